What follows belongs to an exercise in optimizing a design on an open flow for small area, a short achievable clock period and few clock cycles per item; a production flow would make more cautious choices.
Where RTL was checked, it was by simulation tests only, not by an equivalence proof against the original.
Order is by start time. A run may have started before the one above it ended, and the first run may already hold edits.
Not every run is shown, and edits may drop behaviour that the tests do not exercise.
No functional check of the RTL was part of runs 4 to 8 and 11 to 18.

File: flow/config.mk
export PLATFORM = sky130hd
export DESIGN_NAME = serac_cascade
export DESIGN_NICKNAME = serac_cascade
export VERILOG_FILES = /design/flow/design.v
export SDC_FILE = /design/flow/constraint.sdc
export NUM_CORES = 8
export LEC_CHECK = 0
export CAP_MARGIN = 20
export CORE_MARGIN = 2
export CORE_UTILIZATION = 40
export PLACE_DENSITY = 0.6
export SETUP_SLACK_MARGIN = 0.5
export SLEW_MARGIN = 20
File: flow/constraint.sdc
create_clock -name core_clock -period 20.0 [get_ports {clk}]
set_input_delay 4.0000 -clock core_clock [delete_from_list [all_inputs] [get_ports {clk}]]
set_output_delay 4.0000 -clock core_clock [all_outputs]
set_load 0.01 [all_outputs]
File: flow/design.v
module serac_cascade (
    input  wire        clk,
    input  wire        rst,         
    input  wire        cfg_we,
    input  wire [5:0]  cfg_addr,    
    input  wire [31:0] cfg_data,
    input  wire        clr_state,   
    input  wire        in_valid,
    output wire        in_ready,
    input  wire [31:0] in_x,
    output reg         out_valid,
    output reg  [31:0] out_y
);
    localparam [1:0] S_IDLE = 2'd0, S_A = 2'd1, S_B = 2'd2;
    reg [31:0] b0 [0:7];
    reg [31:0] b1 [0:7];
    reg [31:0] b2 [0:7];
    reg [31:0] a1 [0:7];
    reg [31:0] a2 [0:7];
    reg [2:0]  shift [0:7];
    reg [2:0]  last_sec;            
    reg [47:0] s1 [0:7];
    reg [47:0] s2 [0:7];
    reg [1:0]  state;
    reg [2:0]  sec;
    reg [31:0] x_r;                 
    reg [31:0] y_r;                 
    reg [61:0] pb1_r;               
    reg [61:0] pb2_r;               
    assign in_ready = (state == S_IDLE);
    localparam signed [65:0] ACC_MAX = 66'sh0_7FFF_FFFF_FFFF_FFFF;
    localparam signed [65:0] ACC_MIN = -66'sh0_8000_0000_0000_0000;
    function signed [63:0] sat_acc(input signed [65:0] v);
        if (v > ACC_MAX)
            sat_acc = ACC_MAX[63:0];
        else if (v < ACC_MIN)
            sat_acc = ACC_MIN[63:0];
        else
            sat_acc = v[63:0];
    endfunction
    function signed [31:0] rnd_sig(input signed [63:0] acc);
        reg signed [64:0] t;
        reg signed [36:0] q;
        begin
            t = {acc[63], acc} + 65'sd134217728 - {64'd0, acc[63]};
            q = t[64:28];
            if (q > 37'sh0_7FFF_FFFF)
                rnd_sig = 32'h7FFF_FFFF;
            else if (q < -37'sh0_8000_0000)
                rnd_sig = 32'h8000_0000;
            else
                rnd_sig = q[31:0];
        end
    endfunction
    function signed [47:0] rnd_state(input signed [63:0] acc);
        reg signed [64:0] t;
        reg signed [48:0] q;
        begin
            t = {acc[63], acc} + 65'sd32768 - {64'd0, acc[63]};
            q = t[64:16];
            if (q > 49'sh0_7FFF_FFFF_FFFF)
                rnd_state = 48'h7FFF_FFFF_FFFF;
            else if (q < -49'sh0_8000_0000_0000)
                rnd_state = 48'h8000_0000_0000;
            else
                rnd_state = q[47:0];
        end
    endfunction
    wire signed [38:0] x_sh = $signed({{7{x_r[31]}}, x_r}) <<< shift[sec];
    wire signed [31:0] xs   = (x_sh > 39'sh0_7FFF_FFFF)  ? 32'sh7FFF_FFFF :
                              (x_sh < -39'sh0_8000_0000) ? -32'sh8000_0000 :
                              x_sh[31:0];
    wire signed [63:0] prod_b0 = $signed(b0[sec]) * xs;
    wire signed [63:0] prod_b1 = $signed(b1[sec]) * xs;
    wire signed [63:0] prod_b2 = $signed(b2[sec]) * xs;
    wire signed [65:0] sum_y = $signed(prod_b0[63:2]) +
                               $signed({s1[sec], 16'd0});
    wire signed [31:0] y_new = rnd_sig(sat_acc(sum_y));
    wire signed [63:0] prod_a1 = $signed(a1[sec]) * $signed(y_r);
    wire signed [63:0] prod_a2 = $signed(a2[sec]) * $signed(y_r);
    wire signed [65:0] sum_s1 = $signed(pb1_r) - $signed(prod_a1[63:2]) +
                                $signed({s2[sec], 16'd0});
    wire signed [65:0] sum_s2 = $signed(pb2_r) - $signed(prod_a2[63:2]);
    wire signed [47:0] s1_new = rnd_state(sat_acc(sum_s1));
    wire signed [47:0] s2_new = rnd_state(sat_acc(sum_s2));
    always @(posedge clk) begin
        if (cfg_we) begin
            case (cfg_addr[2:0])
                3'd0: b0[cfg_addr[5:3]] <= cfg_data;
                3'd1: b1[cfg_addr[5:3]] <= cfg_data;
                3'd2: b2[cfg_addr[5:3]] <= cfg_data;
                3'd3: a1[cfg_addr[5:3]] <= cfg_data;
                3'd4: a2[cfg_addr[5:3]] <= cfg_data;
                3'd5: shift[cfg_addr[5:3]] <= cfg_data[10:8];
                default: ;
            endcase
        end
    end
    always @(posedge clk) begin
        if (rst)
            last_sec <= 3'd0;
        else if (cfg_we && cfg_addr[2:0] == 3'd7)
            last_sec <= cfg_data[2:0];
    end
    integer i;
    always @(posedge clk) begin
        if (rst || clr_state) begin
            for (i = 0; i < 8; i = i + 1) begin
                s1[i] <= 48'd0;
                s2[i] <= 48'd0;
            end
        end else if (state == S_B) begin
            s1[sec] <= s1_new;
            s2[sec] <= s2_new;
        end
    end
    always @(posedge clk) begin
        if (rst) begin
            state     <= S_IDLE;
            sec       <= 3'd0;
            out_valid <= 1'b0;
            out_y     <= 32'd0;
        end else begin
            out_valid <= 1'b0;
            case (state)
                S_IDLE: begin
                    if (in_valid) begin
                        x_r   <= in_x;
                        sec   <= 3'd0;
                        state <= S_A;
                    end
                end
                S_A: begin
                    y_r   <= y_new;
                    pb1_r <= prod_b1[63:2];
                    pb2_r <= prod_b2[63:2];
                    state <= S_B;
                end
                S_B: begin
                    if (sec == last_sec) begin
                        out_y     <= y_r;
                        out_valid <= 1'b1;
                        state     <= S_IDLE;
                    end else begin
                        x_r   <= y_r;
                        sec   <= sec + 3'd1;
                        state <= S_A;
                    end
                end
                default: state <= S_IDLE;
            endcase
        end
    end
endmodule
File: flow/run.sh
#!/bin/bash
# synth_recipe.tcl (not shown) runs the flow's synth.tcl, then flattens the netlist and writes it again
# the make line also repeats each setting of config.mk as NAME=value (left out here)
make -C /OpenROAD-flow-scripts/flow DESIGN_CONFIG=/design/flow/config.mk WORK_HOME=/design/flow/orfs CLKGATE_MAP_FILE= SYNTH_SCRIPT=/design/flow/synth_recipe.tcl finish
==> key figures, run 1 <==
Cells and area
  • Highest-count cells in the layout ignoring fill and taps: 5819 x inv_1, 5460 x fa_1, 4180 x nand2_1
  • FF+latch area: 68760 um2
  • Core Util, Final: 43.28%
  • Area growth syn-to-layout: 7.806%
  • Design Area, Final: 312600 um2
  • Net count, final: 34220
  • Commonest non-fill, non-tap cell in the layout: inv_1
  • Layout cell share with drive strength beyond 1: 7.862%
  • Fill cells: 68370
  • Area of the multi-input gates: 195700 um2

Floorplan
  • Die Y: 855.4 um
  • Die Span X: 855.4 um
  • Row cnt: 312
  • Core footprint: 722200 um2
  • Initial Util: 40.15%
  • # IOs: 109
  • Die area: 731600 um2

STA
  • Max Slew Vio Count: 0
  • Min cycle time layout: 19.03 ns
  • TNS Setup: 0 ns
  • Fin. Hold Viols: 0
  • Unrepaired setup endpoints after global routing: true
  • # setup viols final: 0
  • Hold Slack: 0.4527 ns
  • Rel. slew slack: 16.26%
  • Worst-Margin Slew: 1.232 ns
  • Crit share post-route: 95.13%
  • FMAX: 52.56 MHz
  • Clock skew: 0.1096 ns

Drt
  • Router iterations before antenna repair: 9
  • Routed Antenna Nets: 0
  • Initial drt markers: 19530
  • Via count: 204100
  • # DRC: 0
  • Via density: 5.483
  • Final WL: 979100 um
  • Routed WL per cell: 26.31 um

Yosys
  • Syn Std Cell Area: 289900 um2
  • Share of async-settable or async-resettable flops after synthesis: 0%
  • Ys flop type: edfxtp_1
  • Post-synthesis sequential area ratio: 23.71%
  • Post-synth EDFFs: 2260
  • Seq cells post-synth: 2304
  • Mapped Cells: 27760
  • Post-synth cell types: 119
  • Synth Warn #: 1
  • Syn Area/Cell: 10.44 um2

Clock tree
  • H-tree depth: 4
  • Worst-path clk slew: 0.07 ns
  • Num CTS Buffers: 244
  • Clk latency of the worst-skew pair: 1.06 ns
  • TritonCTS clock tree: built
  • CTS root buf: clkbuf_16
  • Clk buf depth: 4
  • Number of clock sinks: 2304

Critical path
  • WP data arrival: 19.73 ns
  • Crit Path Class: reg -> reg
  • FF-to-FF path depth: 73
  • Slowest CP cell: o311ai_2
  • Kind of start point of the critical path: register
  • Most used cell, CP: ha_1
  • Required @ worst endpoint: 20.71 ns
  • Largest stage delay, worst path: 0.72 ns
  • Maximum fanout along the worst path: 32
  • Endpoint kind of the worst setup timing path: register

Placement
  • Buffers on Ports: 108
  • Dpl hpwl: 751600 um
  • Dpl cell area: 303900 um2
  • Gp weighted congestion: 0.9841

Global route
  • Vias in the first global route: 214900
  • First-pass GRT wire length: 1444000 um
  • Initial antenna violation count: 73
  • Largest net degree at the start of global routing: 75
  • Total gr overflow: 0
  • GRT Total Usage: 26.85%

Worst hold path
  • HP Start: out_y[23]$_SDFFE_PP0P_
  • Worst Hold Depth: 2
  • Min-Delay Path Class: reg -> reg

Status
  • Status: timing/DRC/antenna clean

Flow run
  • Max-cap violation count: 0
## synth_stat cells, types with 207 or more instances
cell type | instances | area, um2
ha_1 | 1285 | 16080
a21o_1 | 444 | 3333
clkbuf_1 | 1091 | 4095
a21oi_1 | 699 | 3498
xor2_1 | 207 | 1813
nand2_1 | 4199 | 15760
and2_1 | 474 | 2965
o21ai_0 | 403 | 2017
mux4_2 | 518 | 11670
nor2_1 | 2120 | 7958
mux2_2 | 248 | 2793
fa_1 | 5461 | 109300
inv_1 | 5821 | 21850
edfxtp_1 | 2260 | 67870
xnor2_1 | 404 | 3538
## kinds of logic after synthesis
group / count (synthesis) / synth area share [%]
simple gates: 7734 / 11.21
buf+inv: 7167 / 9.358
fa+ha+maj: 6760 / 43.30
flops: 2304 / 23.71
compound gates: 2257 / 5.022
mux: 923 / 5.531
xor+xnor: 614 / 1.863
## final cells by class
class                      instances  area share, %
tap                             9577          3.834
inverter                        5825          6.997
clock inverter                   131         0.4103
clock buffer                     318          2.087
multi-input combinational      18290          62.61
antenna                           37        0.02962
sequential                      2304          22.00
timing repair buffer             735          2.038
## worst max-delay path: cells and delay by family (launching register included)
family | cells | cell delay (ns)
AOI/OAI and AO/OA | 31 | 7.91
adders and majority gates | 11 | 4.03
buffers and inverters | 13 | 2.30
and+or+nand+nor | 12 | 2.16
muxes | 5 | 1.40
DFF | 1 | 0.54
xor gates and xnor gates | 1 | 0.26
## routing by layer
metal	global-route usage (%)	vias up	part of all wire (%)
met2	41.60	9761	45
met3	6.528	1915	10
met1	35.66	107300	39
met4	12.72	34	5.8
li1	-	85080	-
met5	0	-	0.022
## registers in the layout, summed over array words and instances, names as in the netlist, 62 cells and up, named ones only
name and count:
s1 384, s2 384, a1 256, a2 256
b0 256, b1 256, b2 256, pb1_r 62
pb2_r 62
## metrics by stage
stage          std cells  worst slack (ns)
6_report           37220            0.9730
5_1_grt            37190            0.3150
4_1_cts            37150            0.5066
3_5_place_dp       36700            0.1853
3_3_place_gp       36690           -0.3391
2_1_floorplan      27760             2.241
## worst paths after layout
path,endpoint,slack (ns)
max reg2reg,y_r[4]$_SDFFCE_PN1P_,0.97
max,y_r[4]$_SDFFCE_PN1P_,0.97
min reg2reg,out_y[23]$_SDFFE_PP0P_,0.45
min,out_y[23]$_SDFFE_PP0P_,0.45
## timing repair
| action | in CTS | in global routing |
|---|---|---|
| cloned | 0 | 1 |
| setup buffers | 5 | 22 |
| hold endpoints to repair | 0 | 0 |
| endpoints found under the setup margin | 262 | 723 |
| pin swaps | 0 | 10 |
| resized for setup | 1 | 75 |
| hold buffers | 0 | 0 |
Testbench counts, summed over its fixed seeds: cycles 36,752, items 3,840.
Power of run 1 is left out: the tool's default activity adds up to more than one toggle a clock period on the data nets, which glitch-free logic cannot reach.
--- run 2: outline of the changes from run 1 ---
flow/design.v: 154 -> 3079 lines; modules unchanged: 0
  serac_cascade: edited, 154 -> 3079 lines, shown in part
==> module serac_cascade, changes in run 2, first 51 of 3180 lines <==
@@ -12,85 +12,62 @@
     output reg  [31:0] out_y
 );
-    localparam [1:0] S_IDLE = 2'd0, S_A = 2'd1, S_B = 2'd2;
-    reg [31:0] b0 [0:7];
-    reg [31:0] b1 [0:7];
-    reg [31:0] b2 [0:7];
-    reg [31:0] a1 [0:7];
-    reg [31:0] a2 [0:7];
-    reg [2:0]  shift [0:7];
-    reg [2:0]  last_sec;            
-    reg [47:0] s1 [0:7];
-    reg [47:0] s2 [0:7];
-    reg [1:0]  state;
-    reg [2:0]  sec;
-    reg [31:0] x_r;                 
-    reg [31:0] y_r;                 
-    reg [61:0] pb1_r;               
-    reg [61:0] pb2_r;               
-    assign in_ready = (state == S_IDLE);
-    localparam signed [65:0] ACC_MAX = 66'sh0_7FFF_FFFF_FFFF_FFFF;
-    localparam signed [65:0] ACC_MIN = -66'sh0_8000_0000_0000_0000;
-    function signed [63:0] sat_acc(input signed [65:0] v);
-        if (v > ACC_MAX)
-            sat_acc = ACC_MAX[63:0];
-        else if (v < ACC_MIN)
-            sat_acc = ACC_MIN[63:0];
-        else
-            sat_acc = v[63:0];
+    function [1:0] fa(input a, input b, input c);
+        fa = {(a & b) | (c & (a ^ b)), a ^ b ^ c};
     endfunction
-    function signed [31:0] rnd_sig(input signed [63:0] acc);
-        reg signed [64:0] t;
-        reg signed [36:0] q;
+    function [47:0] booth(input [31:0] x);
+        integer j;
+        reg h, m, l;
         begin
-            t = {acc[63], acc} + 65'sd134217728 - {64'd0, acc[63]};
-            q = t[64:28];
-            if (q > 37'sh0_7FFF_FFFF)
-                rnd_sig = 32'h7FFF_FFFF;
-            else if (q < -37'sh0_8000_0000)
-                rnd_sig = 32'h8000_0000;
-            else
-                rnd_sig = q[31:0];
+            for (j = 0; j < 16; j = j + 1) begin
+                h = x[2*j+1];
+                m = x[2*j];
+                l = (j == 0) ? 1'b0 : x[2*j-1];
==> run 2 against run 1 <==
  * Register-to-register slack improved by 11 ns
  * Die area decreased by 20%
  * Critical endpoint is now xd_A[8]$_DFF_P_
  * First-iteration DRC count increased by 11%
  * Largest cell class unchanged
==> key figures, run 2 <==
Yosys
  • Share of async-settable or async-resettable flops after synthesis: 0% (unchanged)
  • Top cell type's share of synthesized area: 27.56% (-10 points)
  • Most common cell in the netlist: a22oi_1
  • Syn Std Cell Area: 230800 um2 (-20%)
  • Syn Area/Cell: 11.66 um2 (+12%)
  • Ys flop type: edfxtp_1
  • Mapped Cells: 19790 (-29%)
  • Synth top cells by count: 2476 x a22oi_1, 2421 x fa_1, 2399 x inv_1
  • Post-synth EDFFs: 2118 (-6.3%)
  • Post-synthesis sequential area ratio: 36.96% (+13 points)
  • Seq cells post-synth: 3202 (+39%)
  • Area contributors post-synth: edfxtp_1 28%, fa_1 21%, dfxtp_1 9.4%
  • Post-synth cell types: 102 (-14%)
  • Leading area contributor after synthesis: edfxtp_1
  • Synth Warn #: 1 (unchanged)

STA
  • Crit share post-route: 38.42% (-57 points)
  • # setup viols final: 0 (unchanged)
  • TNS Setup: 0 ns (unchanged)
  • Max Slew Vio Count: 0 (unchanged)
  • Hold Slack: 0.3262 ns (-0.1264 ns)
  • Min cycle time layout: 7.683 ns (-11.34 ns)
  • Worst-Margin Slew: 1.306 ns (+0.07392 ns)
  • Unrepaired setup endpoints after global routing: false
  • Fin. Hold Viols: 0 (unchanged)
  • Clock skew: 0.09462 ns (-0.01501 ns)
  • Rel. slew slack: 12.33% (-3.9 points)
  • FMAX: 130.2 MHz (+150%)
  • Worst setup margin: 12.32 ns (+11.34 ns)

Cells and area
  • Fill cells: 52750 (-23%)
  • Commonest non-fill, non-tap cell in the layout: a22oi_1
  • Most flops, register: s1r
  • Area growth syn-to-layout: 9.101%
  • Net count, final: 22130 (-35%)
  • Core Util, Final: 43.87% (+0.59 points)
  • Layout cell share with drive strength beyond 1: 10.79% (+2.9 points)
  • Highest-count cells in the layout ignoring fill and taps: 2476 x a22oi_1, 2421 x fa_1, 2394 x inv_1
  • Area of the multi-input gates: 130600 um2 (-33%)
  • Max reg flops: 376
  • Largest registers: s1r x376, s2r x368
  • FF+latch area: 85560 um2 (+24%)

Floorplan
  • Row cnt: 278 (-11%)
  • Core footprint: 573900 um2 (-21%)
  • Die area: 583100 um2 (-20%)
  • Initial Util: 40.21% (+0.068 points)
  • Die Y: 763.6 um (-11%)
  • Die Span X: 763.6 um (-11%)
  • # IOs: 109 (unchanged)

Drt
  • Via density: 6.082 (+11%)
  • Router iterations before antenna repair: 10 (+1)
  • # DRC: 0 (unchanged)
  • Final WL: 871900 um (-11%)
  • Routed Antenna Nets: 0 (unchanged)
  • Routed WL per cell: 32.31 um (+23%)
  • Initial drt markers: 21660 (+11%)
  • Via count: 164100 (-20%)

Placement
  • Pre-CTS WS: 12.36 ns (+12.17 ns)
  • Gp weighted congestion: 0.9952 (+1.1%)
  • Buffers on Ports: 108 (unchanged)
  • Dpl hpwl: 567100 um (-25%)

Critical path
  • WP buf/inv: 3 (-10)
  • WP data arrival: 8.62 ns (-11.11 ns)
  • Required @ worst endpoint: 20.93 ns (+0.22 ns)
  • Largest stage delay, worst path: 0.66 ns (-0.06 ns)
  • Reg2Reg Setup Slack: 12.32 ns (+11.34 ns)
  • Worst path top cell family by delay: compound AO/OA/AOI/OAI gates
  • Maximum fanout along the worst path: 47 (+47%)
  • Kind of start point of the critical path: register
  • Endpoint kind of the worst setup timing path: register
  • Crit Path Class: reg -> reg
  • Slowest CP cell: a21oi_2
  • Crit-path cells: fa_1, ha_1, inv_1, fa_1, nand2b_1, a211oi_4, o211a_1, o211ai_1, nand3b_1, xor2_1, and4_1, nand4_1, o31a_1, a21oi_2, a21oi_1, inv_1, or3_1, a211oi_1, a31oi_4, buf_4, mux2_1

Clock tree
  • H-tree depth: 5 (+1)
  • Post-CTS Setup Bufs: 0 (-5)
  • Num CTS Buffers: 351 (+44%)
  • Number of clock sinks: 3202 (+39%)
  • Worst-path clk slew: 0.07 ns (about the same)
  • CTS root buf: clkbuf_16
  • Clk buf depth: 4 (unchanged)
  • Clk latency of the worst-skew pair: 1.06 ns (about the same)
  • Cts repair resizes: 0 (-1)
  • Cts hold-fix bufs: 0 (unchanged)
  • TritonCTS clock tree: built

Flow run
  • Max-cap violation count: 0 (unchanged)

Global route
  • GRT Total Usage: 29.22% (+2.4 points)
  • First-pass GRT wire length: 1236000 um (-14%)
  • Initial antenna violation count: 73 (unchanged)
  • Vias in the first global route: 168300 (-22%)
  • Total gr overflow: 0 (unchanged)
  • Largest net degree at the start of global routing: 106 (+41%)

Worst hold path
  • Min-Delay Path Class: reg -> reg

Status
  • Status: timing/DRC/antenna clean
[run 2: worst reg2reg max path: cells and delay by family (launching register included)]
kind	cells	cell delay, ns
AO/OA/AOI/OAI	8	2.72
AND/OR/NAND/NOR	5	1.31
adder cells (fa/ha/maj)	3	1.16
buffers and inverters	3	1.06
XOR/XNOR	1	0.61
multiplexers	1	0.41
flip-flops	1	0.32
[run 2: final cells by class]
cell class / count / area share (%)
diodes: 55 / 0.05466
well taps: 7560 / 3.757
inverters: 2414 / 3.603
multi-input cells: 12450 / 51.87
flip-flops and latches: 3202 / 33.98
clock inverters: 183 / 0.8010
repair buffers: 649 / 2.062
clock buffers: 473 / 3.870
[run 2: path summary, 6_finish.rpt]
| kind | from | end | cells after the start |
|---|---|---|---|
| max | p0_B[28]$_DFF_P_ | xd_A[8]$_DFF_P_ | 21 |
| min | secC[2]$_DFF_P_ | secD[2]$_DFF_P_ | 0 |
| max reg2reg | p0_B[28]$_DFF_P_ | xd_A[8]$_DFF_P_ | 21 |
| min reg2reg | secC[2]$_DFF_P_ | secD[2]$_DFF_P_ | 0 |
[run 2: cells by family after synthesis]
logic type	Yosys count	share of synthesized area, %
XOR/XNOR	2933	11.14
adder cells (fa/ha/maj)	2988	24.07
buffers and inverters	4136	6.746
multiplexers	801	6.026
AO/OA/AOI/OAI	3531	10.94
AND/OR/NAND/NOR	2197	4.114
flip-flops	3202	36.96
[run 2: routing by layer]
| layer | up-vias | GRT usage, % | wire, um |
|---|---|---|---|
| met2 | 11560 | 44.04 | 376300 |
| met3 | 3129 | 10.45 | 114300 |
| met1 | 83720 | 36.79 | 323000 |
| met5 | - | 0.2048 | 713 |
| li1 | 65680 | - | - |
| met4 | 40 | 15.59 | 57630 |
[run 2: metrics by stage]
stage / area (um2) / instances
after floorplan: 230800 / 19790
after global placement: 239800 / 26270
after detailed placement: 239900 / 26280
after CTS: 251600 / 26930
after global routing: 251700 / 26960
final: 251800 / 26990
Testbench counts for the RTL of run 2, summed over its fixed seeds: cycles 18,690, items 3,840.
Power of run 2 is left out for the same reason.
==> inputs of run 3 (changes only) <==
==> flow/flow/run.sh (new file) <==
#!/bin/bash
set -euo pipefail
bash standard.sh SETUP_SLACK_MARGIN=14 finish > standard_flow.log 2>&1
==> flow/standard.sh (new file) <==
#!/bin/bash
# synth_recipe.tcl (not shown) runs the flow's synth.tcl, then flattens the netlist and writes it again
# the make line also repeats each setting of config.mk as NAME=value (left out here)
make -C /OpenROAD-flow-scripts/flow DESIGN_CONFIG=/design/flow/config.mk WORK_HOME=/design/flow/orfs CLKGATE_MAP_FILE= SYNTH_SCRIPT=/design/flow/synth_recipe.tcl "${@:-finish}"
removed: flow/run.sh
==> run 3 against run 2 <==
  * Clock-buffer cell count did not move
  * Sequential share of layout area fell by 0.27 points
  * Register-to-register slack improved by 1.7 ns
  * Cell count rose by 0.29%
  * Critical path depth rose by 1
  * Sequential cell count did not move
  * Die area did not move
  * Non-clock buffer count rose by 82
  * Synthesized cell count did not move
  * Worst hold slack got worse by 0.0019 ns
  * Global-route usage barely moved
  * First-iteration DRC count fell by 0.88%
  * Critical endpoint is now xd_A[17]$_DFF_P_
  * Highest routed layer unchanged
==> key figures, run 3 <==
Clock tree
  • H-tree depth: 5 (unchanged)
  • TritonCTS clock tree: built
  • Num CTS Buffers: 351 (unchanged)
  • Clk buf depth: 4 (unchanged)
  • Worst-path clk slew: 0.07 ns (about the same)
  • Clk latency of the worst-skew pair: 1.06 ns (about the same)
  • Cts hold-fix bufs: 0 (unchanged)
  • Number of clock sinks: 3202 (unchanged)
  • CTS root buf: clkbuf_16

Cells and area
  • Net count, final: 22210 (+0.38%)
  • Commonest non-fill, non-tap cell in the layout: a22oi_1
  • Most flops, register: s1r
  • Area of the multi-input gates: 131900 um2 (+0.95%)
  • FF+latch area: 85560 um2 (about the same)
  • Fill cells: 52580 (-0.34%)
  • Max reg flops: 376 (unchanged)
  • Area growth syn-to-layout: 9.975%
  • Largest registers: s1r x376, s2r x368
  • Layout cell share with drive strength beyond 1: 12.09% (+1.3 points)
  • Non-filler cells in the finished layout: 27070 (+0.29%)
  • Highest-count cells in the layout ignoring fill and taps: 2476 x a22oi_1, 2420 x fa_1, 2392 x inv_1

STA
  • # setup viols final: 0 (unchanged)
  • TNS Setup: 0 ns (unchanged)
  • FMAX: 166.5 MHz (+28%)
  • Crit share post-route: 30.03% (-8.4 points)
  • Min cycle time layout: 6.007 ns (-1.676 ns)
  • Fin. Hold Viols: 0 (unchanged)
  • Worst setup margin: 13.99 ns (+1.676 ns)
  • Rel. slew slack: 12.89% (+0.56 points)
  • Unrepaired setup endpoints after global routing: true
  • Max Slew Vio Count: 0 (unchanged)
  • Clock skew: 0.09522 ns (+0.0006021 ns)
  • Worst-Margin Slew: 1.297 ns (-0.008274 ns)

Worst hold path
  • Min-Delay Path Class: reg -> reg

Critical path
  • Reg2reg end: xd_A[17]$_DFF_P_
  • Largest stage delay, worst path: 0.54 ns (-0.12 ns)
  • Kind of start point of the critical path: register
  • Reg2Reg Setup Slack: 13.99 ns (+1.68 ns)
  • Maximum fanout along the worst path: 8 (-83%)
  • Endpoint kind of the worst setup timing path: register
  • WP data arrival: 6.94 ns (-1.68 ns)
  • Required @ worst endpoint: 20.94 ns (about the same)
  • Most used cell, CP: buf_4
  • Critical path startpoint: p0_B[36]$_DFF_P_
  • Crit-path cells: fa_1, ha_1, nand4_1, o22ai_2, nor2_1, a21boi_2, o221a_2, o211ai_1, nor4bb_4, buf_4, buf_4, nand3_1, or3_1, a31oi_2, o21ai_1, a32o_2, o2111ai_4, a211oi_4, a31oi_4, buf_6, buf_12, mux2_4
  • R2R Path Start: p0_B[36]$_DFF_P_
  • Crit Path Class: reg -> reg
  • Crit path to: xd_A[17]$_DFF_P_
  • Slowest CP cell: ha_1
  • FF-to-FF path depth: 22 (+4.8%)

Yosys
  • Most common cell in the netlist: a22oi_1
  • Post-synth EDFFs: 2118 (unchanged)
  • Synth Warn #: 1 (unchanged)
  • Xor and xnor area share after synthesis: 11.14% (unchanged)
  • Leading area contributor after synthesis: edfxtp_1
  • Ys flop type: edfxtp_1
  • Area contributors post-synth: edfxtp_1 28%, fa_1 21%, dfxtp_1 9.4%
  • Adder-cell area share of the yosys netlist: 24.07% (unchanged)
  • Synth top cells by count: 2476 x a22oi_1, 2421 x fa_1, 2399 x inv_1
  • Fraction of the mapped netlist area in compound gates: 10.94% (unchanged)
  • Largest family of logic cells by synthesized area: adder cells
  • Syn Std Cell Area: 230800 um2 (unchanged)
  • Post-synth cell types: 102 (unchanged)
  • Top cell type's share of synthesized area: 27.56% (unchanged)
  • Post-synthesis sequential area ratio: 36.96% (unchanged)
  • Mapped Cells: 19790 (unchanged)
  • Share of async-settable or async-resettable flops after synthesis: 0% (unchanged)
  • Post-synthesis simple-gate area fraction: 4.114% (unchanged)
  • Mux cell area share after synthesis: 6.026% (unchanged)
  • Seq cells post-synth: 3202 (unchanged)
  • Syn Area/Cell: 11.66 um2 (unchanged)

Drt
  • Router iterations before antenna repair: 9 (-1)
  • Routed WL per cell: 32.30 um (about the same)
  • Via density: 6.081 (about the same)
  • Via count: 164600 (+0.27%)
  • Final WL: 874100 um (+0.26%)
  • Routed Antenna Nets: 0 (unchanged)
  • Initial drt markers: 21470 (-0.88%)
  • # DRC: 0 (unchanged)

Floorplan
  • Die Span X: 763.6 um (unchanged)
  • Die area: 583100 um2 (unchanged)
  • Die Y: 763.6 um (unchanged)
  • Row cnt: 278 (unchanged)
  • Core footprint: 573900 um2 (unchanged)
  • Initial Util: 40.21% (unchanged)
  • # IOs: 109 (unchanged)

Placement
  • Cell Count Post-Placement: 26280 (unchanged)
  • Gp weighted congestion: 0.9952 (unchanged)
  • Dpl hpwl: 567100 um (unchanged)
  • Buffers on Ports: 108 (unchanged)
  • Pre-CTS WS: 12.36 ns (unchanged)

Global route
  • GRT Total Usage: 29.26% (+0.035 points)
  • M2 GR Usage: 44.12% (+0.081 points)
  • Met1 GRT Util: 36.86% (+0.069 points)
  • Met3 GRT Util: 10.40% (-0.054 points)
  • Gr busiest metal: met2
  • First-pass GRT wire length: 1238000 um (+0.13%)
  • Vias in the first global route: 168500 (+0.13%)
  • Largest net degree at the start of global routing: 106 (unchanged)
  • Initial antenna violation count: 71 (-2.7%)
  • Total gr overflow: 0 (unchanged)

Flow run
  • Max-cap violation count: 0 (unchanged)

Status
  • Status: timing/DRC/antenna clean
[run 3: worst max-delay path, delay by kind of cell (launching register included)]
kind / cells / cell delay [ns]
AOI/OAI and AO/OA: 10 / 2.51
muxes: 1 / 0.30
buffers and inverters: 4 / 0.66
adders and majority gates: 2 / 1.01
and+or+nand+nor: 5 / 1.10
DFF: 1 / 0.32
[run 3: logic make-up after synthesis]
logic type,Yosys count
multiplexers,801
XOR/XNOR,2933
AND/OR/NAND/NOR,2197
adder cells (fa/ha/maj),2988
flip-flops,3202
AO/OA/AOI/OAI,3531
buffers and inverters,4136
[run 3: metal layers]
layer,up-vias,part of all wire (%)
met1,83840,37
met5,-,0.056
li1,65830,-
met3,3131,13
met4,36,6.7
met2,11750,43
[run 3: cell type report]
class	instances	share of cell area, %
multi-input cells	12450	51.95
inverters	2414	3.576
flip-flops and latches	3202	33.71
clock inverters	183	0.7946
diodes	51	0.05028
repair buffers	731	2.352
clock buffers	473	3.839
well taps	7560	3.727
[run 3: metrics by stage]
stage	hold slack, ns	cell area [um2]	utilization (%)
5_1_grt	0.3397	253800	44.22
2_1_floorplan	0.3096	230800	-
6_report	0.3244	253800	44.22
3_5_place_dp	0.3150	239900	41.79
4_1_cts	0.3290	252700	44.03
3_3_place_gp	0.3131	239800	41.78
[run 3: worst min path at each step]
stage                                  to            start  cells after the start
after global routing      secD[2]$_DFF_P_  secC[2]$_DFF_P_                      0
after global placement      lastB$_DFF_P_    lastA$_DFF_P_                      0
after detailed placement    lastB$_DFF_P_    lastA$_DFF_P_                      0
after floorplan             lastB$_DFF_P_    lastA$_DFF_P_                      0
after CTS                   lastB$_DFF_P_    lastA$_DFF_P_                      0
final                     secD[2]$_DFF_P_  secC[2]$_DFF_P_                      0
[run 3: timing repair]
action	4_1_cts	5_1_grt
setup endpoints to repair	344	553
gates cloned	3	2
setup buffers	45	33
resized for setup	133	137
pin swaps	33	36
Power of run 3 is left out for the same reason.
==> inputs of run 4 (changes only) <==
--- a/flow/design.v
+++ b/flow/design.v
@@ -690,9 +690,11 @@
     wire [35:0] h0  = r0a[63:28] + r0b[63:28];
     wire [35:0] h1  = r0a[63:28] + r0b[63:28] + 36'd1;
-    wire [35:0] ua  = l0c ? h1 : h0;                             
-    wire [35:0] ub  = l0d ? h1 : h0;                             
-    wire [35:0] yn  = ua[35] ? ua : ub;                          
-    wire [31:0] y   = (yn[35:31] == 5'h00 || yn[35:31] == 5'h1F) ? yn[31:0] :
-                      yn[35] ? 32'h8000_0000 : 32'h7FFF_FFFF;
+    wire        sgn  = l0c ? h1[35] : h0[35];
+    wire        sel0 = l0c | (l0d & ~sgn);
+    wire [31:0] y0   = shsat(h0, 3'd0);
+    wire [31:0] y1   = shsat(h1, 3'd0);
+    wire [31:0] y    = sel0 ? y1 : y0;
+    wire [47:0] yd0  = booth(y0);
+    wire [47:0] yd1  = booth(y1);
     wire [527:0] ppb1, ppb2;
     wire [15:0]  ppb1_n, ppb2_n;
@@ -2981,7 +2983,6 @@
     wire [46:0] h10 = r1a[62:16] + r1b[62:16];
     wire [46:0] h11 = r1a[62:16] + r1b[62:16] + 47'd1;
-    wire [46:0] u1a = l1c ? h11 : h10;
-    wire [46:0] u1b = l1d ? h11 : h10;
-    wire [46:0] s1_new = u1a[46] ? u1a : u1b;
+    wire        sg1 = l1c ? h11[46] : h10[46];
+    wire [46:0] s1_new = (l1c | (l1d & ~sg1)) ? h11 : h10;
     wire [61:0] r2a = v2_D[61:0];
     wire [61:0] r2b = v2_D[123:62];
@@ -2991,7 +2992,6 @@
     wire [45:0] h20 = r2a[61:16] + r2b[61:16];
     wire [45:0] h21 = r2a[61:16] + r2b[61:16] + 46'd1;
-    wire [45:0] u2a = l2c ? h21 : h20;
-    wire [45:0] u2b = l2d ? h21 : h20;
-    wire [45:0] s2_new = u2a[45] ? u2a : u2b;
+    wire        sg2 = l2c ? h21[45] : h20[45];
+    wire [45:0] s2_new = (l2c | (l2d & ~sg2)) ? h21 : h20;
     integer i;
     always @(posedge clk) begin
@@ -3013,6 +3013,9 @@
     wire [2:0]  sec_n  = start ? 3'd0 : nsec_t;
     wire        last_n = (sec_n == last_sec);
-    wire [35:0] x_src  = start ? {{4{inbuf_x[31]}}, inbuf_x} : yn;
-    wire [31:0] xs_n   = shsat(x_src, shr[sec_n]);
+    wire [2:0]  sh_n   = shr[sec_n];
+    wire [47:0] xd0    = booth(shsat(h0, sh_n));
+    wire [47:0] xd1    = booth(shsat(h1, sh_n));
+    wire [47:0] xdi    = booth(shsat({{4{inbuf_x[31]}}, inbuf_x}, sh_n));
+    wire [47:0] xd_n   = start ? xdi : sel0 ? xd1 : xd0;
     wire        fwd    = vD && secD == secA;
     wire accept = in_valid & in_ready_r;
@@ -3055,5 +3058,5 @@
         secA  <= sec_n;
         lastA <= last_n;
-        xd_A  <= booth(xs_n);
+        xd_A  <= xd_n;
         b0_A  <= b0r[sec_n];
         secB  <= secA;
@@ -3066,5 +3069,5 @@
         s2_B  <= fwd ? s2_new : s2r[secA];
         secC  <= secB;
-        yd_C  <= booth(y);
+        yd_C  <= sel0 ? yd1 : yd0;
         w1_C  <= w1_cs;
         w2_C  <= w2_cs;
==> run 4 against run 3 <==
  * The layout now fails its checks (antenna violations)
  * Cell area is 2.5% higher
  * Fmax shrank 1.5%
  * Clock skew grew 0.025 ns
  * Critical path depth fell by 5
  * Via count up 6.0%
==> key figures, run 4 <==
Flow run
  • Max-cap violation count: 0 (unchanged)

Drt
  • Routed Antenna Nets: 1 (+1)
  • Initial drt markers: 23350 (+8.8%)
  • # DRC: 0 (unchanged)
  • Via density: 6.189 (+1.8%)
  • Routed WL per cell: 34.08 um (+5.5%)
  • Router iterations before antenna repair: 9 (unchanged)
  • Final WL: 960800 um (+9.9%)
  • Via count: 174500 (+6.0%)

Status
  • Status: failed layout checks
  • SO Faults: antenna violations

Placement
  • Gp weighted congestion: 0.9839 (-1.1%)
  • Dpl cell area: 245100 um2 (+2.2%)
  • Buffers on Ports: 108 (unchanged)
  • Dpl hpwl: 627100 um (+11%)

STA
  • Crit share post-route: 30.48% (+0.45 points)
  • Max Slew Vio Count: 0 (unchanged)
  • Min cycle time layout: 6.096 ns (+0.08950 ns)
  • FMAX: 164.0 MHz (-1.5%)
  • Unrepaired setup endpoints after global routing: true
  • Rel. slew slack: 10.74% (-2.1 points)
  • Clock skew: 0.1198 ns (+0.02459 ns)
  • Worst-Margin Slew: 1.339 ns (+0.04151 ns)
  • Hold Slack: 0.3226 ns (-0.001787 ns)
  • # setup viols final: 0 (unchanged)
  • TNS Setup: 0 ns (unchanged)
  • Fin. Hold Viols: 0 (unchanged)

Floorplan
  • # IOs: 109 (unchanged)
  • Initial Util: 40.15% (-0.058 points)
  • Row cnt: 281 (+1.1%)
  • Die Y: 770.8 um (+0.95%)
  • Core footprint: 585700 um2 (+2.1%)
  • Die area: 594200 um2 (+1.9%)
  • Die Span X: 770.8 um (+0.95%)

Yosys
  • Synth top cells by count: 2492 x a22oi_1, 2421 x fa_1, 2392 x inv_1
  • Mapped Cells: 20560 (+3.9%)
  • Synth Warn #: 1 (unchanged)
  • Share of async-settable or async-resettable flops after synthesis: 0% (unchanged)
  • Most common cell in the netlist: a22oi_1
  • Leading area contributor after synthesis: edfxtp_1
  • Seq cells post-synth: 3202 (unchanged)
  • Post-synth cell types: 98 (-3.9%)
  • Ys flop type: edfxtp_1
  • Post-synth EDFFs: 2118 (unchanged)
  • Post-synthesis sequential area ratio: 36.27% (-0.69 points)
  • Top cell type's share of synthesized area: 27.04% (-0.52 points)
  • Syn Std Cell Area: 235200 um2 (+1.9%)
  • Area contributors post-synth: edfxtp_1 27%, fa_1 21%, dfxtp_1 9.2%
  • Syn Area/Cell: 11.44 um2 (-1.9%)

Cells and area
  • Net count, final: 23040 (+3.7%)
  • Max reg flops: 376 (unchanged)
  • Largest registers: s1r x376, s2r x368
  • Most flops, register: s1r
  • Highest-count cells in the layout ignoring fill and taps: 2488 x a22oi_1, 2419 x fa_1, 2389 x inv_1
  • Layout cell share with drive strength beyond 1: 12.17% (+0.075 points)
  • Core Util, Final: 44.42% (+0.20 points)
  • Design Area, Final: 260200 um2 (+2.5%)
  • Area growth syn-to-layout: 10.63%
  • Commonest non-fill, non-tap cell in the layout: a22oi_1

Clock tree
  • TritonCTS clock tree: built
  • CTS root buf: clkbuf_16
  • H-tree depth: 5 (unchanged)
  • Cts hold-fix bufs: 0 (unchanged)
  • Clk buf depth: 4 (unchanged)
  • Worst-path clk slew: 0.06 ns (about the same)
  • Number of clock sinks: 3202 (unchanged)
  • Num CTS Buffers: 357 (+1.7%)
  • Clk latency of the worst-skew pair: 1.08 ns (+0.02 ns)

Critical path
  • Required @ worst endpoint: 20.76 ns (-0.18 ns)
  • Endpoint kind of the worst setup timing path: register
  • Kind of start point of the critical path: register
  • Maximum fanout along the worst path: 9 (+1)
  • Reg2reg end: s1_B[13]$_DFF_P_
  • Crit Path Class: reg -> reg
  • WP data arrival: 6.86 ns (-0.08 ns)
  • FF-to-FF path depth: 17 (-23%)
  • Reg2Reg Setup Slack: 13.90 ns (-0.09 ns)
  • R2R Path Start: v1_D[55]$_DFF_P_

Worst hold path
  • Worst Hold Depth: 0 (unchanged)
  • Min-Delay Path Class: reg -> reg
  • HP Start: secC[0]$_DFF_P_
  • Worst Hold Path EP: secD[0]$_DFF_P_

Global route
  • First-pass GRT wire length: 1342000 um (+8.4%)
  • Largest net degree at the start of global routing: 89 (-16%)
  • Vias in the first global route: 177100 (+5.1%)
  • Initial antenna violation count: 99 (+39%)
  • Total gr overflow: 0 (unchanged)
  • GRT Total Usage: 31.53% (+2.3 points)
## run 4: how the worst max path moves through the flow
stage,startpoint,end,slack [ns],cells past startpoint
final,v1_D[55]$_DFF_P_,s1_B[13]$_DFF_P_,13.90,17
after global routing,p0_B[33]$_DFF_P_,xd_A[8]$_DFF_P_,13.82,20
after CTS,v1_D[16]$_DFF_P_,s1_B[31]$_DFF_P_,14.00,17
after detailed placement,p0_B[28]$_DFF_P_,xd_A[9]$_DFF_P_,11.93,18
after global placement,p0_B[28]$_DFF_P_,xd_A[28]$_DFF_P_,11.83,18
after floorplan,p0_B[28]$_DFF_P_,yd_C[13]$_DFF_P_,14.05,20
## run 4: cells by family after synthesis
group | Yosys count | share of synthesized area (%)
XOR/XNOR | 2970 | 11.06
flip-flops | 3202 | 36.27
AO/OA/AOI/OAI | 3780 | 11.41
adder cells (fa/ha/maj) | 2988 | 23.62
multiplexers | 859 | 6.145
AND/OR/NAND/NOR | 2581 | 4.805
buffers and inverters | 4181 | 6.689
## run 4: worst max-delay path: stages, from the launching register on
cell,delay (ns)
dfxtp_1,0.30
ha_1,0.38
a21o_1,0.19
a21oi_1,0.13
nor2_1,0.05
nor2_1,0.17
o21ai_0,0.12
a21o_1,0.18
a21oi_1,0.65
mux2i_1,0.88
a221oi_1,0.20
buf_4,0.24
nand3_1,0.17
o21ai_0,0.24
nand2b_1,0.27
or3b_2,0.49
xor2_2,0.23
o21ai_1,0.97
## run 4: cell type report
| class | instances | area, um2 |
|---|---|---|
| Sequential cell | 3202 | 85580 |
| Antenna cell | 122 | 305.3 |
| Tap cell | 7782 | 9737 |
| Inverter | 2408 | 9060 |
| Clock buffer | 495 | 10020 |
| Timing Repair Buffer | 823 | 6839 |
| Clock inverter | 174 | 2048 |
| Fill cell | 54070 | 325500 |
| Multi-Input combinational cell | 13190 | 136600 |
## run 4: per-stage QoR
| stage | cells | setup WS [ns] |
|---|---|---|
| global placement | 27310 | 11.83 |
| floorplan | 20560 | 14.05 |
| CTS | 28020 | 14.00 |
| detailed placement | 27310 | 11.93 |
| finish | 28190 | 13.90 |
| global route | 28100 | 13.82 |
## run 4: repair_timing
item                       in CTS  in global routing
setup endpoints to repair     405                331
setup buffers                  35                 40
resized for setup             153                205
pin swaps                      24                 77
gates cloned                    3                  6
hold endpoints to repair        0                  0
## run 4: layer usage
metal  track usage, %  wire, um  vias up
met3            11.47    131600     3758
met2            46.29    403700    13090
met1            39.29    345600    88600
li1                 -         -    68980
met5           0.3571       530        -
met4            20.10     79370       54
Power of run 4 is left out for the same reason.
==> inputs of run 5 (changes only) <==
==> flow/flow/run.sh (replaced) <==
#!/bin/bash
set -euo pipefail
bash standard.sh SETUP_SLACK_MARGIN=14.5 \
    "BUFFER_PORTS_ARGS=-buffer_cell sky130_fd_sc_hd__buf_4" \
    finish > standard_flow.log 2>&1
==> run 5 against run 4 <==
  * Critical path depth grew 4
  * Highest routed layer unchanged
  * Non-clock buffer count grew 73
  * Worst hold slack gained 0.0083 ns
  * Register-to-register slack gained 0.15 ns
  * Critical endpoint is now yd_C[25]$_DFF_P_
  * Sequential share of layout area shrank 0.24 points
  * Cell count grew 0.25%
  * First-iteration DRC count grew 1.7%
  * Die area is the same
  * Utilization grew 0.33 points
  * Synthesized cell count is the same
  * The run now finishes clean
  * Clock skew grew 0.016 ns
==> key figures, run 5 <==
Status
  • Status: timing/DRC/antenna clean

STA
  • Clock skew: 0.1354 ns (+0.01556 ns)
  • TNS Setup: 0 ns (unchanged)
  • FMAX: 168.3 MHz (+2.6%)
  • Min cycle time layout: 5.943 ns (-0.1536 ns)
  • Worst-Margin Slew: 1.268 ns (-0.07108 ns)
  • Fin. Hold Viols: 0 (unchanged)
  • Unrepaired setup endpoints after global routing: true
  • Worst setup margin: 14.06 ns (+0.1536 ns)
  • # setup viols final: 0 (unchanged)
  • Rel. slew slack: 14.59% (+3.8 points)
  • Max Slew Vio Count: 0 (unchanged)
  • Crit share post-route: 29.71% (-0.77 points)

Yosys
  • Ys flop type: edfxtp_1
  • Syn Area/Cell: 11.44 um2 (unchanged)
  • Syn Std Cell Area: 235200 um2 (unchanged)
  • Top cell type's share of synthesized area: 27.04% (unchanged)
  • Synth top cells by count: 2492 x a22oi_1, 2421 x fa_1, 2392 x inv_1
  • Share of async-settable or async-resettable flops after synthesis: 0% (unchanged)
  • Most common cell in the netlist: a22oi_1
  • Synth Warn #: 1 (unchanged)
  • Mapped Cells: 20560 (unchanged)
  • Post-synth EDFFs: 2118 (unchanged)
  • Area contributors post-synth: edfxtp_1 27%, fa_1 21%, dfxtp_1 9.2%
  • Seq cells post-synth: 3202 (unchanged)
  • Leading area contributor after synthesis: edfxtp_1
  • Post-synthesis sequential area ratio: 36.27% (unchanged)
  • Post-synth cell types: 98 (unchanged)

Placement
  • Pre-CTS WS: 12.09 ns (+0.1586 ns)
  • Dpl hpwl: 614900 um (-1.9%)
  • Gp weighted congestion: 1.010 (+2.6%)
  • Buffers on Ports: 108 (unchanged)

Clock tree
  • H-tree depth: 5 (unchanged)
  • Clk latency of the worst-skew pair: 1.07 ns (about the same)
  • Worst-path clk slew: 0.06 ns (about the same)
  • Number of clock sinks: 3202 (unchanged)
  • TritonCTS clock tree: built
  • CTS root buf: clkbuf_16
  • Clk buf depth: 4 (unchanged)
  • Num CTS Buffers: 355 (-0.56%)
  • Cts hold-fix bufs: 0 (unchanged)

Drt
  • Via count: 174500 (+0.018%)
  • Routed WL per cell: 33.47 um (-1.8%)
  • Routed Antenna Nets: 0 (-1)
  • Via density: 6.175 (-0.23%)
  • Initial drt markers: 23760 (+1.7%)
  • # DRC: 0 (unchanged)
  • Final WL: 946000 um (-1.5%)
  • Router iterations before antenna repair: 10 (+1)

Floorplan
  • Die Span X: 770.8 um (unchanged)
  • Die Y: 770.8 um (unchanged)
  • Core footprint: 585700 um2 (unchanged)
  • Die area: 594200 um2 (unchanged)
  • Row cnt: 281 (unchanged)
  • Initial Util: 40.15% (unchanged)
  • # IOs: 109 (unchanged)

Critical path
  • WP data arrival: 6.82 ns (-0.04 ns)
  • Crit Path Class: reg -> reg
  • Kind of start point of the critical path: register
  • Maximum fanout along the worst path: 8 (-1)
  • Endpoint kind of the worst setup timing path: register
  • Required @ worst endpoint: 20.88 ns (+0.12 ns)

Flow run
  • Max-cap violation count: 0 (unchanged)

Global route
  • Initial antenna violation count: 102 (+3.0%)
  • GRT Total Usage: 31.12% (-0.42 points)
  • First-pass GRT wire length: 1331000 um (-0.83%)
  • Vias in the first global route: 176800 (-0.18%)
  • Largest net degree at the start of global routing: 129 (+45%)
  • Total gr overflow: 0 (unchanged)

Cells and area
  • Area growth syn-to-layout: 11.45%
  • Highest-count cells in the layout ignoring fill and taps: 2488 x a22oi_1, 2417 x fa_1, 2388 x inv_1
  • Net count, final: 23120 (+0.34%)
  • Most flops, register: s1r
  • Fill cells: 54080 (+0.024%)
  • Layout cell share with drive strength beyond 1: 13.69% (+1.5 points)
  • Commonest non-fill, non-tap cell in the layout: a22oi_1
  • Max reg flops: 376 (unchanged)
  • Largest registers: s1r x376, s2r x368

Worst hold path
  • Min-Delay Path Class: reg -> reg
[run 5: changes by cell type in the layout (fill, tap and decap cells not counted), moves of 15 or more]
cell             before   now
buf_6                15    99
o21ai_0             429   375
o21ai_1              36    68
clkdlybuf4s50_1      96     0
buf_12               14    29
buf_4               675   753
xnor2_1            2067  2040
xnor2_2              26    41
[run 5: cell type report]
| class | instances | area, um2 | area share [%] |
|---|---|---|---|
| Antenna cell | 121 | 302.8 | 0.1155 |
| Clock buffer | 471 | 9756 | 3.722 |
| Clock inverter | 190 | 2036 | 0.7766 |
| Inverter | 2408 | 9079 | 3.463 |
| Multi-Input combinational cell | 13190 | 137900 | 52.62 |
| Sequential cell | 3202 | 85590 | 32.65 |
| Tap cell | 7782 | 9737 | 3.715 |
| Timing Repair Buffer | 896 | 7689 | 2.933 |
[run 5: cells by family (layout without fill, tap and decap cells)]
logic type                 count (synthesis)  count (layout)  synth area share, %
adders and majority gates               2988            2988                23.62
xor gates and xnor gates                2970            2971                11.06
buffers and inverters                   4181            3965                6.689
other                                      0             121                    0
AOI/OAI and AO/OA                       3780            3784                11.41
muxes                                    859             862                6.145
DFF                                     3202            3202                36.27
and+or+nand+nor                         2581            2587                4.805
[run 5: timing repair]
item                       CTS  global route
setup endpoints to repair  838           683
gates cloned                17             1
gates resized for setup    441           250
setup buffers               91            63
pin swaps                   72            71
[run 5: path summary, 6_finish.rpt]
| kind | end | slack, ns | from | cells past startpoint |
|---|---|---|---|---|
| max | yd_C[25]$_DFF_P_ | 14.06 | s1_B[12]$_DFF_P_ | 21 |
| min | secD[1]$_DFF_P_ | 0.33 | secC[1]$_DFF_P_ | 0 |
| max reg2reg | yd_C[25]$_DFF_P_ | 14.06 | s1_B[12]$_DFF_P_ | 21 |
| min reg2reg | secD[1]$_DFF_P_ | 0.33 | secC[1]$_DFF_P_ | 0 |
[run 5: routing by layer]
layer / track usage [%] / vias to the layer above / wire [um] / part of all wire (%)
met3: 10.81 / 3653 / 124500 / 13
met1: 38.77 / 88770 / 340900 / 36
li1: - / 69180 / - / -
met5: 0.2760 / - / 412 / 0.044
met2: 45.37 / 12850 / 399700 / 42
met4: 21.35 / 56 / 80540 / 8.5
[run 5: metrics by stage]
step / hold slack [ns] / std cells / util, % / cell area, um2
after detailed placement: 0.3146 / 27310 / 41.81 / 244900
after CTS: 0.3281 / 28070 / 44.37 / 259900
after global routing: 0.3446 / 28210 / 44.73 / 262000
after floorplan: 0.3096 / 20560 / - / 235400
after global placement: 0.3113 / 27300 / 41.79 / 244800
final: 0.3309 / 28260 / 44.75 / 262100
[run 5: critical path, cell delays in order (launching register included)]
cell       delay [ns]
dfxtp_2          0.32
fa_2             0.49
ha_4             0.19
fa_2             0.37
a21o_4           0.26
a221oi_4         0.23
buf_6            0.17
xnor2_4          0.19
nand4bb_4        0.24
nor3_4           0.25
nand4_1          0.12
buf_6            0.15
or4_4            0.59
buf_6            0.16
nor4_4           0.25
xor2_4           0.17
or4_4            0.64
mux2_8           0.42
o21ai_4          0.18
and3b_1          0.20
a21oi_1          0.11
o22ai_1          0.08
Power of run 5 is left out for the same reason.
==> inputs of run 6 (changes only) <==
--- a/flow/design.v
+++ b/flow/design.v
@@ -32,4 +32,55 @@
         pprow = (({33{d[0]}} & {m[31], m}) | ({33{d[1]}} & {m, 1'b0})) ^ {33{d[2]}};
     endfunction
+    function [127:0] ks2(input [63:0] a, input [63:0] b);
+        reg [63:0] g, p, g2, p2;
+        integer l, k;
+        begin
+            g = a & b;
+            p = a ^ b;
+            for (l = 1; l < 64; l = l * 2) begin
+                g2 = g;
+                p2 = p;
+                for (k = l; k < 64; k = k + 1) begin
+                    g2[k] = g[k] | (p[k] & g[k-l]);
+                    p2[k] = p[k] & p[k-l];
+                end
+                g = g2;
+                p = p2;
+            end
+            ks2 = {(a ^ b) ^ {g[62:0] | p[62:0], 1'b1}, (a ^ b) ^ {g[62:0], 1'b0}};
+        end
+    endfunction
+    function [46:0] rd47(input [7:0] oh, input [375:0] v);
+        integer e;
+        begin
+            rd47 = 47'd0;
+            for (e = 0; e < 8; e = e + 1)
+                rd47 = rd47 | ({47{oh[e]}} & v[47*e +: 47]);
+        end
+    endfunction
+    function [45:0] rd46(input [7:0] oh, input [367:0] v);
+        integer e;
+        begin
+            rd46 = 46'd0;
+            for (e = 0; e < 8; e = e + 1)
+                rd46 = rd46 | ({46{oh[e]}} & v[46*e +: 46]);
+        end
+    endfunction
+    function [31:0] rd32(input [7:0] oh, input [255:0] v);
+        integer e;
+        begin
+            rd32 = 32'd0;
+            for (e = 0; e < 8; e = e + 1)
+                rd32 = rd32 | ({32{oh[e]}} & v[32*e +: 32]);
+        end
+    endfunction
+    function [2:0] rd3(input [7:0] oh, input [23:0] v);
+        integer e;
+        begin
+            rd3 = 3'd0;
+            for (e = 0; e < 8; e = e + 1)
+                rd3 = rd3 | ({3{oh[e]}} & v[3*e +: 3]);
+        end
+    endfunction
     function [31:0] shsat(input [35:0] x, input [2:0] sh);
         reg [42:0] t;
@@ -51,4 +102,12 @@
     reg [46:0] s1r [0:7];
     reg [45:0] s2r [0:7];
+    wire [255:0] b0v = {b0r[7], b0r[6], b0r[5], b0r[4], b0r[3], b0r[2], b0r[1], b0r[0]};
+    wire [255:0] b1v = {b1r[7], b1r[6], b1r[5], b1r[4], b1r[3], b1r[2], b1r[1], b1r[0]};
+    wire [255:0] b2v = {b2r[7], b2r[6], b2r[5], b2r[4], b2r[3], b2r[2], b2r[1], b2r[0]};
+    wire [255:0] a1v = {a1r[7], a1r[6], a1r[5], a1r[4], a1r[3], a1r[2], a1r[1], a1r[0]};
+    wire [255:0] a2v = {a2r[7], a2r[6], a2r[5], a2r[4], a2r[3], a2r[2], a2r[1], a2r[0]};
+    wire [23:0]  shv = {shr[7], shr[6], shr[5], shr[4], shr[3], shr[2], shr[1], shr[0]};
+    wire [375:0] s1v = {s1r[7], s1r[6], s1r[5], s1r[4], s1r[3], s1r[2], s1r[1], s1r[0]};
+    wire [367:0] s2v = {s2r[7], s2r[6], s2r[5], s2r[4], s2r[3], s2r[2], s2r[1], s2r[0]};
     reg        we_r;
     reg [5:0]  wa_r;
@@ -89,13 +148,14 @@
     reg         vA, lastA;
     reg  [2:0]  secA;
+    reg  [7:0]  ohA;                
     reg  [47:0] xd_A;               
     reg  [31:0] b0_A;
     reg         vB, lastB;
     reg  [2:0]  secB;
+    reg  [7:0]  ohB;
     reg  [127:0] p0_B;              
     reg  [47:0] xd_B;
     reg  [31:0] b1_B, b2_B;
     reg  [46:0] s1_B;               
-    reg  [45:0] s2_B;
     reg         vC;
     reg  [2:0]  secC;
@@ -684,12 +744,10 @@
     wire [63:0] r0a = v0_cs[63:0];
     wire [63:0] r0b = v0_cs[127:64];
-    wire [28:0] l0  = {1'b0, r0a[27:0]} + {1'b0, r0b[27:0]};
-    wire        l0c = l0[28];                                    
-    wire        l0d = l0c | ((r0a[27:0] ^ r0b[27:0]) ==
-                             {r0a[26:0] | r0b[26:0], 1'b1});     
-    wire [35:0] h0  = r0a[63:28] + r0b[63:28];
-    wire [35:0] h1  = r0a[63:28] + r0b[63:28] + 36'd1;
-    wire        sgn  = l0c ? h1[35] : h0[35];
-    wire        sel0 = l0c | (l0d & ~sgn);
+    wire [127:0] sa = ks2(r0a, r0b);
+    wire [63:0] sa0 = sa[63:0];
+    wire [63:0] sa1 = sa[127:64];
+    wire [35:0] h0   = sa0[63:28];
+    wire [35:0] h1   = sa1[63:28];
+    wire        sel0 = ~sa0[63];
     wire [31:0] y0   = shsat(h0, 3'd0);
     wire [31:0] y1   = shsat(h1, 3'd0);
@@ -707,4 +765,5 @@
         end
     endgenerate
+    wire [45:0]  s2_B = rd46(ohB, s2v);
     wire [125:0] w1_cs;
     wire [1073:0] tb1_w;
@@ -791,85 +850,85 @@
     assign {tb1_w[161], tb1_w[160]} = fa(ppb1[178], ppb1[209], ppb1[240]);
     assign {tb1_w[163], tb1_w[162]} = fa(ppb1[271], ppb1[302], ppb1[333]);
-    assign {tb1_w[165], tb1_w[164]} = fa(ppb1[364], s2_B[5], tb1_w[1]);
+    assign {tb1_w[165], tb1_w[164]} = fa(ppb1[364], tb1_w[1], tb1_w[2]);
     assign {tb1_w[167], tb1_w[166]} = fa(ppb1[179], ppb1[210], ppb1[241]);
     assign {tb1_w[169], tb1_w[168]} = fa(ppb1[272], ppb1[303], ppb1[334]);
     assign {tb1_w[171], tb1_w[170]} = fa(ppb1[365], ppb1[396], ppb1_n[12]);
-    assign {tb1_w[173], tb1_w[172]} = fa(s2_B[6], tb1_w[3], tb1_w[4]);
+    assign {tb1_w[173], tb1_w[172]} = fa(tb1_w[3], tb1_w[4], tb1_w[6]);
     assign {tb1_w[175], tb1_w[174]} = fa(ppb1[180], ppb1[211], ppb1[242]);
     assign {tb1_w[177], tb1_w[176]} = fa(ppb1[273], ppb1[304], ppb1[335]);
-    assign {tb1_w[179], tb1_w[178]} = fa(ppb1[366], ppb1[397], s2_B[7]);
-    assign {tb1_w[181], tb1_w[180]} = fa(tb1_w[5], tb1_w[7], tb1_w[8]);
+    assign {tb1_w[179], tb1_w[178]} = fa(ppb1[366], ppb1[397], tb1_w[5]);
+    assign {tb1_w[181], tb1_w[180]} = fa(tb1_w[7], tb1_w[8], tb1_w[10]);
     assign {tb1_w[183], tb1_w[182]} = fa(ppb1[274], ppb1[305], ppb1[336]);
     assign {tb1_w[185], tb1_w[184]} = fa(ppb1[367], ppb1[398], ppb1[429]);
-    assign {tb1_w[187], tb1_w[186]} = fa(ppb1_n[13], s2_B[8], tb1_w[9]);
-    assign {tb1_w[189], tb1_w[188]} = fa(tb1_w[11], tb1_w[12], tb1_w[14]);
+    assign {tb1_w[187], tb1_w[186]} = fa(ppb1_n[13], tb1_w[9], tb1_w[11]);
+    assign {tb1_w[189], tb1_w[188]} = fa(tb1_w[12], tb1_w[14], tb1_w[16]);
     assign {tb1_w[191], tb1_w[190]} = fa(ppb1[275], ppb1[306], ppb1[337]);
     assign {tb1_w[193], tb1_w[192]} = fa(ppb1[368], ppb1[399], ppb1[430]);
-    assign {tb1_w[195], tb1_w[194]} = fa(s2_B[9], tb1_w[13], tb1_w[15]);
-    assign {tb1_w[197], tb1_w[196]} = fa(tb1_w[17], tb1_w[18], tb1_w[20]);
+    assign {tb1_w[195], tb1_w[194]} = fa(tb1_w[13], tb1_w[15], tb1_w[17]);
+    assign {tb1_w[197], tb1_w[196]} = fa(tb1_w[18], tb1_w[20], tb1_w[22]);
     assign {tb1_w[199], tb1_w[198]} = fa(ppb1[369], ppb1[400], ppb1[431]);
-    assign {tb1_w[201], tb1_w[200]} = fa(ppb1[462], ppb1_n[14], s2_B[10]);
-    assign {tb1_w[203], tb1_w[202]} = fa(tb1_w[19], tb1_w[21], tb1_w[23]);
-    assign {tb1_w[205], tb1_w[204]} = fa(tb1_w[24], tb1_w[26], tb1_w[28]);
+    assign {tb1_w[201], tb1_w[200]} = fa(ppb1[462], ppb1_n[14], tb1_w[19]);
+    assign {tb1_w[203], tb1_w[202]} = fa(tb1_w[21], tb1_w[23], tb1_w[24]);
+    assign {tb1_w[205], tb1_w[204]} = fa(tb1_w[26], tb1_w[28], tb1_w[30]);
     assign {tb1_w[207], tb1_w[206]} = fa(ppb1[370], ppb1[401], ppb1[432]);
-    assign {tb1_w[209], tb1_w[208]} = fa(ppb1[463], s2_B[11], tb1_w[25]);
-    assign {tb1_w[211], tb1_w[210]} = fa(tb1_w[27], tb1_w[29], tb1_w[31]);
-    assign {tb1_w[213], tb1_w[212]} = fa(tb1_w[32], tb1_w[34], tb1_w[36]);
+    assign {tb1_w[209], tb1_w[208]} = fa(ppb1[463], tb1_w[25], tb1_w[27]);
+    assign {tb1_w[211], tb1_w[210]} = fa(tb1_w[29], tb1_w[31], tb1_w[32]);
+    assign {tb1_w[213], tb1_w[212]} = fa(tb1_w[34], tb1_w[36], tb1_w[38]);
     assign {tb1_w[215], tb1_w[214]} = fa(ppb1[464], ppb1[495], ppb1_n[15]);
-    assign {tb1_w[217], tb1_w[216]} = fa(s2_B[12], tb1_w[33], tb1_w[35]);
-    assign {tb1_w[219], tb1_w[218]} = fa(tb1_w[37], tb1_w[39], tb1_w[40]);
-    assign {tb1_w[221], tb1_w[220]} = fa(tb1_w[42], tb1_w[44], tb1_w[46]);
-    assign {tb1_w[223], tb1_w[222]} = fa(ppb1[465], ppb1[496], s2_B[13]);
-    assign {tb1_w[225], tb1_w[224]} = fa(tb1_w[41], tb1_w[43], tb1_w[45]);
-    assign {tb1_w[227], tb1_w[226]} = fa(tb1_w[47], tb1_w[49], tb1_w[50]);
-    assign {tb1_w[229], tb1_w[228]} = fa(tb1_w[52], tb1_w[54], tb1_w[56]);
-    assign {tb1_w[231], tb1_w[230]} = fa(ppb1[497], s2_B[14], 1'b1);
-    assign {tb1_w[233], tb1_w[232]} = fa(tb1_w[51], tb1_w[53], tb1_w[55]);
-    assign {tb1_w[235], tb1_w[234]} = fa(tb1_w[57], tb1_w[59], tb1_w[60]);
-    assign {tb1_w[237], tb1_w[236]} = fa(tb1_w[62], tb1_w[64], tb1_w[66]);
-    assign {tb1_w[239], tb1_w[238]} = fa(ppb1[498], s2_B[15], 1'b1);
-    assign {tb1_w[241], tb1_w[240]} = fa(tb1_w[61], tb1_w[63], tb1_w[65]);
-    assign {tb1_w[243], tb1_w[242]} = fa(tb1_w[67], tb1_w[69], tb1_w[70]);
-    assign {tb1_w[245], tb1_w[244]} = fa(tb1_w[72], tb1_w[74], tb1_w[76]);
+    assign {tb1_w[217], tb1_w[216]} = fa(tb1_w[33], tb1_w[35], tb1_w[37]);
+    assign {tb1_w[219], tb1_w[218]} = fa(tb1_w[39], tb1_w[40], tb1_w[42]);
+    assign {tb1_w[221], tb1_w[220]} = fa(tb1_w[44], tb1_w[46], tb1_w[48]);
+    assign {tb1_w[223], tb1_w[222]} = fa(ppb1[465], ppb1[496], tb1_w[41]);
+    assign {tb1_w[225], tb1_w[224]} = fa(tb1_w[43], tb1_w[45], tb1_w[47]);
+    assign {tb1_w[227], tb1_w[226]} = fa(tb1_w[49], tb1_w[50], tb1_w[52]);
+    assign {tb1_w[229], tb1_w[228]} = fa(tb1_w[54], tb1_w[56], tb1_w[58]);
+    assign {tb1_w[231], tb1_w[230]} = fa(ppb1[497], 1'b1, tb1_w[51]);
+    assign {tb1_w[233], tb1_w[232]} = fa(tb1_w[53], tb1_w[55], tb1_w[57]);
+    assign {tb1_w[235], tb1_w[234]} = fa(tb1_w[59], tb1_w[60], tb1_w[62]);
+    assign {tb1_w[237], tb1_w[236]} = fa(tb1_w[64], tb1_w[66], tb1_w[68]);
+    assign {tb1_w[239], tb1_w[238]} = fa(ppb1[498], 1'b1, tb1_w[61]);
+    assign {tb1_w[241], tb1_w[240]} = fa(tb1_w[63], tb1_w[65], tb1_w[67]);
+    assign {tb1_w[243], tb1_w[242]} = fa(tb1_w[69], tb1_w[70], tb1_w[72]);
+    assign {tb1_w[245], tb1_w[244]} = fa(tb1_w[74], tb1_w[76], tb1_w[78]);
     assign {tb1_w[247], tb1_w[246]} = fa(ppb1[437], ppb1[468], ppb1[499]);
-    assign {tb1_w[249], tb1_w[248]} = fa(s2_B[16], tb1_w[71], tb1_w[73]);
-    assign {tb1_w[251], tb1_w[250]} = fa(tb1_w[75], tb1_w[77], tb1_w[79]);
-    assign {tb1_w[253], tb1_w[252]} = fa(tb1_w[80], tb1_w[82], tb1_w[84]);
+    assign {tb1_w[249], tb1_w[248]} = fa(tb1_w[71], tb1_w[73], tb1_w[75]);
+    assign {tb1_w[251], tb1_w[250]} = fa(tb1_w[77], tb1_w[79], tb1_w[80]);
+    assign {tb1_w[253], tb1_w[252]} = fa(tb1_w[82], tb1_w[84], tb1_w[86]);
     assign {tb1_w[255], tb1_w[254]} = fa(ppb1[438], ppb1[469], ppb1[500]);
-    assign {tb1_w[257], tb1_w[256]} = fa(s2_B[17], 1'b1, tb1_w[81]);
-    assign {tb1_w[259], tb1_w[258]} = fa(tb1_w[83], tb1_w[85], tb1_w[87]);
-    assign {tb1_w[261], tb1_w[260]} = fa(tb1_w[88], tb1_w[90], tb1_w[92]);
+    assign {tb1_w[257], tb1_w[256]} = fa(1'b1, tb1_w[81], tb1_w[83]);
+    assign {tb1_w[259], tb1_w[258]} = fa(tb1_w[85], tb1_w[87], tb1_w[88]);
+    assign {tb1_w[261], tb1_w[260]} = fa(tb1_w[90], tb1_w[92], tb1_w[94]);
     assign {tb1_w[263], tb1_w[262]} = fa(ppb1[377], ppb1[408], ppb1[439]);
-    assign {tb1_w[265], tb1_w[264]} = fa(ppb1[470], ppb1[501], s2_B[18]);
-    assign {tb1_w[267], tb1_w[266]} = fa(tb1_w[89], tb1_w[91], tb1_w[93]);
-    assign {tb1_w[269], tb1_w[268]} = fa(tb1_w[95], tb1_w[96], tb1_w[98]);
+    assign {tb1_w[265], tb1_w[264]} = fa(ppb1[470], ppb1[501], tb1_w[89]);
+    assign {tb1_w[267], tb1_w[266]} = fa(tb1_w[91], tb1_w[93], tb1_w[95]);
+    assign {tb1_w[269], tb1_w[268]} = fa(tb1_w[96], tb1_w[98], tb1_w[100]);
     assign {tb1_w[271], tb1_w[270]} = fa(ppb1[378], ppb1[409], ppb1[440]);
-    assign {tb1_w[273], tb1_w[272]} = fa(ppb1[471], ppb1[502], s2_B[19]);
-    assign {tb1_w[275], tb1_w[274]} = fa(1'b1, tb1_w[97], tb1_w[99]);
-    assign {tb1_w[277], tb1_w[276]} = fa(tb1_w[101], tb1_w[102], tb1_w[104]);
+    assign {tb1_w[273], tb1_w[272]} = fa(ppb1[471], ppb1[502], 1'b1);
+    assign {tb1_w[275], tb1_w[274]} = fa(tb1_w[97], tb1_w[99], tb1_w[101]);
+    assign {tb1_w[277], tb1_w[276]} = fa(tb1_w[102], tb1_w[104], tb1_w[106]);
     assign {tb1_w[279], tb1_w[278]} = fa(ppb1[317], ppb1[348], ppb1[379]);
     assign {tb1_w[281], tb1_w[280]} = fa(ppb1[410], ppb1[441], ppb1[472]);
-    assign {tb1_w[283], tb1_w[282]} = fa(ppb1[503], s2_B[20], tb1_w[103]);
-    assign {tb1_w[285], tb1_w[284]} = fa(tb1_w[105], tb1_w[107], tb1_w[108]);
+    assign {tb1_w[283], tb1_w[282]} = fa(ppb1[503], tb1_w[103], tb1_w[105]);
+    assign {tb1_w[285], tb1_w[284]} = fa(tb1_w[107], tb1_w[108], tb1_w[110]);
     assign {tb1_w[287], tb1_w[286]} = fa(ppb1[318], ppb1[349], ppb1[380]);
     assign {tb1_w[289], tb1_w[288]} = fa(ppb1[411], ppb1[442], ppb1[473]);
-    assign {tb1_w[291], tb1_w[290]} = fa(ppb1[504], s2_B[21], 1'b1);
-    assign {tb1_w[293], tb1_w[292]} = fa(tb1_w[109], tb1_w[111], tb1_w[112]);
+    assign {tb1_w[291], tb1_w[290]} = fa(ppb1[504], 1'b1, tb1_w[109]);
+    assign {tb1_w[293], tb1_w[292]} = fa(tb1_w[111], tb1_w[112], tb1_w[114]);
     assign {tb1_w[295], tb1_w[294]} = fa(ppb1[257], ppb1[288], ppb1[319]);
     assign {tb1_w[297], tb1_w[296]} = fa(ppb1[350], ppb1[381], ppb1[412]);
     assign {tb1_w[299], tb1_w[298]} = fa(ppb1[443], ppb1[474], ppb1[505]);
-    assign {tb1_w[301], tb1_w[300]} = fa(s2_B[22], tb1_w[113], tb1_w[115]);
+    assign {tb1_w[301], tb1_w[300]} = fa(tb1_w[113], tb1_w[115], tb1_w[116]);
     assign {tb1_w[303], tb1_w[302]} = fa(ppb1[258], ppb1[289], ppb1[320]);
     assign {tb1_w[305], tb1_w[304]} = fa(ppb1[351], ppb1[382], ppb1[413]);
     assign {tb1_w[307], tb1_w[306]} = fa(ppb1[444], ppb1[475], ppb1[506]);
-    assign {tb1_w[309], tb1_w[308]} = fa(s2_B[23], 1'b1, tb1_w[117]);
+    assign {tb1_w[309], tb1_w[308]} = fa(1'b1, tb1_w[117], tb1_w[118]);
     assign {tb1_w[311], tb1_w[310]} = fa(~ppb1[197], ppb1[228], ppb1[259]);
     assign {tb1_w[313], tb1_w[312]} = fa(ppb1[290], ppb1[321], ppb1[352]);
     assign {tb1_w[315], tb1_w[314]} = fa(ppb1[383], ppb1[414], ppb1[445]);
-    assign {tb1_w[317], tb1_w[316]} = fa(ppb1[476], ppb1[507], s2_B[24]);
+    assign {tb1_w[317], tb1_w[316]} = fa(ppb1[476], ppb1[507], tb1_w[119]);
     assign {tb1_w[319], tb1_w[318]} = fa(ppb1[229], ppb1[260], ppb1[291]);
     assign {tb1_w[321], tb1_w[320]} = fa(ppb1[322], ppb1[353], ppb1[384]);
     assign {tb1_w[323], tb1_w[322]} = fa(ppb1[415], ppb1[446], ppb1[477]);
-    assign {tb1_w[325], tb1_w[324]} = {ppb1[508] & s2_B[25], ppb1[508] ^ s2_B[25]};
+    assign {tb1_w[325], tb1_w[324]} = {ppb1[508] & 1'b1, ppb1[508] ^ 1'b1};
     assign {tb1_w[327], tb1_w[326]} = fa(~ppb1[230], ppb1[261], ppb1[292]);
     assign {tb1_w[329], tb1_w[328]} = fa(ppb1[323], ppb1[354], ppb1[385]);
@@ -909,105 +968,105 @@
     assign {tb1_w[397], tb1_w[396]} = fa(tb1_w[125], tb1_w[127], tb1_w[128]);
     assign {tb1_w[399], tb1_w[398]} = fa(ppb1[204], ppb1[235], ppb1[266]);
-    assign {tb1_w[401], tb1_w[400]} = fa(ppb1[297], ppb1_n[9], s2_B[0]);
-    assign {tb1_w[403], tb1_w[402]} = fa(tb1_w[129], tb1_w[130], tb1_w[132]);
+    assign {tb1_w[401], tb1_w[400]} = fa(ppb1[297], ppb1_n[9], tb1_w[129]);
+    assign {tb1_w[403], tb1_w[402]} = fa(tb1_w[130], tb1_w[132], s2_B[0]);
     assign {tb1_w[405], tb1_w[404]} = fa(ppb1[205], ppb1[236], ppb1[267]);
-    assign {tb1_w[407], tb1_w[406]} = fa(ppb1[298], s2_B[1], tb1_w[131]);
-    assign {tb1_w[409], tb1_w[408]} = fa(tb1_w[133], tb1_w[134], tb1_w[136]);
+    assign {tb1_w[407], tb1_w[406]} = fa(ppb1[298], tb1_w[131], tb1_w[133]);
+    assign {tb1_w[409], tb1_w[408]} = fa(tb1_w[134], tb1_w[136], s2_B[1]);
     assign {tb1_w[411], tb1_w[410]} = fa(ppb1[299], ppb1[330], ppb1_n[10]);
-    assign {tb1_w[413], tb1_w[412]} = fa(s2_B[2], tb1_w[135], tb1_w[137]);
-    assign {tb1_w[415], tb1_w[414]} = fa(tb1_w[138], tb1_w[140], tb1_w[142]);
-    assign {tb1_w[417], tb1_w[416]} = fa(ppb1[300], ppb1[331], s2_B[3]);
-    assign {tb1_w[419], tb1_w[418]} = fa(tb1_w[139], tb1_w[141], tb1_w[143]);
-    assign {tb1_w[421], tb1_w[420]} = fa(tb1_w[144], tb1_w[146], tb1_w[148]);
-    assign {tb1_w[423], tb1_w[422]} = fa(s2_B[4], tb1_w[0], tb1_w[145]);
-    assign {tb1_w[425], tb1_w[424]} = fa(tb1_w[147], tb1_w[149], tb1_w[150]);
-    assign {tb1_w[427], tb1_w[426]} = fa(tb1_w[152], tb1_w[154], tb1_w[156]);
-    assign {tb1_w[429], tb1_w[428]} = fa(tb1_w[2], tb1_w[151], tb1_w[153]);
-    assign {tb1_w[431], tb1_w[430]} = fa(tb1_w[155], tb1_w[157], tb1_w[158]);
-    assign {tb1_w[433], tb1_w[432]} = fa(tb1_w[160], tb1_w[162], tb1_w[164]);
-    assign {tb1_w[435], tb1_w[434]} = fa(tb1_w[6], tb1_w[159], tb1_w[161]);
-    assign {tb1_w[437], tb1_w[436]} = fa(tb1_w[163], tb1_w[165], tb1_w[166]);
-    assign {tb1_w[439], tb1_w[438]} = fa(tb1_w[168], tb1_w[170], tb1_w[172]);
-    assign {tb1_w[441], tb1_w[440]} = fa(tb1_w[10], tb1_w[167], tb1_w[169]);
-    assign {tb1_w[443], tb1_w[442]} = fa(tb1_w[171], tb1_w[173], tb1_w[174]);
-    assign {tb1_w[445], tb1_w[444]} = fa(tb1_w[176], tb1_w[178], tb1_w[180]);
-    assign {tb1_w[447], tb1_w[446]} = fa(tb1_w[16], tb1_w[175], tb1_w[177]);
-    assign {tb1_w[449], tb1_w[448]} = fa(tb1_w[179], tb1_w[181], tb1_w[182]);
-    assign {tb1_w[451], tb1_w[450]} = fa(tb1_w[184], tb1_w[186], tb1_w[188]);
-    assign {tb1_w[453], tb1_w[452]} = fa(tb1_w[22], tb1_w[183], tb1_w[185]);
-    assign {tb1_w[455], tb1_w[454]} = fa(tb1_w[187], tb1_w[189], tb1_w[190]);
-    assign {tb1_w[457], tb1_w[456]} = fa(tb1_w[192], tb1_w[194], tb1_w[196]);
-    assign {tb1_w[459], tb1_w[458]} = fa(tb1_w[30], tb1_w[191], tb1_w[193]);
-    assign {tb1_w[461], tb1_w[460]} = fa(tb1_w[195], tb1_w[197], tb1_w[198]);
-    assign {tb1_w[463], tb1_w[462]} = fa(tb1_w[200], tb1_w[202], tb1_w[204]);
-    assign {tb1_w[465], tb1_w[464]} = fa(tb1_w[38], tb1_w[199], tb1_w[201]);
-    assign {tb1_w[467], tb1_w[466]} = fa(tb1_w[203], tb1_w[205], tb1_w[206]);
-    assign {tb1_w[469], tb1_w[468]} = fa(tb1_w[208], tb1_w[210], tb1_w[212]);
-    assign {tb1_w[471], tb1_w[470]} = fa(tb1_w[48], tb1_w[207], tb1_w[209]);
-    assign {tb1_w[473], tb1_w[472]} = fa(tb1_w[211], tb1_w[213], tb1_w[214]);
-    assign {tb1_w[475], tb1_w[474]} = fa(tb1_w[216], tb1_w[218], tb1_w[220]);
-    assign {tb1_w[477], tb1_w[476]} = fa(tb1_w[58], tb1_w[215], tb1_w[217]);
-    assign {tb1_w[479], tb1_w[478]} = fa(tb1_w[219], tb1_w[221], tb1_w[222]);
-    assign {tb1_w[481], tb1_w[480]} = fa(tb1_w[224], tb1_w[226], tb1_w[228]);
-    assign {tb1_w[483], tb1_w[482]} = fa(tb1_w[68], tb1_w[223], tb1_w[225]);
-    assign {tb1_w[485], tb1_w[484]} = fa(tb1_w[227], tb1_w[229], tb1_w[230]);
-    assign {tb1_w[487], tb1_w[486]} = fa(tb1_w[232], tb1_w[234], tb1_w[236]);
-    assign {tb1_w[489], tb1_w[488]} = fa(tb1_w[78], tb1_w[231], tb1_w[233]);
-    assign {tb1_w[491], tb1_w[490]} = fa(tb1_w[235], tb1_w[237], tb1_w[238]);
-    assign {tb1_w[493], tb1_w[492]} = fa(tb1_w[240], tb1_w[242], tb1_w[244]);
-    assign {tb1_w[495], tb1_w[494]} = fa(tb1_w[86], tb1_w[239], tb1_w[241]);
-    assign {tb1_w[497], tb1_w[496]} = fa(tb1_w[243], tb1_w[245], tb1_w[246]);
-    assign {tb1_w[499], tb1_w[498]} = fa(tb1_w[248], tb1_w[250], tb1_w[252]);
-    assign {tb1_w[501], tb1_w[500]} = fa(tb1_w[94], tb1_w[247], tb1_w[249]);
-    assign {tb1_w[503], tb1_w[502]} = fa(tb1_w[251], tb1_w[253], tb1_w[254]);
-    assign {tb1_w[505], tb1_w[504]} = fa(tb1_w[256], tb1_w[258], tb1_w[260]);
-    assign {tb1_w[507], tb1_w[506]} = fa(tb1_w[100], tb1_w[255], tb1_w[257]);
-    assign {tb1_w[509], tb1_w[508]} = fa(tb1_w[259], tb1_w[261], tb1_w[262]);
-    assign {tb1_w[511], tb1_w[510]} = fa(tb1_w[264], tb1_w[266], tb1_w[268]);
-    assign {tb1_w[513], tb1_w[512]} = fa(tb1_w[106], tb1_w[263], tb1_w[265]);
-    assign {tb1_w[515], tb1_w[514]} = fa(tb1_w[267], tb1_w[269], tb1_w[270]);
-    assign {tb1_w[517], tb1_w[516]} = fa(tb1_w[272], tb1_w[274], tb1_w[276]);
-    assign {tb1_w[519], tb1_w[518]} = fa(tb1_w[110], tb1_w[271], tb1_w[273]);
-    assign {tb1_w[521], tb1_w[520]} = fa(tb1_w[275], tb1_w[277], tb1_w[278]);
-    assign {tb1_w[523], tb1_w[522]} = fa(tb1_w[280], tb1_w[282], tb1_w[284]);
-    assign {tb1_w[525], tb1_w[524]} = fa(tb1_w[114], tb1_w[279], tb1_w[281]);
-    assign {tb1_w[527], tb1_w[526]} = fa(tb1_w[283], tb1_w[285], tb1_w[286]);
-    assign {tb1_w[529], tb1_w[528]} = fa(tb1_w[288], tb1_w[290], tb1_w[292]);
-    assign {tb1_w[531], tb1_w[530]} = fa(tb1_w[116], tb1_w[287], tb1_w[289]);
-    assign {tb1_w[533], tb1_w[532]} = fa(tb1_w[291], tb1_w[293], tb1_w[294]);
-    assign {tb1_w[535], tb1_w[534]} = fa(tb1_w[296], tb1_w[298], tb1_w[300]);
-    assign {tb1_w[537], tb1_w[536]} = fa(tb1_w[118], tb1_w[295], tb1_w[297]);
-    assign {tb1_w[539], tb1_w[538]} = fa(tb1_w[299], tb1_w[301], tb1_w[302]);
-    assign {tb1_w[541], tb1_w[540]} = fa(tb1_w[304], tb1_w[306], tb1_w[308]);
-    assign {tb1_w[543], tb1_w[542]} = fa(tb1_w[119], tb1_w[303], tb1_w[305]);
-    assign {tb1_w[545], tb1_w[544]} = fa(tb1_w[307], tb1_w[309], tb1_w[310]);
-    assign {tb1_w[547], tb1_w[546]} = fa(tb1_w[312], tb1_w[314], tb1_w[316]);
-    assign {tb1_w[549], tb1_w[548]} = fa(1'b1, tb1_w[311], tb1_w[313]);
-    assign {tb1_w[551], tb1_w[550]} = fa(tb1_w[315], tb1_w[317], tb1_w[318]);
-    assign {tb1_w[553], tb1_w[552]} = fa(tb1_w[320], tb1_w[322], tb1_w[324]);
-    assign {tb1_w[555], tb1_w[554]} = fa(ppb1[509], s2_B[26], tb1_w[319]);
-    assign {tb1_w[557], tb1_w[556]} = fa(tb1_w[321], tb1_w[323], tb1_w[325]);
-    assign {tb1_w[559], tb1_w[558]} = fa(tb1_w[326], tb1_w[328], tb1_w[330]);
-    assign {tb1_w[561], tb1_w[560]} = fa(ppb1[510], s2_B[27], 1'b1);
-    assign {tb1_w[563], tb1_w[562]} = fa(tb1_w[327], tb1_w[329], tb1_w[331]);
-    assign {tb1_w[565], tb1_w[564]} = fa(tb1_w[332], tb1_w[334], tb1_w[336]);
+    assign {tb1_w[413], tb1_w[412]} = fa(tb1_w[135], tb1_w[137], tb1_w[138]);
+    assign {tb1_w[415], tb1_w[414]} = fa(tb1_w[140], tb1_w[142], s2_B[2]);
+    assign {tb1_w[417], tb1_w[416]} = fa(ppb1[300], ppb1[331], tb1_w[139]);
+    assign {tb1_w[419], tb1_w[418]} = fa(tb1_w[141], tb1_w[143], tb1_w[144]);
+    assign {tb1_w[421], tb1_w[420]} = fa(tb1_w[146], tb1_w[148], s2_B[3]);
+    assign {tb1_w[423], tb1_w[422]} = fa(tb1_w[0], tb1_w[145], tb1_w[147]);
+    assign {tb1_w[425], tb1_w[424]} = fa(tb1_w[149], tb1_w[150], tb1_w[152]);
+    assign {tb1_w[427], tb1_w[426]} = fa(tb1_w[154], tb1_w[156], s2_B[4]);
+    assign {tb1_w[429], tb1_w[428]} = fa(tb1_w[151], tb1_w[153], tb1_w[155]);
+    assign {tb1_w[431], tb1_w[430]} = fa(tb1_w[157], tb1_w[158], tb1_w[160]);
+    assign {tb1_w[433], tb1_w[432]} = fa(tb1_w[162], tb1_w[164], s2_B[5]);
+    assign {tb1_w[435], tb1_w[434]} = fa(tb1_w[159], tb1_w[161], tb1_w[163]);
+    assign {tb1_w[437], tb1_w[436]} = fa(tb1_w[165], tb1_w[166], tb1_w[168]);
+    assign {tb1_w[439], tb1_w[438]} = fa(tb1_w[170], tb1_w[172], s2_B[6]);
+    assign {tb1_w[441], tb1_w[440]} = fa(tb1_w[167], tb1_w[169], tb1_w[171]);
+    assign {tb1_w[443], tb1_w[442]} = fa(tb1_w[173], tb1_w[174], tb1_w[176]);
+    assign {tb1_w[445], tb1_w[444]} = fa(tb1_w[178], tb1_w[180], s2_B[7]);
+    assign {tb1_w[447], tb1_w[446]} = fa(tb1_w[175], tb1_w[177], tb1_w[179]);
+    assign {tb1_w[449], tb1_w[448]} = fa(tb1_w[181], tb1_w[182], tb1_w[184]);
+    assign {tb1_w[451], tb1_w[450]} = fa(tb1_w[186], tb1_w[188], s2_B[8]);
+    assign {tb1_w[453], tb1_w[452]} = fa(tb1_w[183], tb1_w[185], tb1_w[187]);
+    assign {tb1_w[455], tb1_w[454]} = fa(tb1_w[189], tb1_w[190], tb1_w[192]);
+    assign {tb1_w[457], tb1_w[456]} = fa(tb1_w[194], tb1_w[196], s2_B[9]);
+    assign {tb1_w[459], tb1_w[458]} = fa(tb1_w[191], tb1_w[193], tb1_w[195]);
+    assign {tb1_w[461], tb1_w[460]} = fa(tb1_w[197], tb1_w[198], tb1_w[200]);
+    assign {tb1_w[463], tb1_w[462]} = fa(tb1_w[202], tb1_w[204], s2_B[10]);
+    assign {tb1_w[465], tb1_w[464]} = fa(tb1_w[199], tb1_w[201], tb1_w[203]);
+    assign {tb1_w[467], tb1_w[466]} = fa(tb1_w[205], tb1_w[206], tb1_w[208]);
+    assign {tb1_w[469], tb1_w[468]} = fa(tb1_w[210], tb1_w[212], s2_B[11]);
+    assign {tb1_w[471], tb1_w[470]} = fa(tb1_w[207], tb1_w[209], tb1_w[211]);
+    assign {tb1_w[473], tb1_w[472]} = fa(tb1_w[213], tb1_w[214], tb1_w[216]);
+    assign {tb1_w[475], tb1_w[474]} = fa(tb1_w[218], tb1_w[220], s2_B[12]);
+    assign {tb1_w[477], tb1_w[476]} = fa(tb1_w[215], tb1_w[217], tb1_w[219]);
+    assign {tb1_w[479], tb1_w[478]} = fa(tb1_w[221], tb1_w[222], tb1_w[224]);
+    assign {tb1_w[481], tb1_w[480]} = fa(tb1_w[226], tb1_w[228], s2_B[13]);
+    assign {tb1_w[483], tb1_w[482]} = fa(tb1_w[223], tb1_w[225], tb1_w[227]);
+    assign {tb1_w[485], tb1_w[484]} = fa(tb1_w[229], tb1_w[230], tb1_w[232]);
+    assign {tb1_w[487], tb1_w[486]} = fa(tb1_w[234], tb1_w[236], s2_B[14]);
+    assign {tb1_w[489], tb1_w[488]} = fa(tb1_w[231], tb1_w[233], tb1_w[235]);
+    assign {tb1_w[491], tb1_w[490]} = fa(tb1_w[237], tb1_w[238], tb1_w[240]);
+    assign {tb1_w[493], tb1_w[492]} = fa(tb1_w[242], tb1_w[244], s2_B[15]);
+    assign {tb1_w[495], tb1_w[494]} = fa(tb1_w[239], tb1_w[241], tb1_w[243]);
+    assign {tb1_w[497], tb1_w[496]} = fa(tb1_w[245], tb1_w[246], tb1_w[248]);
+    assign {tb1_w[499], tb1_w[498]} = fa(tb1_w[250], tb1_w[252], s2_B[16]);
+    assign {tb1_w[501], tb1_w[500]} = fa(tb1_w[247], tb1_w[249], tb1_w[251]);
+    assign {tb1_w[503], tb1_w[502]} = fa(tb1_w[253], tb1_w[254], tb1_w[256]);
+    assign {tb1_w[505], tb1_w[504]} = fa(tb1_w[258], tb1_w[260], s2_B[17]);
+    assign {tb1_w[507], tb1_w[506]} = fa(tb1_w[255], tb1_w[257], tb1_w[259]);
+    assign {tb1_w[509], tb1_w[508]} = fa(tb1_w[261], tb1_w[262], tb1_w[264]);
+    assign {tb1_w[511], tb1_w[510]} = fa(tb1_w[266], tb1_w[268], s2_B[18]);
+    assign {tb1_w[513], tb1_w[512]} = fa(tb1_w[263], tb1_w[265], tb1_w[267]);
+    assign {tb1_w[515], tb1_w[514]} = fa(tb1_w[269], tb1_w[270], tb1_w[272]);
+    assign {tb1_w[517], tb1_w[516]} = fa(tb1_w[274], tb1_w[276], s2_B[19]);
+    assign {tb1_w[519], tb1_w[518]} = fa(tb1_w[271], tb1_w[273], tb1_w[275]);
+    assign {tb1_w[521], tb1_w[520]} = fa(tb1_w[277], tb1_w[278], tb1_w[280]);
+    assign {tb1_w[523], tb1_w[522]} = fa(tb1_w[282], tb1_w[284], s2_B[20]);
+    assign {tb1_w[525], tb1_w[524]} = fa(tb1_w[279], tb1_w[281], tb1_w[283]);
+    assign {tb1_w[527], tb1_w[526]} = fa(tb1_w[285], tb1_w[286], tb1_w[288]);
+    assign {tb1_w[529], tb1_w[528]} = fa(tb1_w[290], tb1_w[292], s2_B[21]);
+    assign {tb1_w[531], tb1_w[530]} = fa(tb1_w[287], tb1_w[289], tb1_w[291]);
+    assign {tb1_w[533], tb1_w[532]} = fa(tb1_w[293], tb1_w[294], tb1_w[296]);
+    assign {tb1_w[535], tb1_w[534]} = fa(tb1_w[298], tb1_w[300], s2_B[22]);
+    assign {tb1_w[537], tb1_w[536]} = fa(tb1_w[295], tb1_w[297], tb1_w[299]);
+    assign {tb1_w[539], tb1_w[538]} = fa(tb1_w[301], tb1_w[302], tb1_w[304]);
+    assign {tb1_w[541], tb1_w[540]} = fa(tb1_w[306], tb1_w[308], s2_B[23]);
+    assign {tb1_w[543], tb1_w[542]} = fa(tb1_w[303], tb1_w[305], tb1_w[307]);
+    assign {tb1_w[545], tb1_w[544]} = fa(tb1_w[309], tb1_w[310], tb1_w[312]);
+    assign {tb1_w[547], tb1_w[546]} = fa(tb1_w[314], tb1_w[316], s2_B[24]);
+    assign {tb1_w[549], tb1_w[548]} = fa(tb1_w[311], tb1_w[313], tb1_w[315]);
+    assign {tb1_w[551], tb1_w[550]} = fa(tb1_w[317], tb1_w[318], tb1_w[320]);
+    assign {tb1_w[553], tb1_w[552]} = fa(tb1_w[322], tb1_w[324], s2_B[25]);
+    assign {tb1_w[555], tb1_w[554]} = fa(ppb1[509], tb1_w[319], tb1_w[321]);
+    assign {tb1_w[557], tb1_w[556]} = fa(tb1_w[323], tb1_w[325], tb1_w[326]);
+    assign {tb1_w[559], tb1_w[558]} = fa(tb1_w[328], tb1_w[330], s2_B[26]);
+    assign {tb1_w[561], tb1_w[560]} = fa(ppb1[510], 1'b1, tb1_w[327]);
+    assign {tb1_w[563], tb1_w[562]} = fa(tb1_w[329], tb1_w[331], tb1_w[332]);
+    assign {tb1_w[565], tb1_w[564]} = fa(tb1_w[334], tb1_w[336], s2_B[27]);
     assign {tb1_w[567], tb1_w[566]} = fa(ppb1[449], ppb1[480], ppb1[511]);
-    assign {tb1_w[569], tb1_w[568]} = fa(s2_B[28], tb1_w[333], tb1_w[335]);
-    assign {tb1_w[571], tb1_w[570]} = fa(tb1_w[337], tb1_w[338], tb1_w[340]);
+    assign {tb1_w[569], tb1_w[568]} = fa(tb1_w[333], tb1_w[335], tb1_w[337]);
+    assign {tb1_w[571], tb1_w[570]} = fa(tb1_w[338], tb1_w[340], s2_B[28]);
     assign {tb1_w[573], tb1_w[572]} = fa(ppb1[450], ppb1[481], ppb1[512]);
-    assign {tb1_w[575], tb1_w[574]} = fa(s2_B[29], 1'b1, tb1_w[339]);
-    assign {tb1_w[577], tb1_w[576]} = fa(tb1_w[341], tb1_w[342], tb1_w[344]);
+    assign {tb1_w[575], tb1_w[574]} = fa(1'b1, tb1_w[339], tb1_w[341]);
+    assign {tb1_w[577], tb1_w[576]} = fa(tb1_w[342], tb1_w[344], s2_B[29]);
     assign {tb1_w[579], tb1_w[578]} = fa(ppb1[389], ppb1[420], ppb1[451]);
-    assign {tb1_w[581], tb1_w[580]} = fa(ppb1[482], ppb1[513], s2_B[30]);
-    assign {tb1_w[583], tb1_w[582]} = fa(tb1_w[343], tb1_w[345], tb1_w[346]);
+    assign {tb1_w[581], tb1_w[580]} = fa(ppb1[482], ppb1[513], tb1_w[343]);
+    assign {tb1_w[583], tb1_w[582]} = fa(tb1_w[345], tb1_w[346], s2_B[30]);
     assign {tb1_w[585], tb1_w[584]} = fa(ppb1[390], ppb1[421], ppb1[452]);
-    assign {tb1_w[587], tb1_w[586]} = fa(ppb1[483], ppb1[514], s2_B[31]);
-    assign {tb1_w[589], tb1_w[588]} = fa(1'b1, tb1_w[347], tb1_w[348]);
+    assign {tb1_w[587], tb1_w[586]} = fa(ppb1[483], ppb1[514], 1'b1);
+    assign {tb1_w[589], tb1_w[588]} = fa(tb1_w[347], tb1_w[348], s2_B[31]);
     assign {tb1_w[591], tb1_w[590]} = fa(~ppb1[329], ppb1[360], ppb1[391]);
     assign {tb1_w[593], tb1_w[592]} = fa(ppb1[422], ppb1[453], ppb1[484]);
-    assign {tb1_w[595], tb1_w[594]} = fa(ppb1[515], s2_B[32], tb1_w[349]);
+    assign {tb1_w[595], tb1_w[594]} = fa(ppb1[515], tb1_w[349], s2_B[32]);
     assign {tb1_w[597], tb1_w[596]} = fa(ppb1[361], ppb1[392], ppb1[423]);
     assign {tb1_w[599], tb1_w[598]} = fa(ppb1[454], ppb1[485], ppb1[516]);
-    assign {tb1_w[601], tb1_w[600]} = {s2_B[33] & 1'b1, s2_B[33] ^ 1'b1};
+    assign {tb1_w[601], tb1_w[600]} = {1'b1 & s2_B[33], 1'b1 ^ s2_B[33]};
     assign {tb1_w[603], tb1_w[602]} = fa(~ppb1[362], ppb1[393], ppb1[424]);
     assign {tb1_w[605], tb1_w[604]} = fa(ppb1[455], ppb1[486], ppb1[517]);
@@ -1113,14 +1172,14 @@
     assign {tb1_w[805], tb1_w[804]} = fa(s2_B[34], tb1_w[597], tb1_w[599]);
     assign {tb1_w[807], tb1_w[806]} = fa(tb1_w[601], tb1_w[602], tb1_w[604]);
-    assign {tb1_w[809], tb1_w[808]} = fa(s2_B[35], 1'b1, tb1_w[603]);
+    assign {tb1_w[809], tb1_w[808]} = fa(1'b1, s2_B[35], tb1_w[603]);
     assign {tb1_w[811], tb1_w[810]} = fa(tb1_w[605], tb1_w[606], tb1_w[608]);
     assign {tb1_w[813], tb1_w[812]} = fa(ppb1[488], ppb1[519], s2_B[36]);
     assign {tb1_w[815], tb1_w[814]} = fa(tb1_w[607], tb1_w[609], tb1_w[610]);
-    assign {tb1_w[817], tb1_w[816]} = fa(ppb1[489], ppb1[520], s2_B[37]);
-    assign {tb1_w[819], tb1_w[818]} = fa(1'b1, tb1_w[611], tb1_w[612]);
+    assign {tb1_w[817], tb1_w[816]} = fa(ppb1[489], ppb1[520], 1'b1);
+    assign {tb1_w[819], tb1_w[818]} = fa(s2_B[37], tb1_w[611], tb1_w[612]);
     assign {tb1_w[821], tb1_w[820]} = fa(~ppb1[428], ppb1[459], ppb1[490]);
     assign {tb1_w[823], tb1_w[822]} = fa(ppb1[521], s2_B[38], tb1_w[613]);
     assign {tb1_w[825], tb1_w[824]} = fa(ppb1[460], ppb1[491], ppb1[522]);
-    assign {tb1_w[827], tb1_w[826]} = {s2_B[39] & 1'b1, s2_B[39] ^ 1'b1};
+    assign {tb1_w[827], tb1_w[826]} = {1'b1 & s2_B[39], 1'b1 ^ s2_B[39]};
     assign {tb1_w[829], tb1_w[828]} = fa(~ppb1[461], ppb1[492], ppb1[523]);
     assign {tb1_w[831], tb1_w[830]} = {ppb1[493] & ppb1[524], ppb1[493] ^ ppb1[524]};
@@ -1182,7 +1241,7 @@
     assign {tb1_w[943], tb1_w[942]} = fa(tb1_w[821], tb1_w[823], tb1_w[824]);
     assign {tb1_w[945], tb1_w[944]} = fa(s2_B[40], tb1_w[825], tb1_w[827]);
-    assign {tb1_w[947], tb1_w[946]} = fa(s2_B[41], 1'b1, tb1_w[829]);
+    assign {tb1_w[947], tb1_w[946]} = fa(1'b1, s2_B[41], tb1_w[829]);
     assign {tb1_w[949], tb1_w[948]} = fa(~ppb1[494], ppb1[525], s2_B[42]);
-    assign {tb1_w[951], tb1_w[950]} = {ppb1[526] & s2_B[43], ppb1[526] ^ s2_B[43]};
+    assign {tb1_w[951], tb1_w[950]} = {ppb1[526] & 1'b1, ppb1[526] ^ 1'b1};
     assign {tb1_w[953], tb1_w[952]} = {1'b1 & tb1_w[614], 1'b1 ^ tb1_w[614]};
     assign {tb1_w[955], tb1_w[954]} = fa(tb1_w[615], tb1_w[833], tb1_w[834]);
@@ -1244,5 +1303,5 @@
     assign {tb1_w[1067], tb1_w[1066]} = fa(tb1_w[830], tb1_w[945], tb1_w[946]);
     assign {tb1_w[1069], tb1_w[1068]} = fa(tb1_w[831], tb1_w[947], tb1_w[948]);
-    assign {tb1_w[1071], tb1_w[1070]} = fa(1'b1, tb1_w[949], tb1_w[950]);
+    assign {tb1_w[1071], tb1_w[1070]} = fa(s2_B[43], tb1_w[949], tb1_w[950]);
     assign {tb1_w[1073], tb1_w[1072]} = fa(~ppb1[527], s2_B[44], tb1_w[951]);
     assign w1_cs = {1'b0, tb1_w[1073], tb1_w[1072], tb1_w[1070], tb1_w[1068], tb1_w[1066], tb1_w[1064], tb1_w[1062], tb1_w[1060], tb1_w[1058], tb1_w[1056], tb1_w[1054], tb1_w[1052], tb1_w[1050], tb1_w[1048], tb1_w[1046], tb1_w[1044], tb1_w[1042], tb1_w[1040], tb1_w[1038], tb1_w[1036], tb1_w[1034], tb1_w[1032], tb1_w[1030], tb1_w[1028], tb1_w[1026], tb1_w[1024], tb1_w[1022], tb1_w[1020], tb1_w[1018], tb1_w[1016], tb1_w[1014], tb1_w[1012], tb1_w[1010], tb1_w[1008], tb1_w[1006], tb1_w[1004], tb1_w[1002], tb1_w[1000], tb1_w[998], tb1_w[996], tb1_w[994], tb1_w[992], tb1_w[990], tb1_w[988], tb1_w[986], tb1_w[984], tb1_w[982], tb1_w[980], tb1_w[978], tb1_w[976], tb1_w[974], tb1_w[972], tb1_w[970], tb1_w[968], tb1_w[966], tb1_w[964], tb1_w[962], tb1_w[960], tb1_w[958], tb1_w[956], tb1_w[954], tb1_w[952],
@@ -2978,20 +3037,10 @@
     wire [62:0] r1a = v1_D[62:0];
     wire [62:0] r1b = v1_D[125:63];
-    wire [16:0] l1  = {1'b0, r1a[15:0]} + {1'b0, r1b[15:0]};
-    wire        l1c = l1[16];
-    wire        l1d = l1c | ((r1a[15:0] ^ r1b[15:0]) == {r1a[14:0] | r1b[14:0], 1'b1});
-    wire [46:0] h10 = r1a[62:16] + r1b[62:16];
-    wire [46:0] h11 = r1a[62:16] + r1b[62:16] + 47'd1;
-    wire        sg1 = l1c ? h11[46] : h10[46];
-    wire [46:0] s1_new = (l1c | (l1d & ~sg1)) ? h11 : h10;
+    wire [127:0] sb = ks2({1'b0, r1a}, {1'b0, r1b});    
+    wire [46:0] s1_new = sb[62] ? sb[62:16] : sb[126:80];
     wire [61:0] r2a = v2_D[61:0];
     wire [61:0] r2b = v2_D[123:62];
-    wire [16:0] l2  = {1'b0, r2a[15:0]} + {1'b0, r2b[15:0]};
-    wire        l2c = l2[16];
-    wire        l2d = l2c | ((r2a[15:0] ^ r2b[15:0]) == {r2a[14:0] | r2b[14:0], 1'b1});
-    wire [45:0] h20 = r2a[61:16] + r2b[61:16];
-    wire [45:0] h21 = r2a[61:16] + r2b[61:16] + 46'd1;
-    wire        sg2 = l2c ? h21[45] : h20[45];
-    wire [45:0] s2_new = (l2c | (l2d & ~sg2)) ? h21 : h20;
+    wire [127:0] sc = ks2({2'b0, r2a}, {2'b0, r2b});    
+    wire [45:0] s2_new = sc[61] ? sc[61:16] : sc[125:80];
     integer i;
     always @(posedge clk) begin
@@ -3009,16 +3058,18 @@
     wire        cont   = nt ? busy[1] : busy[0];
     wire [2:0]  nsec_t = nt ? nsec1 : nsec0;
-    wire        start  = ~cont & inbuf_v & cnt[1];
+    wire        start  = ~cont & cnt[1] & (inbuf_v | (in_valid & ~we_r));
     wire        issue  = cont | start;
-    wire [2:0]  sec_n  = start ? 3'd0 : nsec_t;
+    wire [2:0]  sec_n  = cont ? nsec_t : 3'd0;
     wire        last_n = (sec_n == last_sec);
-    wire [2:0]  sh_n   = shr[sec_n];
+    wire [7:0]  oh_n   = 8'd1 << sec_n;
+    wire [2:0]  sh_n   = rd3(oh_n, shv);
+    wire [31:0] x_in   = inbuf_v ? inbuf_x : in_x;
     wire [47:0] xd0    = booth(shsat(h0, sh_n));
     wire [47:0] xd1    = booth(shsat(h1, sh_n));
-    wire [47:0] xdi    = booth(shsat({{4{inbuf_x[31]}}, inbuf_x}, sh_n));
-    wire [47:0] xd_n   = start ? xdi : sel0 ? xd1 : xd0;
+    wire [47:0] xdi    = booth(shsat({{4{x_in[31]}}, x_in}, sh_n));
+    wire [47:0] xd_n   = cont ? (sel0 ? xd1 : xd0) : xdi;
     wire        fwd    = vD && secD == secA;
     wire accept = in_valid & in_ready_r;
-    wire inbuf_next = (inbuf_v & ~start) | accept;
+    wire inbuf_next = (inbuf_v | accept) & ~start;
     always @(posedge clk) begin
         if (rst) begin
@@ -3057,21 +3108,22 @@
             inbuf_x <= in_x;
         secA  <= sec_n;
+        ohA   <= oh_n;
         lastA <= last_n;
         xd_A  <= xd_n;
-        b0_A  <= b0r[sec_n];
+        b0_A  <= rd32(oh_n, b0v);
         secB  <= secA;
+        ohB   <= ohA;
         lastB <= lastA;
         p0_B  <= fa_p0;
         xd_B  <= xd_A;
-        b1_B  <= b1r[secA];
-        b2_B  <= b2r[secA];
-        s1_B  <= fwd ? s1_new : s1r[secA];
-        s2_B  <= fwd ? s2_new : s2r[secA];
+        b1_B  <= rd32(ohA, b1v);
+        b2_B  <= rd32(ohA, b2v);
+        s1_B  <= fwd ? s1_new : rd47(ohA, s1v);
         secC  <= secB;
         yd_C  <= sel0 ? yd1 : yd0;
         w1_C  <= w1_cs;
         w2_C  <= w2_cs;
-        a1_C  <= a1r[secB];
-        a2_C  <= a2r[secB];
+        a1_C  <= rd32(ohB, a1v);
+        a2_C  <= rd32(ohB, a2v);
         secD  <= secC;
         v1_D  <= v1_cs;
==> run 6 against run 5 <==
  * Clock-buffer cell count decreased by 2
  * Largest cell class unchanged
  * Fmax increased by 5.6%
  * Wire length decreased by 1.2%
  * Register-to-register slack improved by 0.40 ns
  * Highest routed layer unchanged
  * Synthesized cell count decreased by 0.60%
  * Sequential cell count decreased by 30
==> key figures, run 6 <==
Status
  • Status: timing/DRC/antenna clean

Global route
  • Total gr overflow: 0 (unchanged)
  • First-pass GRT wire length: 1315000 um (-1.2%)
  • Initial antenna violation count: 81 (-21%)
  • Largest net degree at the start of global routing: 83 (-36%)
  • GRT Total Usage: 31.31% (+0.19 points)
  • Vias in the first global route: 177800 (+0.58%)

Yosys
  • Synth Warn #: 1 (unchanged)
  • Share of async-settable or async-resettable flops after synthesis: 0% (unchanged)
  • Post-synth EDFFs: 2118 (unchanged)
  • Syn Std Cell Area: 228100 um2 (-3.0%)
  • Post-synthesis sequential area ratio: 37.13% (+0.86 points)
  • Syn Area/Cell: 11.16 um2 (-2.4%)
  • Post-synth cell types: 110 (+12%)
  • Seq cells post-synth: 3172 (-0.94%)
  • Mapped Cells: 20440 (-0.60%)
  • Ys flop type: edfxtp_1
  • Top cell type's share of synthesized area: 27.88% (+0.84 points)
  • Leading area contributor after synthesis: edfxtp_1
  • Most common cell in the netlist: a22oi_1
  • Synth top cells by count: 3427 x a22oi_1, 2420 x fa_1, 2212 x inv_1
  • Area contributors post-synth: edfxtp_1 28%, fa_1 21%, a22oi_1 11%

Drt
  • Router iterations before antenna repair: 9 (-1)
  • Final WL: 934400 um (-1.2%)
  • Initial drt markers: 24180 (+1.8%)
  • # DRC: 0 (unchanged)
  • Via density: 6.337 (+2.6%)
  • Routed WL per cell: 33.72 um (+0.73%)
  • Via count: 175600 (+0.63%)
  • Routed Antenna Nets: 0 (unchanged)

STA
  • FMAX: 177.7 MHz (+5.6%)
  • Clock skew: 0.1333 ns (-0.002047 ns)
  • Rel. slew slack: 6.892% (-7.7 points)
  • Worst-Margin Slew: 1.382 ns (+0.1142 ns)
  • # setup viols final: 0 (unchanged)
  • Crit share post-route: 28.14% (-1.6 points)
  • Unrepaired setup endpoints after global routing: true
  • Max Slew Vio Count: 0 (unchanged)
  • Min cycle time layout: 5.629 ns (-0.3139 ns)
  • Fin. Hold Viols: 0 (unchanged)
  • TNS Setup: 0 ns (unchanged)

Placement
  • Gp weighted congestion: 0.9920 (-1.7%)
  • Dpl cell area: 237300 um2 (-3.1%)
  • Buffers on Ports: 108 (unchanged)
  • Dpl hpwl: 598300 um (-2.7%)
  • Cell Count Post-Placement: 26900 (-1.5%)

Clock tree
  • Clk buf depth: 4 (unchanged)
  • Num CTS Buffers: 336 (-5.4%)
  • TritonCTS clock tree: built
  • Clk latency of the worst-skew pair: 1.05 ns (-0.02 ns)
  • Number of clock sinks: 3172 (-0.94%)
  • Worst-path clk slew: 0.06 ns (about the same)
  • H-tree depth: 5 (unchanged)
  • Cts hold-fix bufs: 0 (unchanged)
  • CTS root buf: clkbuf_16

Cells and area
  • Most flops, register: s1r
  • Non-filler cells in the finished layout: 27710 (-1.9%)
  • Area growth syn-to-layout: 10.23%
  • Layout cell share with drive strength beyond 1: 9.543% (-4.1 points)
  • Core Util, Final: 44.21% (-0.54 points)
  • Largest registers: s1r x376, s2r x368
  • Max reg flops: 376 (unchanged)
  • Design Area, Final: 251500 um2 (-4.1%)
  • Commonest non-fill, non-tap cell in the layout: a22oi_1
  • Highest-count cells in the layout ignoring fill and taps: 3426 x a22oi_1, 2420 x fa_1, 2207 x inv_1
  • Net count, final: 22780 (-1.5%)

Critical path
  • WP data arrival: 1.63 ns (-5.19 ns)
  • Slowest CP cell: edfxtp_1
  • Worst path top cell family by delay: flip-flops
  • WP buf/inv: 1 (-2)
  • Kind of start point of the critical path: register
  • Required @ worst endpoint: 16.00 ns (-4.88 ns)
  • Largest stage delay, worst path: 0.48 ns (-0.16 ns)
  • Crit-path cells: buf_6
  • Endpoint kind of the worst setup timing path: output pin
  • Maximum fanout along the worst path: 1 (-7)
  • Crit Path Class: reg -> out

Floorplan
  • # IOs: 109 (unchanged)
  • Die Y: 759.2 um (-1.5%)
  • Row cnt: 277 (-1.4%)
  • Core footprint: 568700 um2 (-2.9%)
  • Die area: 576400 um2 (-3.0%)
  • Initial Util: 40.11% (-0.043 points)
  • Die Span X: 759.2 um (-1.5%)

Flow run
  • Max-cap violation count: 0 (unchanged)

Worst hold path
  • Min-Delay Path Class: reg -> reg
-- run 6: cell types whose count changed after synthesis, moves of 51 or more --
cell	previous run	this run
nand4_1	88	260
xor2_1	869	818
nand2_1	783	425
a21oi_1	262	437
mux2_2	249	36
mux4_2	443	27
nand3_1	214	93
inv_1	2392	2212
o21ai_0	473	330
xnor2_1	2101	2033
a22oi_1	2492	3427
ha_1	567	508
-- run 6: cells by family after synthesis --
family          count (synthesis)  synth area share (%)
compound gates               4883                 15.36
buf+inv                      4060                 6.715
flops                        3172                 37.13
fa+ha+maj                    2928                 24.02
xor+xnor                     2853                 10.96
simple gates                 2333                 4.738
mux                           208                 1.080
-- run 6: routing by layer --
metal | up-vias | GRT usage (%) | routed length (um)
met5 | - | 0.05786 | 376
met4 | 30 | 19.41 | 72120
met3 | 3716 | 9.970 | 123800
met2 | 13610 | 47.48 | 403000
met1 | 88720 | 38.85 | 335100
li1 | 69530 | - | -
-- run 6: area by class of cell --
cell class | instances | area [um2]
fill | 52560 | 317300
tap | 7533 | 9425
timing repair inverter | 2 | 10.01
clock buffer | 469 | 9437
multi-input combinational | 13210 | 130100
inverter | 2231 | 8447
timing repair buffer | 824 | 6785
clock inverter | 153 | 1916
antenna | 123 | 307.8
sequential | 3172 | 85000
-- run 6: path summary, 6_finish.rpt --
| check | end | from | slack, ns | depth (start not counted) |
|---|---|---|---|---|
| max | out_y[18] | out_y[18]$_DFFE_PP_ | 14.37 | 1 |
| min | secD[1]$_DFF_P_ | secC[1]$_DFF_P_ | 0.33 | 0 |
| max reg2reg | s1_B[38]$_DFF_P_ | v1_D[55]$_DFF_P_ | 14.46 | 16 |
| min reg2reg | secD[1]$_DFF_P_ | secC[1]$_DFF_P_ | 0.33 | 0 |
-- run 6: metrics by stage --
step / worst slack (ns) / hold slack, ns
floorplan: 14.33 / 0.3096
global placement: 12.23 / 0.3114
detailed placement: 12.29 / 0.3147
CTS: 14.31 / 0.3322
global route: 14.37 / 0.3363
finish: 14.37 / 0.3306
-- run 6: what timing repair did --
action | in CTS | in global routing
hold endpoints to repair | 0 | 0
gates cloned | 3 | 3
pin swaps | 16 | 27
setup buffers | 23 | 38
resized for setup | 203 | 154
setup endpoints to repair | 401 | 251
Power of run 6 is left out for the same reason.
==> inputs of run 7 (changes only) <==
==> flow/flow/run.sh (replaced) <==
#!/bin/bash
set -euo pipefail
bash standard.sh SETUP_SLACK_MARGIN=15 \
    "BUFFER_PORTS_ARGS=-buffer_cell sky130_fd_sc_hd__buf_4" \
    finish > standard_flow.log 2>&1
==> run 7 against run 6 <==
  * Worst hold slack got worse by 0.0085 ns
  * Global-route usage increased by 0.059 points
  * Synthesized cell count unchanged
  * Sequential cell count unchanged
  * First-iteration DRC count increased by 4.2%
  * Utilization increased by 0.74 points
  * Still clean
  * Via count increased by 0.40%
  * Non-clock buffer count increased by 161
  * Synthesized area unchanged
  * Clock skew decreased by 0.0097 ns
  * Critical endpoint unchanged
  * Cell count increased by 0.62%
==> key figures, run 7 <==
Status
  • Status: timing/DRC/antenna clean

Critical path
  • Required @ worst endpoint: 16.00 ns (about the same)
  • Largest stage delay, worst path: 0.46 ns (-0.02 ns)
  • Slowest CP cell: edfxtp_1
  • Endpoint kind of the worst setup timing path: output pin
  • Worst path top cell family by delay: flip-flops
  • WP data arrival: 1.63 ns (about the same)
  • Crit Path Class: reg -> out
  • Kind of start point of the critical path: register
  • Crit-path cells: buf_6
  • WP buf/inv: 1 (unchanged)
  • Maximum fanout along the worst path: 1 (unchanged)

Yosys
  • Top cell type's share of synthesized area: 27.88% (unchanged)
  • Synth Warn #: 1 (unchanged)
  • Syn Std Cell Area: 228100 um2 (unchanged)
  • Ys flop type: edfxtp_1
  • Mapped Cells: 20440 (unchanged)
  • Fraction of the mapped netlist area in compound gates: 15.36% (unchanged)
  • Most common cell in the netlist: a22oi_1
  • Post-synthesis simple-gate area fraction: 4.738% (unchanged)
  • Adder-cell area share of the yosys netlist: 24.02% (unchanged)
  • Largest family of logic cells by synthesized area: adder cells
  • Synth top cells by count: 3427 x a22oi_1, 2420 x fa_1, 2212 x inv_1
  • Syn Area/Cell: 11.16 um2 (unchanged)
  • Mux cell area share after synthesis: 1.080% (unchanged)
  • Post-synth cell types: 110 (unchanged)
  • Post-synth EDFFs: 2118 (unchanged)
  • Seq cells post-synth: 3172 (unchanged)
  • Xor and xnor area share after synthesis: 10.96% (unchanged)
  • Post-synthesis sequential area ratio: 37.13% (unchanged)
  • Area contributors post-synth: edfxtp_1 28%, fa_1 21%, a22oi_1 11%
  • Leading area contributor after synthesis: edfxtp_1
  • Share of async-settable or async-resettable flops after synthesis: 0% (unchanged)

Drt
  • Initial drt markers: 25200 (+4.2%)
  • Routed WL per cell: 33.63 um (-0.26%)
  • # DRC: 0 (unchanged)
  • Final WL: 937800 um (+0.36%)
  • Router iterations before antenna repair: 7 (-2)
  • DR top layer: met5
  • Via density: 6.323 (-0.22%)
  • Via count: 176300 (+0.40%)
  • Met1 Routed Length: 338800 um (+1.1%)
  • Routed Antenna Nets: 0 (unchanged)
  • Met2 wire length: 403500 um (+0.11%)
  • Met3 Wirelength: 123600 um (-0.12%)

STA
  • Fin. Hold Viols: 0 (unchanged)
  • Worst-Margin Slew: 1.240 ns (-0.1417 ns)
  • # setup viols final: 0 (unchanged)
  • Max Slew Vio Count: 0 (unchanged)
  • Unrepaired setup endpoints after global routing: true
  • FMAX: 177.7 MHz (about the same)
  • TNS Setup: 0 ns (unchanged)
  • Crit share post-route: 28.14% (about the same)
  • Min cycle time layout: 5.627 ns (-0.001800 ns)
  • Clock skew: 0.1236 ns (-0.009719 ns)
  • Rel. slew slack: 17.31% (+10 points)

Clock tree
  • CTS root buf: clkbuf_16
  • Cts hold-fix bufs: 0 (unchanged)
  • TritonCTS clock tree: built
  • Clk latency of the worst-skew pair: 1.04 ns (about the same)
  • Clk buf depth: 4 (unchanged)
  • Number of clock sinks: 3172 (unchanged)
  • Worst-path clk slew: 0.06 ns (about the same)
  • Num CTS Buffers: 338 (+0.60%)
  • H-tree depth: 5 (unchanged)

Floorplan
  • Die Y: 759.2 um (unchanged)
  • Initial Util: 40.11% (unchanged)
  • Row cnt: 277 (unchanged)
  • Die area: 576400 um2 (unchanged)
  • Die Span X: 759.2 um (unchanged)
  • # IOs: 109 (unchanged)
  • Core footprint: 568700 um2 (unchanged)

Global route
  • GRT Total Usage: 31.37% (+0.059 points)
  • Vias in the first global route: 178700 (+0.52%)
  • First-pass GRT wire length: 1317000 um (+0.22%)
  • Largest net degree at the start of global routing: 80 (-3.6%)
  • Total gr overflow: 0 (unchanged)
  • Initial antenna violation count: 64 (-21%)

Placement
  • Gp weighted congestion: 0.9967 (+0.47%)
  • Buffers on Ports: 108 (unchanged)
  • Dpl hpwl: 596200 um (-0.35%)
  • Cell Count Post-Placement: 26890 (-0.037%)

Cells and area
  • Non-filler cells in the finished layout: 27890 (+0.62%)
  • Commonest non-fill, non-tap cell in the layout: a22oi_1
  • Most flops, register: s1r
  • Max reg flops: 376 (unchanged)
  • Area growth syn-to-layout: 12.07%
  • Largest registers: s1r x376, s2r x368
  • Layout cell share with drive strength beyond 1: 11.42% (+1.9 points)
  • Highest-count cells in the layout ignoring fill and taps: 3427 x a22oi_1, 2418 x fa_1, 2205 x inv_1
  • Net count, final: 22940 (+0.72%)

Worst hold path
  • Min-Delay Path Class: reg -> reg

Flow run
  • Max-cap violation count: 0 (unchanged)
[run 7: cell counts after synthesis]
No cell type changed its count.
[run 7: stage by stage]
stage | hold slack [ns] | setup slack, ns | utilization, % | instance area [um2]
floorplan | 0.3096 | 14.33 | - | 228200
global placement | 0.3109 | 11.71 | 41.71 | 237200
detailed placement | 0.3143 | 11.82 | 41.72 | 237300
CTS | 0.3167 | 14.33 | 44.47 | 252900
global route | 0.3282 | 14.36 | 44.94 | 255600
finish | 0.3221 | 14.37 | 44.95 | 255700
[run 7: per-layer routing]
layer	vias up	global-route usage, %
li1	69900	-
met4	28	19.36
met1	89000	39.20
met3	3547	10.02
met5	-	0.04133
met2	13830	47.27
[run 7: logic make-up after synthesis]
kind of cell               count (synthesis)
AOI/OAI and AO/OA                       4883
xor gates and xnor gates                2853
adders and majority gates               2928
buffers and inverters                   4060
DFF                                     3172
muxes                                    208
and+or+nand+nor                         2333
[run 7: area by class of cell]
| class | count | area (um2) |
|---|---|---|
| Inverter | 2231 | 8478 |
| Tap cell | 7533 | 9425 |
| Clock buffer | 458 | 9539 |
| Clock inverter | 170 | 1868 |
| Fill cell | 52190 | 313100 |
| Sequential cell | 3172 | 85100 |
| Timing Repair Buffer | 985 | 9135 |
| Multi-Input combinational cell | 13210 | 131800 |
| Antenna cell | 127 | 317.8 |
| Timing Repair inverter | 2 | 10.01 |
[run 7: final timing paths]
check	start	endpoint	slack (ns)	cells after the start
max reg2reg	yd_C[20]$_DFF_P_	v1_D[86]$_DFF_P_	14.92	9
min reg2reg	secC[1]$_DFF_P_	secD[1]$_DFF_P_	0.32	0
min	secC[1]$_DFF_P_	secD[1]$_DFF_P_	0.32	0
max	out_y[18]$_DFFE_PP_	out_y[18]	14.37	1
[run 7: repair_timing]
action | CTS | global route
setup endpoints to repair | 846 | 476
gates resized for setup | 576 | 318
pin swaps | 88 | 109
setup buffers | 134 | 82
hold endpoints to repair | 0 | 0
gates cloned | 15 | 4
Power of run 7 is left out for the same reason.
==> inputs of run 8 (changes only) <==
==> flow/flow/run.sh (replaced) <==
#!/bin/bash
set -euo pipefail
R=$PWD/orfs/results/sky130hd/serac_cascade/base
bash standard.sh synth > synth.log 2>&1
python3 flow/fa_polarity.py $R/1_2_yosys.v $R/1_2_yosys.pol.v > fa_polarity.log 2>&1
cp $R/1_2_yosys.v $R/1_2_yosys.std.v
mv $R/1_2_yosys.pol.v $R/1_2_yosys.v
rm -f $R/1_synth.odb $R/1_synth.sdc
bash standard.sh SETUP_SLACK_MARGIN=15 \
    "BUFFER_PORTS_ARGS=-buffer_cell sky130_fd_sc_hd__buf_4" \
    finish > standard_flow.log 2>&1
==> flow/flow/fa_polarity.py (new file) <==
#!/usr/bin/env python3
"""Remove inverters between full adders in a flat sky130 gate netlist.

A full adder satisfies FA(~a, ~b, ~c) = ~FA(a, b, c) on both outputs. Each
fa cell may therefore be "flipped": its inputs and its outputs complemented.
The pass strips the removable inverters (inv_* cells whose output is not a
port or an assign operand), chooses the flips by local search so that as few
inversions as possible remain, and puts back one inverter per net that still
needs its complement. Registers and every other cell are left as they are.

usage: fa_polarity.py in.v out.v
"""
import re
import sys
from collections import defaultdict

OUT_PINS = {"X", "Y", "Q", "Q_N", "SUM", "COUT", "HI", "LO"}

src = open(sys.argv[1]).read()
m = re.search(r"\bmodule\s+(\S+)\s*\((.*?)\);", src, re.S)
ports = set(p.strip().lstrip("\\") for p in m.group(2).split(","))

inst_re = re.compile(r"^(\s*)(sky130_fd_sc_hd__\w+)\s+(\S+)\s*\((.*?)\);\s*$", re.S | re.M)
pin_re = re.compile(r"\.(\w+)\(\s*(.*?)\s*\)\s*(?:,|$)", re.S)

cells = []          # [type, name, {pin: net}, span]
for mt in inst_re.finditer(src):
    pins = dict(pin_re.findall(mt.group(4)))
    cells.append([mt.group(2), mt.group(3), pins, mt.span()])

def base(n):
    n = n.strip()
    n = re.sub(r"\[\d+\]$", "", n)
    return n.lstrip("\\").strip()

assign_nets = set()
for am in re.finditer(r"^\s*assign\s+(.*?);", src, re.S | re.M):
    for tok in re.findall(r"\\?[A-Za-z_$][\w$.\[\]\\]*(?:\s*\[\d+\])?", am.group(1)):
        assign_nets.add(tok.strip())

def is_port(n):
    return base(n) in ports

drv = {}
for i, (t, name, pins, _) in enumerate(cells):
    for p, n in pins.items():
        if p in OUT_PINS:
            drv[n] = (i, p)

def is_inv(t):
    return re.match(r"sky130_fd_sc_hd__(inv|clkinv)_\d+$", t) is not None

removable = set()
for i, (t, name, pins, _) in enumerate(cells):
    if is_inv(t) and t.endswith("inv_1"):
        y = pins["Y"]
        if not is_port(y) and y not in assign_nets and not y.startswith("\\"):
            removable.add(i)

def logical(n):
    """(source net, parity) following removable inverters."""
    par = 0
    seen = 0
    while n in drv and drv[n][0] in removable:
        n = cells[drv[n][0]][2]["A"]
        par ^= 1
        seen += 1
        if seen > 100:
            break
    return n, par

isfa = [t.startswith("sky130_fd_sc_hd__fa_") for (t, _, _, _) in cells]
XSWAP = {"sky130_fd_sc_hd__xor2_1": "sky130_fd_sc_hd__xnor2_1",
         "sky130_fd_sc_hd__xnor2_1": "sky130_fd_sc_hd__xor2_1"}
isx = [t in XSWAP for (t, _, _, _) in cells]     # output polarity may flip

# loads: (cell index, pin, source net, parity)
loads = []
for i, (t, name, pins, _) in enumerate(cells):
    if i in removable:
        continue
    for p, n in pins.items():
        if p in OUT_PINS:
            continue
        if not n or n.startswith("1'"):
            continue
        s, par = logical(n)
        if par == 0 and s == n:
            continue       # not through a removable inverter: leave alone,
                           # unless the cell is an fa (it may flip)
        loads.append((i, p, s, par))
# fa input pins that are not behind an inverter still matter if the fa flips
for i, (t, name, pins, _) in enumerate(cells):
    if i in removable or not isfa[i]:
        continue
    for p in ("A", "B", "CIN"):
        n = pins[p]
        s, par = logical(n)
        if par == 0 and s == n:
            loads.append((i, p, s, 0))
# loads of fa outputs that are not behind an inverter
fa_out_nets = {}
for i, (t, name, pins, _) in enumerate(cells):
    if isfa[i]:
        for p in ("SUM", "COUT"):
            fa_out_nets[pins[p]] = i
    if isx[i]:
        fa_out_nets[pins["X" if "X" in pins else "Y"]] = i
have = set((l[0], l[1]) for l in loads)
for i, (t, name, pins, _) in enumerate(cells):
    if i in removable:
        continue
    for p, n in pins.items():
        if p in OUT_PINS or (i, p) in have:
            continue
        if n in fa_out_nets:
            loads.append((i, p, n, 0))
# ports / assigns driven by fa outputs can not change polarity: pin the fa
pinned = set()
for n, i in fa_out_nets.items():
    if is_port(n) or n in assign_nets:
        pinned.add(i)
# constants feeding fa inputs: the fa may still flip (use the other constant)

def src_fa(s):
    d = drv.get(s)
    if d and (isfa[d[0]] or isx[d[0]]):
        return d[0]
    return None

by_src = defaultdict(list)
for li, (i, p, s, par) in enumerate(loads):
    by_src[s].append(li)
cell_srcs = defaultdict(set)
for s, lis in by_src.items():
    g = src_fa(s)
    if g is not None:
        cell_srcs[g].add(s)
    for li in lis:
        i = loads[li][0]
        if isfa[i]:
            cell_srcs[i].add(s)

phi = [0] * len(cells)

def need(li):
    i, p, s, par = loads[li]
    r = par
    if isfa[i]:
        r ^= phi[i]
    g = src_fa(s)
    if g is not None:
        r ^= phi[g]
    return r

def cost_src(s):
    if s.startswith("1'"):
        return 0
    return 1 if any(need(li) for li in by_src[s]) else 0

def total():
    return sum(cost_src(s) for s in by_src)

import random
random.seed(1)
before = total()
flippable = [f for f in range(len(cells)) if (isfa[f] or isx[f]) and f not in pinned]
cur = before
best = cur
best_phi = list(phi)
T = 2.0
steps = 60 * len(flippable)
passes = 0
for it in range(steps):
    f = random.choice(flippable)
    ss = cell_srcs[f]
    c0 = sum(cost_src(x) for x in ss)
    phi[f] ^= 1
    c1 = sum(cost_src(x) for x in ss)
    d = c1 - c0
    if d <= 0 or random.random() < pow(2.718, -d / T):
        cur += d
        if cur < best:
            best = cur
            best_phi = list(phi)
    else:
        phi[f] ^= 1
    T = max(0.02, 2.0 * (1 - it / steps))
phi = best_phi
# final greedy cleanup
improved = True
while improved:
    improved = False
    passes += 1
    for f in flippable:
        ss = cell_srcs[f]
        c0 = sum(cost_src(x) for x in ss)
        phi[f] ^= 1
        c1 = sum(cost_src(x) for x in ss)
        if c1 < c0:
            improved = True
        else:
            phi[f] ^= 1
after = total()

# rebuild
newpins = {}
inv_for = {}
extra = []
k = 0
for li, (i, p, s, par) in enumerate(loads):
    r = need(li)
    if r == 0:
        newpins[(i, p)] = s
    else:
        if s.startswith("1'"):
            newpins[(i, p)] = "1'h1" if s.endswith("0") else "1'h0"
            continue
        if s not in inv_for:
            k += 1
            nn = "_fapol_%d_" % k
            inv_for[s] = nn
            extra.append((s, nn))
        newpins[(i, p)] = inv_for[s]

out = []
pos = 0
for i, (t, name, pins, span) in enumerate(cells):
    out.append(src[pos:span[0]])
    pos = span[1]
    if i in removable:
        continue
    ren = {}
    if isx[i] and phi[i]:
        t = XSWAP[t]
        ren = {"X": "Y", "Y": "X"}
    body = []
    for p, n in pins.items():
        p = ren.get(p, p) if p in ("X", "Y") else p
        body.append("    .%s(%s )" % (p, newpins.get((i, ren.get(p, p) if ren else p), n)))
    out.append("  %s %s (\n%s\n  );" % (t, name, ",\n".join(body)))
rest = src[pos:]
decl = "".join("  wire %s;\n" % nn for (_, nn) in extra)
insts = "".join("  sky130_fd_sc_hd__inv_1 _fapol_inv_%d_ (\n    .A(%s ),\n    .Y(%s )\n  );\n"
                % (j + 1, s, nn) for j, (s, nn) in enumerate(extra))
rest = rest.replace("endmodule", insts + "endmodule", 1)
text = "".join(out) + rest
# declare new wires after the module header
text = re.sub(r"(\bmodule\s+\S+\s*\(.*?\);\n)", lambda mm: mm.group(1) + decl, text, count=1, flags=re.S)
open(sys.argv[2], "w").write(text)
nflip = sum(phi)
sys.stderr.write("fa_polarity: %d removable inverters, %d -> %d needed, %d fa flipped, %d passes\n"
                 % (len(removable), before, after, nflip, passes))
==> run 8 against run 7 <==
  * Setup slack worse by 0.026 ns
  * Still clean
  * Utilization about the same
  * Cell area shrank 2.7%
  * Sequential share of layout area up 0.91 points
  * Via count fell by 3.4%
  * Cell count fell by 6.7%
  * Clock skew decreased by 0.046 ns
  * Wire length down 0.53%
==> key figures, run 8 <==
Clock tree
  • Clk latency of the worst-skew pair: 1.02 ns (-0.02 ns)
  • Clk buf depth: 4 (unchanged)
  • TritonCTS clock tree: built
  • CTS root buf: clkbuf_16
  • Worst-path clk slew: 0.06 ns (about the same)
  • Num CTS Buffers: 334 (-1.2%)
  • Number of clock sinks: 3172 (unchanged)
  • H-tree depth: 5 (unchanged)
  • Cts hold-fix bufs: 0 (unchanged)

Cells and area
  • Highest-count cells in the layout ignoring fill and taps: 3424 x a22oi_1, 2418 x fa_1, 2118 x edfxtp_1
  • Max reg flops: 376 (unchanged)
  • Area growth syn-to-layout: 11.91%
  • Largest registers: s1r x376, s2r x368
  • Net count, final: 21300 (-7.2%)
  • Layout cell share with drive strength beyond 1: 12.06% (+0.63 points)
  • Non-filler cells in the finished layout: 26010 (-6.7%)
  • Fill cells: 50040 (-4.1%)
  • Core Util, Final: 44.97% (about the same)
  • Commonest non-fill, non-tap cell in the layout: a22oi_1
  • Most flops, register: s1r

Drt
  • # DRC: 0 (unchanged)
  • Router iterations before antenna repair: 9 (+2)
  • Via density: 6.552 (+3.6%)
  • Met2 wire length: 396600 um (-1.7%)
  • Initial drt markers: 23900 (-5.1%)
  • Met3 Wirelength: 129800 um (+5.0%)
  • Final WL: 932800 um (-0.53%)
  • DR top layer: met5
  • Via count: 170400 (-3.4%)
  • Met1 Routed Length: 333100 um (-1.7%)
  • Routed Antenna Nets: 0 (unchanged)
  • Routed WL per cell: 35.87 um (+6.7%)

Critical path
  • Slowest CP cell: edfxtp_1
  • Maximum fanout along the worst path: 1 (unchanged)
  • Reg2Reg Setup Slack: 14.79 ns (-0.13 ns)
  • Crit-path cells: buf_6
  • Crit Path Class: reg -> out
  • FF-to-FF path depth: 19 (+10)
  • Worst path top cell family by delay: flip-flops
  • WP data arrival: 1.65 ns (+0.02 ns)
  • R2R Path Start: s1_B[7]$_DFF_P_
  • Endpoint kind of the worst setup timing path: output pin
  • WP buf/inv: 1 (unchanged)
  • Reg2reg end: xd_A[43]$_DFF_P_
  • Largest stage delay, worst path: 0.48 ns (+0.02 ns)
  • Required @ worst endpoint: 16.00 ns (about the same)
  • Kind of start point of the critical path: register

Worst hold path
  • Min-Delay Path Class: reg -> reg
  • Worst Hold Depth: 0 (unchanged)
  • Worst Hold Path EP: secD[0]$_DFF_P_
  • HP Start: secC[0]$_DFF_P_

Status
  • Status: timing/DRC/antenna clean

STA
  • Worst-Margin Slew: 1.248 ns (+0.007817 ns)
  • Rel. slew slack: 16.38% (-0.93 points)
  • Crit share post-route: 28.27% (+0.13 points)
  • FMAX: 176.9 MHz (-0.46%)
  • Max Slew Vio Count: 0 (unchanged)
  • # setup viols final: 0 (unchanged)
  • Clock skew: 0.07713 ns (-0.04648 ns)
  • Unrepaired setup endpoints after global routing: true
  • Fin. Hold Viols: 0 (unchanged)
  • Min cycle time layout: 5.653 ns (+0.02610 ns)
  • TNS Setup: 0 ns (unchanged)

Global route
  • First-pass GRT wire length: 1313000 um (-0.31%)
  • GRT Total Usage: 32.37% (+1.0 points)
  • Vias in the first global route: 174900 (-2.1%)
  • Total gr overflow: 0 (unchanged)
  • Largest net degree at the start of global routing: 77 (-3.8%)
  • Initial antenna violation count: 81 (+27%)

Floorplan
  • # IOs: 109 (unchanged)
  • Die Span X: 749.4 um (-1.3%)
  • Core footprint: 553000 um2 (-2.8%)
  • Die Y: 749.4 um (-1.3%)
  • Initial Util: 40.19% (+0.074 points)
  • Die area: 561600 um2 (-2.6%)
  • Row cnt: 273 (-1.4%)

Yosys
  • Synth Warn #: 1 (unchanged)
  • Syn Area/Cell: 11.78 um2 (+5.5%)
  • Syn Std Cell Area: 222200 um2 (-2.6%)
  • Mapped Cells: 18870 (-7.7%)

Placement
  • Gp weighted congestion: 0.9742 (-2.3%)
  • Cell Count Post-Placement: 25030 (-6.9%)
  • Dpl hpwl: 589900 um (-1.0%)
  • Buffers on Ports: 108 (unchanged)

Flow run
  • Max-cap violation count: 0 (unchanged)
run 8: how the worst max path moves through the flow:
| stage | cells past startpoint | from | to | slack, ns |
|---|---|---|---|---|
| 6_report | 1 | out_y[4]$_DFFE_PP_ | out_y[4] | 14.35 |
| 5_1_grt | 1 | out_y[4]$_DFFE_PP_ | out_y[4] | 14.34 |
| 4_1_cts | 1 | out_y[4]$_DFFE_PP_ | out_y[4] | 14.36 |
| 3_5_place_dp | 19 | ph$_SDFF_PP0_ | xd_A[1]$_DFF_P_ | 11.95 |
| 3_3_place_gp | 19 | ph$_SDFF_PP0_ | xd_A[32]$_DFF_P_ | 11.95 |
| 2_1_floorplan | 9 | in_x[27] | xd_A[46]$_DFF_P_ | 14.33 |
run 8: layer usage:
layer | vias to the layer above | global-route usage, %
met1 | 86470 | 39.95
li1 | 66620 | -
met4 | 20 | 21.12
met3 | 3602 | 11.80
met5 | - | 0.01699
met2 | 13660 | 47.75
run 8: metrics by stage:
step	instance area (um2)	worst slack [ns]	hold slack (ns)
after floorplan	222300	14.33	0.3096
after global placement	231000	11.95	0.3101
after detailed placement	231100	11.95	0.3121
after CTS	246300	14.36	0.3256
after global routing	248600	14.34	0.3291
final	248700	14.35	0.3246
run 8: final cells by class:
type                    instances  area [um2]  area share, %
repair buffers                915        8322          3.346
clock buffers                 445        9030          3.631
diodes                        145       362.8         0.1459
well taps                    7287        9117          3.666
flip-flops and latches       3172       85060          34.20
clock inverters               171        1874         0.7536
repair inverters                2       10.01       0.004025
multi-input cells           13210      132400          53.22
inverters                     659        2574          1.035
run 8: timing repair:
item / in CTS / in global routing
cloned: 18 / 3
setup buffers: 134 / 53
resized for setup: 551 / 285
pin swaps: 87 / 103
setup endpoints to repair: 862 / 523
run 8: worst register-to-register path, delay by kind of cell (launching register included):
family,cells,cell delay (ns)
DFF,1,0.32
and+or+nand+nor,8,2.60
AOI/OAI and AO/OA,4,0.47
muxes,1,0.25
adders and majority gates,2,0.82
xor gates and xnor gates,1,0.20
buffers and inverters,3,0.49
Power of run 8 is left out for the same reason.
==> inputs of run 9 (changes only) <==
--- a/flow/design.v
+++ b/flow/design.v
@@ -145,5 +145,6 @@
     reg         inbuf_v;
     reg  [31:0] inbuf_x;
-    reg         in_ready_r;
+    reg         in_ready_r;         
+    reg         in_ready_o;         
     reg         vA, lastA;
     reg  [2:0]  secA;
@@ -168,5 +169,5 @@
     reg  [125:0] v1_D;              
     reg  [123:0] v2_D;              
-    assign in_ready = in_ready_r;
+    assign in_ready = in_ready_o;
     wire [527:0] ppa;
     wire [15:0]  ppa_n;
@@ -3079,4 +3080,5 @@
             inbuf_v    <= 1'b0;
             in_ready_r <= 1'b1;
+            in_ready_o <= 1'b1;
             vA         <= 1'b0;
             vB         <= 1'b0;
@@ -3093,4 +3095,5 @@
             inbuf_v    <= inbuf_next;
             in_ready_r <= ~inbuf_next;
+            in_ready_o <= ~inbuf_next;
             vA         <= issue;
             vB         <= vA;
@@ -3129,6 +3132,5 @@
         v1_D  <= v1_cs;
         v2_D  <= v2_cs;
-        if (vB && lastB)
-            out_y <= y;
+        out_y <= y;
     end
 endmodule
--- a/flow/flow/run.sh
+++ b/flow/flow/run.sh
@@ -9,3 +9,4 @@
 bash standard.sh SETUP_SLACK_MARGIN=15 \
     "BUFFER_PORTS_ARGS=-buffer_cell sky130_fd_sc_hd__buf_4" \
+    CTS_CLUSTER_SIZE=30 CTS_CLUSTER_DIAMETER=80 \
     finish > standard_flow.log 2>&1
==> run 9 against run 8 <==
  * Setup slack worse by 0.040 ns
  * Cell count is 2.1% lower
  * Highest routed layer unchanged
  * Register-to-register slack worse by 0.04 ns
  * Non-clock buffer count is 52 lower
  * Wire length is 1.0% lower
  * Die area is 0.57% lower
  * Fmax is 0.70% lower
  * Global-route usage is 0.17 points lower
==> key figures, run 9 <==
STA
  • Min cycle time layout: 5.693 ns (+0.03970 ns)
  • Max Slew Vio Count: 0 (unchanged)
  • Hold Slack: 0.3336 ns (+0.009052 ns)
  • Crit share post-route: 28.46% (+0.20 points)
  • FMAX: 175.7 MHz (-0.70%)
  • Unrepaired setup endpoints after global routing: true
  • Clock skew: 0.1329 ns (+0.05577 ns)
  • Worst-Margin Slew: 1.318 ns (+0.07012 ns)
  • TNS Setup: 0 ns (unchanged)
  • # setup viols final: 0 (unchanged)
  • Fin. Hold Viols: 0 (unchanged)
  • Rel. slew slack: 11.82% (-4.6 points)

Cells and area
  • Layout cell share with drive strength beyond 1: 10.71% (-1.3 points)
  • Largest registers: s1r x376, s2r x368
  • Area of the multi-input gates: 130700 um2 (-1.2%)
  • FF+latch area: 84510 um2 (-0.64%)
  • Max reg flops: 376 (unchanged)
  • Net count, final: 21000 (-1.4%)
  • Most flops, register: s1r
  • Commonest non-fill, non-tap cell in the layout: a22oi_1
  • Area growth syn-to-layout: 9.209%
  • Fill cells: 50190 (+0.31%)
  • Highest-count cells in the layout ignoring fill and taps: 3407 x a22oi_1, 2413 x fa_1, 2086 x edfxtp_1

Critical path
  • Kind of start point of the critical path: register
  • Largest stage delay, worst path: 0.55 ns (+0.07 ns)
  • Endpoint kind of the worst setup timing path: output pin
  • WP data arrival: 1.69 ns (+0.04 ns)
  • Crit-path cells: buf_6
  • R2R Path Start: p0_B[81]$_DFF_P_
  • Crit Path Class: reg -> out
  • FF-to-FF path depth: 16 (-3)
  • Required @ worst endpoint: 16.00 ns (about the same)
  • WP buf/inv: 1 (unchanged)
  • Worst path top cell family by delay: flip-flops
  • Reg2Reg Setup Slack: 14.75 ns (-0.04 ns)
  • Slowest CP cell: dfxtp_4
  • Reg2reg end: xd_A[19]$_DFF_P_
  • Maximum fanout along the worst path: 2 (+1)

Clock tree
  • Clk latency of the worst-skew pair: 1.04 ns (+0.02 ns)
  • Num CTS Buffers: 176 (-47%)
  • Clk buf depth: 4 (unchanged)
  • Worst-path clk slew: 0.11 ns (+0.05 ns)
  • CTS root buf: clkbuf_16
  • Number of clock sinks: 3155 (-0.54%)
  • TritonCTS clock tree: built
  • H-tree depth: 4 (-1)

Yosys
  • Syn Std Cell Area: 221000 um2 (-0.57%)
  • Syn Area/Cell: 11.76 um2 (-0.15%)
  • Synth Warn #: 1 (unchanged)
  • Mapped Cells: 18790 (-0.42%)

Drt
  • Via count: 167800 (-1.5%)
  • Routed Antenna Nets: 0 (unchanged)
  • Final WL: 923400 um (-1.0%)
  • Initial drt markers: 25960 (+8.6%)
  • Router iterations before antenna repair: 7 (-2)
  • Routed WL per cell: 36.26 um (+1.1%)
  • # DRC: 0 (unchanged)
  • Via density: 6.590 (+0.59%)

Floorplan
  • Core footprint: 549600 um2 (-0.61%)
  • Die Y: 747.2 um (-0.29%)
  • Row cnt: 272 (-0.37%)
  • Initial Util: 40.20% (about the same)
  • Die area: 558400 um2 (-0.57%)
  • # IOs: 109 (unchanged)
  • Die Span X: 747.2 um (-0.29%)

Worst hold path
  • HP Start: lastA$_DFF_P_
  • Worst Hold Path EP: lastB$_DFF_P_
  • Min-Delay Path Class: reg -> reg
  • Worst Hold Depth: 0 (unchanged)

Global route
  • Total gr overflow: 0 (unchanged)
  • M2 GR Usage: 46.51% (-1.2 points)
  • Met3 GRT Util: 11.12% (-0.68 points)
  • First-pass GRT wire length: 1297000 um (-1.2%)
  • Initial antenna violation count: 87 (+7.4%)
  • Largest net degree at the start of global routing: 64 (-17%)
  • Met1 GRT Util: 41.38% (+1.4 points)
  • Gr busiest metal: met2
  • Vias in the first global route: 172200 (-1.6%)
  • GRT Total Usage: 32.20% (-0.17 points)

Placement
  • Gp weighted congestion: 1.029 (+5.6%)
  • Buffers on Ports: 108 (unchanged)
  • Dpl hpwl: 580500 um (-1.6%)

Flow run
  • Max-cap violation count: 0 (unchanged)

Status
  • Status: timing/DRC/antenna clean
[run 9: cell count changes in the layout (fill, tap and decap cells not counted), moves of 32 or more]
cell	delta
buf_4	-77
clkbuf_1	-43
clkbuf_16	-159
clkinv_1	-50
clkinv_2	-42
diode_2	-85
edfxtp_1	-32
mux2i_1	+44
xnor2_1	-35
xor2_1	+62
[run 9: worst max-delay path by stage]
| stage | startpoint | slack, ns | endpoint | cells past startpoint |
|---|---|---|---|---|
| after floorplan | in_x[24] | 14.13 | xd_A[37]$_DFF_P_ | 11 |
| after CTS | yd_C[41]$_DFF_P_ | 14.28 | out_y[27] | 1 |
| after global placement | ph$_SDFF_PP0_ | 12.50 | xd_A[1]$_DFF_P_ | 20 |
| after detailed placement | ph$_SDFF_PP0_ | 12.48 | xd_A[1]$_DFF_P_ | 20 |
| after global routing | yd_C[41]$_DFF_P_ | 14.32 | out_y[27] | 1 |
| final | yd_C[41]$_DFF_P_ | 14.31 | out_y[27] | 1 |
[run 9: final cells by class]
cell class | instances | area share [%]
Clock inverter | 95 | 0.6865
Antenna cell | 60 | 0.06222
Inverter | 643 | 1.040
Sequential cell | 3155 | 35.02
Timing Repair Buffer | 863 | 3.292
Clock buffer | 230 | 1.962
Multi-Input combinational cell | 13160 | 54.17
Tap cell | 7261 | 3.765
[run 9: metal layers]
layer / wire length, um / up-vias
li1: - / 65280
met1: 337000 / 85660
met2: 384500 / 13610
met3: 129300 / 3227
met4: 72260 / 52
met5: 322 / -
[run 9: what timing repair did]
| action | CTS | global route |
|---|---|---|
| hold buffers | 0 | 0 |
| pin swaps | 61 | 80 |
| setup buffers | 120 | 47 |
| resized for setup | 542 | 288 |
| setup endpoints to repair | 876 | 542 |
| hold endpoints to repair | 0 | 0 |
| cloned | 5 | 2 |
[run 9: per-stage QoR]
| stage | setup slack, ns | std cells | cell area, um2 | util, % |
|---|---|---|---|---|
| 6_report | 14.31 | 25470 | 241300 | 43.90 |
| 5_1_grt | 14.32 | 25410 | 241200 | 43.88 |
| 4_1_cts | 14.28 | 25350 | 239200 | 43.52 |
| 3_5_place_dp | 12.48 | 24900 | 229200 | 41.71 |
| 3_3_place_gp | 12.50 | 24900 | 229100 | 41.69 |
| 2_1_floorplan | 14.13 | 18790 | 221100 | - |
Testbench counts for the RTL of run 9, summed over its fixed seeds: cycles 18,610, items 3,840.
Power of run 9 is left out for the same reason.
==> inputs of run 10 (changes only) <==
--- a/flow/flow/run.sh
+++ b/flow/flow/run.sh
@@ -9,4 +9,4 @@
 bash standard.sh SETUP_SLACK_MARGIN=15 \
     "BUFFER_PORTS_ARGS=-buffer_cell sky130_fd_sc_hd__buf_4" \
-    CTS_CLUSTER_SIZE=30 CTS_CLUSTER_DIAMETER=80 \
+    CTS_CLUSTER_SIZE=22 CTS_CLUSTER_DIAMETER=60 \
     finish > standard_flow.log 2>&1
==> run 10 against run 9 <==
  * Cell count grew 0.84%
  * Clock-buffer cell count grew 88
  * Setup slack gained 0.028 ns
  * Die area is the same
  * Wire length grew 0.39%
==> key figures, run 10 <==
Status
  • Status: timing/DRC/antenna clean

Critical path
  • Critical path startpoint: yd_C[41]$_DFF_P_
  • Kind of start point of the critical path: register
  • FF-to-FF path depth: 16 (unchanged)
  • Reg2Reg Setup Slack: 14.80 ns (+0.05 ns)
  • Largest stage delay, worst path: 0.55 ns (about the same)
  • Endpoint kind of the worst setup timing path: output pin
  • Reg2reg end: xd_A[30]$_DFF_P_
  • Crit Path Class: reg -> out
  • Maximum fanout along the worst path: 2 (unchanged)
  • R2R Path Start: p0_B[21]$_DFF_P_
  • Required @ worst endpoint: 16.00 ns (about the same)
  • Crit-path cells: buf_6
  • Worst path top cell family by delay: flip-flops
  • WP buf/inv: 1 (unchanged)
  • Slowest CP cell: dfxtp_4
  • CP Depth: 1 (unchanged)
  • WP data arrival: 1.66 ns (-0.03 ns)

Placement
  • Dpl hpwl: 580500 um (unchanged)
  • Gp weighted congestion: 1.029 (unchanged)
  • Buffers on Ports: 108 (unchanged)

Clock tree
  • Clk buf depth: 4 (unchanged)
  • Clk latency of the worst-skew pair: 1.02 ns (-0.02 ns)
  • Num CTS Buffers: 283 (+61%)
  • CTS root buf: clkbuf_16
  • Cts hold-fix bufs: 0 (unchanged)
  • H-tree depth: 5 (+1)
  • Number of clock sinks: 3155 (unchanged)
  • TritonCTS clock tree: built
  • Worst-path clk slew: 0.08 ns (-0.03 ns)

Cells and area
  • Net count, final: 21130 (+0.61%)
  • Max reg flops: 376 (unchanged)
  • Largest registers: s1r x376, s2r x368
  • Most flops, register: s1r
  • Commonest non-fill, non-tap cell in the layout: a22oi_1
  • Highest-count cells in the layout ignoring fill and taps: 3409 x a22oi_1, 2413 x fa_1, 2086 x edfxtp_1
  • Fill cells: 49810 (-0.76%)
  • Layout cell share with drive strength beyond 1: 12.18% (+1.5 points)
  • Area growth syn-to-layout: 11.15%

Drt
  • # DRC: 0 (unchanged)
  • Router iterations before antenna repair: 8 (+1)
  • Initial drt markers: 25940 (-0.092%)
  • Via count: 168900 (+0.66%)
  • Routed WL per cell: 36.10 um (-0.45%)
  • Via density: 6.578 (-0.18%)
  • Final WL: 927000 um (+0.39%)
  • Routed Antenna Nets: 0 (unchanged)

Yosys
  • Mapped Cells: 18790 (unchanged)
  • Synth Warn #: 1 (unchanged)
  • Syn Area/Cell: 11.76 um2 (unchanged)
  • Syn Std Cell Area: 221000 um2 (unchanged)

Worst hold path
  • Worst Hold Depth: 0 (unchanged)
  • Worst Hold Path EP: secD[0]$_DFF_P_
  • HP Start: secC[0]$_DFF_P_
  • Min-Delay Path Class: reg -> reg

Global route
  • GRT Total Usage: 32.29% (+0.086 points)
  • First-pass GRT wire length: 1301000 um (+0.30%)
  • Vias in the first global route: 173400 (+0.72%)
  • Initial antenna violation count: 86 (-1.1%)
  • Largest net degree at the start of global routing: 64 (unchanged)
  • Total gr overflow: 0 (unchanged)

Floorplan
  • Core footprint: 549600 um2 (unchanged)
  • Initial Util: 40.20% (unchanged)
  • Die area: 558400 um2 (unchanged)
  • Die Y: 747.2 um (unchanged)
  • Row cnt: 272 (unchanged)
  • # IOs: 109 (unchanged)
  • Die Span X: 747.2 um (unchanged)

STA
  • Min cycle time layout: 5.665 ns (-0.02780 ns)
  • Worst-Margin Slew: 1.211 ns (-0.1077 ns)
  • FMAX: 176.5 MHz (+0.49%)
  • Fin. Hold Viols: 0 (unchanged)
  • Crit share post-route: 28.32% (-0.14 points)
  • Clock skew: 0.07179 ns (-0.06111 ns)
  • TNS Setup: 0 ns (unchanged)
  • Max Slew Vio Count: 0 (unchanged)
  • Unrepaired setup endpoints after global routing: true
  • Rel. slew slack: 18.72% (+6.9 points)
  • # setup viols final: 0 (unchanged)

Flow run
  • Max-cap violation count: 0 (unchanged)
[run 10: layer usage]
| metal | global-route usage, % | wire, um | vias up |
|---|---|---|---|
| met2 | 46.47 | 383600 | 13760 |
| li1 | - | - | 65740 |
| met1 | 41.11 | 335300 | 85990 |
| met5 | 0.07647 | 402 | - |
| met3 | 11.87 | 133900 | 3381 |
| met4 | 20.21 | 73820 | 58 |
[run 10: layout make-up]
class / count / area [um2] / share of cell area, %
flip-flops and latches: 3155 / 84510 / 34.41
clock inverters: 204 / 2595 / 1.057
well taps: 7261 / 9085 / 3.699
repair buffers: 885 / 8175 / 3.329
diodes: 55 / 137.6 / 0.05604
clock buffers: 318 / 7493 / 3.051
multi-input cells: 13160 / 131100 / 53.38
inverters: 643 / 2506 / 1.020
[run 10: stage by stage]
stage	hold slack [ns]	util [%]	setup WS, ns	cell area (um2)	instances
floorplan	0.3096	-	14.13	221100	18790
global placement	0.3096	41.69	12.50	229100	24900
detailed placement	0.3135	41.71	12.48	229200	24900
CTS	0.3309	44.19	14.29	242900	25550
global route	0.3339	44.66	14.31	245500	25630
finish	0.3324	44.68	14.34	245600	25680
[run 10: timing repair]
item,in CTS,in global routing
cloned,6,3
setup buffers,121,66
pin swaps,63,99
endpoints found under the setup margin,866,594
gates resized for setup,531,398
[run 10: worst max path at each step]
stage	slack [ns]	end
3_5_place_dp	12.48	xd_A[1]$_DFF_P_
4_1_cts	14.29	out_y[27]
3_3_place_gp	12.50	xd_A[1]$_DFF_P_
5_1_grt	14.31	out_y[27]
2_1_floorplan	14.13	xd_A[37]$_DFF_P_
6_report	14.34	out_y[27]
[run 10: worst register-to-register path, cell delays in order (launching register included)]
cell      delay (ns)
dfxtp_1         0.31
fa_1            0.48
ha_2            0.42
nand3_1         0.11
nor2_1          0.22
nand2_1         0.10
nor4_2          0.59
and2_1          0.24
nor3_2          0.08
o21ai_0         0.29
xor2_2          0.75
o22ai_1         0.21
a221o_1         0.38
mux2i_1         0.33
xor2_1          0.12
a221oi_1        0.37
nor2_1          0.10
Power of run 10 is left out for the same reason.
==> inputs of run 11 (changes only) <==
--- a/flow/design.v
+++ b/flow/design.v
@@ -25,5 +25,5 @@
                 booth[3*j]   = m ^ l;
                 booth[3*j+1] = (h & ~m & ~l) | (~h & m & l);
-                booth[3*j+2] = h;
+                booth[3*j+2] = h & ~(m & l);       
             end
         end
@@ -145,5 +145,4 @@
     reg         inbuf_v;
     reg  [31:0] inbuf_x;
-    reg         in_ready_r;         
     reg         in_ready_o;         
     reg         vA, lastA;
@@ -3071,5 +3070,5 @@
     wire [47:0] xd_n   = cont ? (sel0 ? xd1 : xd0) : xdi;
     wire        fwd    = vD && secD == secA;
-    wire accept = in_valid & in_ready_r;
+    wire accept = in_valid & ~inbuf_v;            
     wire inbuf_next = (inbuf_v | accept) & ~start;
     always @(posedge clk) begin
@@ -3079,5 +3078,4 @@
             cnt        <= 2'd3;
             inbuf_v    <= 1'b0;
-            in_ready_r <= 1'b1;
             in_ready_o <= 1'b1;
             vA         <= 1'b0;
@@ -3094,5 +3092,4 @@
             cnt        <= start ? 2'd0 : (cnt == 2'd3 ? 2'd3 : cnt + 2'd1);
             inbuf_v    <= inbuf_next;
-            in_ready_r <= ~inbuf_next;
             in_ready_o <= ~inbuf_next;
             vA         <= issue;
@@ -3132,5 +3129,5 @@
         v1_D  <= v1_cs;
         v2_D  <= v2_cs;
-        out_y <= y;
+        out_y <= rst ? 32'd0 : y;
     end
 endmodule
--- a/flow/flow/run.sh
+++ b/flow/flow/run.sh
@@ -9,4 +9,4 @@
 bash standard.sh SETUP_SLACK_MARGIN=15 \
     "BUFFER_PORTS_ARGS=-buffer_cell sky130_fd_sc_hd__buf_4" \
-    CTS_CLUSTER_SIZE=22 CTS_CLUSTER_DIAMETER=60 \
+    CTS_CLUSTER_SIZE=26 CTS_CLUSTER_DIAMETER=70 \
     finish > standard_flow.log 2>&1
==> run 11 against run 10 <==
  * Still clean
  * Wire length up 2.6%
  * Sequential share of layout area shrank 0.10 points
  * Critical path depth is the same
  * Sequential cell count is 17 higher
  * Register-to-register slack worse by 0.23 ns
  * Synthesized cell count grew 1.8%
  * Clock-buffer cell count is 67 lower
  * Cell area grew 0.64%
  * Critical path type unchanged
  * Highest routed layer unchanged
==> key figures, run 11 <==
Drt
  • Router iterations before antenna repair: 10 (+2)
  • Routed Antenna Nets: 0 (unchanged)
  • Initial drt markers: 25370 (-2.2%)
  • # DRC: 0 (unchanged)
  • Routed WL per cell: 36.21 um (+0.31%)
  • Via density: 6.540 (-0.59%)
  • Via count: 171800 (+1.7%)
  • Final WL: 951200 um (+2.6%)

STA
  • Worst-Margin Slew: 1.266 ns (+0.05511 ns)
  • Rel. slew slack: 15.62% (-3.1 points)
  • TNS Setup: 0 ns (unchanged)
  • Crit share post-route: 27.71% (-0.62 points)
  • Fin. Hold Viols: 0 (unchanged)
  • Clock skew: 0.1759 ns (+0.1041 ns)
  • Min cycle time layout: 5.542 ns (-0.1231 ns)
  • # setup viols final: 0 (unchanged)
  • Max Slew Vio Count: 0 (unchanged)
  • FMAX: 180.4 MHz (+2.2%)
  • Unrepaired setup endpoints after global routing: true

Floorplan
  • # IOs: 109 (unchanged)
  • Row cnt: 274 (+0.74%)
  • Initial Util: 40.11% (-0.091 points)
  • Die Y: 750.7 um (+0.47%)
  • Die area: 563600 um2 (+0.94%)
  • Core footprint: 556100 um2 (+1.2%)
  • Die Span X: 750.7 um (+0.47%)

Critical path
  • Reg2reg end: xd_A[8]$_DFF_P_
  • FF-to-FF path depth: 18 (+2)
  • Worst path top cell family by delay: flip-flops
  • R2R Path Start: p0_B[33]$_DFF_P_
  • Maximum fanout along the worst path: 1 (-1)
  • Slowest CP cell: dfxtp_4
  • CP Depth: 1 (unchanged)
  • WP buf/inv: 1 (unchanged)
  • Kind of start point of the critical path: register
  • Crit-path cells: buf_6
  • Reg2Reg Setup Slack: 14.57 ns (-0.23 ns)
  • Endpoint kind of the worst setup timing path: output pin
  • WP data arrival: 1.54 ns (-0.12 ns)
  • Largest stage delay, worst path: 0.46 ns (-0.09 ns)
  • Crit Path Class: reg -> out
  • Required @ worst endpoint: 16.00 ns (about the same)

Clock tree
  • Clk buf depth: 4 (unchanged)
  • Worst-path clk slew: 0.09 ns (about the same)
  • TritonCTS clock tree: built
  • Num CTS Buffers: 196 (-31%)
  • CTS root buf: clkbuf_16
  • Clk latency of the worst-skew pair: 1.09 ns (+0.07 ns)
  • Number of clock sinks: 3172 (+0.54%)
  • H-tree depth: 4 (-1)

Yosys
  • Mapped Cells: 19130 (+1.8%)
  • Synth Warn #: 1 (unchanged)
  • Syn Area/Cell: 11.66 um2 (-0.88%)
  • Syn Std Cell Area: 223000 um2 (+0.94%)

Cells and area
  • Largest registers: s1r x376, s2r x368
  • Layout cell share with drive strength beyond 1: 12.21% (+0.029 points)
  • Most flops, register: s1r
  • Fill cells: 50900 (+2.2%)
  • Net count, final: 21550 (+2.0%)
  • Highest-count cells in the layout ignoring fill and taps: 3435 x a22oi_1, 2416 x fa_1, 2086 x edfxtp_1
  • Max reg flops: 376 (unchanged)
  • Commonest non-fill, non-tap cell in the layout: a22oi_1
  • Area growth syn-to-layout: 10.82%

Status
  • Status: timing/DRC/antenna clean

Placement
  • Dpl hpwl: 602400 um (+3.8%)
  • Buffers on Ports: 108 (unchanged)
  • Gp weighted congestion: 0.9979 (-3.0%)

Worst hold path
  • Worst Hold Depth: 0 (unchanged)
  • Min-Delay Path Class: reg -> reg
  • HP Start: lastA$_DFF_P_
  • Worst Hold Path EP: lastB$_DFF_P_

Global route
  • First-pass GRT wire length: 1326000 um (+1.9%)
  • GRT Total Usage: 32.74% (+0.45 points)
  • Largest net degree at the start of global routing: 69 (+7.8%)
  • Total gr overflow: 0 (unchanged)
  • Vias in the first global route: 174500 (+0.63%)
  • Initial antenna violation count: 91 (+5.8%)

Flow run
  • Max-cap violation count: 0 (unchanged)
run 11: worst register-to-register path, delay by kind of cell, from the launching register on:
family / cells / cell delay [ns]
and+or+nand+nor: 6 / 2.07
DFF: 1 / 0.33
adders and majority gates: 2 / 0.82
AOI/OAI and AO/OA: 8 / 1.79
buffers and inverters: 2 / 0.36
run 11: worst max path at each step:
stage                                from                to  slack (ns)
floorplan                        in_x[24]  xd_A[35]$_DFF_P_       13.84
global placement            ph$_SDFF_PP0_  xd_A[31]$_DFF_P_       12.74
detailed placement          ph$_SDFF_PP0_  xd_A[31]$_DFF_P_       12.60
CTS                 in_ready_o$_SDFF_PP1_          in_ready       14.44
global route                     in_x[27]   xd_A[5]$_DFF_P_       14.40
finish              in_ready_o$_SDFF_PP1_          in_ready       14.46
run 11: cell type report:
| class | instances | area [um2] | area share, % |
|---|---|---|---|
| Sequential cell | 3172 | 84800 | 34.31 |
| Timing Repair Buffer | 1008 | 9194 | 3.720 |
| Inverter | 665 | 2562 | 1.037 |
| Multi-Input combinational cell | 13460 | 133800 | 54.15 |
| Tap cell | 7452 | 9324 | 3.772 |
| Antenna cell | 153 | 382.9 | 0.1549 |
| Clock inverter | 110 | 1709 | 0.6915 |
| Clock buffer | 251 | 5353 | 2.166 |
| Timing Repair inverter | 1 | 5.005 | 0.002025 |
run 11: what timing repair did:
item                                    in CTS  in global routing
setup buffers                              167                 86
hold buffers                                 0                  0
pin swaps                                  127                116
endpoints found under the hold margin        0                  0
resized for setup                          726                349
endpoints found under the setup margin     815                479
gates cloned                                15                  4
run 11: per-stage QoR:
step | util, % | std cells | instance area (um2) | worst slack, ns | hold WS, ns
3_5_place_dp | 41.77 | 25480 | 232300 | 12.60 | 0.3164
2_1_floorplan | - | 19130 | 223300 | 13.84 | 0.3096
3_3_place_gp | 41.76 | 25480 | 232200 | 12.74 | 0.3108
6_report | 44.45 | 26270 | 247200 | 14.46 | 0.3346
4_1_cts | 43.95 | 26020 | 244400 | 14.44 | 0.3273
5_1_grt | 44.42 | 26210 | 247000 | 14.40 | 0.3391
run 11: layer usage:
metal	GRT usage [%]	vias to the layer above	part of all wire [%]
met5	0.4378	-	0.046
met4	22.33	32	8.7
met3	11.20	4048	13
met2	48.92	13640	42
met1	39.93	86980	35
li1	-	67110	-
Power of run 11 is left out for the same reason.
==> inputs of run 12 (changes only) <==
--- a/flow/flow/run.sh
+++ b/flow/flow/run.sh
@@ -9,4 +9,4 @@
 bash standard.sh SETUP_SLACK_MARGIN=15 \
     "BUFFER_PORTS_ARGS=-buffer_cell sky130_fd_sc_hd__buf_4" \
-    CTS_CLUSTER_SIZE=26 CTS_CLUSTER_DIAMETER=70 \
+    CTS_CLUSTER_SIZE=26 CTS_CLUSTER_DIAMETER=70 REMOVE_ABC_BUFFERS=1 \
     finish > standard_flow.log 2>&1
==> run 12 against run 11 <==
  * Still clean
  * Register-to-register slack got worse by 0.02 ns
  * Die area unchanged
  * First-iteration DRC count down 0.59%
  * Cell area rose by 0.97%
  * Via count rose by 0.46%
  * Global-route usage is 0.68 points higher
  * Cell count barely moved
  * Synthesized cell count did not move
  * Highest routed layer unchanged
==> key figures, run 12 <==
Floorplan
  • Die Y: 750.7 um (unchanged)
  • # IOs: 109 (unchanged)
  • Die Span X: 750.7 um (unchanged)
  • Core footprint: 556100 um2 (unchanged)
  • Row cnt: 274 (unchanged)
  • Initial Util: 40.11% (unchanged)
  • Die area: 563600 um2 (unchanged)

Placement
  • Dpl cell area: 231800 um2 (-0.20%)
  • Buffers on Ports: 108 (unchanged)
  • Dpl hpwl: 619800 um (+2.9%)
  • Gp weighted congestion: 0.9988 (about the same)

STA
  • Clock skew: 0.1075 ns (-0.06833 ns)
  • FMAX: 177.4 MHz (-1.7%)
  • Max Slew Vio Count: 0 (unchanged)
  • Fin. Hold Viols: 0 (unchanged)
  • Worst-Margin Slew: 1.232 ns (-0.03368 ns)
  • TNS Setup: 0 ns (unchanged)
  • Crit share post-route: 28.18% (+0.47 points)
  • # setup viols final: 0 (unchanged)
  • Min cycle time layout: 5.636 ns (+0.09390 ns)
  • Hold Slack: 0.3346 ns (+0.00001700 ns)
  • Rel. slew slack: 17.87% (+2.2 points)
  • Unrepaired setup endpoints after global routing: true

Worst hold path
  • HP Start: secB[0]$_DFF_P_
  • Min-Delay Path Class: reg -> reg

Clock tree
  • Clk buf depth: 4 (unchanged)
  • Clk latency of the worst-skew pair: 1.06 ns (-0.03 ns)
  • Number of clock sinks: 3172 (unchanged)
  • Cts hold-fix bufs: 0 (unchanged)
  • H-tree depth: 4 (unchanged)
  • TritonCTS clock tree: built
  • CTS root buf: clkbuf_16
  • Worst-path clk slew: 0.09 ns (about the same)
  • Num CTS Buffers: 236 (+20%)

Cells and area
  • Area growth syn-to-layout: 11.89%
  • Layout cell share with drive strength beyond 1: 12.80% (+0.59 points)
  • Highest-count cells in the layout ignoring fill and taps: 3438 x a22oi_1, 2408 x fa_1, 2086 x edfxtp_1
  • Largest registers: s1r x376, s2r x368
  • Design Area, Final: 249600 um2 (+0.97%)
  • Most flops, register: s1r
  • Net count, final: 21610 (+0.25%)
  • Commonest non-fill, non-tap cell in the layout: a22oi_1
  • Max reg flops: 376 (unchanged)

Critical path
  • Maximum fanout along the worst path: 1 (unchanged)
  • Required @ worst endpoint: 16.00 ns (about the same)
  • Largest stage delay, worst path: 0.44 ns (-0.02 ns)
  • Crit Path Class: reg -> out
  • R2R Path Start: p0_B[45]$_DFF_P_
  • Crit-path cells: buf_8
  • WP data arrival: 1.64 ns (+0.10 ns)
  • Worst path top cell family by delay: flip-flops
  • Slowest CP cell: dfxtp_4
  • Endpoint kind of the worst setup timing path: output pin
  • WP buf/inv: 1 (unchanged)
  • Kind of start point of the critical path: register
  • Critical path startpoint: in_ready_o$_SDFF_PP1_

Global route
  • Initial antenna violation count: 78 (-14%)
  • GRT Total Usage: 33.42% (+0.68 points)
  • Largest net degree at the start of global routing: 73 (+5.8%)
  • Gr busiest metal: met2
  • M2 GR Usage: 48.22% (-0.70 points)
  • Met1 GRT Util: 41.28% (+1.3 points)
  • Vias in the first global route: 175500 (+0.52%)
  • Met3 GRT Util: 13.00% (+1.8 points)
  • Total gr overflow: 0 (unchanged)
  • First-pass GRT wire length: 1349000 um (+1.8%)

Drt
  • # DRC: 0 (unchanged)
  • Router iterations before antenna repair: 12 (+2)
  • Via density: 6.568 (+0.44%)
  • Via count: 172600 (+0.46%)
  • Routed WL per cell: 36.84 um (+1.7%)
  • Initial drt markers: 25230 (-0.59%)
  • Final WL: 968000 um (+1.8%)
  • Routed Antenna Nets: 0 (unchanged)

Yosys
  • Syn Std Cell Area: 223000 um2 (unchanged)
  • Syn Area/Cell: 11.66 um2 (unchanged)
  • Synth Warn #: 1 (unchanged)
  • Mapped Cells: 19130 (unchanged)

Status
  • Status: timing/DRC/antenna clean

Flow run
  • Max-cap violation count: 0 (unchanged)
[run 12: path summary, 6_finish.rpt]
check / end / slack, ns / cells after the start
min reg2reg: secC[0]$_DFF_P_ / 0.33 / 0
min: secC[0]$_DFF_P_ / 0.33 / 0
max: in_ready / 14.36 / 1
max reg2reg: xd_A[5]$_DFF_P_ / 14.55 / 22
[run 12: final cells by class]
| type | count | area (um2) |
|---|---|---|
| multi-input combinational | 13460 | 133700 |
| timing repair buffer | 1022 | 10080 |
| antenna | 64 | 160.2 |
| fill | 51090 | 306500 |
| clock inverter | 180 | 2688 |
| tap | 7452 | 9324 |
| timing repair inverter | 1 | 5.005 |
| sequential | 3172 | 84840 |
| inverter | 665 | 2614 |
| clock buffer | 263 | 6143 |
[run 12: timing repair]
item | 4_1_cts | 5_1_grt
setup buffers | 180 | 118
gates resized for setup | 865 | 355
pin swaps | 162 | 98
endpoints found under the setup margin | 842 | 569
cloned | 21 | 4
[run 12: metal layers]
metal | routed length, um | vias up
li1 | - | 67210
met1 | 345500 | 87610
met2 | 400400 | 13980
met3 | 138800 | 3736
met4 | 82220 | 56
met5 | 1053 | -
[run 12: through the flow]
stage	util (%)	setup slack, ns	std cells
floorplan	-	4.481	17290
global placement	41.68	12.00	25440
detailed placement	41.69	12.12	25440
CTS	44.35	14.36	26090
global route	44.86	14.33	26230
finish	44.88	14.36	26280
Power of run 12 is left out for the same reason.
==> inputs of run 13 (changes only) <==
--- a/flow/design.v
+++ b/flow/design.v
@@ -25,5 +25,5 @@
                 booth[3*j]   = m ^ l;
                 booth[3*j+1] = (h & ~m & ~l) | (~h & m & l);
-                booth[3*j+2] = h & ~(m & l);       
+                booth[3*j+2] = h;
             end
         end
--- a/flow/flow/run.sh
+++ b/flow/flow/run.sh
@@ -9,4 +9,4 @@
 bash standard.sh SETUP_SLACK_MARGIN=15 \
     "BUFFER_PORTS_ARGS=-buffer_cell sky130_fd_sc_hd__buf_4" \
-    CTS_CLUSTER_SIZE=26 CTS_CLUSTER_DIAMETER=70 REMOVE_ABC_BUFFERS=1 \
+    CTS_CLUSTER_SIZE=26 CTS_CLUSTER_DIAMETER=70 GPL_TIMING_DRIVEN=1 \
     finish > standard_flow.log 2>&1
==> run 13 against run 12 <==
  * Wire length down 4.7%
  * Global-route usage shrank 1.3 points
  * Sequential cell count is the same
  * Non-clock buffer count decreased by 73
  * Die area fell by 0.94%
  * Sequential share of layout area is 0.75 points higher
  * Via count fell by 2.7%
  * Clock-buffer cell count decreased by 10
  * Fmax rose by 0.82%
  * Critical endpoint is now out_valid
==> key figures, run 13 <==
Drt
  • Initial drt markers: 24010 (-4.8%)
  • # DRC: 0 (unchanged)
  • Final WL: 922800 um (-4.7%)
  • Router iterations before antenna repair: 10 (-2)
  • Via count: 168000 (-2.7%)
  • Via density: 6.561 (-0.11%)
  • Routed WL per cell: 36.05 um (-2.1%)
  • Routed Antenna Nets: 0 (unchanged)

STA
  • FMAX: 178.9 MHz (+0.82%)
  • Unrepaired setup endpoints after global routing: true
  • Worst-Margin Slew: 1.421 ns (+0.1895 ns)
  • Worst setup margin: 14.41 ns (+0.04590 ns)
  • # setup viols final: 0 (unchanged)
  • Fin. Hold Viols: 0 (unchanged)
  • Clock skew: 0.1402 ns (+0.03262 ns)
  • Min cycle time layout: 5.590 ns (-0.04590 ns)
  • Max Slew Vio Count: 0 (unchanged)
  • TNS Setup: 0 ns (unchanged)
  • Rel. slew slack: 4.600% (-13 points)
  • Crit share post-route: 27.95% (-0.23 points)

Critical path
  • Required @ worst endpoint: 16.00 ns (about the same)
  • Worst path top cell family by delay: flip-flops
  • Crit-path cells: buf_6
  • Kind of start point of the critical path: register
  • Crit Path Class: reg -> out
  • WP data arrival: 1.59 ns (-0.05 ns)
  • WP buf/inv: 1 (unchanged)
  • Maximum fanout along the worst path: 1 (unchanged)
  • Largest stage delay, worst path: 0.43 ns (about the same)
  • Endpoint kind of the worst setup timing path: output pin
  • Slowest CP cell: dfxtp_4

Global route
  • Vias in the first global route: 170400 (-2.9%)
  • GRT Total Usage: 32.12% (-1.3 points)
  • Initial antenna violation count: 73 (-6.4%)
  • Total gr overflow: 0 (unchanged)
  • Largest net degree at the start of global routing: 75 (+2.7%)
  • First-pass GRT wire length: 1296000 um (-3.9%)

Cells and area
  • Max reg flops: 376 (unchanged)
  • Area of the multi-input gates: 131700 um2 (-1.5%)
  • Largest registers: s1r x376, s2r x368
  • Area growth syn-to-layout: 10.45%
  • Highest-count cells in the layout ignoring fill and taps: 3404 x a22oi_1, 2419 x fa_1, 2086 x edfxtp_1
  • Most flops, register: s1r
  • FF+latch area: 84770 um2 (about the same)
  • Fill cells: 50310 (-1.5%)
  • Layout cell share with drive strength beyond 1: 11.83% (-0.97 points)
  • Net count, final: 21110 (-2.3%)
  • Commonest non-fill, non-tap cell in the layout: a22oi_1

Status
  • Status: timing/DRC/antenna clean

Floorplan
  • Initial Util: 40.22% (+0.11 points)
  • # IOs: 109 (unchanged)
  • Die Y: 747.2 um (-0.47%)
  • Die Span X: 747.2 um (-0.47%)
  • Core footprint: 549300 um2 (-1.2%)
  • Die area: 558300 um2 (-0.94%)
  • Row cnt: 272 (-0.73%)

Worst hold path
  • Min-Delay Path Class: reg -> reg

Clock tree
  • TritonCTS clock tree: built
  • CTS root buf: clkbuf_16
  • Clk buf depth: 4 (unchanged)
  • Cts hold-fix bufs: 0 (unchanged)
  • Number of clock sinks: 3172 (unchanged)
  • Clk latency of the worst-skew pair: 1.07 ns (about the same)
  • Num CTS Buffers: 204 (-14%)
  • Worst-path clk slew: 0.09 ns (about the same)
  • H-tree depth: 4 (unchanged)

Flow run
  • Max-cap violation count: 0 (unchanged)

Placement
  • Buffers on Ports: 108 (unchanged)
  • Pre-CTS WS: 12.50 ns (+0.3770 ns)
  • Dpl hpwl: 598600 um (-3.4%)
  • Gp weighted congestion: 0.9937 (-0.51%)

Yosys
  • Syn Std Cell Area: 220900 um2 (-0.95%)
  • Synth Warn #: 1 (unchanged)
  • Syn Area/Cell: 11.77 um2 (+0.97%)
  • Mapped Cells: 18770 (-1.9%)
[run 13: stage by stage]
step                      cells  util (%)  cell area [um2]  hold slack [ns]
after floorplan           18770         -           221000           0.3096
after global placement    24930     41.82           229700           0.3113
after detailed placement  24930     41.84           229800           0.3121
after CTS                 25460     43.94           241300           0.3344
after global routing      25550     44.40           243900           0.3407
final                     25600     44.42           244000           0.3355
[run 13: worst reg2reg max path, stage by stage, from the launching register on]
cell	delay, ns
dfxtp_1	0.32
fa_1	0.60
ha_4	0.24
nand4_1	0.14
nor3_2	0.08
a21oi_1	0.12
o311ai_0	0.16
a21oi_2	0.41
o211a_4	0.30
a21oi_1	0.10
o21a_1	0.20
o21ai_1	0.61
nand2_1	0.44
o221a_2	0.36
mux2i_1	0.61
and3b_1	0.26
a21oi_1	0.12
o221ai_1	0.13
[run 13: final timing paths]
| kind | from | to | slack (ns) | cells after the start |
|---|---|---|---|---|
| hold / removal | secC[1]$_DFF_P_ | secD[1]$_DFF_P_ | 0.34 | 0 |
| setup / recovery | out_valid$_SDFF_PP0_ | out_valid | 14.41 | 1 |
| hold reg to reg | secC[1]$_DFF_P_ | secD[1]$_DFF_P_ | 0.34 | 0 |
| setup reg to reg | p0_B[19]$_DFF_P_ | xd_A[34]$_DFF_P_ | 14.68 | 17 |
[run 13: area by class of cell]
type	instances	area share, %
clock inverter	126	0.7933
inverter	615	0.9682
multi-input combinational	13160	53.99
clock buffer	253	2.222
antenna	62	0.06359
timing repair buffer	949	3.495
sequential	3172	34.74
tap	7261	3.723
[run 13: repair_timing]
item,CTS,global route
setup buffers,128,69
pin swaps,86,118
cloned,16,5
resized for setup,589,372
endpoints found under the setup margin,920,679
[run 13: routing by layer]
layer | part of all wire, % | global-route usage, % | up-vias | wire, um
met5 | 0.092 | 0.2294 | - | 847
met1 | 36 | 39.96 | 85510 | 332400
met4 | 7.7 | 19.63 | 36 | 71180
met3 | 14 | 11.52 | 3509 | 125400
met2 | 43 | 47.76 | 13250 | 393000
li1 | - | - | 65660 | -
Power of run 13 is left out for the same reason.
==> inputs of run 14 (changes only) <==
--- a/flow/design.v
+++ b/flow/design.v
@@ -143,6 +143,4 @@
     reg  [2:0]  nsec0, nsec1;       
     reg  [1:0]  cnt;                
-    reg         inbuf_v;
-    reg  [31:0] inbuf_x;
     reg         in_ready_o;         
     reg         vA, lastA;
@@ -3058,5 +3056,5 @@
     wire        cont   = nt ? busy[1] : busy[0];
     wire [2:0]  nsec_t = nt ? nsec1 : nsec0;
-    wire        start  = ~cont & cnt[1] & (inbuf_v | (in_valid & ~we_r));
+    wire        start  = in_valid & in_ready_o;
     wire        issue  = cont | start;
     wire [2:0]  sec_n  = cont ? nsec_t : 3'd0;
@@ -3064,5 +3062,5 @@
     wire [7:0]  oh_n   = 8'd1 << sec_n;
     wire [2:0]  sh_n   = rd3(oh_n, shv);
-    wire [31:0] x_in   = inbuf_v ? inbuf_x : in_x;
+    wire [31:0] x_in   = in_x;
     wire [47:0] xd0    = booth(shsat(h0, sh_n));
     wire [47:0] xd1    = booth(shsat(h1, sh_n));
@@ -3070,6 +3068,5 @@
     wire [47:0] xd_n   = cont ? (sel0 ? xd1 : xd0) : xdi;
     wire        fwd    = vD && secD == secA;
-    wire accept = in_valid & ~inbuf_v;            
-    wire inbuf_next = (inbuf_v | accept) & ~start;
+    wire ready_next = ~(ph ? busy[1] : busy[0]) & ~start & (cnt != 2'd0) & ~cfg_we;
     always @(posedge clk) begin
         if (rst) begin
@@ -3077,5 +3074,4 @@
             busy       <= 2'b00;
             cnt        <= 2'd3;
-            inbuf_v    <= 1'b0;
             in_ready_o <= 1'b1;
             vA         <= 1'b0;
@@ -3091,6 +3087,5 @@
             end
             cnt        <= start ? 2'd0 : (cnt == 2'd3 ? 2'd3 : cnt + 2'd1);
-            inbuf_v    <= inbuf_next;
-            in_ready_o <= ~inbuf_next;
+            in_ready_o <= ready_next;
             vA         <= issue;
             vB         <= vA;
@@ -3105,6 +3100,4 @@
             else    nsec0 <= sec_n + 3'd1;
         end
-        if (accept)
-            inbuf_x <= in_x;
         secA  <= sec_n;
         ohA   <= oh_n;
--- a/flow/flow/run.sh
+++ b/flow/flow/run.sh
@@ -9,4 +9,4 @@
 bash standard.sh SETUP_SLACK_MARGIN=15 \
     "BUFFER_PORTS_ARGS=-buffer_cell sky130_fd_sc_hd__buf_4" \
-    CTS_CLUSTER_SIZE=26 CTS_CLUSTER_DIAMETER=70 GPL_TIMING_DRIVEN=1 \
+    CTS_CLUSTER_SIZE=26 CTS_CLUSTER_DIAMETER=70 \
     finish > standard_flow.log 2>&1
==> run 14 against run 13 <==
  * Global-route usage up 0.67 points
  * Sequential cell count down 33
  * Highest routed layer unchanged
  * Critical endpoint is now out_y[25]
  * Sequential share of layout area down 0.28 points
  * Largest cell class unchanged
  * Clock-buffer cell count up 1
  * Non-clock buffer count down 102
  * First-iteration DRC count up 9.7%
==> key figures, run 14 <==
Global route
  • Vias in the first global route: 174900 (+2.6%)
  • GRT Total Usage: 32.79% (+0.67 points)
  • Largest net degree at the start of global routing: 67 (-11%)
  • Initial antenna violation count: 88 (+21%)
  • First-pass GRT wire length: 1319000 um (+1.7%)
  • Total gr overflow: 0 (unchanged)

Clock tree
  • Clk latency of the worst-skew pair: 1.09 ns (+0.02 ns)
  • Clk buf depth: 4 (unchanged)
  • CTS root buf: clkbuf_16
  • Worst-path clk slew: 0.10 ns (about the same)
  • H-tree depth: 4 (unchanged)
  • Cts hold-fix bufs: 0 (unchanged)
  • TritonCTS clock tree: built
  • Num CTS Buffers: 230 (+13%)
  • Number of clock sinks: 3139 (-1.0%)

Critical path
  • Largest stage delay, worst path: 0.54 ns (+0.11 ns)
  • Crit-path cells: buf_6
  • Kind of start point of the critical path: register
  • Worst path top cell family by delay: flip-flops
  • Slowest CP cell: dfxtp_4
  • Crit Path Class: reg -> out
  • WP buf/inv: 1 (unchanged)
  • WP data arrival: 1.77 ns (+0.18 ns)
  • Maximum fanout along the worst path: 2 (+1)
  • Required @ worst endpoint: 16.00 ns (about the same)
  • Endpoint kind of the worst setup timing path: output pin
  • FF-to-FF path depth: 15 (-2)
  • CP Depth: 1 (unchanged)

Worst hold path
  • Min-Delay Path Class: reg -> reg
  • Worst Hold Depth: 0 (unchanged)

STA
  • Crit share post-route: 28.87% (+0.92 points)
  • Clock skew: 0.1366 ns (-0.003547 ns)
  • # setup viols final: 0 (unchanged)
  • Max Slew Vio Count: 0 (unchanged)
  • Rel. slew slack: 17.58% (+13 points)
  • TNS Setup: 0 ns (unchanged)
  • Worst-Margin Slew: 1.236 ns (-0.1852 ns)
  • Unrepaired setup endpoints after global routing: true
  • Hold Slack: 0.3288 ns (-0.006678 ns)
  • Min cycle time layout: 5.773 ns (+0.1835 ns)
  • FMAX: 173.2 MHz (-3.2%)
  • Fin. Hold Viols: 0 (unchanged)

Yosys
  • Syn Area/Cell: 11.69 um2 (-0.68%)
  • Syn Std Cell Area: 220500 um2 (-0.20%)
  • Synth Warn #: 1 (unchanged)
  • Mapped Cells: 18860 (+0.48%)

Cells and area
  • Highest-count cells in the layout ignoring fill and taps: 3412 x a22oi_1, 2420 x fa_1, 2054 x edfxtp_1
  • Area growth syn-to-layout: 10.45% (about the same)
  • Largest registers: s1r x376, s2r x368
  • Most flops, register: s1r
  • Core Util, Final: 44.36% (-0.059 points)
  • Max reg flops: 376 (unchanged)
  • Net count, final: 21110 (+0.014%)
  • Layout cell share with drive strength beyond 1: 11.28% (-0.55 points)
  • Commonest non-fill, non-tap cell in the layout: a22oi_1
  • Design Area, Final: 243500 um2 (-0.20%)

Drt
  • Initial drt markers: 26330 (+9.7%)
  • Via density: 6.656 (+1.4%)
  • Via count: 170500 (+1.5%)
  • Routed Antenna Nets: 0 (unchanged)
  • # DRC: 0 (unchanged)
  • Final WL: 944000 um (+2.3%)
  • Router iterations before antenna repair: 10 (unchanged)
  • Routed WL per cell: 36.85 um (+2.2%)

Placement
  • Dpl hpwl: 581400 um (-2.9%)
  • Buffers on Ports: 108 (unchanged)
  • Gp weighted congestion: 1.027 (+3.3%)
  • Dpl cell area: 229000 um2 (-0.35%)

Floorplan
  • Die Span X: 746.4 um (-0.10%)
  • Core footprint: 548900 um2 (about the same)
  • Row cnt: 272 (unchanged)
  • # IOs: 109 (unchanged)
  • Die area: 557100 um2 (-0.20%)
  • Initial Util: 40.16% (-0.056 points)
  • Die Y: 746.4 um (-0.10%)

Flow run
  • Max-cap violation count: 0 (unchanged)

Status
  • Status: timing/DRC/antenna clean
==> run 14: cell count changes in the layout (fill, tap and decap cells not counted), moves of 32 or more <==
cell	previous run	this run
a21oi_1	371	318
buf_4	754	653
dfxtp_1	905	870
dfxtp_4	66	103
edfxtp_1	2086	2054
nand2_1	379	563
nor2_1	1119	1051
nor3_1	59	91
==> run 14: layout make-up <==
class,count,area [um2]
well taps,7261,9085
repair buffers,847,7853
fillers,50250,305400
clock inverters,181,2651
clock buffers,254,5939
inverters,589,2266
multi-input cells,13300,131700
diodes,49,122.6
flip-flops and latches,3139,83930
repair inverters,1,5.005
==> run 14: final timing paths <==
kind / from / slack [ns] / to
hold reg to reg: secC[1]$_DFF_P_ / 0.33 / secD[1]$_DFF_P_
setup reg to reg: v1_D[52]$_DFF_P_ / 14.89 / s1_B[40]$_DFF_P_
hold / removal: secC[1]$_DFF_P_ / 0.33 / secD[1]$_DFF_P_
setup / recovery: out_y[25]$_SDFF_PP0_ / 14.23 / out_y[25]
==> run 14: per-stage QoR <==
stage               setup WS (ns)  cells
detailed placement          13.05  24970
floorplan                   14.33  18860
global placement            13.11  24970
global route                14.23  25570
CTS                         14.24  25480
finish                      14.23  25620
==> run 14: metal layers <==
layer	vias to the layer above	wire length [um]	global-route usage, %
li1	65940	-	-
met1	86850	343200	41.74
met2	14080	389900	47.17
met3	3587	139800	12.61
met4	69	70260	19.41
met5	-	802	0.9346
==> run 14: worst reg2reg max path, stage by stage, from the launching register on <==
cell and delay, ns:
dfxtp_1 0.34, ha_4 0.34, nand4_1 0.27, nor4_2 0.57, nand4_1 0.45, a31o_2 0.35, o31a_1 0.11, and3_1 0.22
o31a_1 0.35, o31ai_4 0.24, buf_12 0.17, a31oi_4 0.18, o31a_1 0.39, o21ai_1 0.23, xnor2_2 0.21, a21oi_1 0.51
==> run 14: what timing repair did <==
action / CTS / global route
setup endpoints to repair: 771 / 637
setup buffers: 68 / 81
gates cloned: 9 / 8
pin swaps: 37 / 77
resized for setup: 514 / 373
Power of run 14 is left out for the same reason.
==> inputs of run 15 (changes only) <==
--- a/flow/design.v
+++ b/flow/design.v
@@ -144,4 +144,6 @@
     reg  [1:0]  cnt;                
     reg         in_ready_o;         
+    reg         ov1;                
+    reg  [31:0] yo1;
     reg         vA, lastA;
     reg  [2:0]  secA;
@@ -3079,4 +3081,5 @@
             vC         <= 1'b0;
             vD         <= 1'b0;
+            ov1        <= 1'b0;
             out_valid  <= 1'b0;
         end else begin
@@ -3092,5 +3095,6 @@
             vC         <= vB;
             vD         <= vC;
-            out_valid  <= vB & lastB;
+            ov1        <= vB & lastB;
+            out_valid  <= ov1;
         end
     end
@@ -3122,5 +3126,6 @@
         v1_D  <= v1_cs;
         v2_D  <= v2_cs;
-        out_y <= rst ? 32'd0 : y;
+        yo1   <= y;
+        out_y <= rst ? 32'd0 : yo1;
     end
 endmodule
--- a/flow/flow/run.sh
+++ b/flow/flow/run.sh
@@ -9,4 +9,4 @@
 bash standard.sh SETUP_SLACK_MARGIN=15 \
     "BUFFER_PORTS_ARGS=-buffer_cell sky130_fd_sc_hd__buf_4" \
-    CTS_CLUSTER_SIZE=26 CTS_CLUSTER_DIAMETER=70 \
+    CTS_CLUSTER_SIZE=26 CTS_CLUSTER_DIAMETER=70 GPL_TIMING_DRIVEN=1 CORE_UTILIZATION=55 PLACE_DENSITY=0.7 \
     finish > standard_flow.log 2>&1
==> run 15 against run 14 <==
  * First-iteration DRC count increased by 4.9%
  * Die area down 27%
  * Global-route usage is 9.2 points higher
==> key figures, run 15 <==
Drt
  • Routed WL per cell: 37.09 um (+0.64%)
  • DR top layer: met5
  • Routed Antenna Nets: 0 (unchanged)
  • Via density: 7.246 (+8.9%)
  • Met3 Wirelength: 146300 um (+4.6%)
  • Router iterations before antenna repair: 13 (+3)
  • # DRC: 0 (unchanged)
  • Final WL: 868900 um (-8.0%)
  • Met2 wire length: 353500 um (-9.3%)
  • Initial drt markers: 27620 (+4.9%)
  • Met1 Routed Length: 294700 um (-14%)
  • Via count: 169800 (-0.43%)

Global route
  • Largest net degree at the start of global routing: 67 (unchanged)
  • Total gr overflow: 0 (unchanged)
  • Initial antenna violation count: 67 (-24%)
  • Vias in the first global route: 174700 (-0.13%)
  • GRT Total Usage: 42.03% (+9.2 points)
  • First-pass GRT wire length: 1234000 um (-6.4%)

Clock tree
  • Clk latency of the worst-skew pair: 1.05 ns (-0.04 ns)
  • CTS root buf: clkbuf_16
  • Worst-path clk slew: 0.10 ns (about the same)
  • Clk buf depth: 4 (unchanged)
  • H-tree depth: 4 (unchanged)
  • Number of clock sinks: 3155 (+0.51%)
  • Num CTS Buffers: 202 (-12%)
  • TritonCTS clock tree: built

Critical path
  • WP buf/inv: 1 (unchanged)
  • Reg2reg end: xd_A[29]$_DFF_P_
  • Worst path top cell family by delay: flip-flops
  • Maximum fanout along the worst path: 2 (unchanged)
  • Crit path to: in_ready
  • Endpoint kind of the worst setup timing path: output pin
  • FF-to-FF path depth: 20 (+5)
  • R2R Path Start: s1_B[13]$_DFF_P_
  • Required @ worst endpoint: 16.00 ns (about the same)
  • WP data arrival: 1.47 ns (-0.30 ns)
  • Reg2Reg Setup Slack: 14.85 ns (-0.04 ns)
  • CP Depth: 1 (unchanged)
  • Slowest CP cell: dfxtp_4
  • Crit-path cells: buf_6
  • Crit Path Class: reg -> out
  • Kind of start point of the critical path: register
  • Largest stage delay, worst path: 0.41 ns (-0.13 ns)
  • Critical path startpoint: in_ready_o$_SDFF_PP1_

Floorplan
  • Row cnt: 232 (-15%)
  • # IOs: 109 (unchanged)
  • Die Y: 637.3 um (-15%)
  • Die area: 406200 um2 (-27%)
  • Die Span X: 637.3 um (-15%)
  • Initial Util: 55.23% (+15 points)
  • Core footprint: 399400 um2 (-27%)

Placement
  • Gp weighted congestion: 1.045 (+1.8%)
  • Buffers on Ports: 108 (unchanged)
  • Dpl hpwl: 535200 um (-7.9%)

STA
  • FMAX: 182.7 MHz (+5.5%)
  • Unrepaired setup endpoints after global routing: true
  • Crit share post-route: 27.37% (-1.5 points)
  • TNS Setup: 0 ns (unchanged)
  • Min cycle time layout: 5.474 ns (-0.2991 ns)
  • # setup viols final: 0 (unchanged)
  • Fin. Hold Viols: 0 (unchanged)
  • Rel. slew slack: 16.52% (-1.1 points)
  • Clock skew: 0.1216 ns (-0.01503 ns)
  • Max Slew Vio Count: 0 (unchanged)
  • Worst-Margin Slew: 1.252 ns (+0.01590 ns)

Yosys
  • Mapped Cells: 18670 (-0.98%)
  • Synth Warn #: 1 (unchanged)
  • Syn Std Cell Area: 220600 um2 (about the same)
  • Syn Area/Cell: 11.81 um2 (+1.1%)

Cells and area
  • Core Util, Final: 60.16% (+16 points)
  • Highest-count cells in the layout ignoring fill and taps: 3404 x a22oi_1, 2420 x fa_1, 2054 x edfxtp_1
  • Layout cell share with drive strength beyond 1: 11.80% (+0.52 points)
  • Commonest non-fill, non-tap cell in the layout: a22oi_1
  • Most flops, register: s1r
  • Largest registers: s1r x376, s2r x368
  • Max reg flops: 376 (unchanged)
  • Net count, final: 20930 (-0.83%)
  • Area growth syn-to-layout: 8.924%

Status
  • Status: timing/DRC/antenna clean

Worst hold path
  • Min-Delay Path Class: reg -> reg

Flow run
  • Max-cap violation count: 0 (unchanged)
==> run 15: changes by cell type in the layout (fill, tap and decap cells not counted), sizes merged, moves of 32 or more <==
cell,delta
nand4,-41
nand2,-83
mux2i,+40
inv,-37
xor2,+33
and2,-32
==> run 15: routing by layer <==
metal | vias up | track usage, %
met5 | - | 1.123
met4 | 66 | 26.85
met3 | 4262 | 18.06
met2 | 15890 | 59.16
met1 | 84350 | 52.92
li1 | 65210 | -
==> run 15: worst min path at each step <==
stage,from,end,slack (ns),depth (start not counted)
2_1_floorplan,lastA$_DFF_P_,lastB$_DFF_P_,0.31,0
3_3_place_gp,lastA$_DFF_P_,lastB$_DFF_P_,0.31,0
3_5_place_dp,secC[2]$_DFF_P_,secD[2]$_DFF_P_,0.31,0
4_1_cts,secC[2]$_DFF_P_,secD[2]$_DFF_P_,0.27,0
5_1_grt,secC[2]$_DFF_P_,secD[2]$_DFF_P_,0.26,0
6_report,secC[2]$_DFF_P_,secD[2]$_DFF_P_,0.28,0
==> run 15: area by class of cell <==
class                      count  area [um2]
antenna                       64       160.2
clock buffer                 245        5321
clock inverter               130        2026
fill                       31640      159100
inverter                     577        2230
multi-input combinational  13140      132100
sequential                  3155       84150
tap                         5265        6588
timing repair buffer         856        7760
timing repair inverter         1       16.27
==> run 15: through the flow <==
| stage | cell area, um2 | setup slack, ns | instances | hold WS [ns] |
|---|---|---|---|---|
| detailed placement | 226100 | 11.79 | 22780 | 0.3128 |
| global placement | 226000 | 11.75 | 22780 | 0.3104 |
| global route | 240200 | 14.51 | 23370 | 0.2638 |
| floorplan | 220700 | 14.41 | 18670 | 0.3096 |
| finish | 240300 | 14.53 | 23430 | 0.2772 |
| CTS | 236800 | 14.50 | 23250 | 0.2696 |
==> run 15: what timing repair did <==
action / 4_1_cts / 5_1_grt
hold buffers: 0 / 0
setup endpoints to repair: 780 / 522
setup buffers: 86 / 102
pin swaps: 89 / 134
gates resized for setup: 489 / 454
cloned: 10 / 6
Power of run 15 is left out for the same reason.
==> inputs of run 16 (changes only) <==
--- a/flow/flow/run.sh
+++ b/flow/flow/run.sh
@@ -9,4 +9,4 @@
 bash standard.sh SETUP_SLACK_MARGIN=15 \
     "BUFFER_PORTS_ARGS=-buffer_cell sky130_fd_sc_hd__buf_4" \
-    CTS_CLUSTER_SIZE=26 CTS_CLUSTER_DIAMETER=70 GPL_TIMING_DRIVEN=1 CORE_UTILIZATION=55 PLACE_DENSITY=0.7 \
+    CTS_CLUSTER_SIZE=26 CTS_CLUSTER_DIAMETER=70 GPL_TIMING_DRIVEN=1 \
     finish > standard_flow.log 2>&1
==> run 16 against run 15 <==
  * Still clean on timing, DRC and antenna
  * Worst hold slack better by 0.057 ns
  * Wire length is 4.9% higher
  * Cell count is 8.8% higher
  * Register-to-register slack worse by 0.03 ns
  * Clock-buffer cell count is 15 higher
==> key figures, run 16 <==
STA
  • Clock skew: 0.1645 ns (+0.04293 ns)
  • # setup viols final: 0 (unchanged)
  • Worst-Margin Slew: 1.212 ns (-0.04024 ns)
  • Fin. Hold Viols: 0 (unchanged)
  • Crit share post-route: 27.84% (+0.46 points)
  • Rel. slew slack: 19.21% (+2.7 points)
  • Min cycle time layout: 5.567 ns (+0.09300 ns)
  • Unrepaired setup endpoints after global routing: true
  • TNS Setup: 0 ns (unchanged)
  • Max Slew Vio Count: 0 (unchanged)
  • FMAX: 179.6 MHz (-1.7%)

Cells and area
  • Net count, final: 21000 (+0.31%)
  • Max reg flops: 376 (unchanged)
  • Area growth syn-to-layout: 10.76%
  • Layout cell share with drive strength beyond 1: 11.97% (+0.17 points)
  • Fill cells: 50010 (+58%)
  • Largest registers: s1r x376, s2r x368
  • Area of the multi-input gates: 131600 um2 (-0.34%)
  • Highest-count cells in the layout ignoring fill and taps: 3405 x a22oi_1, 2420 x fa_1, 2054 x edfxtp_1
  • Commonest non-fill, non-tap cell in the layout: a22oi_1
  • FF+latch area: 84180 um2 (about the same)
  • Most flops, register: s1r

Placement
  • Dpl hpwl: 567200 um (+6.0%)
  • Gp weighted congestion: 1.005 (-3.8%)
  • Buffers on Ports: 108 (unchanged)

Clock tree
  • Worst-path clk slew: 0.09 ns (about the same)
  • Clk buf depth: 4 (unchanged)
  • Number of clock sinks: 3155 (unchanged)
  • Num CTS Buffers: 229 (+13%)
  • H-tree depth: 4 (unchanged)
  • Clk latency of the worst-skew pair: 1.09 ns (+0.04 ns)
  • TritonCTS clock tree: built
  • CTS root buf: clkbuf_16

Global route
  • First-pass GRT wire length: 1282000 um (+3.9%)
  • GRT Total Usage: 31.72% (-10 points)
  • Total gr overflow: 0 (unchanged)
  • Largest net degree at the start of global routing: 69 (+3.0%)
  • Initial antenna violation count: 60 (-10%)
  • Vias in the first global route: 172900 (-1.0%)

Yosys
  • Mapped Cells: 18670 (unchanged)
  • Syn Std Cell Area: 220600 um2 (unchanged)
  • Synth Warn #: 1 (unchanged)
  • Syn Area/Cell: 11.81 um2 (unchanged)

Floorplan
  • Initial Util: 40.19% (-15 points)
  • Die Y: 746.7 um (+17%)
  • # IOs: 109 (unchanged)
  • Core footprint: 548900 um2 (+37%)
  • Die Span X: 746.7 um (+17%)
  • Die area: 557500 um2 (+37%)
  • Row cnt: 272 (+17%)

Drt
  • Routed WL per cell: 35.76 um (-3.6%)
  • Via density: 6.551 (-9.6%)
  • Via count: 167000 (-1.6%)
  • # DRC: 0 (unchanged)
  • Router iterations before antenna repair: 9 (-4)
  • Final WL: 911800 um (+4.9%)
  • Routed Antenna Nets: 0 (unchanged)
  • Initial drt markers: 24290 (-12%)

Critical path
  • Crit-path cells: buf_6
  • Maximum fanout along the worst path: 3 (+1)
  • Crit Path Class: reg -> out
  • Largest stage delay, worst path: 0.41 ns (about the same)
  • WP data arrival: 1.57 ns (+0.10 ns)
  • WP buf/inv: 1 (unchanged)
  • Kind of start point of the critical path: register
  • Slowest CP cell: dfxtp_4
  • Endpoint kind of the worst setup timing path: output pin
  • Required @ worst endpoint: 16.00 ns (about the same)
  • Worst path top cell family by delay: flip-flops

Status
  • Status: timing/DRC/antenna clean

Worst hold path
  • Min-Delay Path Class: reg -> reg

Flow run
  • Max-cap violation count: 0 (unchanged)
run 16: path summary, 6_finish.rpt:
kind	start	endpoint	slack [ns]	depth (start not counted)
worst min-delay path	lastA$_DFF_P_	lastB$_DFF_P_	0.33	0
worst max-delay path	in_ready_o$_SDFF_PP1_	in_ready	14.43	1
worst max register to register	s1_B[5]$_DFF_P_	xd_A[26]$_DFF_P_	14.82	22
worst min register to register	lastA$_DFF_P_	lastB$_DFF_P_	0.33	0
run 16: metrics by stage:
step | hold WS [ns] | instance area [um2] | setup WS, ns | std cells | utilization [%]
2_1_floorplan | 0.3096 | 220700 | 14.41 | 18670 | -
3_3_place_gp | 0.3097 | 228900 | 12.69 | 24810 | 41.70
3_5_place_dp | 0.3132 | 229000 | 12.67 | 24810 | 41.72
4_1_cts | 0.3359 | 241900 | 14.38 | 25360 | 44.06
5_1_grt | 0.3463 | 244300 | 14.38 | 25460 | 44.49
6_report | 0.3340 | 244400 | 14.43 | 25500 | 44.51
run 16: repair_timing:
| item | in CTS | in global routing |
|---|---|---|
| setup endpoints to repair | 828 | 587 |
| hold buffers | 0 | 0 |
| setup buffers | 107 | 86 |
| gates resized for setup | 557 | 319 |
| gates cloned | 13 | 3 |
| pin swaps | 91 | 120 |
run 16: layout make-up:
class / instances / area share [%]
clock buffers: 260 / 2.449
repair buffers: 894 / 3.417
clock inverters: 172 / 1.147
well taps: 7261 / 3.718
diodes: 41 / 0.04199
flip-flops and latches: 3155 / 34.45
inverters: 577 / 0.9191
multi-input cells: 13140 / 53.86
run 16: metal layers:
metal	share of wire, %	GRT usage (%)	up-vias
met2	42	46.19	13410
met1	37	41.38	85080
met5	0.072	0.4973	-
met4	6.5	17.05	56
li1	-	-	65320
met3	14	11.05	3154
Power of run 16 is left out for the same reason.
==> inputs of run 17 (changes only) <==
--- a/flow/design.v
+++ b/flow/design.v
@@ -144,6 +144,4 @@
     reg  [1:0]  cnt;                
     reg         in_ready_o;         
-    reg         ov1;                
-    reg  [31:0] yo1;
     reg         vA, lastA;
     reg  [2:0]  secA;
@@ -3058,5 +3056,5 @@
     wire        cont   = nt ? busy[1] : busy[0];
     wire [2:0]  nsec_t = nt ? nsec1 : nsec0;
-    wire        start  = in_valid & in_ready_o;
+    wire        start  = in_valid & ~cont & cnt[1] & ~we_r;
     wire        issue  = cont | start;
     wire [2:0]  sec_n  = cont ? nsec_t : 3'd0;
@@ -3081,5 +3079,4 @@
             vC         <= 1'b0;
             vD         <= 1'b0;
-            ov1        <= 1'b0;
             out_valid  <= 1'b0;
         end else begin
@@ -3095,6 +3092,5 @@
             vC         <= vB;
             vD         <= vC;
-            ov1        <= vB & lastB;
-            out_valid  <= ov1;
+            out_valid  <= vB & lastB;
         end
     end
@@ -3126,6 +3122,5 @@
         v1_D  <= v1_cs;
         v2_D  <= v2_cs;
-        yo1   <= y;
-        out_y <= rst ? 32'd0 : yo1;
+        out_y <= rst ? 32'd0 : y;
     end
 endmodule
==> run 17 against run 16 <==
  * Still clean
  * Clock-buffer cell count is 20 lower
  * Synthesized cell count grew 0.33%
  * Utilization shrank 0.41 points
  * Global-route usage increased by 0.051 points
  * First-iteration DRC count rose by 4.5%
  * Via count increased by 0.82%
  * Cell area down 0.93%
  * Fmax shrank 2.1%
  * Clock skew shrank 0.020 ns
  * Critical endpoint is now out_y[21]
  * Largest cell class unchanged
  * Highest routed layer unchanged
==> key figures, run 17 <==
Placement
  • Gp weighted congestion: 0.9937 (-1.1%)
  • Cell Count Post-Placement: 24860 (+0.21%)
  • Pre-CTS WS: 12.57 ns (-0.09930 ns)
  • Buffers on Ports: 108 (unchanged)
  • Dpl hpwl: 566200 um (-0.17%)
  • Dpl cell area: 228900 um2 (about the same)

Cells and area
  • Highest-count cells in the layout ignoring fill and taps: 3426 x a22oi_1, 2420 x fa_1, 2054 x edfxtp_1
  • Commonest non-fill, non-tap cell in the layout: a22oi_1
  • Layout cell share with drive strength beyond 1: 10.88% (-1.1 points)
  • Max reg flops: 376 (unchanged)
  • Largest registers: s1r x376, s2r x368
  • Fill cells: 50100 (+0.19%)
  • Most flops, register: s1r
  • Area growth syn-to-layout: 9.771%
  • Non-filler cells in the finished layout: 25500 (unchanged)
  • Net count, final: 20960 (-0.16%)
  • Design Area, Final: 242100 um2 (-0.93%)

Yosys
  • Syn Area/Cell: 11.77 um2 (-0.37%)
  • Synth Warn #: 1 (unchanged)
  • Mapped Cells: 18740 (+0.33%)
  • Syn Std Cell Area: 220500 um2 (about the same)

Global route
  • GRT Total Usage: 31.77% (+0.051 points)
  • Initial antenna violation count: 73 (+22%)
  • First-pass GRT wire length: 1285000 um (+0.18%)
  • Vias in the first global route: 172400 (-0.26%)
  • Largest net degree at the start of global routing: 99 (+43%)
  • Total gr overflow: 0 (unchanged)

STA
  • Worst setup margin: 14.31 ns (-0.1185 ns)
  • # setup viols final: 0 (unchanged)
  • Fin. Hold Viols: 0 (unchanged)
  • Clock skew: 0.1441 ns (-0.02045 ns)
  • FMAX: 175.9 MHz (-2.1%)
  • Rel. slew slack: 14.19% (-5.0 points)
  • Max Slew Vio Count: 0 (unchanged)
  • TNS Setup: 0 ns (unchanged)
  • Worst-Margin Slew: 1.287 ns (+0.07523 ns)
  • Unrepaired setup endpoints after global routing: true
  • Min cycle time layout: 5.686 ns (+0.1185 ns)
  • Crit share post-route: 28.43% (+0.59 points)

Clock tree
  • Worst-path clk slew: 0.10 ns (about the same)
  • Number of clock sinks: 3139 (-0.51%)
  • Clk buf depth: 4 (unchanged)
  • Num CTS Buffers: 221 (-3.5%)
  • Clk latency of the worst-skew pair: 1.06 ns (-0.03 ns)
  • TritonCTS clock tree: built
  • CTS root buf: clkbuf_16
  • H-tree depth: 4 (unchanged)

Critical path
  • Largest stage delay, worst path: 0.49 ns (+0.08 ns)
  • Slowest CP cell: dfxtp_4
  • WP buf/inv: 1 (unchanged)
  • WP data arrival: 1.69 ns (+0.12 ns)
  • Endpoint kind of the worst setup timing path: output pin
  • CP Depth: 1 (unchanged)
  • Worst path top cell family by delay: flip-flops
  • Crit Path Class: reg -> out
  • FF-to-FF path depth: 8 (-64%)
  • Maximum fanout along the worst path: 1 (-2)
  • Required @ worst endpoint: 16.00 ns (about the same)
  • Crit-path cells: buf_6
  • Kind of start point of the critical path: register

Floorplan
  • # IOs: 109 (unchanged)
  • Die area: 557300 um2 (about the same)
  • Die Span X: 746.5 um (about the same)
  • Die Y: 746.5 um (about the same)
  • Initial Util: 40.17% (about the same)
  • Row cnt: 272 (unchanged)
  • Core footprint: 548900 um2 (unchanged)

Drt
  • # DRC: 0 (unchanged)
  • Final WL: 915100 um (+0.37%)
  • Routed Antenna Nets: 0 (unchanged)
  • Initial drt markers: 25380 (+4.5%)
  • Via count: 168400 (+0.82%)
  • Routed WL per cell: 35.89 um (+0.37%)
  • Via density: 6.604 (+0.82%)
  • Router iterations before antenna repair: 7 (-2)

Status
  • Status: timing/DRC/antenna clean

Worst hold path
  • Min-Delay Path Class: reg -> reg
  • Worst Hold Depth: 0 (unchanged)

Flow run
  • Max-cap violation count: 0 (unchanged)
[run 17: cell count changes in the layout (fill, tap and decap cells not counted), moves of 23 or more]
cell / before / now
diode_2: 41 / 85
nand4_1: 246 / 292
inv_1: 551 / 590
a21oi_1: 288 / 357
o21ai_2: 30 / 7
buf_4: 697 / 620
o22ai_1: 65 / 35
nand2_1: 478 / 448
o21ai_0: 242 / 272
[run 17: final cells by class]
class | instances | area, um2 | share of cell area, %
antenna | 85 | 212.7 | 0.08787
clock buffer | 240 | 5663 | 2.339
clock inverter | 173 | 2693 | 1.112
inverter | 611 | 2369 | 0.9784
multi-input combinational | 13180 | 130800 | 54.04
sequential | 3139 | 83880 | 34.65
tap | 7261 | 9085 | 3.753
timing repair buffer | 812 | 7348 | 3.035
[run 17: layer usage]
metal  vias up  share of wire, %  track usage (%)
met5         -             0.084           0.2401
met2     13820                42            46.07
met4        54               6.9            16.99
met1     85760                37            41.81
met3      3338                14            10.87
li1      65420                 -                -
[run 17: final timing paths]
check	endpoint	from	slack [ns]
max reg2reg	v2_D[98]$_DFF_P_	yd_C[11]$_DFF_P_	14.91
min	secD[1]$_DFF_P_	secC[1]$_DFF_P_	0.33
max	out_y[21]	out_y[21]$_SDFF_PP0_	14.31
min reg2reg	secD[1]$_DFF_P_	secC[1]$_DFF_P_	0.33
[run 17: per-stage QoR]
step | hold WS [ns] | util, %
floorplan | 0.3096 | -
global placement | 0.3107 | 41.68
detailed placement | 0.3144 | 41.70
CTS | 0.3350 | 43.63
global route | 0.3392 | 44.06
finish | 0.3333 | 44.10
[run 17: repair_timing]
item	CTS	global route
resized for setup	403	307
hold buffers	0	0
gates cloned	6	6
endpoints found under the setup margin	937	487
setup buffers	50	72
pin swaps	35	68
endpoints found under the hold margin	0	0
Power of run 17 is left out for the same reason.
==> inputs of run 18 (changes only) <==
--- a/flow/flow/run.sh
+++ b/flow/flow/run.sh
@@ -9,4 +9,4 @@
 bash standard.sh SETUP_SLACK_MARGIN=15 \
     "BUFFER_PORTS_ARGS=-buffer_cell sky130_fd_sc_hd__buf_4" \
-    CTS_CLUSTER_SIZE=26 CTS_CLUSTER_DIAMETER=70 GPL_TIMING_DRIVEN=1 \
+    CTS_CLUSTER_SIZE=26 CTS_CLUSTER_DIAMETER=70 GPL_TIMING_DRIVEN=1 CORE_UTILIZATION=62 PLACE_DENSITY=0.76 \
     finish > standard_flow.log 2>&1
==> run 18 against run 17 <==
  * The layout now fails its checks (max-capacitance violations, max-slew violations)
  * Die area fell by 35%
  * Wire length is 5.3% lower
  * Fmax increased by 3.0%
  * Register-to-register slack lost 0.09 ns
  * Sequential share of layout area increased by 0.63 points
  * Global-route usage grew 15 points
  * First-iteration DRC count rose by 25%
  * Via count rose by 2.9%
  * Setup slack improved by 0.17 ns
  * Critical path type unchanged
==> key figures, run 18 <==
Status
  • Status: failed layout checks
  • SO Faults: max-capacitance violations, max-slew violations

Clock tree
  • Number of clock sinks: 3139 (unchanged)
  • Cts hold-fix bufs: 0 (unchanged)
  • TritonCTS clock tree: built
  • Num CTS Buffers: 184 (-17%)
  • CTS root buf: clkbuf_16
  • Worst-path clk slew: 0.10 ns (about the same)
  • H-tree depth: 4 (unchanged)
  • Clk buf depth: 4 (unchanged)
  • Clk latency of the worst-skew pair: 1.04 ns (-0.02 ns)

Global route
  • Initial antenna violation count: 76 (+4.1%)
  • Vias in the first global route: 174900 (+1.4%)
  • GRT Total Usage: 47.15% (+15 points)
  • First-pass GRT wire length: 1230000 um (-4.3%)
  • Total gr overflow: 0 (unchanged)
  • Largest net degree at the start of global routing: 68 (-31%)

Placement
  • Gp weighted congestion: 1.064 (+7.0%)
  • Pre-CTS WS: 12.62 ns (+0.05800 ns)
  • Cell Count Post-Placement: 22360 (-10%)
  • Dpl hpwl: 551200 um (-2.6%)
  • Buffers on Ports: 108 (unchanged)

Critical path
  • Crit-path cells: buf_6
  • Worst path top cell family by delay: flip-flops
  • Largest stage delay, worst path: 0.44 ns (-0.05 ns)
  • Maximum fanout along the worst path: 1 (unchanged)
  • Kind of start point of the critical path: register
  • WP data arrival: 1.52 ns (-0.17 ns)
  • WP buf/inv: 1 (unchanged)
  • Endpoint kind of the worst setup timing path: output pin
  • Required @ worst endpoint: 16.00 ns (about the same)
  • Slowest CP cell: dfxtp_4
  • Crit Path Class: reg -> out

STA
  • Max Slew Vio Count: 15 (+15)
  • FMAX: 181.2 MHz (+3.0%)
  • Worst setup margin: 14.48 ns (+0.1661 ns)
  • TNS Setup: 0 ns (unchanged)
  • Worst-Margin Slew: 1.516 ns (+0.2287 ns)
  • Clock skew: 0.1195 ns (-0.02458 ns)
  • Min cycle time layout: 5.520 ns (-0.1661 ns)
  • # setup viols final: 0 (unchanged)
  • Rel. slew slack: -1.056% (-15 points)
  • Fin. Hold Viols: 0 (unchanged)
  • Crit share post-route: 27.60% (-0.83 points)
  • Unrepaired setup endpoints after global routing: true

Drt
  • Router iterations before antenna repair: 14 (+7)
  • Initial drt markers: 31610 (+25%)
  • Via count: 173200 (+2.9%)
  • Final WL: 867000 um (-5.3%)
  • Routed Antenna Nets: 0 (unchanged)
  • Via density: 7.530 (+14%)
  • # DRC: 0 (unchanged)
  • Routed WL per cell: 37.69 um (+5.0%)

Cells and area
  • Core Util, Final: 66.96% (+23 points)
  • Max reg flops: 376 (unchanged)
  • Most flops, register: s1r
  • Area growth syn-to-layout: 7.734%
  • Non-filler cells in the finished layout: 23000 (-9.8%)
  • Largest registers: s1r x376, s2r x368
  • Highest-count cells in the layout ignoring fill and taps: 3422 x a22oi_1, 2420 x fa_1, 2054 x edfxtp_1
  • Layout cell share with drive strength beyond 1: 10.31% (-0.57 points)
  • Fill cells: 26030 (-48%)
  • Commonest non-fill, non-tap cell in the layout: a22oi_1
  • Net count, final: 20980 (+0.062%)

Yosys
  • Mapped Cells: 18740 (unchanged)
  • Synth Warn #: 1 (unchanged)
  • Syn Std Cell Area: 220500 um2 (unchanged)
  • Syn Area/Cell: 11.77 um2 (unchanged)

Floorplan
  • Core footprint: 354800 um2 (-35%)
  • Die Y: 600.4 um (-20%)
  • # IOs: 109 (unchanged)
  • Die area: 360500 um2 (-35%)
  • Initial Util: 62.15% (+22 points)
  • Die Span X: 600.4 um (-20%)
  • Row cnt: 219 (-19%)

Flow run
  • Max-cap violation count: 3 (+3)

Worst hold path
  • Min-Delay Path Class: reg -> reg
-- run 18: cell types whose count changed in the layout (fill, tap and decap cells not counted), moves of 10 or more --
cell / change
dfxtp_2: -43
diode_2: +37
buf_4: +40
clkbuf_1: +48
a21oi_4: -12
inv_16: -10
dfxtp_1: +42
inv_8: -15
a21oi_1: +10
clkbuf_16: -34
clkinv_8: -15
-- run 18: per-layer routing --
metal  up-vias  GRT usage (%)  share of wire (%)
li1      65430              -                  -
met1     84710          54.86                 32
met2     17490          66.14                 41
met3      5513          23.94                 18
met4        68          35.22                9.7
met5         -          3.687               0.23
-- run 18: timing repair --
item | 4_1_cts | 5_1_grt
pin swaps | 32 | 71
resized for setup | 387 | 366
setup endpoints to repair | 706 | 519
setup buffers | 53 | 100
cloned | 10 | 7
-- run 18: worst paths after layout --
check | depth (start not counted) | to | slack, ns | startpoint
setup / recovery | 1 | out_y[0] | 14.48 | out_y[0]$_SDFF_PP0_
hold / removal | 0 | lastB$_DFF_P_ | 0.34 | lastA$_DFF_P_
setup reg to reg | 7 | v1_D[90]$_DFF_P_ | 14.82 | yd_C[44]$_DFF_P_
hold reg to reg | 0 | lastB$_DFF_P_ | 0.34 | lastA$_DFF_P_
-- run 18: area by class of cell --
class	count	area (um2)	area share [%]
diodes	122	305.3	0.1285
clock buffers	253	4947	2.082
clock inverters	88	1430	0.6019
inverters	611	2362	0.9943
multi-input cells	13180	130900	55.10
flip-flops and latches	3139	83830	35.28
well taps	4751	5944	2.502
repair buffers	862	7849	3.304
-- run 18: through the flow --
step,hold slack (ns),instance area (um2)
after floorplan,0.3096,220600
after global placement,0.3109,225600
after detailed placement,0.3135,225700
after CTS,0.3359,234300
after global routing,0.3442,237500
final,0.3364,237600
-- run 18: worst reg2reg max path, cell delays in order, from the launching register on --
cell and delay (ns):
dfxtp_4 0.86, buf_4 0.84, inv_1 0.66, fa_1 0.68, fa_1 0.54, fa_1 0.42, fa_1 0.56, fa_1 0.46
Power of run 18 is left out for the same reason.
==> inputs of run 19 (changes only) <==
--- a/flow/design.v
+++ b/flow/design.v
@@ -144,4 +144,6 @@
     reg  [1:0]  cnt;                
     reg         in_ready_o;         
+    reg         ov1;                
+    reg  [31:0] yo1;
     reg         vA, lastA;
     reg  [2:0]  secA;
@@ -3079,4 +3081,5 @@
             vC         <= 1'b0;
             vD         <= 1'b0;
+            ov1        <= 1'b0;
             out_valid  <= 1'b0;
         end else begin
@@ -3092,5 +3095,6 @@
             vC         <= vB;
             vD         <= vC;
-            out_valid  <= vB & lastB;
+            ov1        <= vB & lastB;
+            out_valid  <= ov1;
         end
     end
@@ -3122,5 +3126,6 @@
         v1_D  <= v1_cs;
         v2_D  <= v2_cs;
-        out_y <= rst ? 32'd0 : y;
+        yo1   <= y;
+        out_y <= rst ? 32'd0 : yo1;
     end
 endmodule
--- a/flow/flow/run.sh
+++ b/flow/flow/run.sh
@@ -9,4 +9,5 @@
 bash standard.sh SETUP_SLACK_MARGIN=15 \
     "BUFFER_PORTS_ARGS=-buffer_cell sky130_fd_sc_hd__buf_4" \
-    CTS_CLUSTER_SIZE=26 CTS_CLUSTER_DIAMETER=70 GPL_TIMING_DRIVEN=1 CORE_UTILIZATION=62 PLACE_DENSITY=0.76 \
+    CTS_CLUSTER_SIZE=26 CTS_CLUSTER_DIAMETER=70 GPL_TIMING_DRIVEN=1 \
+    CORE_UTILIZATION=55 PLACE_DENSITY=0.7 \
     finish > standard_flow.log 2>&1
==> run 19 against run 18 <==
  * Now clean on timing, DRC and antenna
  * Worst hold slack got worse by 0.0063 ns
  * Synthesized area rose by 0.32%
  * Sequential cell count rose by 16
  * Fmax fell by 0.29%
  * Global-route usage fell by 4.6 points
  * Via count fell by 0.73%
  * Wire length rose by 1.7%
  * Setup slack got worse by 0.016 ns
  * Non-clock buffer count rose by 55
  * Cell count rose by 2.7%
  * Cell area rose by 1.7%
  * Clock-buffer cell count fell by 12
==> key figures, run 19 <==
Clock tree
  • H-tree depth: 4 (unchanged)
  • Number of clock sinks: 3155 (+0.51%)
  • Num CTS Buffers: 202 (+9.8%)
  • Clk buf depth: 4 (unchanged)
  • TritonCTS clock tree: built
  • Clk latency of the worst-skew pair: 1.06 ns (+0.02 ns)
  • Worst-path clk slew: 0.10 ns (about the same)
  • CTS root buf: clkbuf_16

Cells and area
  • Largest registers: s1r x376, s2r x368
  • Most flops, register: s1r
  • Highest-count cells in the layout ignoring fill and taps: 3431 x a22oi_1, 2420 x fa_1, 2054 x edfxtp_1
  • Max reg flops: 376 (unchanged)
  • Net count, final: 21140 (+0.76%)
  • Design Area, Final: 241600 um2 (+1.7%)
  • Non-filler cells in the finished layout: 23630 (+2.7%)
  • Layout cell share with drive strength beyond 1: 11.74% (+1.4 points)
  • Commonest non-fill, non-tap cell in the layout: a22oi_1
  • Area growth syn-to-layout: 9.226%
  • Core Util, Final: 60.41% (-6.5 points)

Critical path
  • Crit-path cells: buf_6
  • Largest stage delay, worst path: 0.40 ns (-0.04 ns)
  • Crit Path Class: reg -> out
  • Endpoint kind of the worst setup timing path: output pin
  • Required @ worst endpoint: 16.00 ns (about the same)
  • Worst path top cell family by delay: flip-flops
  • Maximum fanout along the worst path: 1 (unchanged)
  • Kind of start point of the critical path: register
  • WP data arrival: 1.54 ns (+0.02 ns)
  • Slowest CP cell: dfxtp_4
  • WP buf/inv: 1 (unchanged)

Placement
  • Dpl hpwl: 546000 um (-0.95%)
  • Cell Count Post-Placement: 22950 (+2.6%)
  • Gp weighted congestion: 1.074 (+1.0%)
  • Dpl cell area: 227100 um2 (+0.63%)
  • Buffers on Ports: 108 (unchanged)

Floorplan
  • Die Y: 638.2 um (+6.3%)
  • Row cnt: 232 (+5.9%)
  • Core footprint: 400000 um2 (+13%)
  • Die Span X: 638.2 um (+6.3%)
  • Initial Util: 55.31% (-6.8 points)
  • Die area: 407300 um2 (+13%)
  • # IOs: 109 (unchanged)

STA
  • Crit share post-route: 27.68% (+0.079 points)
  • Fin. Hold Viols: 0 (unchanged)
  • Max Slew Vio Count: 0 (-15)
  • Min cycle time layout: 5.536 ns (+0.01590 ns)
  • FMAX: 180.7 MHz (-0.29%)
  • Unrepaired setup endpoints after global routing: true
  • Clock skew: 0.1190 ns (-0.0005060 ns)
  • TNS Setup: 0 ns (unchanged)
  • # setup viols final: 0 (unchanged)
  • Worst-Margin Slew: 1.256 ns (-0.2598 ns)
  • Rel. slew slack: 16.26% (+17 points)

Drt
  • Router iterations before antenna repair: 12 (-2)
  • Final WL: 881800 um (+1.7%)
  • Via density: 7.275 (-3.4%)
  • Routed WL per cell: 37.32 um (-1.0%)
  • Via count: 171900 (-0.73%)
  • # DRC: 0 (unchanged)
  • Initial drt markers: 28830 (-8.8%)
  • Routed Antenna Nets: 0 (unchanged)

Global route
  • Initial antenna violation count: 66 (-13%)
  • Largest net degree at the start of global routing: 67 (-1.5%)
  • Vias in the first global route: 175700 (+0.47%)
  • Total gr overflow: 0 (unchanged)
  • First-pass GRT wire length: 1249000 um (+1.5%)
  • GRT Total Usage: 42.52% (-4.6 points)

Flow run
  • Max-cap violation count: 0 (-3)

Worst hold path
  • Min-Delay Path Class: reg -> reg

Yosys
  • Syn Area/Cell: 11.74 um2 (-0.30%)
  • Synth Warn #: 1 (unchanged)
  • Syn Std Cell Area: 221200 um2 (+0.32%)
  • Mapped Cells: 18850 (+0.61%)

Status
  • Status: timing/DRC/antenna clean
[run 19: repair_timing]
item / 4_1_cts / 5_1_grt
endpoints found under the setup margin: 938 / 645
setup buffers: 135 / 93
pin swaps: 94 / 154
gates resized for setup: 619 / 401
cloned: 9 / 7
hold buffers: 0 / 0
[run 19: per-layer routing]
metal | global-route usage, % | part of all wire (%) | vias up
li1 | - | - | 66110
met1 | 54.22 | 34 | 85510
met2 | 59.24 | 41 | 16050
met3 | 18.53 | 17 | 4215
met4 | 26.41 | 8.0 | 54
met5 | 0.5554 | 0.094 | -
[run 19: final timing paths]
path | from | end | slack, ns | cells past startpoint
setup reg to reg | s1_B[4]$_DFF_P_ | xd_A[0]$_DFF_P_ | 14.74 | 16
hold / removal | secC[0]$_DFF_P_ | secD[0]$_DFF_P_ | 0.33 | 0
setup / recovery | out_valid$_SDFF_PP0_ | out_valid | 14.46 | 1
hold reg to reg | secC[0]$_DFF_P_ | secD[0]$_DFF_P_ | 0.33 | 0
[run 19: through the flow]
stage	worst slack, ns	hold slack, ns
2_1_floorplan	14.33	0.3096
3_3_place_gp	12.56	0.3101
3_5_place_dp	12.65	0.3138
4_1_cts	14.43	0.3290
5_1_grt	14.45	0.3301
6_report	14.46	0.3302
[run 19: area by class of cell]
type / count / area, um2
antenna: 63 / 157.7
clock buffer: 241 / 5231
clock inverter: 134 / 2064
fill: 31650 / 158400
inverter: 581 / 2270
multi-input combinational: 13280 / 132700
sequential: 3155 / 84180
tap: 5265 / 6588
timing repair buffer: 917 / 8439
Testbench counts for the RTL of run 19, summed over its fixed seeds: cycles 18,690, items 3,840.
Power of run 19 is left out for the same reason.
==> inputs of run 20 (changes only) <==
--- a/flow/flow/run.sh
+++ b/flow/flow/run.sh
@@ -7,5 +7,5 @@
 mv $R/1_2_yosys.pol.v $R/1_2_yosys.v
 rm -f $R/1_synth.odb $R/1_synth.sdc
-bash standard.sh SETUP_SLACK_MARGIN=15 \
+bash standard.sh SETUP_SLACK_MARGIN=14.7 \
     "BUFFER_PORTS_ARGS=-buffer_cell sky130_fd_sc_hd__buf_4" \
     CTS_CLUSTER_SIZE=26 CTS_CLUSTER_DIAMETER=70 GPL_TIMING_DRIVEN=1 \
==> run 20 against run 19 <==
  * Global-route usage is 0.23 points lower
  * Synthesized cell count stayed put
  * Worst hold slack worse by 0.011 ns
  * Clock-buffer cell count is 2 higher
  * Wire length is 0.56% lower
  * Critical path type unchanged
  * Largest cell class unchanged
==> key figures, run 20 <==
STA
  • Rel. slew slack: 11.96% (-4.3 points)
  • Crit share post-route: 27.64% (-0.037 points)
  • Worst setup margin: 14.47 ns (+0.007300 ns)
  • TNS Setup: 0 ns (unchanged)
  • Min cycle time layout: 5.528 ns (-0.007300 ns)
  • Max Slew Vio Count: 0 (unchanged)
  • Unrepaired setup endpoints after global routing: true
  • Fin. Hold Viols: 0 (unchanged)
  • # setup viols final: 0 (unchanged)
  • Clock skew: 0.1233 ns (+0.004364 ns)
  • FMAX: 180.9 MHz (+0.13%)
  • Worst-Margin Slew: 1.316 ns (+0.06003 ns)

Drt
  • Met2 wire length: 356300 um (-0.53%)
  • DR top layer: met5
  • Routed WL per cell: 37.27 um (-0.12%)
  • Final WL: 876900 um (-0.56%)
  • Routed Antenna Nets: 0 (unchanged)
  • Via density: 7.287 (+0.16%)
  • # DRC: 0 (unchanged)
  • Router iterations before antenna repair: 37 (+25)
  • Met3 Wirelength: 145700 um (-2.2%)
  • Initial drt markers: 28980 (+0.52%)
  • Via count: 171500 (-0.28%)
  • Met1 Routed Length: 305300 um (+0.52%)

Floorplan
  • Row cnt: 232 (unchanged)
  • Die area: 407300 um2 (unchanged)
  • Core footprint: 400000 um2 (unchanged)
  • # IOs: 109 (unchanged)
  • Die Y: 638.2 um (unchanged)
  • Die Span X: 638.2 um (unchanged)
  • Initial Util: 55.31% (unchanged)

Critical path
  • Kind of start point of the critical path: register
  • Crit Path Class: reg -> out
  • Endpoint kind of the worst setup timing path: output pin
  • Maximum fanout along the worst path: 1 (unchanged)
  • Required @ worst endpoint: 16.00 ns (about the same)
  • Largest stage delay, worst path: 0.37 ns (-0.03 ns)
  • Slowest CP cell: dfxtp_4
  • Worst path top cell family by delay: flip-flops
  • Crit-path cells: buf_6
  • WP data arrival: 1.53 ns (about the same)
  • WP buf/inv: 1 (unchanged)

Status
  • Status: timing/DRC/antenna clean

Placement
  • Dpl cell area: 227100 um2 (about the same)
  • Gp weighted congestion: 1.059 (-1.5%)
  • Dpl hpwl: 545400 um (-0.11%)
  • Buffers on Ports: 108 (unchanged)
  • Pre-CTS WS: 12.43 ns (-0.2238 ns)

Clock tree
  • Number of clock sinks: 3155 (unchanged)
  • H-tree depth: 4 (unchanged)
  • TritonCTS clock tree: built
  • Clk latency of the worst-skew pair: 1.08 ns (+0.02 ns)
  • Clk buf depth: 4 (unchanged)
  • Worst-path clk slew: 0.10 ns (about the same)
  • Num CTS Buffers: 199 (-1.5%)
  • CTS root buf: clkbuf_16

Cells and area
  • Layout cell share with drive strength beyond 1: 10.37% (-1.4 points)
  • Largest registers: s1r x376, s2r x368
  • Area growth syn-to-layout: 7.840%
  • Net count, final: 21030 (-0.50%)
  • Highest-count cells in the layout ignoring fill and taps: 3433 x a22oi_1, 2419 x fa_1, 2054 x edfxtp_1
  • FF+latch area: 84140 um2 (about the same)
  • Commonest non-fill, non-tap cell in the layout: a22oi_1
  • Max reg flops: 376 (unchanged)
  • Area of the multi-input gates: 131500 um2 (-0.94%)
  • Fill cells: 31820 (+0.53%)
  • Most flops, register: s1r
  • Design Area, Final: 238600 um2 (-1.3%)

Global route
  • GRT Total Usage: 42.28% (-0.23 points)
  • Vias in the first global route: 175000 (-0.45%)
  • Initial antenna violation count: 71 (+7.6%)
  • Largest net degree at the start of global routing: 87 (+30%)
  • Total gr overflow: 0 (unchanged)
  • First-pass GRT wire length: 1245000 um (-0.33%)

Yosys
  • Syn Area/Cell: 11.74 um2 (unchanged)
  • Mapped Cells: 18850 (unchanged)
  • Syn Std Cell Area: 221200 um2 (unchanged)
  • Synth Warn #: 1 (unchanged)

Flow run
  • Max-cap violation count: 0 (unchanged)

Worst hold path
  • Min-Delay Path Class: reg -> reg
-- run 20: cell types whose count changed in the layout (fill, tap and decap cells not counted), sizes merged --
cell      previous run  this run
bufinv               6         3
inv                641       639
bufbuf               3         6
buf                908       803
nand2              435       434
xnor2             1151      1150
clkinvlp             9         6
clkinv              59        57
clkbuf             247       249
diode               63        70
nor2              1078      1079
-- run 20: path summary, 6_finish.rpt --
check	startpoint	endpoint	slack, ns	depth (start not counted)
min	lastA$_DFF_P_	lastB$_DFF_P_	0.32	0
min reg2reg	lastA$_DFF_P_	lastB$_DFF_P_	0.32	0
max reg2reg	xd_B[9]$_DFF_P_	w2_C[95]$_DFF_P_	14.65	10
max	out_valid$_SDFF_PP0_	out_valid	14.47	1
-- run 20: stage by stage --
stage	utilization (%)	hold WS [ns]	std cells
floorplan	-	0.3096	18850
finish	59.64	0.3194	23530
global route	59.60	0.3231	23460
global placement	56.76	0.3099	22950
detailed placement	56.77	0.3121	22950
CTS	59.11	0.3290	23380
-- run 20: repair_timing --
item,CTS,global route
setup buffers,58,65
pin swaps,45,65
gates cloned,10,7
hold buffers,0,0
setup endpoints to repair,653,548
resized for setup,341,259
-- run 20: final cells by class --
cell class                      count  share of cell area (%)
Timing Repair Buffer              815                   2.900
Clock buffer                      243                   2.223
Antenna cell                       70                 0.07342
Tap cell                         5265                   2.761
Inverter                          581                  0.9367
Multi-Input combinational cell  13280                   55.10
Sequential cell                  3155                   35.27
Clock inverter                    124                  0.7337
-- run 20: worst reg2reg max path: stages (launching register included) --
cell and delay (ns):
dfxtp_2 1.07, buf_6 0.62, a22oi_1 0.25, xor2_1 0.20, fa_1 0.53, inv_1 0.08, fa_1 0.53, fa_1 0.44
fa_1 0.42, fa_1 0.55, fa_1 0.46
-- run 20: routing by layer --
layer | vias up | global-route usage (%)
li1 | 65880 | -
met1 | 85470 | 54.02
met2 | 15890 | 59.41
met3 | 4156 | 18.04
met4 | 68 | 25.49
met5 | - | 0.8626
Power of run 20 is left out for the same reason.
==> inputs of run 21 (changes only) <==
--- a/flow/flow/run.sh
+++ b/flow/flow/run.sh
@@ -7,7 +7,7 @@
 mv $R/1_2_yosys.pol.v $R/1_2_yosys.v
 rm -f $R/1_synth.odb $R/1_synth.sdc
-bash standard.sh SETUP_SLACK_MARGIN=14.7 \
+bash standard.sh SETUP_SLACK_MARGIN=15 \
     "BUFFER_PORTS_ARGS=-buffer_cell sky130_fd_sc_hd__buf_4" \
     CTS_CLUSTER_SIZE=26 CTS_CLUSTER_DIAMETER=70 GPL_TIMING_DRIVEN=1 \
-    CORE_UTILIZATION=55 PLACE_DENSITY=0.7 \
+    CORE_UTILIZATION=62 PLACE_DENSITY=0.76 \
     finish > standard_flow.log 2>&1
==> run 21 against run 20 <==
  * Non-clock buffer count up 85
  * Critical endpoint is now in_ready
  * Still clean
  * Register-to-register slack better by 0.04 ns
  * Critical path depth unchanged
  * Largest cell class unchanged
==> key figures, run 21 <==
Status
  • Status: timing/DRC/antenna clean

STA
  • Min cycle time layout: 5.464 ns (-0.06400 ns)
  • Hold Slack: 0.3097 ns (-0.009687 ns)
  • Worst-Margin Slew: 1.333 ns (+0.01723 ns)
  • Max Slew Vio Count: 0 (unchanged)
  • Crit share post-route: 27.32% (-0.32 points)
  • Rel. slew slack: 10.47% (-1.5 points)
  • # setup viols final: 0 (unchanged)
  • Unrepaired setup endpoints after global routing: true
  • Fin. Hold Viols: 0 (unchanged)
  • TNS Setup: 0 ns (unchanged)
  • Clock skew: 0.1478 ns (+0.02447 ns)
  • FMAX: 183.0 MHz (+1.2%)

Floorplan
  • Die area: 361600 um2 (-11%)
  • Die Y: 601.3 um (-5.8%)
  • Die Span X: 601.3 um (-5.8%)
  • Core footprint: 355400 um2 (-11%)
  • Initial Util: 62.25% (+6.9 points)
  • Row cnt: 219 (-5.6%)
  • # IOs: 109 (unchanged)

Cells and area
  • Max reg flops: 376 (unchanged)
  • Layout cell share with drive strength beyond 1: 11.13% (+0.76 points)
  • Most flops, register: s1r
  • Non-filler cells in the finished layout: 23100 (-1.8%)
  • Net count, final: 21110 (+0.36%)
  • Area of the multi-input gates: 132300 um2 (+0.65%)
  • FF+latch area: 84150 um2 (about the same)
  • Commonest non-fill, non-tap cell in the layout: a22oi_1
  • Fill cells: 25760 (-19%)
  • Core Util, Final: 67.49% (+7.8 points)
  • Area growth syn-to-layout: 8.420%
  • Largest registers: s1r x376, s2r x368
  • Highest-count cells in the layout ignoring fill and taps: 3433 x a22oi_1, 2420 x fa_1, 2054 x edfxtp_1

Yosys
  • Syn Std Cell Area: 221200 um2 (unchanged)
  • Syn Area/Cell: 11.74 um2 (unchanged)
  • Mapped Cells: 18850 (unchanged)
  • Synth Warn #: 1 (unchanged)

Critical path
  • WP data arrival: 1.46 ns (-0.07 ns)
  • Maximum fanout along the worst path: 1 (unchanged)
  • Largest stage delay, worst path: 0.33 ns (-0.04 ns)
  • Endpoint kind of the worst setup timing path: output pin
  • Crit-path cells: buf_6
  • Reg2Reg Setup Slack: 14.69 ns (+0.04 ns)
  • Required @ worst endpoint: 16.00 ns (about the same)
  • Slowest CP cell: dfxtp_2
  • Crit Path Class: reg -> out
  • Worst path top cell family by delay: flip-flops
  • FF-to-FF path depth: 17 (+7)
  • WP buf/inv: 1 (unchanged)
  • Kind of start point of the critical path: register
  • Reg2reg end: xd_A[7]$_DFF_P_
  • R2R Path Start: p0_B[58]$_DFF_P_

Clock tree
  • Worst-path clk slew: 0.10 ns (about the same)
  • CTS root buf: clkbuf_16
  • Clk latency of the worst-skew pair: 1.05 ns (-0.03 ns)
  • Clk buf depth: 4 (unchanged)
  • H-tree depth: 4 (unchanged)
  • TritonCTS clock tree: built
  • Num CTS Buffers: 188 (-5.5%)
  • Number of clock sinks: 3155 (unchanged)
  • Cts hold-fix bufs: 0 (unchanged)

Global route
  • Vias in the first global route: 178500 (+2.0%)
  • Initial antenna violation count: 69 (-2.8%)
  • First-pass GRT wire length: 1246000 um (+0.10%)
  • Largest net degree at the start of global routing: 66 (-24%)
  • GRT Total Usage: 47.66% (+5.4 points)
  • Total gr overflow: 0 (unchanged)

Drt
  • Router iterations before antenna repair: 13 (-65%)
  • Routed WL per cell: 37.86 um (+1.6%)
  • Via count: 174400 (+1.7%)
  • Routed Antenna Nets: 0 (unchanged)
  • # DRC: 0 (unchanged)
  • Via density: 7.551 (+3.6%)
  • Final WL: 874700 um (-0.26%)
  • Initial drt markers: 31330 (+8.1%)

Flow run
  • Max-cap violation count: 0 (unchanged)

Placement
  • Cell Count Post-Placement: 22420 (-2.3%)
  • Gp weighted congestion: 1.083 (+2.4%)
  • Dpl hpwl: 541200 um (-0.76%)
  • Buffers on Ports: 108 (unchanged)

Worst hold path
  • HP Start: secB[1]$_DFF_P_
  • Worst Hold Path EP: secC[1]$_DFF_P_
  • Worst Hold Depth: 0 (unchanged)
  • Min-Delay Path Class: reg -> reg
## run 21: per-layer routing
layer	part of all wire [%]	global-route usage (%)
met5	0.14	1.229
met4	8.8	31.26
met3	18	21.88
met2	40	65.87
met1	33	59.93
## run 21: worst max path at each step
stage                                      from                to  slack [ns]  depth (start not counted)
after floorplan                        in_x[28]   xd_A[1]$_DFF_P_       14.33                          9
after global placement            ph$_SDFF_PP0_  xd_A[46]$_DFF_P_       12.25                         15
after detailed placement          ph$_SDFF_PP0_  xd_A[12]$_DFF_P_       12.59                         18
after CTS                 in_ready_o$_SDFF_PP1_          in_ready       14.51                          1
after global routing      in_ready_o$_SDFF_PP1_          in_ready       14.53                          1
final                     in_ready_o$_SDFF_PP1_          in_ready       14.54                          1
## run 21: final cells by class
| type | instances | share of cell area [%] |
|---|---|---|
| repair buffers | 900 | 3.500 |
| clock inverters | 95 | 0.6228 |
| diodes | 89 | 0.09285 |
| multi-input cells | 13280 | 55.16 |
| inverters | 581 | 0.9478 |
| well taps | 4751 | 2.478 |
| flip-flops and latches | 3155 | 35.08 |
| clock buffers | 252 | 2.114 |
## run 21: repair_timing
action / in CTS / in global routing
resized for setup: 624 / 263
setup endpoints to repair: 899 / 604
setup buffers: 148 / 66
pin swaps: 131 / 82
cloned: 19 / 3
## run 21: per-stage QoR
stage,worst slack (ns),area (um2)
after global routing,14.53,239600
after floorplan,14.33,221400
final,14.54,239900
after CTS,14.51,237500
after global placement,12.25,226300
after detailed placement,12.59,226400
Power of run 21 is left out for the same reason.
==> inputs of run 22 (changes only) <==
--- a/flow/flow/run.sh
+++ b/flow/flow/run.sh
@@ -7,7 +7,7 @@
 mv $R/1_2_yosys.pol.v $R/1_2_yosys.v
 rm -f $R/1_synth.odb $R/1_synth.sdc
-bash standard.sh SETUP_SLACK_MARGIN=15 \
+bash standard.sh SETUP_SLACK_MARGIN=14.7 \
     "BUFFER_PORTS_ARGS=-buffer_cell sky130_fd_sc_hd__buf_4" \
-    CTS_CLUSTER_SIZE=26 CTS_CLUSTER_DIAMETER=70 GPL_TIMING_DRIVEN=1 \
+    CTS_CLUSTER_SIZE=30 CTS_CLUSTER_DIAMETER=60 GPL_TIMING_DRIVEN=1 \
     CORE_UTILIZATION=62 PLACE_DENSITY=0.76 \
     finish > standard_flow.log 2>&1
==> run 22 against run 21 <==
  * Critical path depth did not move
  * Critical endpoint is now out_valid
  * Sequential cell count stayed put
  * Die area stayed put
  * Still clean
  * Non-clock buffer count shrank 79
  * Register-to-register slack worse by 0.14 ns
  * Critical path type unchanged
  * First-iteration DRC count shrank 4.2%
  * Cell area about the same
  * Cell count hardly changed
  * Global-route usage is 0.45 points lower
  * Fmax shrank 0.89%
==> key figures, run 22 <==
Yosys
  • Mapped Cells: 18850 (unchanged)
  • Syn Area/Cell: 11.74 um2 (unchanged)
  • Synth Warn #: 1 (unchanged)
  • Syn Std Cell Area: 221200 um2 (unchanged)

Global route
  • Vias in the first global route: 179000 (+0.28%)
  • Largest net degree at the start of global routing: 111 (+68%)
  • Initial antenna violation count: 80 (+16%)
  • GRT Total Usage: 47.20% (-0.45 points)
  • Total gr overflow: 0 (unchanged)
  • First-pass GRT wire length: 1238000 um (-0.68%)

Placement
  • Cell Count Post-Placement: 22430 (+0.031%)
  • Gp weighted congestion: 1.120 (+3.4%)
  • Buffers on Ports: 108 (unchanged)
  • Dpl hpwl: 539400 um (-0.35%)
  • Dpl cell area: 226300 um2 (about the same)

Drt
  • Final WL: 865200 um (-1.1%)
  • Via density: 7.552 (about the same)
  • Routed Antenna Nets: 0 (unchanged)
  • Via count: 174400 (-0.040%)
  • Routed WL per cell: 37.48 um (-1.0%)
  • # DRC: 0 (unchanged)
  • Initial drt markers: 30010 (-4.2%)
  • Router iterations before antenna repair: 22 (+9)

Clock tree
  • Clk latency of the worst-skew pair: 1.08 ns (+0.03 ns)
  • TritonCTS clock tree: built
  • Clk buf depth: 4 (unchanged)
  • Num CTS Buffers: 233 (+24%)
  • CTS root buf: clkbuf_16
  • Worst-path clk slew: 0.10 ns (about the same)
  • H-tree depth: 4 (unchanged)
  • Cts hold-fix bufs: 0 (unchanged)
  • Number of clock sinks: 3155 (unchanged)

Floorplan
  • Die Y: 601.3 um (unchanged)
  • Initial Util: 62.25% (unchanged)
  • Row cnt: 219 (unchanged)
  • Core footprint: 355400 um2 (unchanged)
  • Die Span X: 601.3 um (unchanged)
  • # IOs: 109 (unchanged)
  • Die area: 361600 um2 (unchanged)

Critical path
  • WP buf/inv: 1 (unchanged)
  • Crit-path cells: buf_6
  • Worst path top cell family by delay: flip-flops
  • Reg2Reg Setup Slack: 14.55 ns (-0.14 ns)
  • Maximum fanout along the worst path: 1 (unchanged)
  • Slowest CP cell: dfxtp_2
  • Crit Path Class: reg -> out
  • Kind of start point of the critical path: register
  • Endpoint kind of the worst setup timing path: output pin
  • Largest stage delay, worst path: 0.33 ns (about the same)
  • WP data arrival: 1.51 ns (+0.05 ns)
  • Required @ worst endpoint: 16.00 ns (about the same)

STA
  • Fin. Hold Viols: 0 (unchanged)
  • Crit share post-route: 27.57% (+0.25 points)
  • TNS Setup: 0 ns (unchanged)
  • Worst-Margin Slew: 1.359 ns (+0.02527 ns)
  • Max Slew Vio Count: 0 (unchanged)
  • Rel. slew slack: 8.777% (-1.7 points)
  • Clock skew: 0.1291 ns (-0.01870 ns)
  • Unrepaired setup endpoints after global routing: true
  • Min cycle time layout: 5.514 ns (+0.04930 ns)
  • # setup viols final: 0 (unchanged)
  • FMAX: 181.4 MHz (-0.89%)

Cells and area
  • Max reg flops: 376 (unchanged)
  • Commonest non-fill, non-tap cell in the layout: a22oi_1
  • Area growth syn-to-layout: 8.444% (about the same)
  • Core Util, Final: 67.50% (about the same)
  • Non-filler cells in the finished layout: 23090 (-0.056%)
  • Layout cell share with drive strength beyond 1: 10.82% (-0.31 points)
  • Net count, final: 21070 (-0.18%)
  • Highest-count cells in the layout ignoring fill and taps: 3435 x a22oi_1, 2420 x fa_1, 2054 x edfxtp_1
  • Most flops, register: s1r
  • Design Area, Final: 239900 um2 (about the same)
  • Largest registers: s1r x376, s2r x368

Flow run
  • Max-cap violation count: 0 (unchanged)

Status
  • Status: timing/DRC/antenna clean

Worst hold path
  • Min-Delay Path Class: reg -> reg
-- run 22: worst paths after layout --
check,from,endpoint,cells after the start
setup / recovery,out_valid$_SDFF_PP0_,out_valid,1
hold / removal,secC[0]$_DFF_P_,secD[0]$_DFF_P_,0
setup reg to reg,xd_B[25]$_DFF_P_,w1_C[100]$_DFF_P_,9
hold reg to reg,secC[0]$_DFF_P_,secD[0]$_DFF_P_,0
-- run 22: cell type report --
cell class,count,area (um2)
Multi-Input combinational cell,13270,131300
Tap cell,4751,5944
Clock buffer,242,5927
Timing Repair Buffer,821,6994
Antenna cell,66,165.2
Fill cell,25660,115500
Inverter,581,2230
Sequential cell,3155,84130
Clock inverter,198,3201
-- run 22: timing repair --
action | in CTS | in global routing
endpoints found under the setup margin | 660 | 683
cloned | 7 | 3
setup buffers | 47 | 90
pin swaps | 31 | 48
gates resized for setup | 334 | 259
-- run 22: metrics by stage --
stage          hold slack (ns)  worst slack [ns]
3_5_place_dp            0.3121             12.13
2_1_floorplan           0.3096             14.33
3_3_place_gp            0.3101             12.07
4_1_cts                 0.3350             14.46
6_report                0.3357             14.49
5_1_grt                 0.3445             14.47
-- run 22: layer usage --
metal | vias to the layer above | GRT usage (%) | wire [um]
met4 | 92 | 32.06 | 77540
met1 | 85250 | 58.52 | 282600
met5 | - | 2.260 | 2028
met2 | 17760 | 64.79 | 346700
li1 | 66000 | - | -
met3 | 5259 | 22.71 | 156400
Power of run 22 is left out for the same reason.
==> inputs of run 23 (changes only) <==
--- a/flow/flow/run.sh
+++ b/flow/flow/run.sh
@@ -9,5 +9,5 @@
 bash standard.sh SETUP_SLACK_MARGIN=14.7 \
     "BUFFER_PORTS_ARGS=-buffer_cell sky130_fd_sc_hd__buf_4" \
-    CTS_CLUSTER_SIZE=30 CTS_CLUSTER_DIAMETER=60 GPL_TIMING_DRIVEN=1 \
+    CTS_CLUSTER_SIZE=26 CTS_CLUSTER_DIAMETER=70 GPL_TIMING_DRIVEN=1 \
     CORE_UTILIZATION=62 PLACE_DENSITY=0.76 \
     finish > standard_flow.log 2>&1
==> run 23 against run 22 <==
  * Non-clock buffer count decreased by 5
  * Critical path depth unchanged
  * Synthesized cell count unchanged
  * Die area unchanged
  * Critical path type unchanged
  * Via count decreased by 0.27%
  * Sequential cell count unchanged
  * Setup slack improved by 0.053 ns
  * Worst hold slack improved by 0.00076 ns
  * Fmax increased by 0.96%
  * Largest cell class unchanged
  * Cell count decreased by 0.42%
  * Utilization decreased by 0.70 points
==> key figures, run 23 <==
Global route
  • GRT Total Usage: 47.01% (-0.20 points)
  • Largest net degree at the start of global routing: 111 (unchanged)
  • Total gr overflow: 0 (unchanged)
  • First-pass GRT wire length: 1232000 um (-0.45%)
  • Initial antenna violation count: 76 (-5.0%)
  • Vias in the first global route: 178200 (-0.47%)

Cells and area
  • Largest registers: s1r x376, s2r x368
  • Core Util, Final: 66.81% (-0.70 points)
  • Max reg flops: 376 (unchanged)
  • Net count, final: 21020 (-0.25%)
  • Most flops, register: s1r
  • Highest-count cells in the layout ignoring fill and taps: 3433 x a22oi_1, 2420 x fa_1, 2054 x edfxtp_1
  • Area growth syn-to-layout: 7.324%
  • Commonest non-fill, non-tap cell in the layout: a22oi_1
  • Non-filler cells in the finished layout: 22990 (-0.42%)
  • Layout cell share with drive strength beyond 1: 10.13% (-0.69 points)

Clock tree
  • Worst-path clk slew: 0.10 ns (about the same)
  • Num CTS Buffers: 186 (-20%)
  • CTS root buf: clkbuf_16
  • Clk buf depth: 4 (unchanged)
  • Clk latency of the worst-skew pair: 1.03 ns (-0.05 ns)
  • H-tree depth: 4 (unchanged)
  • TritonCTS clock tree: built
  • Number of clock sinks: 3155 (unchanged)

Critical path
  • Worst path top cell family by delay: flip-flops
  • Crit Path Class: reg -> out
  • Endpoint kind of the worst setup timing path: output pin
  • Largest stage delay, worst path: 0.33 ns (about the same)
  • Maximum fanout along the worst path: 1 (unchanged)
  • Required @ worst endpoint: 16.00 ns (about the same)
  • WP data arrival: 1.46 ns (-0.05 ns)
  • WP buf/inv: 1 (unchanged)
  • Slowest CP cell: dfxtp_2
  • Crit-path cells: buf_6
  • Kind of start point of the critical path: register

Status
  • Status: timing/DRC/antenna clean

STA
  • Max Slew Vio Count: 0 (unchanged)
  • Clock skew: 0.1167 ns (-0.01237 ns)
  • Rel. slew slack: 11.51% (+2.7 points)
  • Crit share post-route: 27.31% (-0.26 points)
  • Fin. Hold Viols: 0 (unchanged)
  • Hold Slack: 0.3365 ns (+0.0007590 ns)
  • TNS Setup: 0 ns (unchanged)
  • # setup viols final: 0 (unchanged)
  • Worst-Margin Slew: 1.318 ns (-0.04073 ns)
  • Unrepaired setup endpoints after global routing: true
  • FMAX: 183.1 MHz (+0.96%)
  • Min cycle time layout: 5.461 ns (-0.05250 ns)

Worst hold path
  • Min-Delay Path Class: reg -> reg

Drt
  • Routed Antenna Nets: 0 (unchanged)
  • Initial drt markers: 30890 (+2.9%)
  • Routed WL per cell: 37.53 um (+0.14%)
  • Via density: 7.563 (+0.14%)
  • # DRC: 0 (unchanged)
  • Final WL: 862800 um (-0.28%)
  • Via count: 173900 (-0.27%)
  • Router iterations before antenna repair: 14 (-36%)

Flow run
  • Max-cap violation count: 0 (unchanged)

Placement
  • Dpl hpwl: 539400 um (unchanged)
  • Gp weighted congestion: 1.120 (unchanged)
  • Buffers on Ports: 108 (unchanged)
  • Cell Count Post-Placement: 22430 (unchanged)

Yosys
  • Syn Std Cell Area: 221200 um2 (unchanged)
  • Syn Area/Cell: 11.74 um2 (unchanged)
  • Synth Warn #: 1 (unchanged)
  • Mapped Cells: 18850 (unchanged)

Floorplan
  • Initial Util: 62.25% (unchanged)
  • Die Span X: 601.3 um (unchanged)
  • Core footprint: 355400 um2 (unchanged)
  • Row cnt: 219 (unchanged)
  • # IOs: 109 (unchanged)
  • Die Y: 601.3 um (unchanged)
  • Die area: 361600 um2 (unchanged)
## run 23: changes by cell type in the layout (fill, tap and decap cells not counted), sizes merged
cell and delta:
buf -4, bufbuf +1, bufinv -1, clkbuf +6
clkinv -30, clkinvlp -9, diode +4, inv -63
## run 23: through the flow
stage / setup slack (ns) / area, um2
floorplan: 14.33 / 221400
global placement: 12.07 / 226300
detailed placement: 12.13 / 226300
CTS: 14.51 / 234900
global route: 14.51 / 237300
finish: 14.54 / 237400
## run 23: metal layers
| layer | vias up | wire (um) | track usage (%) |
|---|---|---|---|
| met1 | 85270 | 283600 | 58.21 |
| met2 | 17570 | 346100 | 64.53 |
| met3 | 5159 | 155100 | 22.95 |
| met4 | 86 | 76650 | 31.46 |
| li1 | 65810 | - | - |
| met5 | - | 1405 | 2.365 |
## run 23: cell type report
| cell class | count | area (um2) |
|---|---|---|
| multi-input cells | 13270 | 131500 |
| fillers | 26120 | 118000 |
| flip-flops and latches | 3155 | 84130 |
| repair buffers | 816 | 6967 |
| well taps | 4751 | 5944 |
| clock buffers | 250 | 5031 |
| inverters | 581 | 2230 |
| clock inverters | 95 | 1490 |
| diodes | 70 | 175.2 |
## run 23: what timing repair did
action,CTS,global route
gates resized for setup,332,278
cloned,8,4
hold buffers,0,0
setup buffers,47,87
hold endpoints to repair,0,0
setup endpoints to repair,617,627
pin swaps,29,61
## run 23: final timing paths
path / cells after the start / endpoint / slack [ns] / start
min: 0 / secC[0]$_DFF_P_ / 0.34 / secB[0]$_DFF_P_
max reg2reg: 10 / w1_C[95]$_DFF_P_ / 14.65 / xd_B[33]$_DFF_P_
max: 1 / in_ready / 14.54 / in_ready_o$_SDFF_PP1_
min reg2reg: 0 / secC[0]$_DFF_P_ / 0.34 / secB[0]$_DFF_P_
Power of run 23 is left out for the same reason.
==> inputs of run 24 (changes only) <==
--- a/flow/flow/run.sh
+++ b/flow/flow/run.sh
@@ -7,5 +7,5 @@
 mv $R/1_2_yosys.pol.v $R/1_2_yosys.v
 rm -f $R/1_synth.odb $R/1_synth.sdc
-bash standard.sh SETUP_SLACK_MARGIN=14.7 \
+bash standard.sh SETUP_SLACK_MARGIN=14.4 \
     "BUFFER_PORTS_ARGS=-buffer_cell sky130_fd_sc_hd__buf_4" \
     CTS_CLUSTER_SIZE=26 CTS_CLUSTER_DIAMETER=70 GPL_TIMING_DRIVEN=1 \
==> run 24 against run 23 <==
  * Still clean
  * Via count shrank 0.14%
  * Non-clock buffer count down 134
  * Global-route usage up 0.43 points
  * First-iteration DRC count down 0.84%
  * Wire length rose by 0.74%
  * Sequential share of layout area up 0.28 points
  * Critical endpoint is now s1_B[14]$_DFF_P_
  * Highest routed layer unchanged
==> key figures, run 24 <==
Status
  • Status: timing/DRC/antenna clean

Clock tree
  • Num CTS Buffers: 193 (+3.8%)
  • Number of clock sinks: 3155 (unchanged)
  • H-tree depth: 4 (unchanged)
  • Clk buf depth: 4 (unchanged)
  • CTS root buf: clkbuf_16
  • Clk latency of the worst-skew pair: 1.04 ns (about the same)
  • TritonCTS clock tree: built
  • Worst-path clk slew: 0.10 ns (about the same)
  • Cts hold-fix bufs: 0 (unchanged)

Global route
  • Total gr overflow: 0 (unchanged)
  • GRT Total Usage: 47.44% (+0.43 points)
  • Vias in the first global route: 177900 (-0.19%)
  • Initial antenna violation count: 87 (+14%)
  • Largest net degree at the start of global routing: 80 (-28%)
  • First-pass GRT wire length: 1239000 um (+0.55%)

Yosys
  • Syn Area/Cell: 11.74 um2 (unchanged)
  • Syn Std Cell Area: 221200 um2 (unchanged)
  • Synth Warn #: 1 (unchanged)
  • Mapped Cells: 18850 (unchanged)

Critical path
  • Endpoint kind of the worst setup timing path: register
  • WP data arrival: 6.50 ns (+5.04 ns)
  • Crit-path cells: ha_1, nand4_1, nor3_2, nand3_1, a21oi_2, a311o_1, o21ai_1, a2111o_1, a21o_1, o21ai_0, xnor2_1, a21oi_2
  • Largest stage delay, worst path: 1.05 ns (+0.72 ns)
  • Most used cell, CP: a21oi_2
  • Slowest CP cell: a21oi_2
  • Kind of start point of the critical path: register
  • Crit Path Class: reg -> reg
  • Maximum fanout along the worst path: 9 (+8)
  • Required @ worst endpoint: 20.74 ns (+4.74 ns)

Placement
  • Gp weighted congestion: 1.071 (-4.4%)
  • Dpl hpwl: 546400 um (+1.3%)
  • Buffers on Ports: 108 (unchanged)

Cells and area
  • Largest registers: s1r x376, s2r x368
  • Max reg flops: 376 (unchanged)
  • Most flops, register: s1r
  • Area growth syn-to-layout: 6.367%
  • Net count, final: 20890 (-0.60%)
  • Highest-count cells in the layout ignoring fill and taps: 3434 x a22oi_1, 2420 x fa_1, 2054 x edfxtp_1
  • Fill cells: 26490 (+1.4%)
  • Layout cell share with drive strength beyond 1: 8.549% (-1.6 points)
  • Commonest non-fill, non-tap cell in the layout: a22oi_1

Floorplan
  • # IOs: 109 (unchanged)
  • Initial Util: 62.25% (unchanged)
  • Core footprint: 355400 um2 (unchanged)
  • Die Span X: 601.3 um (unchanged)
  • Die area: 361600 um2 (unchanged)
  • Die Y: 601.3 um (unchanged)
  • Row cnt: 219 (unchanged)

STA
  • Max Slew Vio Count: 0 (unchanged)
  • # setup viols final: 0 (unchanged)
  • Hold Slack: 0.3269 ns (-0.009559 ns)
  • Unrepaired setup endpoints after global routing: true
  • Min cycle time layout: 5.764 ns (+0.3024 ns)
  • Clock skew: 0.1226 ns (+0.005885 ns)
  • TNS Setup: 0 ns (unchanged)
  • Fin. Hold Viols: 0 (unchanged)
  • Crit share post-route: 28.82% (+1.5 points)
  • FMAX: 173.5 MHz (-5.2%)
  • Worst-Margin Slew: 1.375 ns (+0.05762 ns)
  • Rel. slew slack: 8.302% (-3.2 points)

Drt
  • # DRC: 0 (unchanged)
  • Routed WL per cell: 37.93 um (+1.1%)
  • Via count: 173600 (-0.14%)
  • Initial drt markers: 30640 (-0.84%)
  • Routed Antenna Nets: 0 (unchanged)
  • Router iterations before antenna repair: 13 (-1)
  • Final WL: 869200 um (+0.74%)
  • Via density: 7.578 (+0.19%)

Worst hold path
  • Min-Delay Path Class: reg -> reg

Flow run
  • Max-cap violation count: 0 (unchanged)
[run 24: area by class of cell]
class | count | area (um2) | area share, %
multi-input combinational | 13270 | 130400 | 55.42
sequential | 3155 | 84050 | 35.72
tap | 4751 | 5944 | 2.526
timing repair buffer | 682 | 5545 | 2.357
clock buffer | 248 | 5076 | 2.157
inverter | 581 | 2215 | 0.9411
clock inverter | 108 | 1794 | 0.7625
antenna | 115 | 287.8 | 0.1223
[run 24: worst paths after layout]
kind,cells past startpoint,end,slack [ns],from
worst max-delay path,12,s1_B[14]$_DFF_P_,14.24,v1_D[50]$_DFF_P_
worst min-delay path,0,secD[2]$_DFF_P_,0.33,secC[2]$_DFF_P_
worst max register to register,12,s1_B[14]$_DFF_P_,14.24,v1_D[50]$_DFF_P_
worst min register to register,0,secD[2]$_DFF_P_,0.33,secC[2]$_DFF_P_
[run 24: metal layers]
layer	GRT usage, %	routed length [um]	vias up
met1	58.84	285400	85440
met3	22.05	153700	5069
met2	65.26	348800	17470
met5	0.9117	763	-
met4	33.43	80600	58
li1	-	-	65600
[run 24: per-stage QoR]
| stage | worst slack [ns] | cells | instance area [um2] | utilization [%] |
|---|---|---|---|---|
| after floorplan | 14.33 | 18850 | 221300 | - |
| after global placement | 12.24 | 22400 | 226100 | 63.63 |
| after detailed placement | 12.30 | 22400 | 226200 | 63.66 |
| after CTS | 14.35 | 22770 | 234100 | 65.86 |
| after global routing | 14.25 | 22800 | 235000 | 66.13 |
| final | 14.24 | 22910 | 235300 | 66.21 |
[run 24: what timing repair did]
| item | in CTS | in global routing |
|---|---|---|
| gates cloned | 2 | 1 |
| endpoints found under the hold margin | 0 | 0 |
| pin swaps | 11 | 17 |
| setup endpoints to repair | 430 | 418 |
| resized for setup | 156 | 123 |
| setup buffers | 18 | 21 |
[run 24: critical path: cells and delay by family, from the launching register on]
kind,cells,cell delay (ns)
compound gates,7,3.21
simple gates,3,1.02
xor+xnor,1,0.44
flops,1,0.32
fa+ha+maj,1,0.45
Power of run 24 is left out for the same reason.

static timing again, ports no longer ideal:
The flow's constraints put no driver on any port. The routed layouts listed below were extracted and timed again, unchanged, in two steps. Step 1 assumes that a clkbuf_16 drives the clock port and a buf_2 every other input. Step 2 adds t to the input delays and takes it off the output delays; t is the mean of the earliest and latest rising clock arrival at the registers after step 1. Input paths then give back, and output paths get back, about the clock's delay inside the block. a / b / c = no drivers / after step 1 / after step 2; a / b = the first two.
run | shift t [ns] | slack for setup (ns) | worst register clock-pin slew, ns | worst slew at a driven data input, ns
run 1 | 1.125 | 0.973 / 0.973 / 0.973 | 0.08 / 0.08 | 0.26
run 2 | 1.158 | 12.317 / 12.317 / 12.317 | 0.08 / 0.08 | 0.07
run 3 | 1.156 | 13.993 / 13.909 / 13.993 | 0.08 / 0.08 | 0.07
run 4 | 1.152 | 13.904 / 13.871 / 13.904 | 0.08 / 0.08 | 0.17
run 5 | 1.153 | 14.057 / 14.057 / 14.057 | 0.07 / 0.07 | 0.17
run 6 | 1.115 | 14.371 / 14.244 / 13.603 | 0.08 / 0.08 | 0.06
run 7 | 1.131 | 14.373 / 14.238 / 13.681 | 0.08 / 0.08 | 0.09
run 8 | 1.116 | 14.347 / 14.215 / 13.769 | 0.08 / 0.08 | 0.08
run 9 | 1.085 | 14.307 / 14.191 / 13.763 | 0.12 / 0.12 | 0.06
run 10 | 1.098 | 14.335 / 14.217 / 13.752 | 0.09 / 0.09 | 0.06
run 11 | 1.124 | 14.458 / 14.344 / 13.428 | 0.11 / 0.11 | 0.06
run 12 | 1.123 | 14.364 / 14.244 / 13.469 | 0.11 / 0.11 | 0.14
run 13 | 1.111 | 14.410 / 14.296 / 13.564 | 0.11 / 0.11 | 0.07
run 14 | 1.146 | 14.227 / 14.105 / 13.964 | 0.11 / 0.11 | 0.08
run 15 | 1.107 | 14.526 / 14.415 / 14.035 | 0.10 / 0.10 | 0.05
run 16 | 1.122 | 14.433 / 14.322 / 13.939 | 0.10 / 0.10 | 0.08
run 17 | 1.102 | 14.314 / 14.198 / 14.052 | 0.11 / 0.11 | 0.10
run 18 | 1.108 | 14.480 / 14.355 / 13.874 | 0.11 / 0.11 | 0.10
run 19 | 1.107 | 14.464 / 14.349 / 13.911 | 0.11 / 0.11 | 0.05
run 20 | 1.107 | 14.472 / 14.377 / 13.826 | 0.11 / 0.11 | 0.04
run 21 | 1.103 | 14.536 / 14.408 / 13.897 | 0.11 / 0.11 | 0.05
run 22 | 1.132 | 14.486 / 14.368 / 13.765 | 0.11 / 0.11 | 0.06
run 23 | 1.087 | 14.539 / 14.417 / 13.841 | 0.11 / 0.11 | 0.06
run 24 | 1.092 | 14.237 / 14.237 / 13.806 | 0.11 / 0.11 | 0.06
For run 11, which loses most, drivers alone change the setup slack by -0.114 ns; drivers and shift together by -1.030 ns.
